Source: an optimization exercise on an open RTL-to-GDS flow (aim: small area, a short achievable clock period and few clock cycles per item). Production flows keep margins and buffers that such runs may drop. RTL that was checked went through simulation tests only; none was proved equivalent to the original. Order is by start time. A run may have started before the one above it ended, and the first run may already hold edits. Some runs may be left out. An edit can pass the tests and still lose a function that they never use. No functional check of the RTL was part of runs 3 to 5. No activity file was given, so power comes from the tool's default toggle rates.

### flow/design.v
module bqd_section (
    input  wire        clk,
    input  wire        rst,
    input  wire        in_valid,
    output wire        in_ready,
    input  wire [31:0] in_x,
    input  wire [31:0] in_b0,
    input  wire [31:0] in_b1,
    input  wire [31:0] in_b2,
    input  wire [31:0] in_a1,
    input  wire [31:0] in_a2,
    input  wire        in_bypass,
    output reg         out_valid,
    output reg  [31:0] out_y,
    output reg  [1:0]  out_sat
);
    localparam [2:0] ST_IDLE = 3'd0;
    localparam [2:0] ST_MAC  = 3'd1;
    localparam [2:0] ST_DONE = 3'd2;
    reg [2:0] state;
    reg [2:0] step;
    reg [31:0] x, b0, b1, b2, a1, a2;
    reg        bypass;
    reg [31:0] x1, x2;      
    reg [31:0] y1r, y2r;    
    reg signed [71:0] acc;
    assign in_ready = (state == ST_IDLE);
    reg [31:0] op_c, op_d;
    reg        op_neg;
    always @(*) begin
        op_c   = b0;
        op_d   = x;
        op_neg = 1'b0;
        case (step)
            3'd0: begin op_c = b0; op_d = x;   op_neg = 1'b0; end
            3'd1: begin op_c = b1; op_d = x1;  op_neg = 1'b0; end
            3'd2: begin op_c = b2; op_d = x2;  op_neg = 1'b0; end
            3'd3: begin op_c = a1; op_d = y1r; op_neg = 1'b1; end
            3'd4: begin op_c = a2; op_d = y2r; op_neg = 1'b1; end
            default: ;
        endcase
    end
    wire signed [63:0] product = $signed(op_c) * $signed(op_d);
    wire signed [71:0] aligned = {{6{product[63]}}, product, 2'b00};
    wire signed [71:0] acc_sum = op_neg ? acc - aligned : acc + aligned;
    wire        ys_hi  = (acc > 72'sh0_7fff_ffff_ffff_ffff);
    wire        ys_lo  = (acc < -72'sh0_8000_0000_0000_0000);
    wire [63:0] ys     = ys_hi ? 64'h7fff_ffff_ffff_ffff :
                         ys_lo ? 64'h8000_0000_0000_0000 : acc[63:0];
    wire signed [72:0] rnd   = {acc[71], acc} + 73'sd1073741824;
    wire signed [41:0] rnd_q = rnd[72:31];
    wire        yo_hi  = (rnd_q > 42'sd2147483647);
    wire        yo_lo  = (rnd_q < -42'sd2147483648);
    wire [31:0] yo     = yo_hi ? 32'h7fff_ffff :
                         yo_lo ? 32'h8000_0000 : rnd_q[31:0];
    wire [63:0] y_new   = bypass ? {x[31], x, 31'd0} : ys;
    wire signed [64:0] yr_sum = {y_new[63], y_new} + 65'sd2147483648;
    wire signed [32:0] yr_q   = yr_sum[64:32];
    wire [31:0] y_new_r = (yr_q > 33'sd2147483647) ? 32'h7fff_ffff : yr_q[31:0];
    always @(posedge clk) begin
        if (rst) begin
            state     <= ST_IDLE;
            step      <= 3'd0;
            x         <= 32'd0;
            b0        <= 32'd0;
            b1        <= 32'd0;
            b2        <= 32'd0;
            a1        <= 32'd0;
            a2        <= 32'd0;
            bypass    <= 1'b0;
            x1        <= 32'd0;
            x2        <= 32'd0;
            y1r       <= 32'd0;
            y2r       <= 32'd0;
            acc       <= 72'd0;
            out_valid <= 1'b0;
            out_y     <= 32'd0;
            out_sat   <= 2'd0;
        end else begin
            out_valid <= 1'b0;
            case (state)
                ST_IDLE: begin
                    if (in_valid) begin
                        x      <= in_x;
                        b0     <= in_b0;
                        b1     <= in_b1;
                        b2     <= in_b2;
                        a1     <= in_a1;
                        a2     <= in_a2;
                        bypass <= in_bypass;
                        acc    <= 72'd0;
                        step   <= 3'd0;
                        state  <= ST_MAC;
                    end
                end
                ST_MAC: begin
                    acc <= acc_sum;
                    if (step == 3'd4) begin
                        state <= ST_DONE;
                    end else begin
                        step <= step + 3'd1;
                    end
                end
                ST_DONE: begin
                    x2        <= x1;
                    x1        <= x;
                    y2r       <= y1r;
                    y1r       <= y_new_r;
                    out_valid <= 1'b1;
                    if (bypass) begin
                        out_y   <= x;
                        out_sat <= 2'b00;
                    end else begin
                        out_y   <= yo;
                        out_sat <= {ys_hi | ys_lo, yo_hi | yo_lo};
                    end
                    state <= ST_IDLE;
                end
                default: state <= ST_IDLE;
            endcase
        end
    end
endmodule
### flow/run.sh
#!/bin/bash
# synth_recipe.tcl (not shown) runs the flow's synth.tcl, then flattens the netlist and writes it again
# the make line also repeats each setting of config.mk as NAME=value (left out here)
make -C /OpenROAD-flow-scripts/flow DESIGN_CONFIG=/design/flow/config.mk WORK_HOME=/design/flow/orfs CLKGATE_MAP_FILE= SYNTH_SCRIPT=/design/flow/synth_recipe.tcl finish
### flow/config.mk
export PLATFORM = sky130hd
export DESIGN_NAME = bqd_section
export DESIGN_NICKNAME = bqd_section
export VERILOG_FILES = /design/flow/design.v
export SDC_FILE = /design/flow/constraint.sdc
export NUM_CORES = 4
export LEC_CHECK = 0
export CAP_MARGIN = 20
export CORE_MARGIN = 2
export CORE_UTILIZATION = 40
export PLACE_DENSITY = 0.6
export SLEW_MARGIN = 20
### flow/constraint.sdc
create_clock -name core_clock -period 15.0 [get_ports {clk}]
set_input_delay 3.0000 -clock core_clock [delete_from_list [all_inputs] [get_ports {clk}]]
set_output_delay 3.0000 -clock core_clock [all_outputs]
set_load 0.01 [all_outputs]
==> results of run 1 <==
[timing repair]
| action | in CTS | in global routing |
|---|---|---|
| hold buffers | 0 | 0 |
| setup buffers | 0 | 22 |
| setup endpoints to repair | 0 | 11 |
| gates resized for setup | 0 | 13 |
[through the flow]
stage	utilization, %	setup WS (ns)	area (µm²)
floorplan	-	1.26	60900
global placement	43.7	0.391	66200
detailed placement	43.7	0.385	66200
CTS	44.8	0.280	67800
global route	45.0	-0.0635	68200
finish	45.0	0.648	68200
[final timing paths]
kind / startpoint / to / depth (start not counted)
setup reg to reg: step[0] / acc[70] / 49
setup / recovery: step[0] / acc[70] / 49
hold reg to reg: x1[13] / x2[13] / 2
hold / removal: x1[13] / x2[13] / 2
[critical path, delay by kind of cell, from the launching register on]
| family | cells | cell delay, ns |
|---|---|---|
| DFF | 1 | 0.43 |
| muxes | 1 | 0.66 |
| buffers and inverters | 11 | 1.31 |
| adders and majority gates | 11 | 5.21 |
| and+or+nand+nor | 17 | 4.34 |
| AOI/OAI and AO/OA | 7 | 1.93 |
| xor gates and xnor gates | 2 | 0.31 |
[synthesized netlist by cell type (all sizes together) (103+ instances only)]
library cell	n	area [µm²]
o21ai	153	777
dfxtp	431	8630
nor2	784	2940
a21oi	558	2830
xor2	103	902
a22oi	130	976
nand3	113	566
nand2	1345	5050
fa	1083	21700
clkbuf	379	1420
ha	261	3270
inv	1177	4420
xnor2	147	1290
[final cells by class]
type / instances / area, µm² / share of cell area [%]
clock inverter: 15 / 253 / 0.371
inverter: 1178 / 4420 / 6.49
clock buffer: 66 / 1340 / 1.96
tap: 2030 / 2540 / 3.73
timing repair buffer: 465 / 4290 / 6.29
antenna: 1 / 2.50 / 0.00367
sequential: 431 / 8630 / 12.7
multi-input combinational: 5441 / 46700 / 68.5
[registers in the layout (all words and copies together), names as in the netlist, 32 cells and up]
name,flops
a2,32
x2,32
x1,32
a1,32
x,32
b1,32
b2,32
b0,32
acc,70
out_y,32
y1r,32
y2r,32
[power breakdown]
part	switching, mW	internal, mW
Clock	0.510	0.710
Sequential	0.111	1.23
Combinational	2.55	1.48
[cell families (layout without fill, tap and decap cells)]
kind of cell             Yosys count  in the layout  synth area share (%)
AND/OR/NAND/NOR                 2545           2547                  17.3
buffers and inverters           1600           1724                  9.93
adder cells (fa/ha/maj)         1344           1344                  40.9
AO/OA/AOI/OAI                   1184           1185                  12.0
flip-flops                       431            431                  14.2
XOR/XNOR                         250            250                  3.59
multiplexers                     115            115                  2.00
other                              0              1                     0
[metal layers]
metal | track usage, % | vias to the layer above
li1 | - | 23500
met1 | 39.2 | 26200
met2 | 42.7 | 1838
met3 | 4.00 | 337
met4 | 9.28 | 0
met5 | 0 | -
==> run_results.csv, run 1 <==
group,metric,value,unit
power_and_ir_drop,powerDensity,96.6,nW/µm²
drt,wl_met3,15.4,mm
global_routing,antenna_found_initial,4,
yosys,synth_seq_area_share,14.2,%
worst_setup_path,critPathKind,"reg2reg",
worst_setup_path,reg2reg_slack,0.65,ns
global_routing,grt_pass1_vias,52500,
drt,vias,51900,
cts,insertion_delay,0.63,ns
global_routing,grt_pass1_wl,328,mm
global_routing,grt_usage,27.5,%
finish,area_growth,11.9,%
global_routing,grt_start_max_net_pins,108,
worst_setup_path,cp_slowest_cell,"mux2i_2",
cts,cts_made_buffers,46,
floorplan,chipHeight,394,µm
floorplan,top_level_ports,232,
yosys,syn_area,60900,µm²
place,place_congestion,0.970,
floorplan,start_util,40.2,%
finish,layout_common_cells,"nand2_1 (1343), inv_1 (1176), fa_1 (1083)",
finish,mostFrequentLayoutCell,"nand2_1",
drt,routedLengthMet1,93.3,mm
sta,report.final.hold_viol_count,0,
yosys,syn_inst,7469,
sta,setup_violations,0,
drt,ant_nets,0,
power_and_ir_drop,ir_drop,119,µV
drt,wl_met2,95.3,mm
sta,drv_slew,0,
worst_setup_path,cpMostUsedCell,"fa_1",
floorplan,dieArea,155000,µm²
cts,tritoncts,"done",
sta,period_minus_slack,14.35,ns
worst_setup_path,cp.arrival,14.86,ns
yosys,ys_seq_elements,431,
place,dpl.cell_count,9520,
floorplan,die_x,394,µm
cts,path_clk_slew,0.07,ns
sta,fin_setup_tns,0,ns
status,status,"timing/DRC/antenna clean",
finish,fillers,15000,
drt,drc_errors,0,
floorplan,fp-row-count,143,
drt,dr.pass1.iters,8,
place,numPortBuffers,231,
worst_setup_path,cp-end-kind,"flip-flop",
yosys,syn_area_per_cell,8.16,µm²
finish,fin_cells,9627,
place,hpwl,171,mm
cts,cts_sinks,431,
global_routing,grt_overflow,0,
sta,max_slew_margin,16.7,%
worst_setup_path,start_kind,"flip-flop",
cts,root_buffer,"clkbuf_16",
yosys,ys_types,97,
power_and_ir_drop,p_leak,31.1,nW
drt,wl,213,mm
sta,fmax,0.0697,GHz
worst_setup_path,worstPathMaxFanout,14,
power_and_ir_drop,total_power,6.59,mW
yosys,synth-main-ff-cell,"dfxtp_1",
drt,wl_per_cell,22.1,µm
yosys,synth-edff-count,0,
drt,drt_iter0_markers,4347,
floorplan,design.core.area,152000,µm²
sta,finalCritPeriodShare,95.7,%
yosys,syn_nets,9009,
drt,vias_per_cell,5.39,
worst_setup_path,required,15.50,ns
flow_run,cap_violations,0,
finish,num-nets-final,9103,
sta,hold_ws,0.429,ns
cts,clock_path_buffers,3,
sta,clock_skew,0.0569,ns
yosys,ys_warn_count,1,
sta,worst_pin_slew,1.21,ns
cts,cts_max_level,2,
finish,drive_above_1_share,6.49,%
drt,top_layer_used,"met4",
hold_path,hp-class,"reg2reg",
worst_setup_path,cpPeakStageDelay,0.66,ns
yosys,async_reset_ff_share,0,%
Testbench counts, summed over its fixed seeds: cycles 112,000, items 16,000.
==> run 2, diff against run 1 <==
==> flow/design.v (replaced) <==
module bqd_section (
    input  wire        clk,
    input  wire        rst,
    input  wire        in_valid,
    output wire        in_ready,
    input  wire [31:0] in_x,
    input  wire [31:0] in_b0,
    input  wire [31:0] in_b1,
    input  wire [31:0] in_b2,
    input  wire [31:0] in_a1,
    input  wire [31:0] in_a2,
    input  wire        in_bypass,
    output reg         out_valid,
    output reg  [31:0] out_y,
    output reg  [1:0]  out_sat
);
    reg  [4:0]  st;
    assign in_ready = st[4];
    reg  [31:0] op_a, op_b;
    reg         p_first, p_neg, p_last;
    reg  [31:0] x1, x2;      
    reg  [31:0] r1, r2;      
    reg  [65:0] acs, acc;
    reg         c_valid;
    reg  [37:0] tq;          
    reg         r_valid;
    wire        byp = in_bypass;
    wire [31:0] a_sel = ({32{st[0] & ~byp}} & in_b0) |
                        ({32{st[1] & ~byp}} & in_b1) |
                        ({32{st[2] & ~byp}} & in_b2) |
                        ({32{st[3] & ~byp}} & in_a2) |
                        ({32{st[4] & ~byp}} & in_a1) |
                        {2'b00, st[0] & byp, 29'd0};
    wire [31:0] b_sel = ({32{st[0]}} & in_x) |
                        ({32{st[1]}} & x1) |
                        ({32{st[2]}} & x2) |
                        ({32{st[3]}} & r2) |
                        ({32{st[4]}} & r1);
    wire [32:0] be = {op_b, 1'b0};
    wire [15:0] bo, bt, ng;
    genvar gi;
    generate
        for (gi = 0; gi < 16; gi = gi + 1) begin : g_booth
            assign bo[gi] = be[2*gi+1] ^ be[2*gi];
            assign bt[gi] = (be[2*gi+2] & ~be[2*gi+1] & ~be[2*gi]) |
                            (~be[2*gi+2] & be[2*gi+1] & be[2*gi]);
            assign ng[gi] = be[2*gi+2] ^ p_neg;
        end
    endgenerate
    wire [32:0] am  = {op_a[31], op_a};
    wire [32:0] am2 = {op_a, 1'b0};
    wire [32:0] pp0 = ({33{bo[0]}} & am) ^ ({33{bt[0]}} & am2) ^ {33{ng[0]}};
    wire [32:0] pp1 = ({33{bo[1]}} & am) ^ ({33{bt[1]}} & am2) ^ {33{ng[1]}};
    wire [32:0] pp2 = ({33{bo[2]}} & am) ^ ({33{bt[2]}} & am2) ^ {33{ng[2]}};
    wire [32:0] pp3 = ({33{bo[3]}} & am) ^ ({33{bt[3]}} & am2) ^ {33{ng[3]}};
    wire [32:0] pp4 = ({33{bo[4]}} & am) ^ ({33{bt[4]}} & am2) ^ {33{ng[4]}};
    wire [32:0] pp5 = ({33{bo[5]}} & am) ^ ({33{bt[5]}} & am2) ^ {33{ng[5]}};
    wire [32:0] pp6 = ({33{bo[6]}} & am) ^ ({33{bt[6]}} & am2) ^ {33{ng[6]}};
    wire [32:0] pp7 = ({33{bo[7]}} & am) ^ ({33{bt[7]}} & am2) ^ {33{ng[7]}};
    wire [32:0] pp8 = ({33{bo[8]}} & am) ^ ({33{bt[8]}} & am2) ^ {33{ng[8]}};
    wire [32:0] pp9 = ({33{bo[9]}} & am) ^ ({33{bt[9]}} & am2) ^ {33{ng[9]}};
    wire [32:0] pp10 = ({33{bo[10]}} & am) ^ ({33{bt[10]}} & am2) ^ {33{ng[10]}};
    wire [32:0] pp11 = ({33{bo[11]}} & am) ^ ({33{bt[11]}} & am2) ^ {33{ng[11]}};
    wire [32:0] pp12 = ({33{bo[12]}} & am) ^ ({33{bt[12]}} & am2) ^ {33{ng[12]}};
    wire [32:0] pp13 = ({33{bo[13]}} & am) ^ ({33{bt[13]}} & am2) ^ {33{ng[13]}};
    wire [32:0] pp14 = ({33{bo[14]}} & am) ^ ({33{bt[14]}} & am2) ^ {33{ng[14]}};
    wire [32:0] pp15 = ({33{bo[15]}} & am) ^ ({33{bt[15]}} & am2) ^ {33{ng[15]}};
    localparam [65:0] K = 66'h25555555710000000;
    wire [65:0] ga = p_first ? K : acs;
    wire [65:0] gc = p_first ? 66'd0 : acc;
    wire [65:0] ts, tc;
    wire fs0 = ga[0] ^ gc[0] ^ ng[0];
    wire fc0 = (ga[0] & gc[0]) | (ga[0] & ng[0]) | (gc[0] & ng[0]);
    wire fs1 = ga[1] ^ gc[1] ^ pp0[1];
    wire fc1 = (ga[1] & gc[1]) | (ga[1] & pp0[1]) | (gc[1] & pp0[1]);
    wire fs2 = ga[2] ^ gc[2] ^ ng[1];
    wire fc2 = (ga[2] & gc[2]) | (ga[2] & ng[1]) | (gc[2] & ng[1]);
    wire fs3 = pp0[2] ^ pp1[0] ^ fs2;
    wire fc3 = (pp0[2] & pp1[0]) | (pp0[2] & fs2) | (pp1[0] & fs2);
    wire fs4 = ga[3] ^ gc[3] ^ pp0[3];
    wire fc4 = (ga[3] & gc[3]) | (ga[3] & pp0[3]) | (gc[3] & pp0[3]);
    wire fs5 = pp1[1] ^ fc2 ^ fc3;
    wire fc5 = (pp1[1] & fc2) | (pp1[1] & fc3) | (fc2 & fc3);
    wire fs6 = ga[4] ^ gc[4] ^ ng[2];
    wire fc6 = (ga[4] & gc[4]) | (ga[4] & ng[2]) | (gc[4] & ng[2]);
    wire fs7 = pp0[4] ^ pp1[2] ^ pp2[0];
    wire fc7 = (pp0[4] & pp1[2]) | (pp0[4] & pp2[0]) | (pp1[2] & pp2[0]);
    wire fs8 = fs6 ^ fc4 ^ fs7;
    wire fc8 = (fs6 & fc4) | (fs6 & fs7) | (fc4 & fs7);
    wire fs9 = ga[5] ^ gc[5] ^ pp0[5];
    wire fc9 = (ga[5] & gc[5]) | (ga[5] & pp0[5]) | (gc[5] & pp0[5]);
    wire fs10 = pp1[3] ^ pp2[1] ^ fc6;
    wire fc10 = (pp1[3] & pp2[1]) | (pp1[3] & fc6) | (pp2[1] & fc6);
    wire fs11 = fc7 ^ fs9 ^ fs10;
    wire fc11 = (fc7 & fs9) | (fc7 & fs10) | (fs9 & fs10);
    wire fs12 = ga[6] ^ gc[6] ^ ng[3];
    wire fc12 = (ga[6] & gc[6]) | (ga[6] & ng[3]) | (gc[6] & ng[3]);
    wire fs13 = pp0[6] ^ pp1[4] ^ pp2[2];
    wire fc13 = (pp0[6] & pp1[4]) | (pp0[6] & pp2[2]) | (pp1[4] & pp2[2]);
    wire fs14 = pp3[0] ^ fs12 ^ fc9;
    wire fc14 = (pp3[0] & fs12) | (pp3[0] & fc9) | (fs12 & fc9);
    wire fs15 = fc10 ^ fs13 ^ fc11;
    wire fc15 = (fc10 & fs13) | (fc10 & fc11) | (fs13 & fc11);
    wire fs16 = ga[7] ^ gc[7] ^ pp0[7];
    wire fc16 = (ga[7] & gc[7]) | (ga[7] & pp0[7]) | (gc[7] & pp0[7]);
    wire fs17 = pp1[5] ^ pp2[3] ^ pp3[1];
    wire fc17 = (pp1[5] & pp2[3]) | (pp1[5] & pp3[1]) | (pp2[3] & pp3[1]);
    wire fs18 = fc12 ^ fc13 ^ fs16;
    wire fc18 = (fc12 & fc13) | (fc12 & fs16) | (fc13 & fs16);
    wire fs19 = fs17 ^ fc14 ^ fs18;
    wire fc19 = (fs17 & fc14) | (fs17 & fs18) | (fc14 & fs18);
    wire fs20 = ga[8] ^ gc[8] ^ ng[4];
    wire fc20 = (ga[8] & gc[8]) | (ga[8] & ng[4]) | (gc[8] & ng[4]);
    wire fs21 = pp0[8] ^ pp1[6] ^ pp2[4];
    wire fc21 = (pp0[8] & pp1[6]) | (pp0[8] & pp2[4]) | (pp1[6] & pp2[4]);
    wire fs22 = pp3[2] ^ pp4[0] ^ fs20;
    wire fc22 = (pp3[2] & pp4[0]) | (pp3[2] & fs20) | (pp4[0] & fs20);
    wire fs23 = fc16 ^ fc17 ^ fs21;
    wire fc23 = (fc16 & fc17) | (fc16 & fs21) | (fc17 & fs21);
    wire fs24 = fs22 ^ fc18 ^ fs23;
    wire fc24 = (fs22 & fc18) | (fs22 & fs23) | (fc18 & fs23);
    wire fs25 = ga[9] ^ gc[9] ^ pp0[9];
    wire fc25 = (ga[9] & gc[9]) | (ga[9] & pp0[9]) | (gc[9] & pp0[9]);
    wire fs26 = pp1[7] ^ pp2[5] ^ pp3[3];
    wire fc26 = (pp1[7] & pp2[5]) | (pp1[7] & pp3[3]) | (pp2[5] & pp3[3]);
    wire fs27 = pp4[1] ^ fc20 ^ fc21;
    wire fc27 = (pp4[1] & fc20) | (pp4[1] & fc21) | (fc20 & fc21);
    wire fs28 = fc22 ^ fs25 ^ fs26;
    wire fc28 = (fc22 & fs25) | (fc22 & fs26) | (fs25 & fs26);
    wire fs29 = fc23 ^ fs27 ^ fs28;
    wire fc29 = (fc23 & fs27) | (fc23 & fs28) | (fs27 & fs28);
    wire fs30 = ga[10] ^ gc[10] ^ ng[5];
    wire fc30 = (ga[10] & gc[10]) | (ga[10] & ng[5]) | (gc[10] & ng[5]);
    wire fs31 = pp0[10] ^ pp1[8] ^ pp2[6];
    wire fc31 = (pp0[10] & pp1[8]) | (pp0[10] & pp2[6]) | (pp1[8] & pp2[6]);
    wire fs32 = pp3[4] ^ pp4[2] ^ pp5[0];
    wire fc32 = (pp3[4] & pp4[2]) | (pp3[4] & pp5[0]) | (pp4[2] & pp5[0]);
    wire fs33 = fs30 ^ fc25 ^ fc26;
    wire fc33 = (fs30 & fc25) | (fs30 & fc26) | (fc25 & fc26);
    wire fs34 = fs31 ^ fs32 ^ fc27;
    wire fc34 = (fs31 & fs32) | (fs31 & fc27) | (fs32 & fc27);
    wire fs35 = fc28 ^ fs33 ^ fs34;
    wire fc35 = (fc28 & fs33) | (fc28 & fs34) | (fs33 & fs34);
    wire fs36 = ga[11] ^ gc[11] ^ pp0[11];
    wire fc36 = (ga[11] & gc[11]) | (ga[11] & pp0[11]) | (gc[11] & pp0[11]);
    wire fs37 = pp1[9] ^ pp2[7] ^ pp3[5];
    wire fc37 = (pp1[9] & pp2[7]) | (pp1[9] & pp3[5]) | (pp2[7] & pp3[5]);
    wire fs38 = pp4[3] ^ pp5[1] ^ fc30;
    wire fc38 = (pp4[3] & pp5[1]) | (pp4[3] & fc30) | (pp5[1] & fc30);
    wire fs39 = fc31 ^ fc32 ^ fs36;
    wire fc39 = (fc31 & fc32) | (fc31 & fs36) | (fc32 & fs36);
    wire fs40 = fs37 ^ fs38 ^ fc33;
    wire fc40 = (fs37 & fs38) | (fs37 & fc33) | (fs38 & fc33);
    wire fs41 = fs39 ^ fc34 ^ fs40;
    wire fc41 = (fs39 & fc34) | (fs39 & fs40) | (fc34 & fs40);
    wire fs42 = ga[12] ^ gc[12] ^ ng[6];
    wire fc42 = (ga[12] & gc[12]) | (ga[12] & ng[6]) | (gc[12] & ng[6]);
    wire fs43 = pp0[12] ^ pp1[10] ^ pp2[8];
    wire fc43 = (pp0[12] & pp1[10]) | (pp0[12] & pp2[8]) | (pp1[10] & pp2[8]);
    wire fs44 = pp3[6] ^ pp4[4] ^ pp5[2];
    wire fc44 = (pp3[6] & pp4[4]) | (pp3[6] & pp5[2]) | (pp4[4] & pp5[2]);
    wire fs45 = pp6[0] ^ fs42 ^ fc36;
    wire fc45 = (pp6[0] & fs42) | (pp6[0] & fc36) | (fs42 & fc36);
    wire fs46 = fc37 ^ fc38 ^ fs43;
    wire fc46 = (fc37 & fc38) | (fc37 & fs43) | (fc38 & fs43);
    wire fs47 = fs44 ^ fc39 ^ fs45;
    wire fc47 = (fs44 & fc39) | (fs44 & fs45) | (fc39 & fs45);
    wire fs48 = fs46 ^ fc40 ^ fs47;
    wire fc48 = (fs46 & fc40) | (fs46 & fs47) | (fc40 & fs47);
    wire fs49 = ga[13] ^ gc[13] ^ pp0[13];
    wire fc49 = (ga[13] & gc[13]) | (ga[13] & pp0[13]) | (gc[13] & pp0[13]);
    wire fs50 = pp1[11] ^ pp2[9] ^ pp3[7];
    wire fc50 = (pp1[11] & pp2[9]) | (pp1[11] & pp3[7]) | (pp2[9] & pp3[7]);
    wire fs51 = pp4[5] ^ pp5[3] ^ pp6[1];
    wire fc51 = (pp4[5] & pp5[3]) | (pp4[5] & pp6[1]) | (pp5[3] & pp6[1]);
    wire fs52 = fc42 ^ fc43 ^ fc44;
    wire fc52 = (fc42 & fc43) | (fc42 & fc44) | (fc43 & fc44);
    wire fs53 = fs49 ^ fs50 ^ fs51;
    wire fc53 = (fs49 & fs50) | (fs49 & fs51) | (fs50 & fs51);
    wire fs54 = fc45 ^ fc46 ^ fs52;
    wire fc54 = (fc45 & fc46) | (fc45 & fs52) | (fc46 & fs52);
    wire fs55 = fs53 ^ fc47 ^ fs54;
    wire fc55 = (fs53 & fc47) | (fs53 & fs54) | (fc47 & fs54);
    wire fs56 = ga[14] ^ gc[14] ^ ng[7];
    wire fc56 = (ga[14] & gc[14]) | (ga[14] & ng[7]) | (gc[14] & ng[7]);
    wire fs57 = pp0[14] ^ pp1[12] ^ pp2[10];
    wire fc57 = (pp0[14] & pp1[12]) | (pp0[14] & pp2[10]) | (pp1[12] & pp2[10]);
    wire fs58 = pp3[8] ^ pp4[6] ^ pp5[4];
    wire fc58 = (pp3[8] & pp4[6]) | (pp3[8] & pp5[4]) | (pp4[6] & pp5[4]);
    wire fs59 = pp6[2] ^ pp7[0] ^ fs56;
    wire fc59 = (pp6[2] & pp7[0]) | (pp6[2] & fs56) | (pp7[0] & fs56);
    wire fs60 = fc49 ^ fc50 ^ fc51;
    wire fc60 = (fc49 & fc50) | (fc49 & fc51) | (fc50 & fc51);
    wire fs61 = fs57 ^ fs58 ^ fs59;
    wire fc61 = (fs57 & fs58) | (fs57 & fs59) | (fs58 & fs59);
    wire fs62 = fc52 ^ fc53 ^ fs60;
    wire fc62 = (fc52 & fc53) | (fc52 & fs60) | (fc53 & fs60);
    wire fs63 = fs61 ^ fc54 ^ fs62;
    wire fc63 = (fs61 & fc54) | (fs61 & fs62) | (fc54 & fs62);
    wire fs64 = ga[15] ^ gc[15] ^ pp0[15];
    wire fc64 = (ga[15] & gc[15]) | (ga[15] & pp0[15]) | (gc[15] & pp0[15]);
    wire fs65 = pp1[13] ^ pp2[11] ^ pp3[9];
    wire fc65 = (pp1[13] & pp2[11]) | (pp1[13] & pp3[9]) | (pp2[11] & pp3[9]);
    wire fs66 = pp4[7] ^ pp5[5] ^ pp6[3];
    wire fc66 = (pp4[7] & pp5[5]) | (pp4[7] & pp6[3]) | (pp5[5] & pp6[3]);
    wire fs67 = pp7[1] ^ fc56 ^ fc57;
    wire fc67 = (pp7[1] & fc56) | (pp7[1] & fc57) | (fc56 & fc57);
    wire fs68 = fc58 ^ fc59 ^ fs64;
    wire fc68 = (fc58 & fc59) | (fc58 & fs64) | (fc59 & fs64);
    wire fs69 = fs65 ^ fs66 ^ fc60;
    wire fc69 = (fs65 & fs66) | (fs65 & fc60) | (fs66 & fc60);
    wire fs70 = fs67 ^ fs68 ^ fc61;
    wire fc70 = (fs67 & fs68) | (fs67 & fc61) | (fs68 & fc61);
    wire fs71 = fc62 ^ fs69 ^ fs70;
    wire fc71 = (fc62 & fs69) | (fc62 & fs70) | (fs69 & fs70);
    wire fs72 = ga[16] ^ gc[16] ^ ng[8];
    wire fc72 = (ga[16] & gc[16]) | (ga[16] & ng[8]) | (gc[16] & ng[8]);
    wire fs73 = pp0[16] ^ pp1[14] ^ pp2[12];
    wire fc73 = (pp0[16] & pp1[14]) | (pp0[16] & pp2[12]) | (pp1[14] & pp2[12]);
    wire fs74 = pp3[10] ^ pp4[8] ^ pp5[6];
    wire fc74 = (pp3[10] & pp4[8]) | (pp3[10] & pp5[6]) | (pp4[8] & pp5[6]);
    wire fs75 = pp6[4] ^ pp7[2] ^ pp8[0];
    wire fc75 = (pp6[4] & pp7[2]) | (pp6[4] & pp8[0]) | (pp7[2] & pp8[0]);
    wire fs76 = fs72 ^ fc64 ^ fc65;
    wire fc76 = (fs72 & fc64) | (fs72 & fc65) | (fc64 & fc65);
    wire fs77 = fc66 ^ fs73 ^ fs74;
    wire fc77 = (fc66 & fs73) | (fc66 & fs74) | (fs73 & fs74);
    wire fs78 = fs75 ^ fc67 ^ fc68;
    wire fc78 = (fs75 & fc67) | (fs75 & fc68) | (fc67 & fc68);
    wire fs79 = fs76 ^ fs77 ^ fc69;
    wire fc79 = (fs76 & fs77) | (fs76 & fc69) | (fs77 & fc69);
    wire fs80 = fc70 ^ fs78 ^ fs79;
    wire fc80 = (fc70 & fs78) | (fc70 & fs79) | (fs78 & fs79);
    wire fs81 = ga[17] ^ gc[17] ^ pp0[17];
    wire fc81 = (ga[17] & gc[17]) | (ga[17] & pp0[17]) | (gc[17] & pp0[17]);
    wire fs82 = pp1[15] ^ pp2[13] ^ pp3[11];
    wire fc82 = (pp1[15] & pp2[13]) | (pp1[15] & pp3[11]) | (pp2[13] & pp3[11]);
    wire fs83 = pp4[9] ^ pp5[7] ^ pp6[5];
    wire fc83 = (pp4[9] & pp5[7]) | (pp4[9] & pp6[5]) | (pp5[7] & pp6[5]);
    wire fs84 = pp7[3] ^ pp8[1] ^ fc72;
    wire fc84 = (pp7[3] & pp8[1]) | (pp7[3] & fc72) | (pp8[1] & fc72);
    wire fs85 = fc73 ^ fc74 ^ fc75;
    wire fc85 = (fc73 & fc74) | (fc73 & fc75) | (fc74 & fc75);
    wire fs86 = fs81 ^ fs82 ^ fs83;
    wire fc86 = (fs81 & fs82) | (fs81 & fs83) | (fs82 & fs83);
    wire fs87 = fs84 ^ fc76 ^ fc77;
    wire fc87 = (fs84 & fc76) | (fs84 & fc77) | (fc76 & fc77);
    wire fs88 = fs85 ^ fs86 ^ fc78;
    wire fc88 = (fs85 & fs86) | (fs85 & fc78) | (fs86 & fc78);
    wire fs89 = fs87 ^ fc79 ^ fs88;
    wire fc89 = (fs87 & fc79) | (fs87 & fs88) | (fc79 & fs88);
    wire fs90 = ga[18] ^ gc[18] ^ ng[9];
    wire fc90 = (ga[18] & gc[18]) | (ga[18] & ng[9]) | (gc[18] & ng[9]);
    wire fs91 = pp0[18] ^ pp1[16] ^ pp2[14];
    wire fc91 = (pp0[18] & pp1[16]) | (pp0[18] & pp2[14]) | (pp1[16] & pp2[14]);
    wire fs92 = pp3[12] ^ pp4[10] ^ pp5[8];
    wire fc92 = (pp3[12] & pp4[10]) | (pp3[12] & pp5[8]) | (pp4[10] & pp5[8]);
    wire fs93 = pp6[6] ^ pp7[4] ^ pp8[2];
    wire fc93 = (pp6[6] & pp7[4]) | (pp6[6] & pp8[2]) | (pp7[4] & pp8[2]);
    wire fs94 = pp9[0] ^ fs90 ^ fc81;
    wire fc94 = (pp9[0] & fs90) | (pp9[0] & fc81) | (fs90 & fc81);
    wire fs95 = fc82 ^ fc83 ^ fc84;
    wire fc95 = (fc82 & fc83) | (fc82 & fc84) | (fc83 & fc84);
    wire fs96 = fs91 ^ fs92 ^ fs93;
    wire fc96 = (fs91 & fs92) | (fs91 & fs93) | (fs92 & fs93);
    wire fs97 = fc85 ^ fc86 ^ fs94;
    wire fc97 = (fc85 & fc86) | (fc85 & fs94) | (fc86 & fs94);
    wire fs98 = fs95 ^ fs96 ^ fc87;
    wire fc98 = (fs95 & fs96) | (fs95 & fc87) | (fs96 & fc87);
    wire fs99 = fs97 ^ fc88 ^ fs98;
    wire fc99 = (fs97 & fc88) | (fs97 & fs98) | (fc88 & fs98);
    wire fs100 = ga[19] ^ gc[19] ^ pp0[19];
    wire fc100 = (ga[19] & gc[19]) | (ga[19] & pp0[19]) | (gc[19] & pp0[19]);
    wire fs101 = pp1[17] ^ pp2[15] ^ pp3[13];
    wire fc101 = (pp1[17] & pp2[15]) | (pp1[17] & pp3[13]) | (pp2[15] & pp3[13]);
    wire fs102 = pp4[11] ^ pp5[9] ^ pp6[7];
    wire fc102 = (pp4[11] & pp5[9]) | (pp4[11] & pp6[7]) | (pp5[9] & pp6[7]);
    wire fs103 = pp7[5] ^ pp8[3] ^ pp9[1];
    wire fc103 = (pp7[5] & pp8[3]) | (pp7[5] & pp9[1]) | (pp8[3] & pp9[1]);
    wire fs104 = fc90 ^ fc91 ^ fc92;
    wire fc104 = (fc90 & fc91) | (fc90 & fc92) | (fc91 & fc92);
    wire fs105 = fc93 ^ fs100 ^ fs101;
    wire fc105 = (fc93 & fs100) | (fc93 & fs101) | (fs100 & fs101);
    wire fs106 = fs102 ^ fs103 ^ fc94;
    wire fc106 = (fs102 & fs103) | (fs102 & fc94) | (fs103 & fc94);
    wire fs107 = fc95 ^ fc96 ^ fs104;
    wire fc107 = (fc95 & fc96) | (fc95 & fs104) | (fc96 & fs104);
    wire fs108 = fs105 ^ fc97 ^ fs106;
    wire fc108 = (fs105 & fc97) | (fs105 & fs106) | (fc97 & fs106);
    wire fs109 = fs107 ^ fc98 ^ fs108;
    wire fc109 = (fs107 & fc98) | (fs107 & fs108) | (fc98 & fs108);
    wire fs110 = ga[20] ^ gc[20] ^ ng[10];
    wire fc110 = (ga[20] & gc[20]) | (ga[20] & ng[10]) | (gc[20] & ng[10]);
    wire fs111 = pp0[20] ^ pp1[18] ^ pp2[16];
    wire fc111 = (pp0[20] & pp1[18]) | (pp0[20] & pp2[16]) | (pp1[18] & pp2[16]);
    wire fs112 = pp3[14] ^ pp4[12] ^ pp5[10];
    wire fc112 = (pp3[14] & pp4[12]) | (pp3[14] & pp5[10]) | (pp4[12] & pp5[10]);
    wire fs113 = pp6[8] ^ pp7[6] ^ pp8[4];
    wire fc113 = (pp6[8] & pp7[6]) | (pp6[8] & pp8[4]) | (pp7[6] & pp8[4]);
    wire fs114 = pp9[2] ^ pp10[0] ^ fs110;
    wire fc114 = (pp9[2] & pp10[0]) | (pp9[2] & fs110) | (pp10[0] & fs110);
    wire fs115 = fc100 ^ fc101 ^ fc102;
    wire fc115 = (fc100 & fc101) | (fc100 & fc102) | (fc101 & fc102);
    wire fs116 = fc103 ^ fs111 ^ fs112;
    wire fc116 = (fc103 & fs111) | (fc103 & fs112) | (fs111 & fs112);
    wire fs117 = fs113 ^ fs114 ^ fc104;
    wire fc117 = (fs113 & fs114) | (fs113 & fc104) | (fs114 & fc104);
    wire fs118 = fc105 ^ fs115 ^ fs116;
    wire fc118 = (fc105 & fs115) | (fc105 & fs116) | (fs115 & fs116);
    wire fs119 = fc106 ^ fc107 ^ fs117;
    wire fc119 = (fc106 & fc107) | (fc106 & fs117) | (fc107 & fs117);
    wire fs120 = fs118 ^ fc108 ^ fs119;
    wire fc120 = (fs118 & fc108) | (fs118 & fs119) | (fc108 & fs119);
    wire fs121 = ga[21] ^ gc[21] ^ pp0[21];
    wire fc121 = (ga[21] & gc[21]) | (ga[21] & pp0[21]) | (gc[21] & pp0[21]);
    wire fs122 = pp1[19] ^ pp2[17] ^ pp3[15];
    wire fc122 = (pp1[19] & pp2[17]) | (pp1[19] & pp3[15]) | (pp2[17] & pp3[15]);
    wire fs123 = pp4[13] ^ pp5[11] ^ pp6[9];
    wire fc123 = (pp4[13] & pp5[11]) | (pp4[13] & pp6[9]) | (pp5[11] & pp6[9]);
    wire fs124 = pp7[7] ^ pp8[5] ^ pp9[3];
    wire fc124 = (pp7[7] & pp8[5]) | (pp7[7] & pp9[3]) | (pp8[5] & pp9[3]);
    wire fs125 = pp10[1] ^ fc110 ^ fc111;
    wire fc125 = (pp10[1] & fc110) | (pp10[1] & fc111) | (fc110 & fc111);
    wire fs126 = fc112 ^ fc113 ^ fc114;
    wire fc126 = (fc112 & fc113) | (fc112 & fc114) | (fc113 & fc114);
    wire fs127 = fs121 ^ fs122 ^ fs123;
    wire fc127 = (fs121 & fs122) | (fs121 & fs123) | (fs122 & fs123);
    wire fs128 = fs124 ^ fc115 ^ fc116;
    wire fc128 = (fs124 & fc115) | (fs124 & fc116) | (fc115 & fc116);
    wire fs129 = fs125 ^ fs126 ^ fs127;
    wire fc129 = (fs125 & fs126) | (fs125 & fs127) | (fs126 & fs127);
    wire fs130 = fc117 ^ fc118 ^ fs128;
    wire fc130 = (fc117 & fc118) | (fc117 & fs128) | (fc118 & fs128);
    wire fs131 = fs129 ^ fc119 ^ fs130;
    wire fc131 = (fs129 & fc119) | (fs129 & fs130) | (fc119 & fs130);
    wire fs132 = ga[22] ^ gc[22] ^ ng[11];
    wire fc132 = (ga[22] & gc[22]) | (ga[22] & ng[11]) | (gc[22] & ng[11]);
    wire fs133 = pp0[22] ^ pp1[20] ^ pp2[18];
    wire fc133 = (pp0[22] & pp1[20]) | (pp0[22] & pp2[18]) | (pp1[20] & pp2[18]);
    wire fs134 = pp3[16] ^ pp4[14] ^ pp5[12];
    wire fc134 = (pp3[16] & pp4[14]) | (pp3[16] & pp5[12]) | (pp4[14] & pp5[12]);
    wire fs135 = pp6[10] ^ pp7[8] ^ pp8[6];
    wire fc135 = (pp6[10] & pp7[8]) | (pp6[10] & pp8[6]) | (pp7[8] & pp8[6]);
    wire fs136 = pp9[4] ^ pp10[2] ^ pp11[0];
    wire fc136 = (pp9[4] & pp10[2]) | (pp9[4] & pp11[0]) | (pp10[2] & pp11[0]);
    wire fs137 = fs132 ^ fc121 ^ fc122;
    wire fc137 = (fs132 & fc121) | (fs132 & fc122) | (fc121 & fc122);
    wire fs138 = fc123 ^ fc124 ^ fs133;
    wire fc138 = (fc123 & fc124) | (fc123 & fs133) | (fc124 & fs133);
    wire fs139 = fs134 ^ fs135 ^ fs136;
    wire fc139 = (fs134 & fs135) | (fs134 & fs136) | (fs135 & fs136);
    wire fs140 = fc125 ^ fc126 ^ fc127;
    wire fc140 = (fc125 & fc126) | (fc125 & fc127) | (fc126 & fc127);
    wire fs141 = fs137 ^ fs138 ^ fs139;
    wire fc141 = (fs137 & fs138) | (fs137 & fs139) | (fs138 & fs139);
    wire fs142 = fc128 ^ fc129 ^ fs140;
    wire fc142 = (fc128 & fc129) | (fc128 & fs140) | (fc129 & fs140);
    wire fs143 = fs141 ^ fc130 ^ fs142;
    wire fc143 = (fs141 & fc130) | (fs141 & fs142) | (fc130 & fs142);
    wire fs144 = ga[23] ^ gc[23] ^ pp0[23];
    wire fc144 = (ga[23] & gc[23]) | (ga[23] & pp0[23]) | (gc[23] & pp0[23]);
    wire fs145 = pp1[21] ^ pp2[19] ^ pp3[17];
    wire fc145 = (pp1[21] & pp2[19]) | (pp1[21] & pp3[17]) | (pp2[19] & pp3[17]);
    wire fs146 = pp4[15] ^ pp5[13] ^ pp6[11];
    wire fc146 = (pp4[15] & pp5[13]) | (pp4[15] & pp6[11]) | (pp5[13] & pp6[11]);
    wire fs147 = pp7[9] ^ pp8[7] ^ pp9[5];
    wire fc147 = (pp7[9] & pp8[7]) | (pp7[9] & pp9[5]) | (pp8[7] & pp9[5]);
    wire fs148 = pp10[3] ^ pp11[1] ^ fc132;
    wire fc148 = (pp10[3] & pp11[1]) | (pp10[3] & fc132) | (pp11[1] & fc132);
    wire fs149 = fc133 ^ fc134 ^ fc135;
    wire fc149 = (fc133 & fc134) | (fc133 & fc135) | (fc134 & fc135);
    wire fs150 = fc136 ^ fs144 ^ fs145;
    wire fc150 = (fc136 & fs144) | (fc136 & fs145) | (fs144 & fs145);
    wire fs151 = fs146 ^ fs147 ^ fs148;
    wire fc151 = (fs146 & fs147) | (fs146 & fs148) | (fs147 & fs148);
    wire fs152 = fc137 ^ fc138 ^ fc139;
    wire fc152 = (fc137 & fc138) | (fc137 & fc139) | (fc138 & fc139);
    wire fs153 = fs149 ^ fs150 ^ fs151;
    wire fc153 = (fs149 & fs150) | (fs149 & fs151) | (fs150 & fs151);
    wire fs154 = fc140 ^ fc141 ^ fs152;
    wire fc154 = (fc140 & fc141) | (fc140 & fs152) | (fc141 & fs152);
    wire fs155 = fs153 ^ fc142 ^ fs154;
    wire fc155 = (fs153 & fc142) | (fs153 & fs154) | (fc142 & fs154);
    wire fs156 = ga[24] ^ gc[24] ^ ng[12];
    wire fc156 = (ga[24] & gc[24]) | (ga[24] & ng[12]) | (gc[24] & ng[12]);
    wire fs157 = pp0[24] ^ pp1[22] ^ pp2[20];
    wire fc157 = (pp0[24] & pp1[22]) | (pp0[24] & pp2[20]) | (pp1[22] & pp2[20]);
    wire fs158 = pp3[18] ^ pp4[16] ^ pp5[14];
    wire fc158 = (pp3[18] & pp4[16]) | (pp3[18] & pp5[14]) | (pp4[16] & pp5[14]);
    wire fs159 = pp6[12] ^ pp7[10] ^ pp8[8];
    wire fc159 = (pp6[12] & pp7[10]) | (pp6[12] & pp8[8]) | (pp7[10] & pp8[8]);
    wire fs160 = pp9[6] ^ pp10[4] ^ pp11[2];
    wire fc160 = (pp9[6] & pp10[4]) | (pp9[6] & pp11[2]) | (pp10[4] & pp11[2]);
    wire fs161 = pp12[0] ^ fs156 ^ fc144;
    wire fc161 = (pp12[0] & fs156) | (pp12[0] & fc144) | (fs156 & fc144);
    wire fs162 = fc145 ^ fc146 ^ fc147;
    wire fc162 = (fc145 & fc146) | (fc145 & fc147) | (fc146 & fc147);
    wire fs163 = fc148 ^ fs157 ^ fs158;
    wire fc163 = (fc148 & fs157) | (fc148 & fs158) | (fs157 & fs158);
    wire fs164 = fs159 ^ fs160 ^ fc149;
    wire fc164 = (fs159 & fs160) | (fs159 & fc149) | (fs160 & fc149);
    wire fs165 = fc150 ^ fc151 ^ fs161;
    wire fc165 = (fc150 & fc151) | (fc150 & fs161) | (fc151 & fs161);
    wire fs166 = fs162 ^ fs163 ^ fc152;
    wire fc166 = (fs162 & fs163) | (fs162 & fc152) | (fs163 & fc152);
    wire fs167 = fs164 ^ fc153 ^ fs165;
    wire fc167 = (fs164 & fc153) | (fs164 & fs165) | (fc153 & fs165);
    wire fs168 = fc154 ^ fs166 ^ fs167;
    wire fc168 = (fc154 & fs166) | (fc154 & fs167) | (fs166 & fs167);
    wire fs169 = ga[25] ^ gc[25] ^ pp0[25];
    wire fc169 = (ga[25] & gc[25]) | (ga[25] & pp0[25]) | (gc[25] & pp0[25]);
    wire fs170 = pp1[23] ^ pp2[21] ^ pp3[19];
    wire fc170 = (pp1[23] & pp2[21]) | (pp1[23] & pp3[19]) | (pp2[21] & pp3[19]);
    wire fs171 = pp4[17] ^ pp5[15] ^ pp6[13];
    wire fc171 = (pp4[17] & pp5[15]) | (pp4[17] & pp6[13]) | (pp5[15] & pp6[13]);
    wire fs172 = pp7[11] ^ pp8[9] ^ pp9[7];
    wire fc172 = (pp7[11] & pp8[9]) | (pp7[11] & pp9[7]) | (pp8[9] & pp9[7]);
    wire fs173 = pp10[5] ^ pp11[3] ^ pp12[1];
    wire fc173 = (pp10[5] & pp11[3]) | (pp10[5] & pp12[1]) | (pp11[3] & pp12[1]);
    wire fs174 = fc156 ^ fc157 ^ fc158;
    wire fc174 = (fc156 & fc157) | (fc156 & fc158) | (fc157 & fc158);
    wire fs175 = fc159 ^ fc160 ^ fs169;
    wire fc175 = (fc159 & fc160) | (fc159 & fs169) | (fc160 & fs169);
    wire fs176 = fs170 ^ fs171 ^ fs172;
    wire fc176 = (fs170 & fs171) | (fs170 & fs172) | (fs171 & fs172);
    wire fs177 = fs173 ^ fc161 ^ fc162;
    wire fc177 = (fs173 & fc161) | (fs173 & fc162) | (fc161 & fc162);
    wire fs178 = fc163 ^ fs174 ^ fs175;
    wire fc178 = (fc163 & fs174) | (fc163 & fs175) | (fs174 & fs175);
    wire fs179 = fs176 ^ fc164 ^ fc165;
    wire fc179 = (fs176 & fc164) | (fs176 & fc165) | (fc164 & fc165);
    wire fs180 = fs177 ^ fs178 ^ fc166;
    wire fc180 = (fs177 & fs178) | (fs177 & fc166) | (fs178 & fc166);
    wire fs181 = fc167 ^ fs179 ^ fs180;
    wire fc181 = (fc167 & fs179) | (fc167 & fs180) | (fs179 & fs180);
    wire fs182 = ga[26] ^ gc[26] ^ ng[13];
    wire fc182 = (ga[26] & gc[26]) | (ga[26] & ng[13]) | (gc[26] & ng[13]);
    wire fs183 = pp0[26] ^ pp1[24] ^ pp2[22];
    wire fc183 = (pp0[26] & pp1[24]) | (pp0[26] & pp2[22]) | (pp1[24] & pp2[22]);
    wire fs184 = pp3[20] ^ pp4[18] ^ pp5[16];
    wire fc184 = (pp3[20] & pp4[18]) | (pp3[20] & pp5[16]) | (pp4[18] & pp5[16]);
    wire fs185 = pp6[14] ^ pp7[12] ^ pp8[10];
    wire fc185 = (pp6[14] & pp7[12]) | (pp6[14] & pp8[10]) | (pp7[12] & pp8[10]);
    wire fs186 = pp9[8] ^ pp10[6] ^ pp11[4];
    wire fc186 = (pp9[8] & pp10[6]) | (pp9[8] & pp11[4]) | (pp10[6] & pp11[4]);
    wire fs187 = pp12[2] ^ pp13[0] ^ fs182;
    wire fc187 = (pp12[2] & pp13[0]) | (pp12[2] & fs182) | (pp13[0] & fs182);
    wire fs188 = fc169 ^ fc170 ^ fc171;
    wire fc188 = (fc169 & fc170) | (fc169 & fc171) | (fc170 & fc171);
    wire fs189 = fc172 ^ fc173 ^ fs183;
    wire fc189 = (fc172 & fc173) | (fc172 & fs183) | (fc173 & fs183);
    wire fs190 = fs184 ^ fs185 ^ fs186;
    wire fc190 = (fs184 & fs185) | (fs184 & fs186) | (fs185 & fs186);
    wire fs191 = fs187 ^ fc174 ^ fc175;
    wire fc191 = (fs187 & fc174) | (fs187 & fc175) | (fc174 & fc175);
    wire fs192 = fc176 ^ fs188 ^ fs189;
    wire fc192 = (fc176 & fs188) | (fc176 & fs189) | (fs188 & fs189);
    wire fs193 = fs190 ^ fc177 ^ fc178;
    wire fc193 = (fs190 & fc177) | (fs190 & fc178) | (fc177 & fc178);
    wire fs194 = fs191 ^ fs192 ^ fc179;
    wire fc194 = (fs191 & fs192) | (fs191 & fc179) | (fs192 & fc179);
    wire fs195 = fs193 ^ fc180 ^ fs194;
    wire fc195 = (fs193 & fc180) | (fs193 & fs194) | (fc180 & fs194);
    wire fs196 = ga[27] ^ gc[27] ^ pp0[27];
    wire fc196 = (ga[27] & gc[27]) | (ga[27] & pp0[27]) | (gc[27] & pp0[27]);
    wire fs197 = pp1[25] ^ pp2[23] ^ pp3[21];
    wire fc197 = (pp1[25] & pp2[23]) | (pp1[25] & pp3[21]) | (pp2[23] & pp3[21]);
    wire fs198 = pp4[19] ^ pp5[17] ^ pp6[15];
    wire fc198 = (pp4[19] & pp5[17]) | (pp4[19] & pp6[15]) | (pp5[17] & pp6[15]);
    wire fs199 = pp7[13] ^ pp8[11] ^ pp9[9];
    wire fc199 = (pp7[13] & pp8[11]) | (pp7[13] & pp9[9]) | (pp8[11] & pp9[9]);
    wire fs200 = pp10[7] ^ pp11[5] ^ pp12[3];
    wire fc200 = (pp10[7] & pp11[5]) | (pp10[7] & pp12[3]) | (pp11[5] & pp12[3]);
    wire fs201 = pp13[1] ^ fc182 ^ fc183;
    wire fc201 = (pp13[1] & fc182) | (pp13[1] & fc183) | (fc182 & fc183);
    wire fs202 = fc184 ^ fc185 ^ fc186;
    wire fc202 = (fc184 & fc185) | (fc184 & fc186) | (fc185 & fc186);
    wire fs203 = fc187 ^ fs196 ^ fs197;
    wire fc203 = (fc187 & fs196) | (fc187 & fs197) | (fs196 & fs197);
    wire fs204 = fs198 ^ fs199 ^ fs200;
    wire fc204 = (fs198 & fs199) | (fs198 & fs200) | (fs199 & fs200);
    wire fs205 = fc188 ^ fc189 ^ fc190;
    wire fc205 = (fc188 & fc189) | (fc188 & fc190) | (fc189 & fc190);
    wire fs206 = fs201 ^ fs202 ^ fs203;
    wire fc206 = (fs201 & fs202) | (fs201 & fs203) | (fs202 & fs203);
    wire fs207 = fs204 ^ fc191 ^ fc192;
    wire fc207 = (fs204 & fc191) | (fs204 & fc192) | (fc191 & fc192);
    wire fs208 = fs205 ^ fs206 ^ fc193;
    wire fc208 = (fs205 & fs206) | (fs205 & fc193) | (fs206 & fc193);
    wire fs209 = fs207 ^ fc194 ^ fs208;
    wire fc209 = (fs207 & fc194) | (fs207 & fs208) | (fc194 & fs208);
    wire fs210 = ga[28] ^ gc[28] ^ ng[14];
    wire fc210 = (ga[28] & gc[28]) | (ga[28] & ng[14]) | (gc[28] & ng[14]);
    wire fs211 = pp0[28] ^ pp1[26] ^ pp2[24];
    wire fc211 = (pp0[28] & pp1[26]) | (pp0[28] & pp2[24]) | (pp1[26] & pp2[24]);
    wire fs212 = pp3[22] ^ pp4[20] ^ pp5[18];
    wire fc212 = (pp3[22] & pp4[20]) | (pp3[22] & pp5[18]) | (pp4[20] & pp5[18]);
    wire fs213 = pp6[16] ^ pp7[14] ^ pp8[12];
    wire fc213 = (pp6[16] & pp7[14]) | (pp6[16] & pp8[12]) | (pp7[14] & pp8[12]);
    wire fs214 = pp9[10] ^ pp10[8] ^ pp11[6];
    wire fc214 = (pp9[10] & pp10[8]) | (pp9[10] & pp11[6]) | (pp10[8] & pp11[6]);
    wire fs215 = pp12[4] ^ pp13[2] ^ pp14[0];
    wire fc215 = (pp12[4] & pp13[2]) | (pp12[4] & pp14[0]) | (pp13[2] & pp14[0]);
    wire fs216 = fs210 ^ fc196 ^ fc197;
    wire fc216 = (fs210 & fc196) | (fs210 & fc197) | (fc196 & fc197);
    wire fs217 = fc198 ^ fc199 ^ fc200;
    wire fc217 = (fc198 & fc199) | (fc198 & fc200) | (fc199 & fc200);
    wire fs218 = fs211 ^ fs212 ^ fs213;
    wire fc218 = (fs211 & fs212) | (fs211 & fs213) | (fs212 & fs213);
    wire fs219 = fs214 ^ fs215 ^ fc201;
    wire fc219 = (fs214 & fs215) | (fs214 & fc201) | (fs215 & fc201);
    wire fs220 = fc202 ^ fc203 ^ fc204;
    wire fc220 = (fc202 & fc203) | (fc202 & fc204) | (fc203 & fc204);
    wire fs221 = fs216 ^ fs217 ^ fs218;
    wire fc221 = (fs216 & fs217) | (fs216 & fs218) | (fs217 & fs218);
    wire fs222 = fc205 ^ fs219 ^ fc206;
    wire fc222 = (fc205 & fs219) | (fc205 & fc206) | (fs219 & fc206);
    wire fs223 = fs220 ^ fs221 ^ fc207;
    wire fc223 = (fs220 & fs221) | (fs220 & fc207) | (fs221 & fc207);
    wire fs224 = fs222 ^ fc208 ^ fs223;
    wire fc224 = (fs222 & fc208) | (fs222 & fs223) | (fc208 & fs223);
    wire fs225 = ga[29] ^ gc[29] ^ pp0[29];
    wire fc225 = (ga[29] & gc[29]) | (ga[29] & pp0[29]) | (gc[29] & pp0[29]);
    wire fs226 = pp1[27] ^ pp2[25] ^ pp3[23];
    wire fc226 = (pp1[27] & pp2[25]) | (pp1[27] & pp3[23]) | (pp2[25] & pp3[23]);
    wire fs227 = pp4[21] ^ pp5[19] ^ pp6[17];
    wire fc227 = (pp4[21] & pp5[19]) | (pp4[21] & pp6[17]) | (pp5[19] & pp6[17]);
    wire fs228 = pp7[15] ^ pp8[13] ^ pp9[11];
    wire fc228 = (pp7[15] & pp8[13]) | (pp7[15] & pp9[11]) | (pp8[13] & pp9[11]);
    wire fs229 = pp10[9] ^ pp11[7] ^ pp12[5];
    wire fc229 = (pp10[9] & pp11[7]) | (pp10[9] & pp12[5]) | (pp11[7] & pp12[5]);
    wire fs230 = pp13[3] ^ pp14[1] ^ fc210;
    wire fc230 = (pp13[3] & pp14[1]) | (pp13[3] & fc210) | (pp14[1] & fc210);
    wire fs231 = fc211 ^ fc212 ^ fc213;
    wire fc231 = (fc211 & fc212) | (fc211 & fc213) | (fc212 & fc213);
    wire fs232 = fc214 ^ fc215 ^ fs225;
    wire fc232 = (fc214 & fc215) | (fc214 & fs225) | (fc215 & fs225);
    wire fs233 = fs226 ^ fs227 ^ fs228;
    wire fc233 = (fs226 & fs227) | (fs226 & fs228) | (fs227 & fs228);
    wire fs234 = fs229 ^ fs230 ^ fc216;
    wire fc234 = (fs229 & fs230) | (fs229 & fc216) | (fs230 & fc216);
    wire fs235 = fc217 ^ fc218 ^ fs231;
    wire fc235 = (fc217 & fc218) | (fc217 & fs231) | (fc218 & fs231);
    wire fs236 = fs232 ^ fs233 ^ fc219;
    wire fc236 = (fs232 & fs233) | (fs232 & fc219) | (fs233 & fc219);
    wire fs237 = fc220 ^ fs234 ^ fc221;
    wire fc237 = (fc220 & fs234) | (fc220 & fc221) | (fs234 & fc221);
    wire fs238 = fs235 ^ fs236 ^ fc222;
    wire fc238 = (fs235 & fs236) | (fs235 & fc222) | (fs236 & fc222);
    wire fs239 = fs237 ^ fc223 ^ fs238;
    wire fc239 = (fs237 & fc223) | (fs237 & fs238) | (fc223 & fs238);
    wire fs240 = ga[30] ^ gc[30] ^ ng[15];
    wire fc240 = (ga[30] & gc[30]) | (ga[30] & ng[15]) | (gc[30] & ng[15]);
    wire fs241 = pp0[30] ^ pp1[28] ^ pp2[26];
    wire fc241 = (pp0[30] & pp1[28]) | (pp0[30] & pp2[26]) | (pp1[28] & pp2[26]);
    wire fs242 = pp3[24] ^ pp4[22] ^ pp5[20];
    wire fc242 = (pp3[24] & pp4[22]) | (pp3[24] & pp5[20]) | (pp4[22] & pp5[20]);
    wire fs243 = pp6[18] ^ pp7[16] ^ pp8[14];
    wire fc243 = (pp6[18] & pp7[16]) | (pp6[18] & pp8[14]) | (pp7[16] & pp8[14]);
    wire fs244 = pp9[12] ^ pp10[10] ^ pp11[8];
    wire fc244 = (pp9[12] & pp10[10]) | (pp9[12] & pp11[8]) | (pp10[10] & pp11[8]);
    wire fs245 = pp12[6] ^ pp13[4] ^ pp14[2];
    wire fc245 = (pp12[6] & pp13[4]) | (pp12[6] & pp14[2]) | (pp13[4] & pp14[2]);
    wire fs246 = pp15[0] ^ fs240 ^ fc225;
    wire fc246 = (pp15[0] & fs240) | (pp15[0] & fc225) | (fs240 & fc225);
    wire fs247 = fc226 ^ fc227 ^ fc228;
    wire fc247 = (fc226 & fc227) | (fc226 & fc228) | (fc227 & fc228);
    wire fs248 = fc229 ^ fc230 ^ fs241;
    wire fc248 = (fc229 & fc230) | (fc229 & fs241) | (fc230 & fs241);
    wire fs249 = fs242 ^ fs243 ^ fs244;
    wire fc249 = (fs242 & fs243) | (fs242 & fs244) | (fs243 & fs244);
    wire fs250 = fs245 ^ fc231 ^ fc232;
    wire fc250 = (fs245 & fc231) | (fs245 & fc232) | (fc231 & fc232);
    wire fs251 = fc233 ^ fs246 ^ fs247;
    wire fc251 = (fc233 & fs246) | (fc233 & fs247) | (fs246 & fs247);
    wire fs252 = fs248 ^ fs249 ^ fc234;
    wire fc252 = (fs248 & fs249) | (fs248 & fc234) | (fs249 & fc234);
    wire fs253 = fc235 ^ fs250 ^ fs251;
    wire fc253 = (fc235 & fs250) | (fc235 & fs251) | (fs250 & fs251);
    wire fs254 = fc236 ^ fs252 ^ fc237;
    wire fc254 = (fc236 & fs252) | (fc236 & fc237) | (fs252 & fc237);
    wire fs255 = fs253 ^ fc238 ^ fs254;
    wire fc255 = (fs253 & fc238) | (fs253 & fs254) | (fc238 & fs254);
    wire fs256 = ga[31] ^ gc[31] ^ pp0[31];
    wire fc256 = (ga[31] & gc[31]) | (ga[31] & pp0[31]) | (gc[31] & pp0[31]);
    wire fs257 = pp1[29] ^ pp2[27] ^ pp3[25];
    wire fc257 = (pp1[29] & pp2[27]) | (pp1[29] & pp3[25]) | (pp2[27] & pp3[25]);
    wire fs258 = pp4[23] ^ pp5[21] ^ pp6[19];
    wire fc258 = (pp4[23] & pp5[21]) | (pp4[23] & pp6[19]) | (pp5[21] & pp6[19]);
    wire fs259 = pp7[17] ^ pp8[15] ^ pp9[13];
    wire fc259 = (pp7[17] & pp8[15]) | (pp7[17] & pp9[13]) | (pp8[15] & pp9[13]);
    wire fs260 = pp10[11] ^ pp11[9] ^ pp12[7];
    wire fc260 = (pp10[11] & pp11[9]) | (pp10[11] & pp12[7]) | (pp11[9] & pp12[7]);
    wire fs261 = pp13[5] ^ pp14[3] ^ pp15[1];
    wire fc261 = (pp13[5] & pp14[3]) | (pp13[5] & pp15[1]) | (pp14[3] & pp15[1]);
    wire fs262 = fc240 ^ fc241 ^ fc242;
    wire fc262 = (fc240 & fc241) | (fc240 & fc242) | (fc241 & fc242);
    wire fs263 = fc243 ^ fc244 ^ fc245;
    wire fc263 = (fc243 & fc244) | (fc243 & fc245) | (fc244 & fc245);
    wire fs264 = fs256 ^ fs257 ^ fs258;
    wire fc264 = (fs256 & fs257) | (fs256 & fs258) | (fs257 & fs258);
    wire fs265 = fs259 ^ fs260 ^ fs261;
    wire fc265 = (fs259 & fs260) | (fs259 & fs261) | (fs260 & fs261);
    wire fs266 = fc246 ^ fc247 ^ fc248;
    wire fc266 = (fc246 & fc247) | (fc246 & fc248) | (fc247 & fc248);
    wire fs267 = fc249 ^ fs262 ^ fs263;
    wire fc267 = (fc249 & fs262) | (fc249 & fs263) | (fs262 & fs263);
    wire fs268 = fs264 ^ fs265 ^ fc250;
    wire fc268 = (fs264 & fs265) | (fs264 & fc250) | (fs265 & fc250);
    wire fs269 = fc251 ^ fs266 ^ fs267;
    wire fc269 = (fc251 & fs266) | (fc251 & fs267) | (fs266 & fs267);
    wire fs270 = fc252 ^ fc253 ^ fs268;
    wire fc270 = (fc252 & fc253) | (fc252 & fs268) | (fc253 & fs268);
    wire fs271 = fs269 ^ fc254 ^ fs270;
    wire fc271 = (fs269 & fc254) | (fs269 & fs270) | (fc254 & fs270);
    wire fs272 = ga[32] ^ gc[32] ^ ~pp0[32];
    wire fc272 = (ga[32] & gc[32]) | (ga[32] & ~pp0[32]) | (gc[32] & ~pp0[32]);
    wire fs273 = pp1[30] ^ pp2[28] ^ pp3[26];
    wire fc273 = (pp1[30] & pp2[28]) | (pp1[30] & pp3[26]) | (pp2[28] & pp3[26]);
    wire fs274 = pp4[24] ^ pp5[22] ^ pp6[20];
    wire fc274 = (pp4[24] & pp5[22]) | (pp4[24] & pp6[20]) | (pp5[22] & pp6[20]);
    wire fs275 = pp7[18] ^ pp8[16] ^ pp9[14];
    wire fc275 = (pp7[18] & pp8[16]) | (pp7[18] & pp9[14]) | (pp8[16] & pp9[14]);
    wire fs276 = pp10[12] ^ pp11[10] ^ pp12[8];
    wire fc276 = (pp10[12] & pp11[10]) | (pp10[12] & pp12[8]) | (pp11[10] & pp12[8]);
    wire fs277 = pp13[6] ^ pp14[4] ^ pp15[2];
    wire fc277 = (pp13[6] & pp14[4]) | (pp13[6] & pp15[2]) | (pp14[4] & pp15[2]);
    wire fs278 = fc256 ^ fc257 ^ fc258;
    wire fc278 = (fc256 & fc257) | (fc256 & fc258) | (fc257 & fc258);
    wire fs279 = fc259 ^ fc260 ^ fc261;
    wire fc279 = (fc259 & fc260) | (fc259 & fc261) | (fc260 & fc261);
    wire fs280 = fs272 ^ fs273 ^ fs274;
    wire fc280 = (fs272 & fs273) | (fs272 & fs274) | (fs273 & fs274);
    wire fs281 = fs275 ^ fs276 ^ fs277;
    wire fc281 = (fs275 & fs276) | (fs275 & fs277) | (fs276 & fs277);
    wire fs282 = fc262 ^ fc263 ^ fc264;
    wire fc282 = (fc262 & fc263) | (fc262 & fc264) | (fc263 & fc264);
    wire fs283 = fc265 ^ fs278 ^ fs279;
    wire fc283 = (fc265 & fs278) | (fc265 & fs279) | (fs278 & fs279);
    wire fs284 = fs280 ^ fs281 ^ fc266;
    wire fc284 = (fs280 & fs281) | (fs280 & fc266) | (fs281 & fc266);
    wire fs285 = fc267 ^ fs282 ^ fs283;
    wire fc285 = (fc267 & fs282) | (fc267 & fs283) | (fs282 & fs283);
    wire fs286 = fc268 ^ fc269 ^ fs284;
    wire fc286 = (fc268 & fc269) | (fc268 & fs284) | (fc269 & fs284);
    wire fs287 = fs285 ^ fc270 ^ fs286;
    wire fc287 = (fs285 & fc270) | (fs285 & fs286) | (fc270 & fs286);
    wire fs288 = ga[33] ^ gc[33] ^ pp1[31];
    wire fc288 = (ga[33] & gc[33]) | (ga[33] & pp1[31]) | (gc[33] & pp1[31]);
    wire fs289 = pp2[29] ^ pp3[27] ^ pp4[25];
    wire fc289 = (pp2[29] & pp3[27]) | (pp2[29] & pp4[25]) | (pp3[27] & pp4[25]);
    wire fs290 = pp5[23] ^ pp6[21] ^ pp7[19];
    wire fc290 = (pp5[23] & pp6[21]) | (pp5[23] & pp7[19]) | (pp6[21] & pp7[19]);
    wire fs291 = pp8[17] ^ pp9[15] ^ pp10[13];
    wire fc291 = (pp8[17] & pp9[15]) | (pp8[17] & pp10[13]) | (pp9[15] & pp10[13]);
    wire fs292 = pp11[11] ^ pp12[9] ^ pp13[7];
    wire fc292 = (pp11[11] & pp12[9]) | (pp11[11] & pp13[7]) | (pp12[9] & pp13[7]);
    wire fs293 = pp14[5] ^ pp15[3] ^ fc272;
    wire fc293 = (pp14[5] & pp15[3]) | (pp14[5] & fc272) | (pp15[3] & fc272);
    wire fs294 = fc273 ^ fc274 ^ fc275;
    wire fc294 = (fc273 & fc274) | (fc273 & fc275) | (fc274 & fc275);
    wire fs295 = fc276 ^ fc277 ^ fs288;
    wire fc295 = (fc276 & fc277) | (fc276 & fs288) | (fc277 & fs288);
    wire fs296 = fs289 ^ fs290 ^ fs291;
    wire fc296 = (fs289 & fs290) | (fs289 & fs291) | (fs290 & fs291);
    wire fs297 = fs292 ^ fc278 ^ fc279;
    wire fc297 = (fs292 & fc278) | (fs292 & fc279) | (fc278 & fc279);
    wire fs298 = fc280 ^ fc281 ^ fs293;
    wire fc298 = (fc280 & fc281) | (fc280 & fs293) | (fc281 & fs293);
    wire fs299 = fs294 ^ fs295 ^ fs296;
    wire fc299 = (fs294 & fs295) | (fs294 & fs296) | (fs295 & fs296);
    wire fs300 = fc282 ^ fc283 ^ fs297;
    wire fc300 = (fc282 & fc283) | (fc282 & fs297) | (fc283 & fs297);
    wire fs301 = fs298 ^ fs299 ^ fc284;
    wire fc301 = (fs298 & fs299) | (fs298 & fc284) | (fs299 & fc284);
    wire fs302 = fc285 ^ fs300 ^ fc286;
    wire fc302 = (fc285 & fs300) | (fc285 & fc286) | (fs300 & fc286);
    wire fs303 = fs301 ^ fc287 ^ fs302;
    wire fc303 = (fs301 & fc287) | (fs301 & fs302) | (fc287 & fs302);
    wire fs304 = ga[34] ^ gc[34] ^ ~pp1[32];
    wire fc304 = (ga[34] & gc[34]) | (ga[34] & ~pp1[32]) | (gc[34] & ~pp1[32]);
    wire fs305 = pp2[30] ^ pp3[28] ^ pp4[26];
    wire fc305 = (pp2[30] & pp3[28]) | (pp2[30] & pp4[26]) | (pp3[28] & pp4[26]);
    wire fs306 = pp5[24] ^ pp6[22] ^ pp7[20];
    wire fc306 = (pp5[24] & pp6[22]) | (pp5[24] & pp7[20]) | (pp6[22] & pp7[20]);
    wire fs307 = pp8[18] ^ pp9[16] ^ pp10[14];
    wire fc307 = (pp8[18] & pp9[16]) | (pp8[18] & pp10[14]) | (pp9[16] & pp10[14]);
    wire fs308 = pp11[12] ^ pp12[10] ^ pp13[8];
    wire fc308 = (pp11[12] & pp12[10]) | (pp11[12] & pp13[8]) | (pp12[10] & pp13[8]);
    wire fs309 = pp14[6] ^ pp15[4] ^ fc288;
    wire fc309 = (pp14[6] & pp15[4]) | (pp14[6] & fc288) | (pp15[4] & fc288);
    wire fs310 = fc289 ^ fc290 ^ fc291;
    wire fc310 = (fc289 & fc290) | (fc289 & fc291) | (fc290 & fc291);
    wire fs311 = fc292 ^ fs304 ^ fs305;
    wire fc311 = (fc292 & fs304) | (fc292 & fs305) | (fs304 & fs305);
    wire fs312 = fs306 ^ fs307 ^ fs308;
    wire fc312 = (fs306 & fs307) | (fs306 & fs308) | (fs307 & fs308);
    wire fs313 = fc293 ^ fc294 ^ fc295;
    wire fc313 = (fc293 & fc294) | (fc293 & fc295) | (fc294 & fc295);
    wire fs314 = fc296 ^ fs309 ^ fs310;
    wire fc314 = (fc296 & fs309) | (fc296 & fs310) | (fs309 & fs310);
    wire fs315 = fs311 ^ fs312 ^ fc297;
    wire fc315 = (fs311 & fs312) | (fs311 & fc297) | (fs312 & fc297);
    wire fs316 = fc298 ^ fc299 ^ fs313;
    wire fc316 = (fc298 & fc299) | (fc298 & fs313) | (fc299 & fs313);
    wire fs317 = fs314 ^ fc300 ^ fs315;
    wire fc317 = (fs314 & fc300) | (fs314 & fs315) | (fc300 & fs315);
    wire fs318 = fs316 ^ fc301 ^ fs317;
    wire fc318 = (fs316 & fc301) | (fs316 & fs317) | (fc301 & fs317);
    wire fs319 = fc302 ^ fs318 ^ fc303;
    wire fc319 = (fc302 & fs318) | (fc302 & fc303) | (fs318 & fc303);
    wire fs320 = ga[35] ^ gc[35] ^ pp2[31];
    wire fc320 = (ga[35] & gc[35]) | (ga[35] & pp2[31]) | (gc[35] & pp2[31]);
    wire fs321 = pp3[29] ^ pp4[27] ^ pp5[25];
    wire fc321 = (pp3[29] & pp4[27]) | (pp3[29] & pp5[25]) | (pp4[27] & pp5[25]);
    wire fs322 = pp6[23] ^ pp7[21] ^ pp8[19];
    wire fc322 = (pp6[23] & pp7[21]) | (pp6[23] & pp8[19]) | (pp7[21] & pp8[19]);
    wire fs323 = pp9[17] ^ pp10[15] ^ pp11[13];
    wire fc323 = (pp9[17] & pp10[15]) | (pp9[17] & pp11[13]) | (pp10[15] & pp11[13]);
    wire fs324 = pp12[11] ^ pp13[9] ^ pp14[7];
    wire fc324 = (pp12[11] & pp13[9]) | (pp12[11] & pp14[7]) | (pp13[9] & pp14[7]);
    wire fs325 = pp15[5] ^ fc304 ^ fc305;
    wire fc325 = (pp15[5] & fc304) | (pp15[5] & fc305) | (fc304 & fc305);
    wire fs326 = fc306 ^ fc307 ^ fc308;
    wire fc326 = (fc306 & fc307) | (fc306 & fc308) | (fc307 & fc308);
    wire fs327 = fs320 ^ fs321 ^ fs322;
    wire fc327 = (fs320 & fs321) | (fs320 & fs322) | (fs321 & fs322);
    wire fs328 = fs323 ^ fs324 ^ fc309;
    wire fc328 = (fs323 & fs324) | (fs323 & fc309) | (fs324 & fc309);
    wire fs329 = fc310 ^ fc311 ^ fc312;
    wire fc329 = (fc310 & fc311) | (fc310 & fc312) | (fc311 & fc312);
    wire fs330 = fs325 ^ fs326 ^ fs327;
    wire fc330 = (fs325 & fs326) | (fs325 & fs327) | (fs326 & fs327);
    wire fs331 = fc313 ^ fc314 ^ fs328;
    wire fc331 = (fc313 & fc314) | (fc313 & fs328) | (fc314 & fs328);
    wire fs332 = fs329 ^ fs330 ^ fc315;
    wire fc332 = (fs329 & fs330) | (fs329 & fc315) | (fs330 & fc315);
    wire fs333 = fc316 ^ fs331 ^ fc317;
    wire fc333 = (fc316 & fs331) | (fc316 & fc317) | (fs331 & fc317);
    wire fs334 = fs332 ^ fc318 ^ fs333;
    wire fc334 = (fs332 & fc318) | (fs332 & fs333) | (fc318 & fs333);
    wire fs335 = ga[36] ^ gc[36] ^ ~pp2[32];
    wire fc335 = (ga[36] & gc[36]) | (ga[36] & ~pp2[32]) | (gc[36] & ~pp2[32]);
    wire fs336 = pp3[30] ^ pp4[28] ^ pp5[26];
    wire fc336 = (pp3[30] & pp4[28]) | (pp3[30] & pp5[26]) | (pp4[28] & pp5[26]);
    wire fs337 = pp6[24] ^ pp7[22] ^ pp8[20];
    wire fc337 = (pp6[24] & pp7[22]) | (pp6[24] & pp8[20]) | (pp7[22] & pp8[20]);
    wire fs338 = pp9[18] ^ pp10[16] ^ pp11[14];
    wire fc338 = (pp9[18] & pp10[16]) | (pp9[18] & pp11[14]) | (pp10[16] & pp11[14]);
    wire fs339 = pp12[12] ^ pp13[10] ^ pp14[8];
    wire fc339 = (pp12[12] & pp13[10]) | (pp12[12] & pp14[8]) | (pp13[10] & pp14[8]);
    wire fs340 = pp15[6] ^ fc320 ^ fc321;
    wire fc340 = (pp15[6] & fc320) | (pp15[6] & fc321) | (fc320 & fc321);
    wire fs341 = fc322 ^ fc323 ^ fc324;
    wire fc341 = (fc322 & fc323) | (fc322 & fc324) | (fc323 & fc324);
    wire fs342 = fs335 ^ fs336 ^ fs337;
    wire fc342 = (fs335 & fs336) | (fs335 & fs337) | (fs336 & fs337);
    wire fs343 = fs338 ^ fs339 ^ fc325;
    wire fc343 = (fs338 & fs339) | (fs338 & fc325) | (fs339 & fc325);
    wire fs344 = fc326 ^ fc327 ^ fs340;
    wire fc344 = (fc326 & fc327) | (fc326 & fs340) | (fc327 & fs340);
    wire fs345 = fs341 ^ fs342 ^ fc328;
    wire fc345 = (fs341 & fs342) | (fs341 & fc328) | (fs342 & fc328);
    wire fs346 = fc329 ^ fs343 ^ fc330;
    wire fc346 = (fc329 & fs343) | (fc329 & fc330) | (fs343 & fc330);
    wire fs347 = fs344 ^ fc331 ^ fs345;
    wire fc347 = (fs344 & fc331) | (fs344 & fs345) | (fc331 & fs345);
    wire fs348 = fs346 ^ fc332 ^ fs347;
    wire fc348 = (fs346 & fc332) | (fs346 & fs347) | (fc332 & fs347);
    wire fs349 = fc333 ^ fs348 ^ fc334;
    wire fc349 = (fc333 & fs348) | (fc333 & fc334) | (fs348 & fc334);
    wire fs350 = ga[37] ^ gc[37] ^ pp3[31];
    wire fc350 = (ga[37] & gc[37]) | (ga[37] & pp3[31]) | (gc[37] & pp3[31]);
    wire fs351 = pp4[29] ^ pp5[27] ^ pp6[25];
    wire fc351 = (pp4[29] & pp5[27]) | (pp4[29] & pp6[25]) | (pp5[27] & pp6[25]);
    wire fs352 = pp7[23] ^ pp8[21] ^ pp9[19];
    wire fc352 = (pp7[23] & pp8[21]) | (pp7[23] & pp9[19]) | (pp8[21] & pp9[19]);
    wire fs353 = pp10[17] ^ pp11[15] ^ pp12[13];
    wire fc353 = (pp10[17] & pp11[15]) | (pp10[17] & pp12[13]) | (pp11[15] & pp12[13]);
    wire fs354 = pp13[11] ^ pp14[9] ^ pp15[7];
    wire fc354 = (pp13[11] & pp14[9]) | (pp13[11] & pp15[7]) | (pp14[9] & pp15[7]);
    wire fs355 = fc335 ^ fc336 ^ fc337;
    wire fc355 = (fc335 & fc336) | (fc335 & fc337) | (fc336 & fc337);
    wire fs356 = fc338 ^ fc339 ^ fs350;
    wire fc356 = (fc338 & fc339) | (fc338 & fs350) | (fc339 & fs350);
    wire fs357 = fs351 ^ fs352 ^ fs353;
    wire fc357 = (fs351 & fs352) | (fs351 & fs353) | (fs352 & fs353);
    wire fs358 = fs354 ^ fc340 ^ fc341;
    wire fc358 = (fs354 & fc340) | (fs354 & fc341) | (fc340 & fc341);
    wire fs359 = fc342 ^ fs355 ^ fs356;
    wire fc359 = (fc342 & fs355) | (fc342 & fs356) | (fs355 & fs356);
    wire fs360 = fs357 ^ fc343 ^ fc344;
    wire fc360 = (fs357 & fc343) | (fs357 & fc344) | (fc343 & fc344);
    wire fs361 = fs358 ^ fs359 ^ fc345;
    wire fc361 = (fs358 & fs359) | (fs358 & fc345) | (fs359 & fc345);
    wire fs362 = fc346 ^ fs360 ^ fc347;
    wire fc362 = (fc346 & fs360) | (fc346 & fc347) | (fs360 & fc347);
    wire fs363 = fs361 ^ fc348 ^ fs362;
    wire fc363 = (fs361 & fc348) | (fs361 & fs362) | (fc348 & fs362);
    wire fs364 = ga[38] ^ gc[38] ^ ~pp3[32];
    wire fc364 = (ga[38] & gc[38]) | (ga[38] & ~pp3[32]) | (gc[38] & ~pp3[32]);
    wire fs365 = pp4[30] ^ pp5[28] ^ pp6[26];
    wire fc365 = (pp4[30] & pp5[28]) | (pp4[30] & pp6[26]) | (pp5[28] & pp6[26]);
    wire fs366 = pp7[24] ^ pp8[22] ^ pp9[20];
    wire fc366 = (pp7[24] & pp8[22]) | (pp7[24] & pp9[20]) | (pp8[22] & pp9[20]);
    wire fs367 = pp10[18] ^ pp11[16] ^ pp12[14];
    wire fc367 = (pp10[18] & pp11[16]) | (pp10[18] & pp12[14]) | (pp11[16] & pp12[14]);
    wire fs368 = pp13[12] ^ pp14[10] ^ pp15[8];
    wire fc368 = (pp13[12] & pp14[10]) | (pp13[12] & pp15[8]) | (pp14[10] & pp15[8]);
    wire fs369 = fc350 ^ fc351 ^ fc352;
    wire fc369 = (fc350 & fc351) | (fc350 & fc352) | (fc351 & fc352);
    wire fs370 = fc353 ^ fc354 ^ fs364;
    wire fc370 = (fc353 & fc354) | (fc353 & fs364) | (fc354 & fs364);
    wire fs371 = fs365 ^ fs366 ^ fs367;
    wire fc371 = (fs365 & fs366) | (fs365 & fs367) | (fs366 & fs367);
    wire fs372 = fs368 ^ fc355 ^ fc356;
    wire fc372 = (fs368 & fc355) | (fs368 & fc356) | (fc355 & fc356);
    wire fs373 = fc357 ^ fs369 ^ fs370;
    wire fc373 = (fc357 & fs369) | (fc357 & fs370) | (fs369 & fs370);
    wire fs374 = fs371 ^ fc358 ^ fc359;
    wire fc374 = (fs371 & fc358) | (fs371 & fc359) | (fc358 & fc359);
    wire fs375 = fs372 ^ fs373 ^ fc360;
    wire fc375 = (fs372 & fs373) | (fs372 & fc360) | (fs373 & fc360);
    wire fs376 = fs374 ^ fc361 ^ fs375;
    wire fc376 = (fs374 & fc361) | (fs374 & fs375) | (fc361 & fs375);
    wire fs377 = fc362 ^ fs376 ^ fc363;
    wire fc377 = (fc362 & fs376) | (fc362 & fc363) | (fs376 & fc363);
    wire fs378 = ga[39] ^ gc[39] ^ pp4[31];
    wire fc378 = (ga[39] & gc[39]) | (ga[39] & pp4[31]) | (gc[39] & pp4[31]);
    wire fs379 = pp5[29] ^ pp6[27] ^ pp7[25];
    wire fc379 = (pp5[29] & pp6[27]) | (pp5[29] & pp7[25]) | (pp6[27] & pp7[25]);
    wire fs380 = pp8[23] ^ pp9[21] ^ pp10[19];
    wire fc380 = (pp8[23] & pp9[21]) | (pp8[23] & pp10[19]) | (pp9[21] & pp10[19]);
    wire fs381 = pp11[17] ^ pp12[15] ^ pp13[13];
    wire fc381 = (pp11[17] & pp12[15]) | (pp11[17] & pp13[13]) | (pp12[15] & pp13[13]);
    wire fs382 = pp14[11] ^ pp15[9] ^ fc364;
    wire fc382 = (pp14[11] & pp15[9]) | (pp14[11] & fc364) | (pp15[9] & fc364);
    wire fs383 = fc365 ^ fc366 ^ fc367;
    wire fc383 = (fc365 & fc366) | (fc365 & fc367) | (fc366 & fc367);
    wire fs384 = fc368 ^ fs378 ^ fs379;
    wire fc384 = (fc368 & fs378) | (fc368 & fs379) | (fs378 & fs379);
    wire fs385 = fs380 ^ fs381 ^ fc369;
    wire fc385 = (fs380 & fs381) | (fs380 & fc369) | (fs381 & fc369);
    wire fs386 = fc370 ^ fc371 ^ fs382;
    wire fc386 = (fc370 & fc371) | (fc370 & fs382) | (fc371 & fs382);
    wire fs387 = fs383 ^ fs384 ^ fc372;
    wire fc387 = (fs383 & fs384) | (fs383 & fc372) | (fs384 & fc372);
    wire fs388 = fs385 ^ fc373 ^ fs386;
    wire fc388 = (fs385 & fc373) | (fs385 & fs386) | (fc373 & fs386);
    wire fs389 = fc374 ^ fs387 ^ fs388;
    wire fc389 = (fc374 & fs387) | (fc374 & fs388) | (fs387 & fs388);
    wire fs390 = fc375 ^ fs389 ^ fc376;
    wire fc390 = (fc375 & fs389) | (fc375 & fc376) | (fs389 & fc376);
    wire fs391 = ga[40] ^ gc[40] ^ ~pp4[32];
    wire fc391 = (ga[40] & gc[40]) | (ga[40] & ~pp4[32]) | (gc[40] & ~pp4[32]);
    wire fs392 = pp5[30] ^ pp6[28] ^ pp7[26];
    wire fc392 = (pp5[30] & pp6[28]) | (pp5[30] & pp7[26]) | (pp6[28] & pp7[26]);
    wire fs393 = pp8[24] ^ pp9[22] ^ pp10[20];
    wire fc393 = (pp8[24] & pp9[22]) | (pp8[24] & pp10[20]) | (pp9[22] & pp10[20]);
    wire fs394 = pp11[18] ^ pp12[16] ^ pp13[14];
    wire fc394 = (pp11[18] & pp12[16]) | (pp11[18] & pp13[14]) | (pp12[16] & pp13[14]);
    wire fs395 = pp14[12] ^ pp15[10] ^ fc378;
    wire fc395 = (pp14[12] & pp15[10]) | (pp14[12] & fc378) | (pp15[10] & fc378);
    wire fs396 = fc379 ^ fc380 ^ fc381;
    wire fc396 = (fc379 & fc380) | (fc379 & fc381) | (fc380 & fc381);
    wire fs397 = fs391 ^ fs392 ^ fs393;
    wire fc397 = (fs391 & fs392) | (fs391 & fs393) | (fs392 & fs393);
    wire fs398 = fs394 ^ fc382 ^ fc383;
    wire fc398 = (fs394 & fc382) | (fs394 & fc383) | (fc382 & fc383);
    wire fs399 = fc384 ^ fs395 ^ fs396;
    wire fc399 = (fc384 & fs395) | (fc384 & fs396) | (fs395 & fs396);
    wire fs400 = fs397 ^ fc385 ^ fc386;
    wire fc400 = (fs397 & fc385) | (fs397 & fc386) | (fc385 & fc386);
    wire fs401 = fs398 ^ fs399 ^ fc387;
    wire fc401 = (fs398 & fs399) | (fs398 & fc387) | (fs399 & fc387);
    wire fs402 = fc388 ^ fs400 ^ fs401;
    wire fc402 = (fc388 & fs400) | (fc388 & fs401) | (fs400 & fs401);
    wire fs403 = fc389 ^ fs402 ^ fc390;
    wire fc403 = (fc389 & fs402) | (fc389 & fc390) | (fs402 & fc390);
    wire fs404 = ga[41] ^ gc[41] ^ pp5[31];
    wire fc404 = (ga[41] & gc[41]) | (ga[41] & pp5[31]) | (gc[41] & pp5[31]);
    wire fs405 = pp6[29] ^ pp7[27] ^ pp8[25];
    wire fc405 = (pp6[29] & pp7[27]) | (pp6[29] & pp8[25]) | (pp7[27] & pp8[25]);
    wire fs406 = pp9[23] ^ pp10[21] ^ pp11[19];
    wire fc406 = (pp9[23] & pp10[21]) | (pp9[23] & pp11[19]) | (pp10[21] & pp11[19]);
    wire fs407 = pp12[17] ^ pp13[15] ^ pp14[13];
    wire fc407 = (pp12[17] & pp13[15]) | (pp12[17] & pp14[13]) | (pp13[15] & pp14[13]);
    wire fs408 = pp15[11] ^ fc391 ^ fc392;
    wire fc408 = (pp15[11] & fc391) | (pp15[11] & fc392) | (fc391 & fc392);
    wire fs409 = fc393 ^ fc394 ^ fs404;
    wire fc409 = (fc393 & fc394) | (fc393 & fs404) | (fc394 & fs404);
    wire fs410 = fs405 ^ fs406 ^ fs407;
    wire fc410 = (fs405 & fs406) | (fs405 & fs407) | (fs406 & fs407);
    wire fs411 = fc395 ^ fc396 ^ fc397;
    wire fc411 = (fc395 & fc396) | (fc395 & fc397) | (fc396 & fc397);
    wire fs412 = fs408 ^ fs409 ^ fs410;
    wire fc412 = (fs408 & fs409) | (fs408 & fs410) | (fs409 & fs410);
    wire fs413 = fc398 ^ fc399 ^ fs411;
    wire fc413 = (fc398 & fc399) | (fc398 & fs411) | (fc399 & fs411);
    wire fs414 = fs412 ^ fc400 ^ fs413;
    wire fc414 = (fs412 & fc400) | (fs412 & fs413) | (fc400 & fs413);
    wire fs415 = fc401 ^ fs414 ^ fc402;
    wire fc415 = (fc401 & fs414) | (fc401 & fc402) | (fs414 & fc402);
    wire fs416 = ga[42] ^ gc[42] ^ ~pp5[32];
    wire fc416 = (ga[42] & gc[42]) | (ga[42] & ~pp5[32]) | (gc[42] & ~pp5[32]);
    wire fs417 = pp6[30] ^ pp7[28] ^ pp8[26];
    wire fc417 = (pp6[30] & pp7[28]) | (pp6[30] & pp8[26]) | (pp7[28] & pp8[26]);
    wire fs418 = pp9[24] ^ pp10[22] ^ pp11[20];
    wire fc418 = (pp9[24] & pp10[22]) | (pp9[24] & pp11[20]) | (pp10[22] & pp11[20]);
    wire fs419 = pp12[18] ^ pp13[16] ^ pp14[14];
    wire fc419 = (pp12[18] & pp13[16]) | (pp12[18] & pp14[14]) | (pp13[16] & pp14[14]);
    wire fs420 = pp15[12] ^ fc404 ^ fc405;
    wire fc420 = (pp15[12] & fc404) | (pp15[12] & fc405) | (fc404 & fc405);
    wire fs421 = fc406 ^ fc407 ^ fs416;
    wire fc421 = (fc406 & fc407) | (fc406 & fs416) | (fc407 & fs416);
    wire fs422 = fs417 ^ fs418 ^ fs419;
    wire fc422 = (fs417 & fs418) | (fs417 & fs419) | (fs418 & fs419);
    wire fs423 = fc408 ^ fc409 ^ fc410;
    wire fc423 = (fc408 & fc409) | (fc408 & fc410) | (fc409 & fc410);
    wire fs424 = fs420 ^ fs421 ^ fs422;
    wire fc424 = (fs420 & fs421) | (fs420 & fs422) | (fs421 & fs422);
    wire fs425 = fc411 ^ fc412 ^ fs423;
    wire fc425 = (fc411 & fc412) | (fc411 & fs423) | (fc412 & fs423);
    wire fs426 = fs424 ^ fc413 ^ fs425;
    wire fc426 = (fs424 & fc413) | (fs424 & fs425) | (fc413 & fs425);
    wire fs427 = fc414 ^ fs426 ^ fc415;
    wire fc427 = (fc414 & fs426) | (fc414 & fc415) | (fs426 & fc415);
    wire fs428 = ga[43] ^ gc[43] ^ pp6[31];
    wire fc428 = (ga[43] & gc[43]) | (ga[43] & pp6[31]) | (gc[43] & pp6[31]);
    wire fs429 = pp7[29] ^ pp8[27] ^ pp9[25];
    wire fc429 = (pp7[29] & pp8[27]) | (pp7[29] & pp9[25]) | (pp8[27] & pp9[25]);
    wire fs430 = pp10[23] ^ pp11[21] ^ pp12[19];
    wire fc430 = (pp10[23] & pp11[21]) | (pp10[23] & pp12[19]) | (pp11[21] & pp12[19]);
    wire fs431 = pp13[17] ^ pp14[15] ^ pp15[13];
    wire fc431 = (pp13[17] & pp14[15]) | (pp13[17] & pp15[13]) | (pp14[15] & pp15[13]);
    wire fs432 = fc416 ^ fc417 ^ fc418;
    wire fc432 = (fc416 & fc417) | (fc416 & fc418) | (fc417 & fc418);
    wire fs433 = fc419 ^ fs428 ^ fs429;
    wire fc433 = (fc419 & fs428) | (fc419 & fs429) | (fs428 & fs429);
    wire fs434 = fs430 ^ fs431 ^ fc420;
    wire fc434 = (fs430 & fs431) | (fs430 & fc420) | (fs431 & fc420);
    wire fs435 = fc421 ^ fc422 ^ fs432;
    wire fc435 = (fc421 & fc422) | (fc421 & fs432) | (fc422 & fs432);
    wire fs436 = fs433 ^ fc423 ^ fs434;
    wire fc436 = (fs433 & fc423) | (fs433 & fs434) | (fc423 & fs434);
    wire fs437 = fc424 ^ fs435 ^ fc425;
    wire fc437 = (fc424 & fs435) | (fc424 & fc425) | (fs435 & fc425);
    wire fs438 = fs436 ^ fc426 ^ fs437;
    wire fc438 = (fs436 & fc426) | (fs436 & fs437) | (fc426 & fs437);
    wire fs439 = ga[44] ^ gc[44] ^ ~pp6[32];
    wire fc439 = (ga[44] & gc[44]) | (ga[44] & ~pp6[32]) | (gc[44] & ~pp6[32]);
    wire fs440 = pp7[30] ^ pp8[28] ^ pp9[26];
    wire fc440 = (pp7[30] & pp8[28]) | (pp7[30] & pp9[26]) | (pp8[28] & pp9[26]);
    wire fs441 = pp10[24] ^ pp11[22] ^ pp12[20];
    wire fc441 = (pp10[24] & pp11[22]) | (pp10[24] & pp12[20]) | (pp11[22] & pp12[20]);
    wire fs442 = pp13[18] ^ pp14[16] ^ pp15[14];
    wire fc442 = (pp13[18] & pp14[16]) | (pp13[18] & pp15[14]) | (pp14[16] & pp15[14]);
    wire fs443 = fc428 ^ fc429 ^ fc430;
    wire fc443 = (fc428 & fc429) | (fc428 & fc430) | (fc429 & fc430);
    wire fs444 = fc431 ^ fs439 ^ fs440;
    wire fc444 = (fc431 & fs439) | (fc431 & fs440) | (fs439 & fs440);
    wire fs445 = fs441 ^ fs442 ^ fc432;
    wire fc445 = (fs441 & fs442) | (fs441 & fc432) | (fs442 & fc432);
    wire fs446 = fc433 ^ fs443 ^ fs444;
    wire fc446 = (fc433 & fs443) | (fc433 & fs444) | (fs443 & fs444);
    wire fs447 = fc434 ^ fc435 ^ fs445;
    wire fc447 = (fc434 & fc435) | (fc434 & fs445) | (fc435 & fs445);
    wire fs448 = fs446 ^ fc436 ^ fs447;
    wire fc448 = (fs446 & fc436) | (fs446 & fs447) | (fc436 & fs447);
    wire fs449 = fc437 ^ fs448 ^ fc438;
    wire fc449 = (fc437 & fs448) | (fc437 & fc438) | (fs448 & fc438);
    wire fs450 = ga[45] ^ gc[45] ^ pp7[31];
    wire fc450 = (ga[45] & gc[45]) | (ga[45] & pp7[31]) | (gc[45] & pp7[31]);
    wire fs451 = pp8[29] ^ pp9[27] ^ pp10[25];
    wire fc451 = (pp8[29] & pp9[27]) | (pp8[29] & pp10[25]) | (pp9[27] & pp10[25]);
    wire fs452 = pp11[23] ^ pp12[21] ^ pp13[19];
    wire fc452 = (pp11[23] & pp12[21]) | (pp11[23] & pp13[19]) | (pp12[21] & pp13[19]);
    wire fs453 = pp14[17] ^ pp15[15] ^ fc439;
    wire fc453 = (pp14[17] & pp15[15]) | (pp14[17] & fc439) | (pp15[15] & fc439);
    wire fs454 = fc440 ^ fc441 ^ fc442;
    wire fc454 = (fc440 & fc441) | (fc440 & fc442) | (fc441 & fc442);
    wire fs455 = fs450 ^ fs451 ^ fs452;
    wire fc455 = (fs450 & fs451) | (fs450 & fs452) | (fs451 & fs452);
    wire fs456 = fc443 ^ fc444 ^ fs453;
    wire fc456 = (fc443 & fc444) | (fc443 & fs453) | (fc444 & fs453);
    wire fs457 = fs454 ^ fs455 ^ fc445;
    wire fc457 = (fs454 & fs455) | (fs454 & fc445) | (fs455 & fc445);
    wire fs458 = fc446 ^ fs456 ^ fc447;
    wire fc458 = (fc446 & fs456) | (fc446 & fc447) | (fs456 & fc447);
    wire fs459 = fs457 ^ fc448 ^ fs458;
    wire fc459 = (fs457 & fc448) | (fs457 & fs458) | (fc448 & fs458);
    wire fs460 = ga[46] ^ gc[46] ^ ~pp7[32];
    wire fc460 = (ga[46] & gc[46]) | (ga[46] & ~pp7[32]) | (gc[46] & ~pp7[32]);
    wire fs461 = pp8[30] ^ pp9[28] ^ pp10[26];
    wire fc461 = (pp8[30] & pp9[28]) | (pp8[30] & pp10[26]) | (pp9[28] & pp10[26]);
    wire fs462 = pp11[24] ^ pp12[22] ^ pp13[20];
    wire fc462 = (pp11[24] & pp12[22]) | (pp11[24] & pp13[20]) | (pp12[22] & pp13[20]);
    wire fs463 = pp14[18] ^ pp15[16] ^ fc450;
    wire fc463 = (pp14[18] & pp15[16]) | (pp14[18] & fc450) | (pp15[16] & fc450);
    wire fs464 = fc451 ^ fc452 ^ fs460;
    wire fc464 = (fc451 & fc452) | (fc451 & fs460) | (fc452 & fs460);
    wire fs465 = fs461 ^ fs462 ^ fc453;
    wire fc465 = (fs461 & fs462) | (fs461 & fc453) | (fs462 & fc453);
    wire fs466 = fc454 ^ fc455 ^ fs463;
    wire fc466 = (fc454 & fc455) | (fc454 & fs463) | (fc455 & fs463);
    wire fs467 = fs464 ^ fc456 ^ fs465;
    wire fc467 = (fs464 & fc456) | (fs464 & fs465) | (fc456 & fs465);
    wire fs468 = fs466 ^ fc457 ^ fs467;
    wire fc468 = (fs466 & fc457) | (fs466 & fs467) | (fc457 & fs467);
    wire fs469 = fc458 ^ fs468 ^ fc459;
    wire fc469 = (fc458 & fs468) | (fc458 & fc459) | (fs468 & fc459);
    wire fs470 = ga[47] ^ gc[47] ^ pp8[31];
    wire fc470 = (ga[47] & gc[47]) | (ga[47] & pp8[31]) | (gc[47] & pp8[31]);
    wire fs471 = pp9[29] ^ pp10[27] ^ pp11[25];
    wire fc471 = (pp9[29] & pp10[27]) | (pp9[29] & pp11[25]) | (pp10[27] & pp11[25]);
    wire fs472 = pp12[23] ^ pp13[21] ^ pp14[19];
    wire fc472 = (pp12[23] & pp13[21]) | (pp12[23] & pp14[19]) | (pp13[21] & pp14[19]);
    wire fs473 = pp15[17] ^ fc460 ^ fc461;
    wire fc473 = (pp15[17] & fc460) | (pp15[17] & fc461) | (fc460 & fc461);
    wire fs474 = fc462 ^ fs470 ^ fs471;
    wire fc474 = (fc462 & fs470) | (fc462 & fs471) | (fs470 & fs471);
    wire fs475 = fs472 ^ fc463 ^ fc464;
    wire fc475 = (fs472 & fc463) | (fs472 & fc464) | (fc463 & fc464);
    wire fs476 = fs473 ^ fs474 ^ fc465;
    wire fc476 = (fs473 & fs474) | (fs473 & fc465) | (fs474 & fc465);
    wire fs477 = fc466 ^ fs475 ^ fc467;
    wire fc477 = (fc466 & fs475) | (fc466 & fc467) | (fs475 & fc467);
    wire fs478 = fs476 ^ fc468 ^ fs477;
    wire fc478 = (fs476 & fc468) | (fs476 & fs477) | (fc468 & fs477);
    wire fs479 = ga[48] ^ gc[48] ^ ~pp8[32];
    wire fc479 = (ga[48] & gc[48]) | (ga[48] & ~pp8[32]) | (gc[48] & ~pp8[32]);
    wire fs480 = pp9[30] ^ pp10[28] ^ pp11[26];
    wire fc480 = (pp9[30] & pp10[28]) | (pp9[30] & pp11[26]) | (pp10[28] & pp11[26]);
    wire fs481 = pp12[24] ^ pp13[22] ^ pp14[20];
    wire fc481 = (pp12[24] & pp13[22]) | (pp12[24] & pp14[20]) | (pp13[22] & pp14[20]);
    wire fs482 = pp15[18] ^ fc470 ^ fc471;
    wire fc482 = (pp15[18] & fc470) | (pp15[18] & fc471) | (fc470 & fc471);
    wire fs483 = fc472 ^ fs479 ^ fs480;
    wire fc483 = (fc472 & fs479) | (fc472 & fs480) | (fs479 & fs480);
    wire fs484 = fs481 ^ fc473 ^ fc474;
    wire fc484 = (fs481 & fc473) | (fs481 & fc474) | (fc473 & fc474);
    wire fs485 = fs482 ^ fs483 ^ fc475;
    wire fc485 = (fs482 & fs483) | (fs482 & fc475) | (fs483 & fc475);
    wire fs486 = fs484 ^ fc476 ^ fs485;
    wire fc486 = (fs484 & fc476) | (fs484 & fs485) | (fc476 & fs485);
    wire fs487 = fc477 ^ fs486 ^ fc478;
    wire fc487 = (fc477 & fs486) | (fc477 & fc478) | (fs486 & fc478);
    wire fs488 = ga[49] ^ gc[49] ^ pp9[31];
    wire fc488 = (ga[49] & gc[49]) | (ga[49] & pp9[31]) | (gc[49] & pp9[31]);
    wire fs489 = pp10[29] ^ pp11[27] ^ pp12[25];
    wire fc489 = (pp10[29] & pp11[27]) | (pp10[29] & pp12[25]) | (pp11[27] & pp12[25]);
    wire fs490 = pp13[23] ^ pp14[21] ^ pp15[19];
    wire fc490 = (pp13[23] & pp14[21]) | (pp13[23] & pp15[19]) | (pp14[21] & pp15[19]);
    wire fs491 = fc479 ^ fc480 ^ fc481;
    wire fc491 = (fc479 & fc480) | (fc479 & fc481) | (fc480 & fc481);
    wire fs492 = fs488 ^ fs489 ^ fs490;
    wire fc492 = (fs488 & fs489) | (fs488 & fs490) | (fs489 & fs490);
    wire fs493 = fc482 ^ fc483 ^ fs491;
    wire fc493 = (fc482 & fc483) | (fc482 & fs491) | (fc483 & fs491);
    wire fs494 = fs492 ^ fc484 ^ fs493;
    wire fc494 = (fs492 & fc484) | (fs492 & fs493) | (fc484 & fs493);
    wire fs495 = fc485 ^ fs494 ^ fc486;
    wire fc495 = (fc485 & fs494) | (fc485 & fc486) | (fs494 & fc486);
    wire fs496 = ga[50] ^ gc[50] ^ ~pp9[32];
    wire fc496 = (ga[50] & gc[50]) | (ga[50] & ~pp9[32]) | (gc[50] & ~pp9[32]);
    wire fs497 = pp10[30] ^ pp11[28] ^ pp12[26];
    wire fc497 = (pp10[30] & pp11[28]) | (pp10[30] & pp12[26]) | (pp11[28] & pp12[26]);
    wire fs498 = pp13[24] ^ pp14[22] ^ pp15[20];
    wire fc498 = (pp13[24] & pp14[22]) | (pp13[24] & pp15[20]) | (pp14[22] & pp15[20]);
    wire fs499 = fc488 ^ fc489 ^ fc490;
    wire fc499 = (fc488 & fc489) | (fc488 & fc490) | (fc489 & fc490);
    wire fs500 = fs496 ^ fs497 ^ fs498;
    wire fc500 = (fs496 & fs497) | (fs496 & fs498) | (fs497 & fs498);
    wire fs501 = fc491 ^ fc492 ^ fs499;
    wire fc501 = (fc491 & fc492) | (fc491 & fs499) | (fc492 & fs499);
    wire fs502 = fs500 ^ fc493 ^ fs501;
    wire fc502 = (fs500 & fc493) | (fs500 & fs501) | (fc493 & fs501);
    wire fs503 = fc494 ^ fs502 ^ fc495;
    wire fc503 = (fc494 & fs502) | (fc494 & fc495) | (fs502 & fc495);
    wire fs504 = ga[51] ^ gc[51] ^ pp10[31];
    wire fc504 = (ga[51] & gc[51]) | (ga[51] & pp10[31]) | (gc[51] & pp10[31]);
    wire fs505 = pp11[29] ^ pp12[27] ^ pp13[25];
    wire fc505 = (pp11[29] & pp12[27]) | (pp11[29] & pp13[25]) | (pp12[27] & pp13[25]);
    wire fs506 = pp14[23] ^ pp15[21] ^ fc496;
    wire fc506 = (pp14[23] & pp15[21]) | (pp14[23] & fc496) | (pp15[21] & fc496);
    wire fs507 = fc497 ^ fc498 ^ fs504;
    wire fc507 = (fc497 & fc498) | (fc497 & fs504) | (fc498 & fs504);
    wire fs508 = fs505 ^ fc499 ^ fc500;
    wire fc508 = (fs505 & fc499) | (fs505 & fc500) | (fc499 & fc500);
    wire fs509 = fs506 ^ fs507 ^ fc501;
    wire fc509 = (fs506 & fs507) | (fs506 & fc501) | (fs507 & fc501);
    wire fs510 = fs508 ^ fc502 ^ fs509;
    wire fc510 = (fs508 & fc502) | (fs508 & fs509) | (fc502 & fs509);
    wire fs511 = ga[52] ^ gc[52] ^ ~pp10[32];
    wire fc511 = (ga[52] & gc[52]) | (ga[52] & ~pp10[32]) | (gc[52] & ~pp10[32]);
    wire fs512 = pp11[30] ^ pp12[28] ^ pp13[26];
    wire fc512 = (pp11[30] & pp12[28]) | (pp11[30] & pp13[26]) | (pp12[28] & pp13[26]);
    wire fs513 = pp14[24] ^ pp15[22] ^ fc504;
    wire fc513 = (pp14[24] & pp15[22]) | (pp14[24] & fc504) | (pp15[22] & fc504);
    wire fs514 = fc505 ^ fs511 ^ fs512;
    wire fc514 = (fc505 & fs511) | (fc505 & fs512) | (fs511 & fs512);
    wire fs515 = fc506 ^ fc507 ^ fs513;
    wire fc515 = (fc506 & fc507) | (fc506 & fs513) | (fc507 & fs513);
    wire fs516 = fs514 ^ fc508 ^ fs515;
    wire fc516 = (fs514 & fc508) | (fs514 & fs515) | (fc508 & fs515);
    wire fs517 = fc509 ^ fs516 ^ fc510;
    wire fc517 = (fc509 & fs516) | (fc509 & fc510) | (fs516 & fc510);
    wire fs518 = ga[53] ^ gc[53] ^ pp11[31];
    wire fc518 = (ga[53] & gc[53]) | (ga[53] & pp11[31]) | (gc[53] & pp11[31]);
    wire fs519 = pp12[29] ^ pp13[27] ^ pp14[25];
    wire fc519 = (pp12[29] & pp13[27]) | (pp12[29] & pp14[25]) | (pp13[27] & pp14[25]);
    wire fs520 = pp15[23] ^ fc511 ^ fc512;
    wire fc520 = (pp15[23] & fc511) | (pp15[23] & fc512) | (fc511 & fc512);
    wire fs521 = fs518 ^ fs519 ^ fc513;
    wire fc521 = (fs518 & fs519) | (fs518 & fc513) | (fs519 & fc513);
    wire fs522 = fc514 ^ fs520 ^ fc515;
    wire fc522 = (fc514 & fs520) | (fc514 & fc515) | (fs520 & fc515);
    wire fs523 = fs521 ^ fc516 ^ fs522;
    wire fc523 = (fs521 & fc516) | (fs521 & fs522) | (fc516 & fs522);
    wire fs524 = ga[54] ^ gc[54] ^ ~pp11[32];
    wire fc524 = (ga[54] & gc[54]) | (ga[54] & ~pp11[32]) | (gc[54] & ~pp11[32]);
    wire fs525 = pp12[30] ^ pp13[28] ^ pp14[26];
    wire fc525 = (pp12[30] & pp13[28]) | (pp12[30] & pp14[26]) | (pp13[28] & pp14[26]);
    wire fs526 = pp15[24] ^ fc518 ^ fc519;
    wire fc526 = (pp15[24] & fc518) | (pp15[24] & fc519) | (fc518 & fc519);
    wire fs527 = fs524 ^ fs525 ^ fc520;
    wire fc527 = (fs524 & fs525) | (fs524 & fc520) | (fs525 & fc520);
    wire fs528 = fs526 ^ fc521 ^ fs527;
    wire fc528 = (fs526 & fc521) | (fs526 & fs527) | (fc521 & fs527);
    wire fs529 = fc522 ^ fs528 ^ fc523;
    wire fc529 = (fc522 & fs528) | (fc522 & fc523) | (fs528 & fc523);
    wire fs530 = ga[55] ^ gc[55] ^ pp12[31];
    wire fc530 = (ga[55] & gc[55]) | (ga[55] & pp12[31]) | (gc[55] & pp12[31]);
    wire fs531 = pp13[29] ^ pp14[27] ^ pp15[25];
    wire fc531 = (pp13[29] & pp14[27]) | (pp13[29] & pp15[25]) | (pp14[27] & pp15[25]);
    wire fs532 = fc524 ^ fc525 ^ fs530;
    wire fc532 = (fc524 & fc525) | (fc524 & fs530) | (fc525 & fs530);
    wire fs533 = fs531 ^ fc526 ^ fs532;
    wire fc533 = (fs531 & fc526) | (fs531 & fs532) | (fc526 & fs532);
    wire fs534 = fc527 ^ fs533 ^ fc528;
    wire fc534 = (fc527 & fs533) | (fc527 & fc528) | (fs533 & fc528);
    wire fs535 = ga[56] ^ gc[56] ^ ~pp12[32];
    wire fc535 = (ga[56] & gc[56]) | (ga[56] & ~pp12[32]) | (gc[56] & ~pp12[32]);
    wire fs536 = pp13[30] ^ pp14[28] ^ pp15[26];
    wire fc536 = (pp13[30] & pp14[28]) | (pp13[30] & pp15[26]) | (pp14[28] & pp15[26]);
    wire fs537 = fc530 ^ fc531 ^ fs535;
    wire fc537 = (fc530 & fc531) | (fc530 & fs535) | (fc531 & fs535);
    wire fs538 = fs536 ^ fc532 ^ fs537;
    wire fc538 = (fs536 & fc532) | (fs536 & fs537) | (fc532 & fs537);
    wire fs539 = fc533 ^ fs538 ^ fc534;
    wire fc539 = (fc533 & fs538) | (fc533 & fc534) | (fs538 & fc534);
    wire fs540 = ga[57] ^ gc[57] ^ pp13[31];
    wire fc540 = (ga[57] & gc[57]) | (ga[57] & pp13[31]) | (gc[57] & pp13[31]);
    wire fs541 = pp14[29] ^ pp15[27] ^ fc535;
    wire fc541 = (pp14[29] & pp15[27]) | (pp14[29] & fc535) | (pp15[27] & fc535);
    wire fs542 = fc536 ^ fs540 ^ fc537;
    wire fc542 = (fc536 & fs540) | (fc536 & fc537) | (fs540 & fc537);
    wire fs543 = fs541 ^ fc538 ^ fs542;
    wire fc543 = (fs541 & fc538) | (fs541 & fs542) | (fc538 & fs542);
    wire fs544 = ga[58] ^ gc[58] ^ ~pp13[32];
    wire fc544 = (ga[58] & gc[58]) | (ga[58] & ~pp13[32]) | (gc[58] & ~pp13[32]);
    wire fs545 = pp14[30] ^ pp15[28] ^ fc540;
    wire fc545 = (pp14[30] & pp15[28]) | (pp14[30] & fc540) | (pp15[28] & fc540);
    wire fs546 = fs544 ^ fc541 ^ fs545;
    wire fc546 = (fs544 & fc541) | (fs544 & fs545) | (fc541 & fs545);
    wire fs547 = fc542 ^ fs546 ^ fc543;
    wire fc547 = (fc542 & fs546) | (fc542 & fc543) | (fs546 & fc543);
    wire fs548 = ga[59] ^ gc[59] ^ pp14[31];
    wire fc548 = (ga[59] & gc[59]) | (ga[59] & pp14[31]) | (gc[59] & pp14[31]);
    wire fs549 = pp15[29] ^ fc544 ^ fs548;
    wire fc549 = (pp15[29] & fc544) | (pp15[29] & fs548) | (fc544 & fs548);
    wire fs550 = fc545 ^ fs549 ^ fc546;
    wire fc550 = (fc545 & fs549) | (fc545 & fc546) | (fs549 & fc546);
    wire fs551 = ga[60] ^ gc[60] ^ ~pp14[32];
    wire fc551 = (ga[60] & gc[60]) | (ga[60] & ~pp14[32]) | (gc[60] & ~pp14[32]);
    wire fs552 = pp15[30] ^ fc548 ^ fs551;
    wire fc552 = (pp15[30] & fc548) | (pp15[30] & fs551) | (fc548 & fs551);
    wire fs553 = fc549 ^ fs552 ^ fc550;
    wire fc553 = (fc549 & fs552) | (fc549 & fc550) | (fs552 & fc550);
    wire fs554 = ga[61] ^ gc[61] ^ pp15[31];
    wire fc554 = (ga[61] & gc[61]) | (ga[61] & pp15[31]) | (gc[61] & pp15[31]);
    wire fs555 = fc551 ^ fs554 ^ fc552;
    wire fc555 = (fc551 & fs554) | (fc551 & fc552) | (fs554 & fc552);
    wire fs556 = ga[62] ^ gc[62] ^ ~pp15[32];
    wire fc556 = (ga[62] & gc[62]) | (ga[62] & ~pp15[32]) | (gc[62] & ~pp15[32]);
    wire fs557 = fc554 ^ fs556 ^ fc555;
    wire fc557 = (fc554 & fs556) | (fc554 & fc555) | (fs556 & fc555);
    wire fs558 = ga[63] ^ gc[63] ^ fc556;
    wire fc558 = (ga[63] & gc[63]) | (ga[63] & fc556) | (gc[63] & fc556);
    wire fs559 = ga[64] ^ gc[64] ^ fc558;
    wire fc559 = (ga[64] & gc[64]) | (ga[64] & fc558) | (gc[64] & fc558);
    wire fs560 = ga[65] ^ gc[65] ^ fc559;
    wire fc560 = (ga[65] & gc[65]) | (ga[65] & fc559) | (gc[65] & fc559);
    assign ts = {fs560, fs559, fc557, fs557, fc553, fs553, fc547, fs547, fc539, fs539, fc529, fs529, fc517, fs517, fc503, fs503, fc487, fs487, fc469, fs469, fc449, fs449, fc427, fs427, fc403, fs403, fc377, fs377, fc349, fs349, fc319, fs319, fs303, fc271, fc255, fc239, fc224, fc209, fc195, fc181, fc168, fc155, fc143, fc131, fc120, fc109, fc99, fc89, fc80, fc71, fc63, fc55, fc48, fc41, fc35, fc29, fc24, fc19, fc15, fs14, fc8, fc5, fs4, fc1, fc0, pp0[0]};
    assign tc = {1'b0, 1'b0, fs558, 1'b0, fs555, 1'b0, fs550, 1'b0, fs543, 1'b0, fs534, 1'b0, fs523, 1'b0, fs510, 1'b0, fs495, 1'b0, fs478, 1'b0, fs459, 1'b0, fs438, 1'b0, fs415, 1'b0, fs390, 1'b0, fs363, 1'b0, fs334, 1'b0, 1'b0, fs287, fs271, fs255, fs239, fs224, fs209, fs195, fs181, fs168, fs155, fs143, fs131, fs120, fs109, fs99, fs89, fs80, fs71, fs63, fs55, fs48, fs41, fs35, fs29, fs24, fs19, fs15, fs11, fs8, fs5, fs3, fs1, fs0};
    wire [65:0] tsum = acs + acc;
    wire signed [37:0] u = tq;
    wire        samp_sat = ~(&tq[37:32]) & (|tq[37:32]);
    wire [31:0] yo = samp_sat ? {tq[37], {31{~tq[37]}}} : tq[32:1];
    wire        st_hi = (u > 38'sh2_0000_0000);
    wire        st_lo = (u < -38'sh1_ffff_ffff);
    wire [37:0] u1 = tq + 38'd1;
    wire [35:0] rr = u1[37:2];
    wire        r_top = ~rr[35] & (|rr[34:31]);
    wire [31:0] rn = st_hi ? 32'h7fff_ffff :
                     st_lo ? 32'h8000_0000 :
                     r_top ? 32'h7fff_ffff : rr[31:0];
    always @(posedge clk) begin
        op_a    <= a_sel;
        op_b    <= b_sel;
        acs     <= ts;
        acc     <= tc;
        tq      <= tsum[65:28];
        out_y   <= yo;
        out_sat <= {st_hi | st_lo, samp_sat};
        if (rst) begin
            st        <= 5'b00001;
            p_first   <= 1'b0;
            p_neg     <= 1'b0;
            p_last    <= 1'b0;
            c_valid   <= 1'b0;
            r_valid   <= 1'b0;
            out_valid <= 1'b0;
            x1        <= 32'd0;
            x2        <= 32'd0;
            r1        <= 32'd0;
            r2        <= 32'd0;
        end else begin
            p_first   <= st[0] & in_valid;
            p_neg     <= st[3] | st[4];
            p_last    <= st[4];
            c_valid   <= p_last;
            r_valid   <= c_valid;
            out_valid <= r_valid;
            if (st[0]) begin
                if (in_valid) st <= 5'b00010;
            end else begin
                st <= {st[3:0], st[4]};
            end
            if (st[4]) begin
                x1 <= in_x;
                x2 <= x1;
            end
            if (r_valid) begin
                r1 <= rn;
                r2 <= r1;
            end
        end
    end
endmodule
==> run 2 against run 1 <==
Against the previous run: still clean on timing, DRC and antenna; synthesized area fell by 29%; setup slack improved by 7.8 ns; routed wire length fell by 32%; non-clock buffer count fell by 128; sequential share of layout area rose by 3.5 points; register-to-register slack improved by 7.8 ns; worst hold slack improved by 0.014 ns; critical path type unchanged.
==> run_results.csv, run 2 <==
group,metric,value,unit
cts,cts_max_level,2,
floorplan,dieArea,110000,µm²
global_routing,grt_start_max_net_pins,79,
finish,drive_above_1_share,6.29,%
sta,rsz0062_at_grt,"no",
drt,vias_per_cell,5.25,
hold_path,hp-class,"reg2reg",
cts,tritoncts,"done",
global_routing,antenna_found_initial,0,
floorplan,top_level_ports,232,
finish,area_growth,12.3,%
finish,largestRegisters,"acs: 66 flops, acc: 48 flops, tq: 38 flops",
worst_setup_path,reg2reg_slack,8.41,ns
place,hpwl,98.5,mm
worst_setup_path,required,15.53,ns
yosys,ys_top_cells_by_area,"fa_1 (25%), xnor2_1 (20%), dfxtp_1 (18%), nand2_1 (9.9%), inv_1 (4.5%)",
drt,drt_iter0_markers,3448,
worst_setup_path,worstPathMaxFanout,29,
finish,largest_register_ffs,66,
finish,fin_cells,6526,
finish,num-nets-final,5890,
sta,fmax,0.152,GHz
yosys,synth-edff-count,0,
cts,clock_path_buffers,3,
power_and_ir_drop,total_power,13.5,mW
floorplan,fp-row-count,120,
drt,drc_errors,0,
floorplan,design.core.area,107000,µm²
yosys,ys_top_cells_by_count,"nand2_1 (1134), xnor2_1 (979), fa_1 (543)",
drt,ant_nets,0,
sta,hold_ws,0.443,ns
finish,fillers,10500,
finish,mostFrequentLayoutCell,"nand2_1",
worst_setup_path,cp-end-kind,"flip-flop",
sta,worst_pin_slew,1.16,ns
sta,report.final.hold_viol_count,0,
sta,max_slew_margin,21.8,%
worst_setup_path,worst-path-buf-inv,5,
sta,fin_setup_tns,0,ns
worst_setup_path,start_kind,"flip-flop",
cts,post-cts-setup-buffers,0,
worst_setup_path,r2r.worst_path.cells,16,
place,post_dp_cell_area,46800,µm²
finish,antenna_cells,0,
drt,wl,144,mm
sta,setup_violations,0,
yosys,async_reset_ff_share,0,%
place,place_congestion,0.906,
global_routing,grt_overflow,0,
floorplan,chipHeight,332,µm
finish,layout_common_cells,"nand2_1 (1134), xnor2_1 (966), fa_1 (543)",
floorplan,start_util,40.3,%
yosys,syn_inst,5087,
sta,clock_skew,0.0440,ns
global_routing,grt_pass1_vias,35000,
hold_path,whs_path_depth,1,
yosys,synth_top_area_share,25.2,%
cts,path_clk_slew,0.06,ns
global_routing,grt_pass1_wl,220,mm
place,dpl.cell_count,6443,
sta,drv_slew,0,
worst_setup_path,cp.depth,16,
global_routing,grt_usage,26.1,%
finish,multi_input_area,32100,µm²
worst_setup_path,cp_top_family,"adder cells",
power_and_ir_drop,powerDensity,280,nW/µm²
yosys,synth_seq_area_share,18.1,%
worst_setup_path,cpPeakStageDelay,0.76,ns
cts,cts_sinks,389,
cts,cts_hold_buf,0,
yosys,synth_most_common_cell,"nand2_1",
yosys,ys_warn_count,1,
flow_run,cap_violations,0,
place,numPortBuffers,231,
cts,ctsResizeCount,0,
status,status,"timing/DRC/antenna clean",
finish,final_cell_area,48400,µm²
worst_setup_path,cpMostUsedCell,"fa_1",
yosys,ys_seq_elements,389,
finish,regMostFlops,"acs",
drt,dr.pass1.iters,8,
worst_setup_path,critPathKind,"reg2reg",
drt,vias,34300,
yosys,synth-main-ff-cell,"dfxtp_1",
drt,wl_per_cell,22.1,µm
power_and_ir_drop,ir_drop,312,µV
floorplan,die_x,332,µm
cts,root_buffer,"clkbuf_16",
worst_setup_path,cp_slowest_cell,"dfxtp_4",
sta,finalCritPeriodShare,43.9,%
sta,period_minus_slack,6.59,ns
worst_setup_path,crit_chain,"buf_4, xnor2_2, buf_4, inv_2, xnor2_1, xnor2_1, fa_1, inv_1, fa_1, fa_1, fa_1, fa_1, fa_1, fa_1, inv_1, fa_1",
cts,cts_made_buffers,45,
yosys,yosys.area.top_type,"fa_1",
cts,insertion_delay,0.66,ns
power_and_ir_drop,p_leak,18.7,nW
yosys,syn_area,43100,µm²
yosys,syn_nets,5890,
worst_setup_path,cp.arrival,7.12,ns
finish,regArea,7800,µm²
yosys,ys_types,73,
yosys,syn_area_per_cell,8.47,µm²
## run 2: area by class of cell
type | instances | area share (%)
Sequential cell | 389 | 16.1
Inverter | 527 | 4.09
Clock buffer | 51 | 2.42
Timing Repair Buffer | 337 | 6.42
Tap cell | 1403 | 3.63
Multi-Input combinational cell | 3787 | 66.4
Clock inverter | 32 | 0.897
## run 2: metal layers
metal / vias up / track usage [%] / part of all wire, %
li1: 15500 / - / -
met2: 1835 / 40.9 / 44
met3: 323 / 5.59 / 11
met5: - / 0 / 0
met4: 0 / 10.1 / 4.3
met1: 16700 / 35.3 / 41
## run 2: logic make-up (layout without fill, tap and decap cells)
| kind of cell | after synthesis | in the layout | synth area share [%] |
|---|---|---|---|
| AOI/OAI and AO/OA | 396 | 396 | 6.34 |
| xor gates and xnor gates | 1108 | 1108 | 22.6 |
| adders and majority gates | 607 | 607 | 27.1 |
| buffers and inverters | 911 | 947 | 8.13 |
| and+or+nand+nor | 1570 | 1570 | 15.3 |
| muxes | 106 | 106 | 2.46 |
| DFF | 389 | 389 | 18.1 |
## run 2: final timing paths
| path | from | endpoint |
|---|---|---|
| worst max-delay path | p_neg | acs[34] |
| worst min-delay path | c_valid | r_valid |
| worst max register to register | p_neg | acs[34] |
| worst min register to register | c_valid | r_valid |
## run 2: where the power goes
group	internal (mW)	switching (mW)	total (mW)	leakage, nW
sequential	1.65	0.318	1.96	3.23
clock	0.694	0.517	1.21	0.783
combinational	4.34	6.03	10.4	14.7
total	6.68	6.86	13.5	18.7
## run 2: metrics by stage
stage | worst slack (ns) | utilization, %
floorplan | 9.49 | -
global placement | 8.41 | 43.8
detailed placement | 8.42 | 43.8
CTS | 8.44 | 45.3
global route | 8.23 | 45.3
finish | 8.41 | 45.3
Testbench counts for the RTL of run 2, summed over its fixed seeds: cycles 80,024, items 16,000.
--- run 3: outline of the changes from run 2 ---
flow/design.v: 1250 -> 1567 lines; modules unchanged: 0
  bqd_section: edited, 1250 -> 1567 lines, shown in part
==> module bqd_section, changes in run 3, first 41 of 2669 lines <==
@@ -16,8 +16,9 @@
 );
     reg  [4:0]  st;
     assign in_ready = st[4];
-    reg  [31:0] op_a, op_b;
-    reg         p_first, p_neg, p_last;
+    reg  [31:0] op_a;
+    reg  [15:0] bo, bt, ng;  
+    reg         p_first, p_last;
     reg  [31:0] x1, x2;      
     reg  [31:0] r1, r2;      
     reg  [65:0] acs, acc;
@@ -36,1164 +37,1480 @@
                         ({32{st[2]}} & x2) |
                         ({32{st[3]}} & r2) |
                         ({32{st[4]}} & r1);
-    wire [32:0] be = {op_b, 1'b0};
-    wire [15:0] bo, bt, ng;
+    wire        neg_sel = st[3] | st[4];
+    wire [32:0] be = {b_sel, 1'b0};
+    wire [15:0] bo_n, bt_n, ng_n;
     genvar gi;
     generate
         for (gi = 0; gi < 16; gi = gi + 1) begin : g_booth
-            assign bo[gi] = be[2*gi+1] ^ be[2*gi];
-            assign bt[gi] = (be[2*gi+2] & ~be[2*gi+1] & ~be[2*gi]) |
-                            (~be[2*gi+2] & be[2*gi+1] & be[2*gi]);
-            assign ng[gi] = be[2*gi+2] ^ p_neg;
+            assign bo_n[gi] = be[2*gi+1] ^ be[2*gi];
+            assign bt_n[gi] = (be[2*gi+2] & ~be[2*gi+1] & ~be[2*gi]) |
+                              (~be[2*gi+2] & be[2*gi+1] & be[2*gi]);
+            assign ng_n[gi] = be[2*gi+2] ^ neg_sel;
         end
     endgenerate
     wire [32:0] am  = {op_a[31], op_a};
     wire [32:0] am2 = {op_a, 1'b0};
-    wire [32:0] pp0 = ({33{bo[0]}} & am) ^ ({33{bt[0]}} & am2) ^ {33{ng[0]}};
-    wire [32:0] pp1 = ({33{bo[1]}} & am) ^ ({33{bt[1]}} & am2) ^ {33{ng[1]}};
-    wire [32:0] pp2 = ({33{bo[2]}} & am) ^ ({33{bt[2]}} & am2) ^ {33{ng[2]}};
-    wire [32:0] pp3 = ({33{bo[3]}} & am) ^ ({33{bt[3]}} & am2) ^ {33{ng[3]}};
-    wire [32:0] pp4 = ({33{bo[4]}} & am) ^ ({33{bt[4]}} & am2) ^ {33{ng[4]}};
removed: flow/run.sh
==> flow/flow/run.sh (new file) <==
#!/bin/bash
# The standard ORFS layout, with one change to synthesis: Yosys's synth runs
# with -noabc, so the fine-grained netlist reaches extract_fa before any ABC
# remapping and the adder tree maps to full-adder cells without inverters
# between them. Registers, their names and cell types are those of the
# standard synthesis.
set -euo pipefail
bash standard.sh SYNTH_ARGS=-noabc synth > synth.log 2>&1
bash standard.sh SYNTH_ARGS=-noabc finish > layout.log 2>&1
==> flow/standard.sh (new file) <==
#!/bin/bash
# synth_recipe.tcl (not shown) runs the flow's synth.tcl, then flattens the netlist and writes it again
# the make line also repeats each setting of config.mk as NAME=value (left out here)
make -C /OpenROAD-flow-scripts/flow DESIGN_CONFIG=/design/flow/config.mk WORK_HOME=/design/flow/orfs CLKGATE_MAP_FILE= SYNTH_SCRIPT=/design/flow/synth_recipe.tcl "${@:-finish}"
==> run 3 against run 2 <==
Against the previous run: utilization is 0.51 points higher; maximum frequency grew 39%; first-iteration DRC count rose by 5.8%; sequential cell count increased by 33; global-route usage up 0.91 points; critical path type unchanged.
==> run_results.csv, run 3 <==
group,metric,value,unit
status,status,"timing/DRC/antenna clean",
cts,cts_sinks,422,
sta,worst_pin_slew,1.23,ns
power_and_ir_drop,p_leak,15.7,nW
global_routing,grt_usage,27.0,%
worst_setup_path,critPathKind,"reg2reg",
cts,cts_max_level,2,
finish,multi_input_area,27700,µm²
yosys,syn_inst,3567,
yosys,syn_area,37800,µm²
place,hpwl,82.1,mm
global_routing,grt_pass1_wl,200,mm
floorplan,die_x,311,µm
finish,mostFrequentLayoutCell,"a22oi_1",
finish,regArea,8490,µm²
global_routing,grtUsageMet3,7.93,%
finish,fillers,8769,
cts,path_clk_slew,0.06,ns
sta,drv_slew,0,
drt,wl,132,mm
floorplan,chipHeight,311,µm
finish,drive_above_1_share,7.75,%
global_routing,antenna_found_initial,3,
hold_path,hp-class,"reg2reg",
sta,finalCritPeriodShare,31.6,%
cts,cts_hold_buf,0,
sta,fmax,0.211,GHz
global_routing,top_usage_layer,"met2",
yosys,synth_top_area_share,29.8,%
yosys,synth_most_common_cell,"a22oi_1",
sta,report.final.hold_viol_count,0,
global_routing,grtUsageMet1,35.3,%
drt,wl_per_cell,27.2,µm
finish,fin_cells,4867,
global_routing,grt_pass1_vias,31500,
worst_setup_path,worstPathMaxFanout,83,
floorplan,dieArea,97000,µm²
global_routing,grt_start_max_net_pins,84,
yosys,ys_warn_count,1,
sta,setup_violations,0,
yosys,ys_top_cells_by_count,"a22oi_1 (591), fa_1 (562), xnor2_1 (542)",
finish,area_growth,13.1,%
yosys,ys_top_cells_by_area,"fa_1 (30%), dfxtp_1 (22%), xnor2_1 (13%), a22oi_1 (12%), ha_1 (3.7%)",
place,post-place-ws,10.23,ns
floorplan,design.core.area,93500,µm²
yosys,synth_seq_area_share,22.3,%
yosys,synth-edff-count,0,
place,post_dp_cell_area,41000,µm²
floorplan,fp-row-count,112,
yosys,ys_types,59,
drt,dr.pass1.iters,6,
sta,fin_setup_tns,0,ns
cts,cts_made_buffers,51,
drt,ant_nets,0,
power_and_ir_drop,ir_drop,223,µV
worst_setup_path,critPathLaunch,"p_first",
sta,clock_skew,0.0342,ns
cts,ctsResizeCount,0,
cts,insertion_delay,0.65,ns
finish,layout_common_cells,"a22oi_1 (591), fa_1 (562), xnor2_1 (542)",
drt,drc_errors,0,
global_routing,grt_overflow,0,
finish,final_cell_area,42800,µm²
drt,vias_per_cell,6.08,
yosys,syn_area_per_cell,10.6,µm²
floorplan,top_level_ports,232,
flow_run,cap_violations,0,
floorplan,start_util,40.4,%
sta,rsz0062_at_grt,"no",
place,dpl.cell_count,4775,
cts,post-cts-setup-buffers,0,
worst_setup_path,r2r-start,"p_first",
place,place_congestion,0.895,
worst_setup_path,required,15.52,ns
finish,num-nets-final,4445,
drt,drt_iter0_markers,3648,
cts,root_buffer,"clkbuf_16",
hold_path,hp-start,"c_valid",
worst_setup_path,cp-end-kind,"flip-flop",
worst_setup_path,start_kind,"flip-flop",
finish,largestRegisters,"acc: 66 flops, acs: 66 flops, tq: 38 flops",
cts,tritoncts,"done",
yosys,async_reset_ff_share,0,%
sta,max_slew_margin,17.7,%
yosys,synth-main-ff-cell,"dfxtp_1",
drt,vias,29600,
power_and_ir_drop,powerDensity,283,nW/µm²
yosys,ys_seq_elements,422,
sta,period_minus_slack,4.73,ns
global_routing,grtUsageMet2,42.3,%
worst_setup_path,cp.arrival,5.26,ns
yosys,syn_nets,4438,
cts,clock_path_buffers,3,
yosys,yosys.area.top_type,"fa_1",
place,numPortBuffers,231,
sta,fin_ws,10.27,ns
-- run 3: changes by cell type after synthesis, sizes merged, moves of 26 or more --
cell	delta
a21o	+47
a21oi	-33
a22oi	+486
buf	-28
dfxtp	+33
ha	+49
inv	-469
nand2	-1004
nand2b	-63
nor2	-26
nor2b	+76
o21ai	-38
xnor2	-439
xor2	-64
-- run 3: layout make-up --
type	count	area share, %
Antenna cell	1	0.00585
Clock buffer	69	3.40
Sequential cell	422	19.8
Inverter	58	0.509
Timing Repair Buffer	322	7.00
Multi-Input combinational cell	2719	64.8
Clock inverter	22	0.731
Tap cell	1254	3.67
-- run 3: metrics by stage --
step | utilization [%] | hold slack (ns) | power (mW)
2_1_floorplan | - | 0.414 | 8.19
3_3_place_gp | 43.9 | 0.418 | 10.4
3_5_place_dp | 43.9 | 0.426 | 10.8
4_1_cts | 45.8 | 0.439 | 12.2
5_1_grt | 45.8 | 0.458 | 13.5
6_report | 45.8 | 0.435 | 12.1
-- run 3: worst paths after layout --
check	endpoint	slack, ns	depth (start not counted)
max	acs[30]	10.27	8
min reg2reg	r_valid	0.43	1
min	r_valid	0.43	1
max reg2reg	acs[30]	10.27	8
-- run 3: layer usage --
layer  share of wire [%]  wire length [µm]  up-vias
met5               0.011                15        -
met4                 4.0              5280        2
met3                  12             15600      407
met2                  45             59300     2074
met1                  39             52000    14800
li1                    -                 -    12300
-- run 3: worst max-delay path: stages, from the launching register on --
cell and delay, ns:
dfxtp_4 0.67, buf_4 0.80, nor2b_1 0.17, fa_1 0.57, fa_1 0.45, fa_1 0.55
fa_1 0.44, fa_1 0.51, fa_1 0.40
-- run 3: cells by family after synthesis --
kind of cell             share of synthesized area [%]
AO/OA/AOI/OAI                                     16.4
buffers and inverters                             4.38
flip-flops                                        22.3
XOR/XNOR                                          14.0
adder cells (fa/ha/maj)                           33.5
multiplexers                                      2.54
AND/OR/NAND/NOR                                   6.82
-- run 3: where the power goes --
part,switching [mW],internal (mW)
clock,0.545,0.768
combinational,4.63,4.04
sequential,0.372,1.75
total,5.55,6.56
==> run 4, diff against run 3 <==
--- a/flow/design.v
+++ b/flow/design.v
@@ -15,13 +15,16 @@
     output reg  [1:0]  out_sat
 );
     reg  [4:0]  st;
-    assign in_ready = st[4];
+    reg         rdy;         
+    assign in_ready = rdy;
     reg  [31:0] op_a;
     reg  [15:0] bo, bt, ng;  
-    reg         p_first, p_last;
+    reg         p_last;
+    reg         pf0, pf1, pf2, pf3;
     reg  [31:0] x1, x2;      
     reg  [31:0] r1, r2;      
     reg  [65:0] acs, acc;
+    reg         rst_r;       
     reg         c_valid;
     reg  [37:0] tq;          
     reg         r_valid;
@@ -68,23 +71,24 @@
     wire [32:0] pp14 = (({33{bo[14]}} & am) | ({33{bt[14]}} & am2)) ^ {33{ng[14]}};
     wire [32:0] pp15 = (({33{bo[15]}} & am) | ({33{bt[15]}} & am2)) ^ {33{ng[15]}};
     localparam [65:0] K = 66'h25555555710000000;
-    wire [65:0] ga = p_first ? K : acs;
-    wire [65:0] gc = p_first ? 66'd0 : acc;
+    wire [65:0] pfv = {{17{pf3}}, {17{pf2}}, {16{pf1}}, {16{pf0}}};
+    wire [65:0] ga = (pfv & K) | (~pfv & acs);
+    wire [65:0] gc = ~pfv & acc;
     wire [65:0] ts, tc;
-    wire hs0 = ga[20] ^ gc[20];
-    wire hc0 = ga[20] & gc[20];
+    wire hs0 = ng[10] ^ ga[20];
+    wire hc0 = ng[10] & ga[20];
     wire hs1 = ga[21] ^ gc[21];
     wire hc1 = ga[21] & gc[21];
-    wire fs0 = ga[22] ^ gc[22] ^ ng[11];
-    wire fc0 = (ga[22] & gc[22]) | (ga[22] & ng[11]) | (gc[22] & ng[11]);
+    wire fs0 = ng[11] ^ ga[22] ^ gc[22];
+    wire fc0 = (ng[11] & ga[22]) | (ng[11] & gc[22]) | (ga[22] & gc[22]);
     wire hs2 = pp0[22] ^ pp10[2];
     wire hc2 = pp0[22] & pp10[2];
     wire fs1 = ga[23] ^ gc[23] ^ pp0[23];
     wire fc1 = (ga[23] & gc[23]) | (ga[23] & pp0[23]) | (gc[23] & pp0[23]);
     wire hs3 = pp10[3] ^ pp11[1];
     wire hc3 = pp10[3] & pp11[1];
-    wire fs2 = ga[24] ^ gc[24] ^ ng[12];
-    wire fc2 = (ga[24] & gc[24]) | (ga[24] & ng[12]) | (gc[24] & ng[12]);
+    wire fs2 = ng[12] ^ ga[24] ^ gc[24];
+    wire fc2 = (ng[12] & ga[24]) | (ng[12] & gc[24]) | (ga[24] & gc[24]);
     wire fs3 = pp0[24] ^ pp10[4] ^ pp11[2];
     wire fc3 = (pp0[24] & pp10[4]) | (pp0[24] & pp11[2]) | (pp10[4] & pp11[2]);
     wire hs4 = pp12[0] ^ pp1[22];
@@ -95,8 +99,8 @@
     wire fc5 = (pp10[5] & pp11[3]) | (pp10[5] & pp12[1]) | (pp11[3] & pp12[1]);
     wire hs5 = pp1[23] ^ pp2[21];
     wire hc5 = pp1[23] & pp2[21];
-    wire fs6 = ga[26] ^ gc[26] ^ ng[13];
-    wire fc6 = (ga[26] & gc[26]) | (ga[26] & ng[13]) | (gc[26] & ng[13]);
+    wire fs6 = ng[13] ^ ga[26] ^ gc[26];
+    wire fc6 = (ng[13] & ga[26]) | (ng[13] & gc[26]) | (ga[26] & gc[26]);
     wire fs7 = pp0[26] ^ pp10[6] ^ pp11[4];
     wire fc7 = (pp0[26] & pp10[6]) | (pp0[26] & pp11[4]) | (pp10[6] & pp11[4]);
     wire fs8 = pp12[2] ^ pp13[0] ^ pp1[24];
@@ -111,8 +115,8 @@
     wire fc11 = (pp13[1] & pp1[25]) | (pp13[1] & pp2[23]) | (pp1[25] & pp2[23]);
     wire hs7 = pp3[21] ^ pp4[19];
     wire hc7 = pp3[21] & pp4[19];
-    wire fs12 = ga[28] ^ gc[28] ^ ng[14];
-    wire fc12 = (ga[28] & gc[28]) | (ga[28] & ng[14]) | (gc[28] & ng[14]);
+    wire fs12 = ng[14] ^ ga[28] ^ gc[28];
+    wire fc12 = (ng[14] & ga[28]) | (ng[14] & gc[28]) | (ga[28] & gc[28]);
     wire fs13 = pp0[28] ^ pp10[8] ^ pp11[6];
     wire fc13 = (pp0[28] & pp10[8]) | (pp0[28] & pp11[6]) | (pp10[8] & pp11[6]);
     wire fs14 = pp12[4] ^ pp13[2] ^ pp14[0];
@@ -131,8 +135,8 @@
     wire fc19 = (pp2[25] & pp3[23]) | (pp2[25] & pp4[21]) | (pp3[23] & pp4[21]);
     wire hs9 = pp5[19] ^ pp6[17];
     wire hc9 = pp5[19] & pp6[17];
-    wire fs20 = ga[30] ^ gc[30] ^ ng[15];
-    wire fc20 = (ga[30] & gc[30]) | (ga[30] & ng[15]) | (gc[30] & ng[15]);
+    wire fs20 = ng[15] ^ ga[30] ^ gc[30];
+    wire fc20 = (ng[15] & ga[30]) | (ng[15] & gc[30]) | (ga[30] & gc[30]);
     wire fs21 = pp0[30] ^ pp10[10] ^ pp11[8];
     wire fc21 = (pp0[30] & pp10[10]) | (pp0[30] & pp11[8]) | (pp10[10] & pp11[8]);
     wire fs22 = pp12[6] ^ pp13[4] ^ pp14[2];
@@ -227,20 +231,20 @@
     wire fc59 = (ga[41] & gc[41]) | (ga[41] & pp10[21]) | (gc[41] & pp10[21]);
     wire hs17 = ga[42] ^ gc[42];
     wire hc17 = ga[42] & gc[42];
-    wire hs18 = ga[12] ^ gc[12];
-    wire hc18 = ga[12] & gc[12];
+    wire hs18 = ng[6] ^ ga[12];
+    wire hc18 = ng[6] & ga[12];
     wire hs19 = ga[13] ^ gc[13];
     wire hc19 = ga[13] & gc[13];
-    wire fs60 = ga[14] ^ gc[14] ^ ng[7];
-    wire fc60 = (ga[14] & gc[14]) | (ga[14] & ng[7]) | (gc[14] & ng[7]);
+    wire fs60 = ng[7] ^ ga[14] ^ gc[14];
+    wire fc60 = (ng[7] & ga[14]) | (ng[7] & gc[14]) | (ga[14] & gc[14]);
     wire hs20 = pp0[14] ^ pp1[12];
     wire hc20 = pp0[14] & pp1[12];
     wire fs61 = ga[15] ^ gc[15] ^ pp0[15];
     wire fc61 = (ga[15] & gc[15]) | (ga[15] & pp0[15]) | (gc[15] & pp0[15]);
     wire hs21 = pp1[13] ^ pp2[11];
     wire hc21 = pp1[13] & pp2[11];
-    wire fs62 = ga[16] ^ gc[16] ^ ng[8];
-    wire fc62 = (ga[16] & gc[16]) | (ga[16] & ng[8]) | (gc[16] & ng[8]);
+    wire fs62 = ng[8] ^ ga[16] ^ gc[16];
+    wire fc62 = (ng[8] & ga[16]) | (ng[8] & gc[16]) | (ga[16] & gc[16]);
     wire fs63 = pp0[16] ^ pp1[14] ^ pp2[12];
     wire fc63 = (pp0[16] & pp1[14]) | (pp0[16] & pp2[12]) | (pp1[14] & pp2[12]);
     wire hs22 = pp3[10] ^ pp4[8];
@@ -251,8 +255,8 @@
     wire fc65 = (pp1[15] & pp2[13]) | (pp1[15] & pp3[11]) | (pp2[13] & pp3[11]);
     wire hs23 = pp4[9] ^ pp5[7];
     wire hc23 = pp4[9] & pp5[7];
-    wire fs66 = ga[18] ^ gc[18] ^ ng[9];
-    wire fc66 = (ga[18] & gc[18]) | (ga[18] & ng[9]) | (gc[18] & ng[9]);
+    wire fs66 = ng[9] ^ ga[18] ^ gc[18];
+    wire fc66 = (ng[9] & ga[18]) | (ng[9] & gc[18]) | (ga[18] & gc[18]);
     wire fs67 = pp0[18] ^ pp1[16] ^ pp2[14];
     wire fc67 = (pp0[18] & pp1[16]) | (pp0[18] & pp2[14]) | (pp1[16] & pp2[14]);
     wire fs68 = pp3[12] ^ pp4[10] ^ pp5[8];
@@ -267,8 +271,8 @@
     wire fc71 = (pp4[11] & pp5[9]) | (pp4[11] & pp6[7]) | (pp5[9] & pp6[7]);
     wire hs25 = pp7[5] ^ pp8[3];
     wire hc25 = pp7[5] & pp8[3];
-    wire fs72 = ng[10] ^ hs0 ^ pp0[20];
-    wire fc72 = (ng[10] & hs0) | (ng[10] & pp0[20]) | (hs0 & pp0[20]);
+    wire fs72 = gc[20] ^ hs0 ^ pp0[20];
+    wire fc72 = (gc[20] & hs0) | (gc[20] & pp0[20]) | (hs0 & pp0[20]);
     wire fs73 = pp10[0] ^ pp1[18] ^ pp2[16];
     wire fc73 = (pp10[0] & pp1[18]) | (pp10[0] & pp2[16]) | (pp1[18] & pp2[16]);
     wire fs74 = pp3[14] ^ pp4[12] ^ pp5[10];
@@ -491,20 +495,20 @@
     wire fc179 = (ga[49] & gc[49]) | (ga[49] & pp10[29]) | (gc[49] & pp10[29]);
     wire hs29 = ga[50] ^ gc[50];
     wire hc29 = ga[50] & gc[50];
-    wire hs30 = ga[6] ^ gc[6];
-    wire hc30 = ga[6] & gc[6];
+    wire hs30 = ng[3] ^ ga[6];
+    wire hc30 = ng[3] & ga[6];
     wire hs31 = ga[7] ^ gc[7];
     wire hc31 = ga[7] & gc[7];
-    wire fs180 = ga[8] ^ gc[8] ^ ng[4];
-    wire fc180 = (ga[8] & gc[8]) | (ga[8] & ng[4]) | (gc[8] & ng[4]);
+    wire fs180 = ng[4] ^ ga[8] ^ gc[8];
+    wire fc180 = (ng[4] & ga[8]) | (ng[4] & gc[8]) | (ga[8] & gc[8]);
     wire hs32 = pp0[8] ^ pp1[6];
     wire hc32 = pp0[8] & pp1[6];
     wire fs181 = ga[9] ^ gc[9] ^ pp0[9];
     wire fc181 = (ga[9] & gc[9]) | (ga[9] & pp0[9]) | (gc[9] & pp0[9]);
     wire hs33 = pp1[7] ^ pp2[5];
     wire hc33 = pp1[7] & pp2[5];
-    wire fs182 = ga[10] ^ gc[10] ^ ng[5];
-    wire fc182 = (ga[10] & gc[10]) | (ga[10] & ng[5]) | (gc[10] & ng[5]);
+    wire fs182 = ng[5] ^ ga[10] ^ gc[10];
+    wire fc182 = (ng[5] & ga[10]) | (ng[5] & gc[10]) | (ga[10] & gc[10]);
     wire fs183 = pp0[10] ^ pp1[8] ^ pp2[6];
     wire fc183 = (pp0[10] & pp1[8]) | (pp0[10] & pp2[6]) | (pp1[8] & pp2[6]);
     wire hs34 = pp3[4] ^ pp4[2];
@@ -515,8 +519,8 @@
     wire fc185 = (pp1[9] & pp2[7]) | (pp1[9] & pp3[5]) | (pp2[7] & pp3[5]);
     wire hs35 = pp4[3] ^ pp5[1];
     wire hc35 = pp4[3] & pp5[1];
-    wire fs186 = ng[6] ^ hs18 ^ pp0[12];
-    wire fc186 = (ng[6] & hs18) | (ng[6] & pp0[12]) | (hs18 & pp0[12]);
+    wire fs186 = gc[12] ^ hs18 ^ pp0[12];
+    wire fc186 = (gc[12] & hs18) | (gc[12] & pp0[12]) | (hs18 & pp0[12]);
     wire fs187 = pp1[10] ^ pp2[8] ^ pp3[6];
     wire fc187 = (pp1[10] & pp2[8]) | (pp1[10] & pp3[6]) | (pp2[8] & pp3[6]);
     wire fs188 = pp4[4] ^ pp5[2] ^ pp6[0];
@@ -773,20 +777,20 @@
     wire fc311 = (ga[55] & gc[55]) | (ga[55] & pp12[31]) | (gc[55] & pp12[31]);
     wire hs38 = ga[56] ^ gc[56];
     wire hc38 = ga[56] & gc[56];
-    wire hs39 = ga[2] ^ gc[2];
-    wire hc39 = ga[2] & gc[2];
+    wire hs39 = ng[1] ^ ga[2];
+    wire hc39 = ng[1] & ga[2];
     wire hs40 = ga[3] ^ gc[3];
     wire hc40 = ga[3] & gc[3];
-    wire fs312 = ga[4] ^ gc[4] ^ ng[2];
-    wire fc312 = (ga[4] & gc[4]) | (ga[4] & ng[2]) | (gc[4] & ng[2]);
+    wire fs312 = ng[2] ^ ga[4] ^ gc[4];
+    wire fc312 = (ng[2] & ga[4]) | (ng[2] & gc[4]) | (ga[4] & gc[4]);
     wire hs41 = pp0[4] ^ pp1[2];
     wire hc41 = pp0[4] & pp1[2];
     wire fs313 = ga[5] ^ gc[5] ^ pp0[5];
     wire fc313 = (ga[5] & gc[5]) | (ga[5] & pp0[5]) | (gc[5] & pp0[5]);
     wire hs42 = pp1[3] ^ pp2[1];
     wire hc42 = pp1[3] & pp2[1];
-    wire fs314 = ng[3] ^ hs30 ^ pp0[6];
-    wire fc314 = (ng[3] & hs30) | (ng[3] & pp0[6]) | (hs30 & pp0[6]);
+    wire fs314 = gc[6] ^ hs30 ^ pp0[6];
+    wire fc314 = (gc[6] & hs30) | (gc[6] & pp0[6]) | (hs30 & pp0[6]);
     wire fs315 = pp1[4] ^ pp2[2] ^ pp3[0];
     wire fc315 = (pp1[4] & pp2[2]) | (pp1[4] & pp3[0]) | (pp2[2] & pp3[0]);
     wire fs316 = hc30 ^ hs31 ^ pp0[7];
@@ -855,8 +859,8 @@
     wire fc347 = (fs216 & fs217) | (fs216 & fs218) | (fs217 & fs218);
     wire fs348 = fc216 ^ fc217 ^ fs219;
     wire fc348 = (fc216 & fc217) | (fc216 & fs219) | (fc217 & fs219);
-    wire fs349 = fs220 ^ fc218 ^ fs221;
-    wire fc349 = (fs220 & fc218) | (fs220 & fs221) | (fc218 & fs221);
+    wire fs349 = fc218 ^ fs220 ^ fs221;
+    wire fc349 = (fc218 & fs220) | (fc218 & fs221) | (fs220 & fs221);
     wire fs350 = fc219 ^ fc220 ^ fs222;
     wire fc350 = (fc219 & fc220) | (fc219 & fs222) | (fc220 & fs222);
     wire fs351 = fs223 ^ fc221 ^ fs224;
@@ -1001,12 +1005,12 @@
     wire fc419 = (ga[59] & gc[59]) | (ga[59] & pp14[31]) | (gc[59] & pp14[31]);
     wire hs44 = ga[60] ^ gc[60];
     wire hc44 = ga[60] & gc[60];
-    wire hs45 = ga[0] ^ gc[0];
-    wire hc45 = ga[0] & gc[0];
+    wire hs45 = ng[0] ^ ga[0];
+    wire hc45 = ng[0] & ga[0];
     wire hs46 = ga[1] ^ gc[1];
     wire hc46 = ga[1] & gc[1];
-    wire fs420 = ng[1] ^ hs39 ^ pp0[2];
-    wire fc420 = (ng[1] & hs39) | (ng[1] & pp0[2]) | (hs39 & pp0[2]);
+    wire fs420 = gc[2] ^ hs39 ^ pp0[2];
+    wire fc420 = (gc[2] & hs39) | (gc[2] & pp0[2]) | (hs39 & pp0[2]);
     wire fs421 = hc39 ^ hs40 ^ pp0[3];
     wire fc421 = (hc39 & hs40) | (hc39 & pp0[3]) | (hs40 & pp0[3]);
     wire fs422 = hc40 ^ pp2[0] ^ fs312;
@@ -1127,8 +1131,8 @@
     wire fc479 = (ga[61] & gc[61]) | (ga[61] & hc44) | (gc[61] & hc44);
     wire hs47 = ga[62] ^ gc[62];
     wire hc47 = ga[62] & gc[62];
-    wire hs48 = ng[0] ^ hs45;
-    wire hc48 = ng[0] & hs45;
+    wire hs48 = gc[0] ^ hs45;
+    wire hc48 = gc[0] & hs45;
     wire fs480 = hc45 ^ hs46 ^ pp0[1];
     wire fc480 = (hc45 & hs46) | (hc45 & pp0[1]) | (hs46 & pp0[1]);
     wire fs481 = hc46 ^ pp1[0] ^ fs420;
@@ -1532,19 +1536,37 @@
         tq      <= tsum_hi;
         out_y   <= yo;
         out_sat <= {st_hi | st_lo, samp_sat};
+        pf2     <= st[0] & in_valid;
+        if (st[0] | pf3) pf3 <= st[0] & in_valid;
+        rst_r   <= rst;
+        if (rst_r) begin
+            x1        <= 32'd0;
+            x2        <= 32'd0;
+            r1        <= 32'd0;
+            r2        <= 32'd0;
+        end else begin
+            if (st[4]) begin
+                x1 <= in_x;
+                x2 <= x1;
+            end
+            if (r_valid) begin
+                r1 <= rn;
+                r2 <= r1;
+            end
+        end
         if (rst) begin
             st        <= 5'b00001;
-            p_first   <= 1'b0;
+            rdy       <= 1'b0;
+            pf0       <= 1'b0;
+            pf1       <= 1'b1;
             p_last    <= 1'b0;
             c_valid   <= 1'b0;
             r_valid   <= 1'b0;
             out_valid <= 1'b0;
-            x1        <= 32'd0;
-            x2        <= 32'd0;
-            r1        <= 32'd0;
-            r2        <= 32'd0;
         end else begin
-            p_first   <= st[0] & in_valid;
+            pf0       <= st[0] & in_valid;
+            pf1       <= st[0] & in_valid;
+            rdy       <= st[3];
             p_last    <= st[4];
             c_valid   <= p_last;
             r_valid   <= c_valid;
@@ -1554,14 +1576,6 @@
             end else begin
                 st <= {st[3:0], st[4]};
             end
-            if (st[4]) begin
-                x1 <= in_x;
-                x2 <= x1;
-            end
-            if (r_valid) begin
-                r1 <= rn;
-                r2 <= r1;
-            end
         end
     end
 endmodule
==> flow/flow/run.sh (replaced) <==
#!/bin/bash
# The standard ORFS layout with two changes:
# - Yosys's synth runs with -noabc, so the fine-grained netlist reaches
#   extract_fa before any ABC remapping and the adder tree maps to full-adder
#   cells without inverters between them. Registers, their names and cell
#   types are those of the standard synthesis.
# - every port still gets a buffer, but a plain buf_2 rather than the delay
#   buffer the resizer picks by default.
set -euo pipefail
args=(SYNTH_ARGS=-noabc "BUFFER_PORTS_ARGS=-buffer_cell sky130_fd_sc_hd__buf_2")
bash standard.sh "${args[@]}" synth > synth.log 2>&1
bash standard.sh "${args[@]}" finish > layout.log 2>&1
--- a/flow/config.mk
+++ b/flow/config.mk
@@ -7,6 +7,6 @@
 export LEC_CHECK = 0
 export CAP_MARGIN = 20
 export CORE_MARGIN = 2
-export CORE_UTILIZATION = 40
-export PLACE_DENSITY = 0.6
+export CORE_UTILIZATION = 60
+export PLACE_DENSITY = 0.7
 export SLEW_MARGIN = 20
==> run 4 against run 3 <==
Against the previous run: still clean; first-iteration DRC count up 12%; combinational power down 7.9%; power decreased by 6.2%; register-to-register slack gained 0.06 ns; clock-buffer cell count fell by 6; worst hold slack improved by 0.0042 ns; global-route usage rose by 13 points; highest routed layer unchanged.
==> run_results.csv, run 4 <==
group,metric,value,unit
status,status,"timing/DRC/antenna clean",
cts,post-cts-setup-buffers,0,
hold_path,hp-class,"reg2reg",
cts,cts_made_buffers,48,
global_routing,grt_pass1_vias,32500,
floorplan,die_x,255,µm
drt,wl_per_cell,28.8,µm
yosys,synth_top_area_share,29.8,%
drt,vias,30500,
finish,regArea,8610,µm²
sta,clock_skew,0.0258,ns
sta,rsz0062_at_grt,"no",
floorplan,top_level_ports,232,
finish,layout_common_cells,"a22oi_1 (592), fa_1 (562), xnor2_1 (545)",
sta,drv_slew,0,
yosys,ys_seq_elements,427,
power_and_ir_drop,p_switching,5.19,mW
power_and_ir_drop,p_clk_share,11.6,%
finish,mostFrequentLayoutCell,"a22oi_1",
cts,clock_path_buffers,3,
yosys,syn_area,37800,µm²
worst_setup_path,worst-path-buf-inv,1,
yosys,yosys.area.top_type,"fa_1",
sta,max_slew_margin,19.5,%
worst_setup_path,crit_chain,"buf_4, a22oi_1, xnor2_1, fa_1, fa_1, fa_1, fa_1, fa_1, fa_1",
finish,area_growth,8.86,%
floorplan,chipHeight,255,µm
worst_setup_path,cpMostUsedCell,"fa_1",
yosys,ys_top_cells_by_count,"a22oi_1 (592), fa_1 (562), xnor2_1 (545)",
yosys,syn_nets,4443,
worst_setup_path,required,15.50,ns
yosys,synth_fa_ha_area_share,33.5,%
sta,period_minus_slack,4.68,ns
global_routing,antenna_found_initial,4,
worst_setup_path,critPathKind,"reg2reg",
drt,dr.pass1.iters,9,
worst_setup_path,worstPathMaxFanout,20,
floorplan,dieArea,65000,µm²
yosys,async_reset_ff_share,0,%
yosys,synth_seq_area_share,22.6,%
place,hpwl,80.7,mm
power_and_ir_drop,p_seq_share,18.0,%
power_and_ir_drop,comb_power_share,70.3,%
sta,fmax,0.214,GHz
cts,tritoncts,"done",
finish,num-nets-final,4447,
floorplan,fp-row-count,91,
worst_setup_path,start_kind,"flip-flop",
sta,finalCritPeriodShare,31.2,%
yosys,synth_comb_area_leader,"adder cells",
global_routing,grt_overflow,0,
yosys,syn_inst,3572,
floorplan,design.core.area,61900,µm²
yosys,synth-simple-area-share,6.80,%
worst_setup_path,cpPeakStageDelay,0.82,ns
cts,insertion_delay,0.63,ns
drt,drt_iter0_markers,4099,
yosys,synth_compound_gate_area_share,16.2,%
yosys,synth-edff-count,1,
place,place_congestion,0.942,
worst_setup_path,critPathLaunch,"op_a[28]",
worst_setup_path,cp.arrival,5.17,ns
place,numPortBuffers,231,
place,post-place-ws,10.44,ns
sta,fin_setup_tns,0,ns
sta,setup_violations,0,
worst_setup_path,cp_top_family,"adder cells",
yosys,synth_most_common_cell,"a22oi_1",
yosys,synth-main-ff-cell,"dfxtp_1",
sta,fin_ws,10.32,ns
sta,worst_pin_slew,1.21,ns
worst_setup_path,cp-end-kind,"flip-flop",
cts,cts_hold_buf,0,
yosys,ys_types,61,
power_and_ir_drop,switching_share,45.6,%
sta,report.final.hold_viol_count,0,
global_routing,grt_usage,39.9,%
worst_setup_path,r2r-start,"op_a[28]",
cts,root_buffer,"clkbuf_16",
flow_run,cap_violations,0,
drt,ant_nets,0,
finish,multi_input_area,27700,µm²
yosys,yosys-mux-area-fraction,2.54,%
cts,ctsResizeCount,0,
finish,drive_above_1_share,13.3,%
drt,vias_per_cell,6.84,
yosys,syn_area_per_cell,10.6,µm²
cts,path_clk_slew,0.07,ns
yosys,ys_warn_count,1,
global_routing,grt_start_max_net_pins,99,
floorplan,start_util,61.0,%
cts,cts_sinks,427,
hold_path,hp-start,"p_last",
yosys,ys_top_cells_by_area,"fa_1 (30%), dfxtp_1 (23%), xnor2_1 (13%), a22oi_1 (12%), ha_1 (3.7%)",
power_and_ir_drop,ir_drop,199,µV
power_and_ir_drop,internal_power,6.18,mW
cts,cts_max_level,2,
finish,fillers,4841,
worst_setup_path,cp_slowest_cell,"dfxtp_1",
power_and_ir_drop,powerDensity,276,nW/µm²
drt,drc_errors,0,
finish,largestRegisters,"acc: 66 flops, acs: 66 flops, tq: 38 flops",
global_routing,grt_pass1_wl,195,mm
drt,wl,128,mm
power_and_ir_drop,p_leak,15.8,nW
yosys,synthXorXnorAreaFrac,14.0,%
## run 4: cell types whose count changed after synthesis, moves of 4 or more
| cell | delta |
|---|---|
| buf_6 | -4 |
| and4_1 | -4 |
| nor3b_1 | +4 |
| a21o_1 | -20 |
| nand2_1 | -8 |
| a41o_1 | +5 |
| a21oi_1 | +30 |
| o21a_1 | +13 |
| dfxtp_1 | +4 |
| nor2_1 | +7 |
| o21ai_0 | -4 |
| a21oi_2 | -30 |
## run 4: layout make-up
cell class	instances	share of cell area (%)
multi-input combinational	2723	67.2
clock inverter	26	1.08
sequential	427	20.9
antenna	2	0.0122
tap	837	2.55
timing repair buffer	320	4.45
clock buffer	63	3.23
inverter	56	0.511
## run 4: through the flow
stage	hold slack, ns	power [mW]	std cells	utilization, %	instance area [µm²]
final	0.439	11.4	4454	66.4	41100
after global placement	0.421	9.46	4362	63.5	39300
after floorplan	0.414	7.56	3572	-	37800
after detailed placement	0.442	9.91	4362	63.5	39300
after global routing	0.463	12.5	4454	66.4	41100
after CTS	0.447	11.4	4451	66.4	41100
## run 4: worst register-to-register path: stages, from the launching register on
cell and delay [ns]:
dfxtp_1 0.82, buf_4 0.50, a22oi_1 0.18, xnor2_1 0.19, fa_1 0.48, fa_1 0.57, fa_1 0.44, fa_1 0.41
fa_1 0.54, fa_1 0.41
## run 4: worst paths after layout
kind                  end  slack (ns)  depth (start not counted)
setup reg to reg  acs[32]       10.32                          9
hold / removal    c_valid        0.44                          1
hold reg to reg   c_valid        0.44                          1
setup / recovery  acs[32]       10.32                          9
## run 4: power groups by stage
stage | combinational [mW] | sequential (mW) | clock [mW]
final | 7.99 | 2.05 | 1.32
after CTS | 7.98 | 2.04 | 1.33
after floorplan | 5.65 | 1.91 | 0
after detailed placement | 7.85 | 2.06 | 0
after global routing | 9.03 | 2.08 | 1.38
after global placement | 7.41 | 2.05 | 0
## run 4: layer usage
metal	track usage, %	wire (µm)
met5	0.226	13
met4	18.9	6960
met3	12.6	17200
met2	62.3	58400
met1	50.8	45900
## run 4: cell families (layout without fill, tap and decap cells)
logic type      Yosys count  in the layout
compound gates          841            841
fa+ha+maj               675            675
xor+xnor                606            606
simple gates            505            505
flops                   427            427
buf+inv                 422            465
mux                      96             96
other cells               0              2
==> run 5, diff against run 4 <==
--- a/flow/flow/run.sh
+++ b/flow/flow/run.sh
@@ -6,7 +6,9 @@
 #   types are those of the standard synthesis.
 # - every port still gets a buffer, but a plain buf_2 rather than the delay
 #   buffer the resizer picks by default.
+# - timing repair aims for 10.6 ns of setup slack, i.e. a 4.4 ns cycle; the
+#   constraints and the clock period stay the design's.
 set -euo pipefail
-args=(SYNTH_ARGS=-noabc "BUFFER_PORTS_ARGS=-buffer_cell sky130_fd_sc_hd__buf_2")
+args=(SYNTH_ARGS=-noabc "BUFFER_PORTS_ARGS=-buffer_cell sky130_fd_sc_hd__buf_2" SETUP_SLACK_MARGIN=10.6)
 bash standard.sh "${args[@]}" synth > synth.log 2>&1
 bash standard.sh "${args[@]}" finish > layout.log 2>&1
==> run 5 against run 4 <==
Against the previous run: power barely moved; sequential share of layout area is essentially flat; global-route usage fell by 0.054 points; register-to-register slack improved by 0.34 ns; die area unchanged; critical endpoint unchanged; still clean on timing, DRC and antenna; highest routed layer unchanged; largest cell class unchanged; clock power hardly changed; sequential power hardly changed; synthesized cell count stayed put; utilization about the same; clock-buffer cell count unchanged; maximum frequency is 7.9% higher; non-clock buffer count unchanged.
==> run_results.csv, run 5 <==
group,metric,value,unit
global_routing,grt_overflow,0,
sta,report.final.hold_viol_count,0,
finish,multi_input_area,27700,µm²
place,numPortBuffers,231,
cts,tritoncts,"done",
cts,clock_path_buffers,3,
place,place_congestion,0.942,
status,status,"timing/DRC/antenna clean",
cts,post-cts-setup-buffers,0,
yosys,syn_area,37800,µm²
yosys,ys_warn_count,1,
drt,vias,30400,
global_routing,grt_usage,39.9,%
sta,finalCritPeriodShare,28.9,%
floorplan,design.core.area,61900,µm²
worst_setup_path,required,15.49,ns
worst_setup_path,cp-end-kind,"flip-flop",
global_routing,grt_pass1_wl,194,mm
worst_setup_path,start_kind,"flip-flop",
place,hpwl,80.7,mm
drt,drt_iter0_markers,4074,
floorplan,die_x,255,µm
drt,wl_per_cell,28.8,µm
worst_setup_path,reg2reg_slack,10.67,ns
worst_setup_path,critPathKind,"reg2reg",
sta,period_minus_slack,4.33,ns
floorplan,start_util,61.0,%
sta,max_slew_margin,28.9,%
yosys,synth_top_area_share,29.8,%
cts,insertion_delay,0.63,ns
worst_setup_path,critPathLaunch,"bt[8]",
drt,drc_errors,0,
drt,dr.pass1.iters,7,
worst_setup_path,cp.arrival,4.82,ns
sta,rsz0062_at_grt,"no",
sta,fin_setup_tns,0,ns
cts,cts_max_level,2,
yosys,async_reset_ff_share,0,%
worst_setup_path,worstPathMaxFanout,32,
cts,cts_sinks,427,
finish,drive_above_1_share,13.3,%
yosys,ys_top_cells_by_area,"fa_1 (30%), dfxtp_1 (23%), xnor2_1 (13%), a22oi_1 (12%), ha_1 (3.7%)",
finish,largestRegisters,"acc: 66 flops, acs: 66 flops, tq: 38 flops",
flow_run,cap_violations,0,
yosys,yosys.area.top_type,"fa_1",
finish,num-nets-final,4447,
worst_setup_path,cp_slowest_cell,"dfxtp_2",
sta,worst_pin_slew,1.07,ns
floorplan,chipHeight,255,µm
finish,mostFrequentLayoutCell,"a22oi_1",
global_routing,antenna_found_initial,4,
yosys,synth-edff-count,1,
power_and_ir_drop,total_power,11.4,mW
yosys,synth_seq_area_share,22.6,%
global_routing,grt_pass1_vias,32400,
cts,root_buffer,"clkbuf_16",
yosys,ys_seq_elements,427,
finish,final_cell_area,41200,µm²
finish,area_growth,8.93,%
hold_path,hp-class,"reg2reg",
power_and_ir_drop,p_leak,15.8,nW
yosys,syn_inst,3572,
drt,ant_nets,0,
place,post_dp_cell_area,39300,µm²
yosys,ys_top_cells_by_count,"a22oi_1 (592), fa_1 (562), xnor2_1 (545)",
worst_setup_path,r2r.worst_path.cells,10,
worst_setup_path,cpPeakStageDelay,0.99,ns
finish,layout_common_cells,"a22oi_1 (592), fa_1 (562), xnor2_1 (545)",
yosys,ys_types,61,
sta,drv_slew,0,
worst_setup_path,r2r-start,"bt[8]",
finish,fillers,4842,
sta,clock_skew,0.0259,ns
floorplan,dieArea,65000,µm²
power_and_ir_drop,ir_drop,216,µV
sta,setup_violations,0,
worst_setup_path,worstSetupEndpoint,"acs[32]",
worst_setup_path,rr_endpoint,"acs[32]",
yosys,synth_most_common_cell,"a22oi_1",
worst_setup_path,cpMostUsedCell,"fa_1",
yosys,syn_nets,4443,
yosys,synth-main-ff-cell,"dfxtp_1",
power_and_ir_drop,powerDensity,276,nW/µm²
global_routing,grt_start_max_net_pins,99,
floorplan,top_level_ports,232,
drt,wl,128,mm
drt,vias_per_cell,6.82,
worst_setup_path,crit_chain,"a22oi_1, xnor2_1, ha_1, inv_1, fa_1, inv_1, fa_1, fa_1, fa_1, fa_1",
sta,fmax,0.231,GHz
cts,cts_made_buffers,48,
finish,regArea,8630,µm²
floorplan,fp-row-count,91,
cts,path_clk_slew,0.06,ns
cts,cts_hold_buf,0,
yosys,syn_area_per_cell,10.6,µm²
run 5: cell counts after synthesis:
No cell type changed its count.
run 5: worst min-delay path by stage:
| stage | startpoint | endpoint | slack, ns | cells past startpoint |
|---|---|---|---|---|
| 3_5_place_dp | c_valid | r_valid | 0.44 | 1 |
| 6_report | p_last | c_valid | 0.44 | 1 |
| 2_1_floorplan | p_last | c_valid | 0.41 | 1 |
| 4_1_cts | p_last | c_valid | 0.45 | 1 |
| 5_1_grt | p_last | c_valid | 0.46 | 1 |
| 3_3_place_gp | p_last | c_valid | 0.42 | 1 |
run 5: worst max-delay path: cells and delay by family (launching register included):
kind	cells	cell delay, ns
buffers and inverters	2	0.11
adders and majority gates	6	2.67
AOI/OAI and AO/OA	1	0.19
xor gates and xnor gates	1	0.21
DFF	1	0.99
run 5: stage by stage:
| stage | instances | util [%] | hold slack (ns) | setup slack, ns |
|---|---|---|---|---|
| 6_report | 4454 | 66.5 | 0.439 | 10.67 |
| 5_1_grt | 4454 | 66.5 | 0.463 | 10.61 |
| 4_1_cts | 4451 | 66.4 | 0.447 | 10.63 |
| 3_5_place_dp | 4362 | 63.5 | 0.442 | 10.44 |
| 3_3_place_gp | 4362 | 63.5 | 0.421 | 10.27 |
| 2_1_floorplan | 3572 | - | 0.414 | 10.85 |
run 5: cell families after synthesis:
family                   synth area share, %
XOR/XNOR                                14.0
adder cells (fa/ha/maj)                 33.5
AO/OA/AOI/OAI                           16.2
buffers and inverters                   4.23
multiplexers                            2.54
flip-flops                              22.6
AND/OR/NAND/NOR                         6.80
run 5: what timing repair did:
action	4_1_cts	5_1_grt
gates resized for setup	4	7
setup endpoints to repair	15	27
pin swaps	0	0
run 5: area by class of cell:
class / count / share of cell area [%]
clock inverters: 26 / 1.08
well taps: 837 / 2.54
clock buffers: 63 / 3.23
repair buffers: 320 / 4.46
flip-flops and latches: 427 / 21.0
inverters: 56 / 0.511
multi-input cells: 2723 / 67.2
diodes: 2 / 0.0122
run 5: layer usage:
| metal | vias to the layer above | global-route usage, % | part of all wire, % |
|---|---|---|---|
| met2 | 2369 | 62.0 | 45 |
| met1 | 15100 | 50.8 | 36 |
| li1 | 12300 | - | - |
| met4 | 2 | 19.2 | 5.6 |
| met5 | - | 0.226 | 0.018 |
| met3 | 611 | 12.4 | 13 |
run 5: power breakdown:
part	total (mW)	internal [mW]	switching (mW)	leakage, nW
logic	8.00	3.68	4.31	11.4
clock network	1.32	0.789	0.533	0.862
registers	2.05	1.71	0.339	3.54
total	11.4	6.18	5.19	15.8
==> run 6, diff against run 5 <==
--- a/flow/design.v
+++ b/flow/design.v
@@ -23,8 +23,8 @@
     reg         pf0, pf1, pf2, pf3;
     reg  [31:0] x1, x2;      
     reg  [31:0] r1, r2;      
+    reg         x1v, x2v, r1v, r2v;
     reg  [65:0] acs, acc;
-    reg         rst_r;       
     reg         c_valid;
     reg  [37:0] tq;          
     reg         r_valid;
@@ -36,10 +36,10 @@
                         ({32{st[4] & ~byp}} & in_a1) |
                         {2'b00, st[0] & byp, 29'd0};
     wire [31:0] b_sel = ({32{st[0]}} & in_x) |
-                        ({32{st[1]}} & x1) |
-                        ({32{st[2]}} & x2) |
-                        ({32{st[3]}} & r2) |
-                        ({32{st[4]}} & r1);
+                        ({32{st[1] & x1v}} & x1) |
+                        ({32{st[2] & x2v}} & x2) |
+                        ({32{st[3] & r2v}} & r2) |
+                        ({32{st[4] & r1v}} & r1);
     wire        neg_sel = st[3] | st[4];
     wire [32:0] be = {b_sel, 1'b0};
     wire [15:0] bo_n, bt_n, ng_n;
@@ -1538,21 +1538,13 @@
         out_sat <= {st_hi | st_lo, samp_sat};
         pf2     <= st[0] & in_valid;
         if (st[0] | pf3) pf3 <= st[0] & in_valid;
-        rst_r   <= rst;
-        if (rst_r) begin
-            x1        <= 32'd0;
-            x2        <= 32'd0;
-            r1        <= 32'd0;
-            r2        <= 32'd0;
-        end else begin
-            if (st[4]) begin
-                x1 <= in_x;
-                x2 <= x1;
-            end
-            if (r_valid) begin
-                r1 <= rn;
-                r2 <= r1;
-            end
+        if (st[4]) begin
+            x1 <= in_x;
+            x2 <= x1;
+        end
+        if (r_valid) begin
+            r1 <= rn;
+            r2 <= r1;
         end
         if (rst) begin
             st        <= 5'b00001;
@@ -1563,7 +1555,19 @@
             c_valid   <= 1'b0;
             r_valid   <= 1'b0;
             out_valid <= 1'b0;
+            x1v       <= 1'b0;
+            x2v       <= 1'b0;
+            r1v       <= 1'b0;
+            r2v       <= 1'b0;
         end else begin
+            if (st[4]) begin
+                x1v <= 1'b1;
+                x2v <= x1v;
+            end
+            if (r_valid) begin
+                r1v <= 1'b1;
+                r2v <= r1v;
+            end
             pf0       <= st[0] & in_valid;
             pf1       <= st[0] & in_valid;
             rdy       <= st[3];
--- a/flow/flow/run.sh
+++ b/flow/flow/run.sh
@@ -6,9 +6,9 @@
 #   types are those of the standard synthesis.
 # - every port still gets a buffer, but a plain buf_2 rather than the delay
 #   buffer the resizer picks by default.
-# - timing repair aims for 10.6 ns of setup slack, i.e. a 4.4 ns cycle; the
+# - timing repair aims for 11 ns of setup slack, i.e. a 4 ns cycle; the
 #   constraints and the clock period stay the design's.
 set -euo pipefail
-args=(SYNTH_ARGS=-noabc "BUFFER_PORTS_ARGS=-buffer_cell sky130_fd_sc_hd__buf_2" SETUP_SLACK_MARGIN=10.6)
+args=(SYNTH_ARGS=-noabc "BUFFER_PORTS_ARGS=-buffer_cell sky130_fd_sc_hd__buf_2" SETUP_SLACK_MARGIN=11.0)
 bash standard.sh "${args[@]}" synth > synth.log 2>&1
 bash standard.sh "${args[@]}" finish > layout.log 2>&1
==> run 6 against run 5 <==
Against the previous run: die area shrank 0.31%; register-to-register slack gained 0.28 ns; synthesized area shrank 0.32%; final cell count shrank 1.1%; largest cell class unchanged; synthesized cell count shrank 5.7%; worst hold slack gained 0.0050 ns.
==> run_results.csv, run 6 <==
group,metric,value,unit
finish,largestRegisters,"acc: 66 flops, acs: 66 flops, tq: 38 flops",
finish,final_cell_area,44300,µm²
power_and_ir_drop,p_clk_share,10.6,%
power_and_ir_drop,powerDensity,271,nW/µm²
sta,hold_ws,0.444,ns
yosys,synth_seq_area_share,26.3,%
floorplan,chipHeight,255,µm
worst_setup_path,cpPeakStageDelay,0.31,ns
worst_setup_path,r2r.worst_path.cells,9,
hold_path,whs_path_depth,1,
global_routing,grt_pass1_wl,194,mm
finish,layout_common_cells,"a22oi_1 (591), xnor2_1 (535), fa_1 (518)",
sta,worst_pin_slew,1.09,ns
drt,drc_errors,0,
floorplan,start_util,60.8,%
floorplan,die_x,255,µm
worst_setup_path,required,12.00,ns
yosys,ys_warn_count,1,
worst_setup_path,rr_endpoint,"acs[33]",
finish,drive_above_1_share,21.1,%
floorplan,design.core.area,61900,µm²
yosys,synth_most_common_cell,"a22oi_1",
sta,drv_slew,0,
global_routing,antenna_found_initial,9,
worst_setup_path,r2r-start,"op_a[7]",
finish,area_growth,17.7,%
cts,cts_sinks,430,
floorplan,dieArea,64800,µm²
place,place_congestion,0.900,
global_routing,grt_pass1_vias,31500,
power_and_ir_drop,ir_drop,236,µV
global_routing,grt_start_max_net_pins,68,
sta,finalCritPeriodShare,27.1,%
cts,clock_path_buffers,3,
cts,cts_hold_buf,0,
worst_setup_path,start_kind,"flip-flop",
finish,final_util,71.6,%
finish,regArea,10100,µm²
sta,period_minus_slack,4.06,ns
cts,insertion_delay,0.64,ns
place,post_dp_cell_area,39200,µm²
yosys,async_reset_ff_share,0,%
power_and_ir_drop,p_seq_share,17.9,%
yosys,syn_area_per_cell,11.2,µm²
power_and_ir_drop,comb_power_share,71.5,%
drt,wl_per_cell,31.9,µm
worst_setup_path,worstPathMaxFanout,1,
sta,report.final.hold_viol_count,0,
drt,ant_nets,0,
sta,clock_skew,0.0298,ns
worst_setup_path,cp_top_family,"flip-flops",
power_and_ir_drop,p_switching,5.47,mW
sta,fmax,0.246,GHz
yosys,ys_seq_elements,430,
cts,cts_max_level,2,
worst_setup_path,worst-path-buf-inv,1,
yosys,ys_top_cells_by_area,"fa_1 (30%), dfxtp_1 (16%), xnor2_1 (13%), a22oi_1 (12%), edfxtp_1 (10%)",
yosys,yosys.area.top_type,"fa_1",
power_and_ir_drop,p_leak,16.8,nW
drt,drt_iter0_markers,5109,
power_and_ir_drop,internal_power,6.56,mW
floorplan,fp-row-count,91,
worst_setup_path,cp.arrival,1.06,ns
cts,path_clk_slew,0.06,ns
global_routing,grt_usage,40.4,%
sta,max_slew_margin,27.3,%
yosys,syn_area,37700,µm²
place,hpwl,79.0,mm
sta,fin_setup_tns,0,ns
drt,vias,31100,
yosys,synth-main-ff-cell,"dfxtp_1",
worst_setup_path,reg2reg_slack,10.94,ns
worst_setup_path,cp_slowest_cell,"dfxtp_1",
worst_setup_path,crit_chain,"buf_2",
hold_path,hp-class,"reg2reg",
hold_path,hp-start,"c_valid",
status,status,"timing/DRC/antenna clean",
global_routing,grt_overflow,0,
worst_setup_path,critPathKind,"reg2out",
yosys,synth-edff-count,129,
drt,dr.pass1.iters,10,
finish,mostFrequentLayoutCell,"a22oi_1",
worst_setup_path,cp-end-kind,"output pin",
finish,multi_input_area,26600,µm²
sta,setup_violations,0,
floorplan,top_level_ports,232,
cts,tritoncts,"done",
finish,fillers,4399,
drt,vias_per_cell,7.06,
sta,rsz0062_at_grt,"yes",
yosys,ys_top_cells_by_count,"a22oi_1 (617), fa_1 (562), xnor2_1 (541)",
hold_path,whs_endpoint,"r_valid",
flow_run,cap_violations,0,
power_and_ir_drop,switching_share,45.5,%
cts,root_buffer,"clkbuf_16",
drt,wl,141,mm
yosys,syn_inst,3369,
yosys,ys_types,56,
cts,cts_made_buffers,48,
yosys,synth_top_area_share,29.9,%
finish,num-nets-final,4394,
place,numPortBuffers,231,
yosys,syn_nets,4240,
run 6: worst max path at each step:
stage | startpoint | endpoint | slack [ns] | depth (start not counted)
final | out_y[16] | out_y[16] | 10.94 | 1
after global routing | bo[2] | acs[33] | 10.90 | 9
after CTS | out_y[16] | out_y[16] | 10.91 | 1
after detailed placement | bo[11] | acs[29] | 10.55 | 8
after global placement | bo[11] | acs[34] | 10.63 | 8
after floorplan | ng[7] | acs[35] | 11.00 | 9
run 6: area by class of cell:
cell class              count  share of cell area, %
well taps                 837                   2.36
clock inverters            32                  0.931
diodes                      6                 0.0339
clock buffers              58                   2.86
flip-flops and latches    430                   22.9
inverters                  51                  0.432
multi-input cells        2543                   60.0
repair buffers            449                   10.5
run 6: kinds of logic (layout without fill, tap and decap cells):
group	after synthesis	in the layout	share of synthesized area [%]
AO/OA/AOI/OAI	806	806	15.5
adder cells (fa/ha/maj)	675	675	33.6
XOR/XNOR	607	607	14.1
AND/OR/NAND/NOR	453	453	6.39
flip-flops	430	430	26.3
buffers and inverters	396	590	4.01
multiplexers	2	2	0.0532
other	0	6	0
run 6: stage by stage:
step	cells	power, mW	setup WS, ns
2_1_floorplan	3369	7.64	11.00
3_3_place_gp	4172	9.70	10.63
3_5_place_dp	4172	10.2	10.55
4_1_cts	4280	11.6	10.91
5_1_grt	4401	13.1	10.90
6_report	4406	12.0	10.94
run 6: timing repair:
action | 4_1_cts | 5_1_grt
setup buffers | 16 | 83
resized for setup | 167 | 218
endpoints found under the setup margin | 97 | 77
pin swaps | 1 | 51
gates cloned | 2 | 37
run 6: power by group through the flow:
stage          logic (mW)  clock network [mW]  registers [mW]
3_5_place_dp         7.99                   0            2.16
5_1_grt              9.56                1.33            2.17
3_3_place_gp         7.54                   0            2.15
6_report             8.60                1.27            2.15
2_1_floorplan        5.67                   0            1.97
4_1_cts              8.19                1.28            2.13
run 6: routing by layer:
metal / global-route usage, % / share of wire, % / up-vias
met3: 13.0 / 15 / 905
met1: 51.1 / 34 / 15300
met2: 62.2 / 44 / 2888
li1: - / - / 12000
met4: 21.3 / 7.3 / 8
met5: 0 / 0.061 / -
Testbench counts for the RTL of run 6, summed over its fixed seeds: cycles 80,024, items 16,000.
==> run 7, diff against run 6 <==
--- a/flow/flow/run.sh
+++ b/flow/flow/run.sh
@@ -6,9 +6,9 @@
 #   types are those of the standard synthesis.
 # - every port still gets a buffer, but a plain buf_2 rather than the delay
 #   buffer the resizer picks by default.
-# - timing repair aims for 11 ns of setup slack, i.e. a 4 ns cycle; the
+# - timing repair aims for 10.7 ns of setup slack, i.e. a 4.3 ns cycle; the
 #   constraints and the clock period stay the design's.
 set -euo pipefail
-args=(SYNTH_ARGS=-noabc "BUFFER_PORTS_ARGS=-buffer_cell sky130_fd_sc_hd__buf_2" SETUP_SLACK_MARGIN=11.0)
+args=(SYNTH_ARGS=-noabc "BUFFER_PORTS_ARGS=-buffer_cell sky130_fd_sc_hd__buf_2" SETUP_SLACK_MARGIN=10.7)
 bash standard.sh "${args[@]}" synth > synth.log 2>&1
 bash standard.sh "${args[@]}" finish > layout.log 2>&1
--- a/flow/config.mk
+++ b/flow/config.mk
@@ -7,6 +7,7 @@
 export LEC_CHECK = 0
 export CAP_MARGIN = 20
 export CORE_MARGIN = 2
-export CORE_UTILIZATION = 60
-export PLACE_DENSITY = 0.7
+export CORE_UTILIZATION = 70
+export CTS_BUF_LIST = sky130_fd_sc_hd__clkbuf_8
+export PLACE_DENSITY = 0.78
 export SLEW_MARGIN = 20
==> run 7 against run 6 <==
Against the previous run: critical path depth rose by 8; power fell by 4.7%; critical path type is now reg2reg; combinational power fell by 4.8%; sequential power barely moved; die area fell by 14%; routed wire length fell by 10%; clock-buffer cell count rose by 31; global-route usage rose by 5.2 points; highest routed layer is now met4; still clean on timing, DRC and antenna.
==> run_results.csv, run 7 <==
group,metric,value,unit
status,status,"timing/DRC/antenna clean",
worst_setup_path,worstSetupEndpoint,"acs[35]",
yosys,ys_types,56,
global_routing,grt_pass1_vias,31900,
finish,largestRegisters,"acc: 66 flops, acs: 66 flops, tq: 38 flops",
floorplan,top_level_ports,232,
worst_setup_path,cpPeakStageDelay,0.51,ns
drt,drt_iter0_markers,4155,
finish,mostFrequentLayoutCell,"a22oi_1",
floorplan,fp-row-count,85,
worst_setup_path,cpMostUsedCell,"fa_1",
place,post-place-ws,10.49,ns
place,numPortBuffers,231,
worst_setup_path,required,15.54,ns
finish,regArea,9990,µm²
finish,area_growth,8.50,%
yosys,ys_seq_elements,430,
global_routing,antenna_found_initial,2,
worst_setup_path,critPathLaunch,"bo[4]",
drt,wl_per_cell,30.3,µm
cts,cts_max_level,3,
yosys,synth-edff-count,129,
sta,max_slew_margin,38.1,%
sta,fin_ws,10.66,ns
yosys,ys_top_cells_by_count,"a22oi_1 (617), fa_1 (562), xnor2_1 (541)",
sta,period_minus_slack,4.34,ns
sta,fin_setup_tns,0,ns
worst_setup_path,r2r.worst_path.cells,9,
yosys,synth_most_common_cell,"a22oi_1",
sta,rsz0062_at_grt,"no",
global_routing,grt_pass1_wl,190,mm
place,hpwl,77.3,mm
finish,num-nets-final,4286,
yosys,async_reset_ff_share,0,%
drt,ant_nets,0,
worst_setup_path,cp.arrival,4.88,ns
flow_run,cap_violations,0,
yosys,syn_nets,4240,
yosys,synth-main-ff-cell,"dfxtp_1",
drt,vias,29800,
sta,fmax,0.231,GHz
cts,clock_path_buffers,3,
worst_setup_path,cp_slowest_cell,"fa_1",
yosys,synth_top_area_share,29.9,%
sta,setup_violations,0,
finish,multi_input_area,26300,µm²
yosys,synth_seq_area_share,26.3,%
floorplan,chipHeight,236,µm
worst_setup_path,critPathKind,"reg2reg",
cts,tritoncts,"done",
worst_setup_path,r2r-start,"bo[4]",
drt,vias_per_cell,7.14,
sta,hold_ws,0.442,ns
sta,finalCritPeriodShare,28.9,%
drt,drc_errors,0,
worst_setup_path,cp-end-kind,"flip-flop",
floorplan,design.core.area,53500,µm²
worst_setup_path,crit_chain,"buf_4, a22oi_1, xnor2_1, fa_1, fa_1, fa_1, fa_1, fa_1, fa_1",
cts,path_clk_slew,0.07,ns
yosys,syn_area_per_cell,11.2,µm²
place,place_congestion,0.952,
global_routing,grt_overflow,0,
yosys,syn_inst,3369,
cts,cts_hold_buf,0,
drt,dr.pass1.iters,10,
floorplan,start_util,70.4,%
finish,drive_above_1_share,14.8,%
finish,final_util,76.4,%
cts,insertion_delay,0.71,ns
yosys,ys_top_cells_by_area,"fa_1 (30%), dfxtp_1 (16%), xnor2_1 (13%), a22oi_1 (12%), edfxtp_1 (10%)",
sta,clock_skew,0.0413,ns
hold_path,hp-class,"reg2reg",
worst_setup_path,worstPathMaxFanout,33,
sta,drv_slew,0,
drt,wl,126,mm
worst_setup_path,reg2reg_slack,10.66,ns
power_and_ir_drop,powerDensity,280,nW/µm²
global_routing,grt_start_max_net_pins,71,
cts,cts_sinks,430,
cts,root_buffer,"clkbuf_8",
sta,worst_pin_slew,0.928,ns
yosys,syn_area,37700,µm²
finish,fillers,3565,
finish,layout_common_cells,"a22oi_1 (617), fa_1 (562), xnor2_1 (541)",
floorplan,die_x,236,µm
worst_setup_path,cp_top_family,"adder cells",
power_and_ir_drop,ir_drop,228,µV
cts,cts_made_buffers,73,
power_and_ir_drop,p_leak,15.6,nW
worst_setup_path,rr_endpoint,"acs[35]",
worst_setup_path,worst-path-buf-inv,1,
yosys,ys_warn_count,1,
global_routing,grt_usage,45.6,%
sta,report.final.hold_viol_count,0,
worst_setup_path,cp.depth,9,
yosys,yosys.area.top_type,"fa_1",
worst_setup_path,start_kind,"flip-flop",
floorplan,dieArea,55700,µm²
run 7: repair_timing:
action                                  in CTS  in global routing
endpoints found under the setup margin      31                 40
gates resized for setup                     16                 45
setup buffers                                0                  1
run 7: stage by stage:
step | instance area, µm² | instances | power (mW)
floorplan | 37700 | 3369 | 7.64
global placement | 39100 | 4033 | 9.67
global route | 40900 | 4167 | 12.6
finish | 40900 | 4168 | 11.5
detailed placement | 39100 | 4033 | 10.1
CTS | 40600 | 4162 | 11.3
run 7: worst register-to-register path, stage by stage, from the launching register on:
cell     delay (ns)
dfxtp_2        0.31
buf_4          0.50
a22oi_1        0.28
xnor2_1        0.31
fa_1           0.49
fa_1           0.51
fa_1           0.44
fa_1           0.42
fa_1           0.45
fa_1           0.50
run 7: final cells by class:
cell class | instances | area share [%]
clock inverters | 40 | 0.719
flip-flops and latches | 430 | 24.4
multi-input cells | 2543 | 64.4
diodes | 3 | 0.0184
clock buffers | 89 | 3.00
inverters | 51 | 0.468
repair buffers | 316 | 4.83
well taps | 696 | 2.13
run 7: cells by family (layout without fill, tap and decap cells):
kind of cell | count (synthesis) | count (layout) | share of synthesized area [%]
simple gates | 453 | 453 | 6.39
mux | 2 | 2 | 0.0532
flops | 430 | 430 | 26.3
fa+ha+maj | 675 | 675 | 33.6
compound gates | 806 | 806 | 15.5
xor+xnor | 607 | 607 | 14.1
buf+inv | 396 | 496 | 4.01
other cells | 0 | 3 | 0
run 7: worst min-delay path by stage:
stage,startpoint,endpoint,slack [ns],cells after the start
6_report,x1[10],x2[10],0.44,0
5_1_grt,x1[10],x2[10],0.45,0
4_1_cts,x1[10],x2[10],0.44,0
3_5_place_dp,x1[10],x2[10],0.43,0
3_3_place_gp,p_last,c_valid,0.42,1
2_1_floorplan,p_last,c_valid,0.41,1
run 7: where the power goes:
group	internal, mW	switching (mW)	total, mW
Sequential	1.78	0.369	2.15
Combinational	3.79	4.40	8.19
Clock	0.584	0.535	1.12
run 7: per-layer routing:
metal	global-route usage (%)	share of wire [%]	vias to the layer above
li1	-	-	11800
met1	58.7	35	14700
met2	68.7	44	2606
met3	14.9	15	731
met4	25.1	6.5	0
met5	0.260	0	-
==> run 8, diff against run 7 <==
==> flow/flow/run.sh (replaced) <==
#!/bin/bash
# The standard ORFS layout with two changes:
# - Yosys's synth runs with -noabc, so the fine-grained netlist reaches
#   extract_fa before any ABC remapping and the adder tree maps to full-adder
#   cells without inverters between them. Registers, their names and cell
#   types are those of the standard synthesis.
# - every port still gets a buffer, but a plain buf_1 rather than the delay
#   buffer the resizer picks by default.
# - timing repair aims for 11 ns of setup slack, i.e. a 4 ns cycle; the
#   constraints and the clock period stay the design's.
set -euo pipefail
args=(SYNTH_ARGS=-noabc "BUFFER_PORTS_ARGS=-buffer_cell sky130_fd_sc_hd__buf_1" SETUP_SLACK_MARGIN=11.0)
bash standard.sh "${args[@]}" synth > synth.log 2>&1
bash standard.sh "${args[@]}" finish > layout.log 2>&1
--- a/flow/config.mk
+++ b/flow/config.mk
@@ -7,7 +7,7 @@
 export LEC_CHECK = 0
 export CAP_MARGIN = 20
 export CORE_MARGIN = 2
-export CORE_UTILIZATION = 70
+export CORE_UTILIZATION = 80
 export CTS_BUF_LIST = sky130_fd_sc_hd__clkbuf_8
-export PLACE_DENSITY = 0.78
+export PLACE_DENSITY = 0.86
 export SLEW_MARGIN = 20
==> run 8 against run 7 <==
Against the previous run: the run now fails in global routing; synthesized area unchanged; synthesized cell count stayed put.
==> run_results.csv, run 8 <==
group,metric,value,unit
sta,worstEndpointGrtRepair,"out_valid",
cts,root_buffer,"clkbuf_8",
yosys,synth_top_area_share,29.9,%
place,post_dp_cell_area,38600,µm²
floorplan,start_util,80.9,%
yosys,synth-edff-count,129,
yosys,ys_warn_count,1,
yosys,async_reset_ff_share,0,%
floorplan,chipHeight,221,µm
yosys,syn_inst,3369,
yosys,syn_area_per_cell,11.2,µm²
floorplan,die_x,221,µm
yosys,ys_seq_elements,430,
global_routing,grt_overflow,20,
place,place_congestion,0.960,
cts,clock_path_buffers,3,
yosys,yosys.area.top_type,"fa_1",
yosys,ys_top_cells_by_count,"a22oi_1 (617), fa_1 (562), xnor2_1 (541)",
cts,cts_hold_buf,0,
status,failed_stage,"global routing",
yosys,ys_top_cells_by_area,"fa_1 (30%), dfxtp_1 (16%), xnor2_1 (13%), a22oi_1 (12%), edfxtp_1 (10%)",
yosys,ys_types,56,
cts,cts_sinks,430,
place,numPortBuffers,231,
place,hpwl,79.1,mm
sta,worstEndpointType,"top-level output",
floorplan,top_level_ports,232,
status,stop_error,"[ERROR GRT-0232] Routing congestion too high. Check the congestion heatmap in the GUI.",
yosys,synth_seq_area_share,26.3,%
global_routing,grt_start_max_net_pins,70,
place,post-place-ws,10.46,ns
floorplan,fp-row-count,79,
yosys,synth-main-ff-cell,"dfxtp_1",
status,status,"did not finish",
global_routing,grt_usage,80.1,%
yosys,syn_area,37700,µm²
cts,cts_made_buffers,73,
yosys,syn_nets,4240,
cts,cts_max_level,3,
yosys,synth_most_common_cell,"a22oi_1",
==> run 8: cell counts after synthesis <==
No cell type changed its count.
==> run 8: what timing repair did <==
item,in CTS
pin swaps,3
setup endpoints to repair,102
gates resized for setup,227
endpoints found under the hold margin,0
gates cloned,5
setup buffers,21
==> run 8: worst max path at each step <==
stage,to,cells after the start,from
2_1_floorplan,acs[35],9,ng[7]
3_3_place_gp,acs[34],9,op_a[28]
3_5_place_dp,acs[34],9,op_a[28]
4_1_cts,out_valid,1,out_valid
==> run 8: cells by family after synthesis <==
family | count (synthesis) | share of synthesized area (%)
AO/OA/AOI/OAI | 806 | 15.5
adder cells (fa/ha/maj) | 675 | 33.6
XOR/XNOR | 607 | 14.1
AND/OR/NAND/NOR | 453 | 6.39
flip-flops | 430 | 26.3
buffers and inverters | 396 | 4.01
multiplexers | 2 | 0.0532
==> run 8: routing by layer <==
layer | GRT overflow | GRT usage [%]
met2 | 8 | 94.2
met3 | 1 | 68.5
met1 | 0 | 78.8
met4 | 11 | 79.3
met5 | 0 | 47.1
==> run 8: power by group through the flow <==
stage	Sequential [mW]	Combinational (mW)	Clock, mW
floorplan	1.97	5.67	0
global placement	2.17	7.21	0
detailed placement	2.18	7.91	0
CTS	2.14	8.25	1.13
==> run 8: metrics by stage <==
step	std cells	power, mW
detailed placement	3939	10.1
floorplan	3369	7.64
CTS	4099	11.5
global placement	3939	9.38
==> run 9, diff against run 8 <==
--- a/flow/config.mk
+++ b/flow/config.mk
@@ -7,7 +7,7 @@
 export LEC_CHECK = 0
 export CAP_MARGIN = 20
 export CORE_MARGIN = 2
-export CORE_UTILIZATION = 80
+export CORE_UTILIZATION = 70
 export CTS_BUF_LIST = sky130_fd_sc_hd__clkbuf_8
-export PLACE_DENSITY = 0.86
+export PLACE_DENSITY = 0.78
 export SLEW_MARGIN = 20
==> run 9 against run 8 <==
Against the previous run: the run now finishes clean; synthesized cell count unchanged; synthesized area did not move.
==> run_results.csv, run 9 <==
group,metric,value,unit
status,status,"timing/DRC/antenna clean",
finish,layout_common_cells,"a22oi_1 (594), xnor2_1 (534), fa_1 (519)",
drt,drt_iter0_markers,5906,
global_routing,grt_pass1_vias,32600,
sta,clock_skew,0.0784,ns
finish,final_util,81.8,%
finish,mostFrequentLayoutCell,"a22oi_1",
cts,cts_max_level,3,
yosys,ys_top_cells_by_area,"fa_1 (30%), dfxtp_1 (16%), xnor2_1 (13%), a22oi_1 (12%), edfxtp_1 (10%)",
worst_setup_path,cp_slowest_cell,"dfxtp_2",
floorplan,fp-row-count,85,
drt,vias,32000,
floorplan,start_util,70.4,%
yosys,syn_nets,4240,
drt,dr.pass1.iters,14,
global_routing,antenna_found_initial,9,
worst_setup_path,crit_chain,"buf_6",
power_and_ir_drop,powerDensity,272,nW/µm²
yosys,synth-main-ff-cell,"dfxtp_1",
cts,tritoncts,"done",
worst_setup_path,worst-path-buf-inv,1,
cts,cts_made_buffers,75,
yosys,ys_top_cells_by_count,"a22oi_1 (617), fa_1 (562), xnor2_1 (541)",
sta,fmax,0.241,GHz
floorplan,chipHeight,236,µm
place,place_congestion,0.990,
worst_setup_path,cp_top_family,"flip-flops",
power_and_ir_drop,ir_drop,210,µV
global_routing,grt_start_max_net_pins,73,
finish,drive_above_1_share,16.6,%
sta,period_minus_slack,4.15,ns
drt,drc_errors,0,
worst_setup_path,cp.arrival,1.15,ns
worst_setup_path,cp.depth,1,
yosys,ys_seq_elements,430,
global_routing,grt_usage,46.9,%
sta,max_slew_margin,27.0,%
yosys,syn_area,37700,µm²
drt,vias_per_cell,7.40,
finish,area_growth,16.2,%
power_and_ir_drop,p_leak,16.4,nW
floorplan,top_level_ports,232,
sta,rsz0062_at_grt,"yes",
yosys,synth_most_common_cell,"a22oi_1",
yosys,async_reset_ff_share,0,%
worst_setup_path,critPathLaunch,"out_y[1]",
worst_setup_path,worstSetupEndpoint,"out_y[1]",
worst_setup_path,start_kind,"flip-flop",
worst_setup_path,worstPathMaxFanout,1,
yosys,ys_types,56,
worst_setup_path,r2r-start,"bo[13]",
drt,wl,144,mm
yosys,synth_top_area_share,29.9,%
place,hpwl,77.8,mm
yosys,synth_seq_area_share,26.3,%
global_routing,grt_overflow,0,
cts,path_clk_slew,0.07,ns
worst_setup_path,r2r.worst_path.cells,10,
drt,wl_per_cell,33.3,µm
finish,largestRegisters,"acc: 66 flops, acs: 66 flops, tq: 38 flops",
sta,setup_violations,0,
worst_setup_path,cpPeakStageDelay,0.35,ns
finish,fillers,3072,
floorplan,design.core.area,53500,µm²
floorplan,dieArea,55700,µm²
floorplan,die_x,236,µm
global_routing,grt_pass1_wl,195,mm
sta,finalCritPeriodShare,27.7,%
drt,ant_nets,0,
cts,insertion_delay,0.72,ns
yosys,synth-edff-count,129,
flow_run,cap_violations,0,
worst_setup_path,reg2reg_slack,10.96,ns
cts,root_buffer,"clkbuf_8",
worst_setup_path,cp-end-kind,"output pin",
cts,cts_sinks,430,
place,numPortBuffers,231,
worst_setup_path,critPathKind,"reg2out",
worst_setup_path,rr_endpoint,"acs[48]",
hold_path,hp-class,"reg2reg",
finish,num-nets-final,4430,
sta,fin_setup_tns,0,ns
sta,drv_slew,0,
cts,clock_path_buffers,3,
yosys,syn_inst,3369,
worst_setup_path,required,12.00,ns
cts,cts_hold_buf,0,
yosys,yosys.area.top_type,"fa_1",
sta,report.final.hold_viol_count,0,
sta,worst_pin_slew,1.10,ns
yosys,syn_area_per_cell,11.2,µm²
yosys,ys_warn_count,1,
run 9: power breakdown:
group | internal [mW] | switching [mW] | leakage, nW
sequential | 1.78 | 0.378 | 3.71
clock | 0.572 | 0.547 | 0.843
combinational | 4.04 | 4.58 | 11.8
total | 6.40 | 5.51 | 16.4
run 9: how the worst min path moves through the flow:
stage                     startpoint       to  slack (ns)  depth (start not counted)
after detailed placement      x1[14]   x2[14]        0.44                          0
after CTS                      x1[7]    x2[7]        0.43                          0
after global routing           x1[7]    x2[7]        0.44                          0
final                          x1[7]    x2[7]        0.44                          0
after floorplan               p_last  c_valid        0.41                          1
after global placement        p_last  c_valid        0.43                          1
run 9: what timing repair did:
item	4_1_cts	5_1_grt
resized for setup	195	228
pin swaps	0	53
hold endpoints to repair	0	0
setup buffers	17	90
gates cloned	2	39
endpoints found under the setup margin	117	87
run 9: area by class of cell:
cell class	count	area, µm²	area share [%]
diodes	8	20.0	0.0457
clock buffers	86	1180	2.70
clock inverters	49	337	0.769
inverters	51	191	0.437
multi-input cells	2543	26600	60.8
flip-flops and latches	430	10100	23.2
well taps	696	871	1.99
repair buffers	458	4410	10.1
run 9: stage by stage:
stage / instance area (µm²) / power, mW / std cells / setup WS (ns) / hold WS (ns)
floorplan: 37700 / 7.64 / 3369 / 11.00 / 0.414
global placement: 38800 / 9.58 / 4029 / 10.62 / 0.427
detailed placement: 38800 / 10.1 / 4029 / 10.52 / 0.440
CTS: 41300 / 11.3 / 4183 / 10.83 / 0.434
global route: 43800 / 12.8 / 4316 / 10.81 / 0.442
finish: 43800 / 11.9 / 4321 / 10.85 / 0.438
run 9: cell families (layout without fill, tap and decap cells):
| group | count (synthesis) | after routing | synth area share (%) |
|---|---|---|---|
| XOR/XNOR | 607 | 607 | 14.1 |
| AO/OA/AOI/OAI | 806 | 806 | 15.5 |
| flip-flops | 430 | 430 | 26.3 |
| other | 0 | 8 | 0 |
| buffers and inverters | 396 | 644 | 4.01 |
| multiplexers | 2 | 2 | 0.0532 |
| AND/OR/NAND/NOR | 453 | 453 | 6.39 |
| adder cells (fa/ha/maj) | 675 | 675 | 33.6 |
run 9: per-layer routing:
layer	GRT usage (%)	up-vias	routed length (µm)	part of all wire [%]
li1	-	12100	-	-
met1	58.6	15400	45400	32
met2	69.5	3357	59800	42
met3	17.3	1185	25300	18
met4	28.8	8	13300	9.2
met5	1.30	-	272	0.19
==> run 10, diff against run 9 <==
==> flow/flow/run.sh (replaced) <==
#!/bin/bash
# The standard ORFS layout with two changes:
# - Yosys's synth runs with -noabc, so the fine-grained netlist reaches
#   extract_fa before any ABC remapping and the adder tree maps to full-adder
#   cells without inverters between them. Registers, their names and cell
#   types are those of the standard synthesis.
# - every port still gets a buffer, but a plain buf_2 rather than the delay
#   buffer the resizer picks by default.
# - timing repair aims for 11 ns of setup slack, i.e. a 4 ns cycle; the
#   constraints and the clock period stay the design's.
set -euo pipefail
args=(SYNTH_ARGS=-noabc "BUFFER_PORTS_ARGS=-buffer_cell sky130_fd_sc_hd__buf_2" SETUP_SLACK_MARGIN=11.0)
bash standard.sh "${args[@]}" synth > synth.log 2>&1
bash standard.sh "${args[@]}" finish > layout.log 2>&1
==> run 10 against run 9 <==
Against the previous run: sequential share of layout area rose by 0.22 points; global-route usage down 0.97 points; power fell by 2.0%; maximum frequency grew 0.91%; setup slack improved by 0.038 ns; via count down 3.2%; worst hold slack improved by 0.010 ns; register-to-register slack hardly changed; critical path type unchanged; largest power group unchanged; highest routed layer unchanged.
==> run_results.csv, run 10 <==
group,metric,value,unit
sta,fmax,0.243,GHz
worst_setup_path,cpPeakStageDelay,0.31,ns
drt,vias_per_cell,7.26,
yosys,synth_most_common_cell,"a22oi_1",
worst_setup_path,cp-end-kind,"output pin",
sta,drv_slew,0,
yosys,ys_top_cells_by_count,"a22oi_1 (617), fa_1 (562), xnor2_1 (541)",
global_routing,grt_start_max_net_pins,72,
worst_setup_path,r2r.worst_path.cells,9,
finish,layout_common_cells,"a22oi_1 (586), xnor2_1 (533), fa_1 (532)",
floorplan,chipHeight,236,µm
drt,drc_errors,0,
sta,clock_skew,0.0433,ns
finish,fin_cells,4267,
power_and_ir_drop,p_seq_share,18.5,%
finish,final_util,80.9,%
yosys,syn_inst,3369,
power_and_ir_drop,internal_power,6.28,mW
global_routing,antenna_found_initial,5,
drt,drt_iter0_markers,5225,
sta,period_minus_slack,4.11,ns
yosys,synth-main-ff-cell,"dfxtp_1",
floorplan,dieArea,55700,µm²
drt,wl,138,mm
power_and_ir_drop,p_leak,16.6,nW
hold_path,hp-start,"r1[22]",
worst_setup_path,cp.arrival,1.11,ns
power_and_ir_drop,p_switching,5.39,mW
global_routing,grt_pass1_vias,32200,
global_routing,grt_overflow,0,
yosys,ys_types,56,
place,dpl.cell_count,4027,
finish,fillers,3085,
yosys,ys_top_cells_by_area,"fa_1 (30%), dfxtp_1 (16%), xnor2_1 (13%), a22oi_1 (12%), edfxtp_1 (10%)",
yosys,syn_nets,4240,
power_and_ir_drop,p_clk_share,9.1,%
finish,num-nets-final,4380,
yosys,yosys.area.top_type,"fa_1",
sta,max_slew_margin,36.1,%
worst_setup_path,worst-path-buf-inv,1,
yosys,syn_area,37700,µm²
worst_setup_path,crit_chain,"buf_2",
hold_path,whs_path_depth,0,
cts,cts_max_level,3,
yosys,syn_area_per_cell,11.2,µm²
global_routing,grt_usage,45.9,%
global_routing,grt_pass1_wl,191,mm
worst_setup_path,reg2reg_slack,10.97,ns
worst_setup_path,cp_slowest_cell,"dfxtp_1",
worst_setup_path,cp_top_family,"flip-flops",
drt,vias,31000,
yosys,async_reset_ff_share,0,%
power_and_ir_drop,powerDensity,270,nW/µm²
cts,path_clk_slew,0.06,ns
sta,worst_pin_slew,0.958,ns
sta,fin_setup_tns,0,ns
sta,report.final.hold_viol_count,0,
drt,wl_per_cell,32.2,µm
sta,setup_violations,0,
cts,cts_made_buffers,74,
worst_setup_path,critPathKind,"reg2out",
worst_setup_path,required,12.00,ns
hold_path,whs_endpoint,"r2[22]",
place,place_congestion,0.967,
cts,root_buffer,"clkbuf_8",
worst_setup_path,r2r-start,"bo[10]",
yosys,ys_warn_count,1,
finish,drive_above_1_share,20.4,%
power_and_ir_drop,ir_drop,240,µV
finish,largestRegisters,"acc: 66 flops, acs: 66 flops, tq: 38 flops",
floorplan,die_x,236,µm
worst_setup_path,rr_endpoint,"acs[39]",
yosys,synth_top_area_share,29.9,%
cts,insertion_delay,0.71,ns
drt,ant_nets,0,
finish,mostFrequentLayoutCell,"a22oi_1",
worst_setup_path,worstPathMaxFanout,1,
status,status,"timing/DRC/antenna clean",
sta,rsz0062_at_grt,"yes",
cts,tritoncts,"done",
place,numPortBuffers,231,
floorplan,fp-row-count,85,
worst_setup_path,start_kind,"flip-flop",
yosys,synth-edff-count,129,
yosys,synth_seq_area_share,26.3,%
power_and_ir_drop,switching_share,46.2,%
hold_path,hp-class,"reg2reg",
floorplan,top_level_ports,232,
floorplan,start_util,70.4,%
floorplan,design.core.area,53500,µm²
place,hpwl,77.8,mm
flow_run,cap_violations,0,
yosys,ys_seq_elements,430,
power_and_ir_drop,comb_power_share,72.4,%
drt,dr.pass1.iters,14,
cts,cts_sinks,430,
finish,area_growth,15.0,%
sta,finalCritPeriodShare,27.4,%
cts,clock_path_buffers,3,
-- run 10: changes by cell type in the layout (fill, tap and decap cells not counted), sizes merged --
cell,before,now
clkinvlp,3,0
clkinv,22,19
inv,73,81
clkbuf,129,119
bufbuf,2,0
bufinv,2,1
buf,413,374
diode,8,4
-- run 10: worst reg2reg max path, stage by stage, from the launching register on --
cell,delay (ns)
dfxtp_4,0.46
clkbuf_16,0.23
a22oi_2,0.11
xnor2_1,0.30
fa_1,0.46
fa_1,0.53
fa_1,0.47
fa_1,0.41
fa_1,0.54
fa_1,0.42
-- run 10: kinds of logic (layout without fill, tap and decap cells) --
family	Yosys count	after routing	synth area share (%)
other cells	0	4	0
fa+ha+maj	675	675	33.6
flops	430	430	26.3
compound gates	806	806	15.5
buf+inv	396	594	4.01
mux	2	2	0.0532
simple gates	453	453	6.39
xor+xnor	607	607	14.1
-- run 10: worst max path at each step --
stage	from	endpoint	slack, ns	depth (start not counted)
3_5_place_dp	op_a[28]	acs[30]	10.42	9
3_3_place_gp	op_a[28]	acs[35]	10.57	9
5_1_grt	out_y[16]	out_y[16]	10.87	1
6_report	out_y[30]	out_y[30]	10.89	1
2_1_floorplan	ng[7]	acs[35]	11.00	9
4_1_cts	out_y[16]	out_y[16]	10.87	1
-- run 10: power groups by stage --
| stage | Sequential, mW | Clock, mW | Combinational [mW] |
|---|---|---|---|
| 5_1_grt | 2.18 | 1.11 | 9.38 |
| 3_3_place_gp | 2.17 | 0 | 7.34 |
| 2_1_floorplan | 1.97 | 0 | 5.67 |
| 3_5_place_dp | 2.18 | 0 | 7.88 |
| 4_1_cts | 2.13 | 1.07 | 8.06 |
| 6_report | 2.16 | 1.07 | 8.45 |
-- run 10: area by class of cell --
| type | count | area (µm²) | area share [%] |
|---|---|---|---|
| multi-input cells | 2543 | 26600 | 61.5 |
| flip-flops and latches | 430 | 10100 | 23.4 |
| repair buffers | 409 | 4030 | 9.31 |
| clock buffers | 84 | 1160 | 2.67 |
| well taps | 696 | 871 | 2.01 |
| clock inverters | 50 | 290 | 0.670 |
| inverters | 51 | 191 | 0.442 |
| diodes | 4 | 10.0 | 0.0231 |
-- run 10: routing by layer --
layer	part of all wire [%]	track usage, %	wire, µm	up-vias
li1	-	-	-	11900
met1	33	57.8	45000	15000
met2	43	69.2	58800	3049
met3	17	16.5	22800	968
met4	7.9	25.7	10900	2
met5	0.028	0	38	-
-- run 10: what timing repair did --
action                                  CTS  global route
gates cloned                              0            31
setup buffers                            20            50
endpoints found under the setup margin   99            83
pin swaps                                 0            35
gates resized for setup                 164           192
hold buffers                              0             0
-- run 10: stage by stage --
| stage | instance area [µm²] | power [mW] | hold slack [ns] | setup slack [ns] |
|---|---|---|---|---|
| after global routing | 43300 | 12.7 | 0.450 | 10.87 |
| after CTS | 41400 | 11.3 | 0.437 | 10.87 |
| after floorplan | 37700 | 7.64 | 0.414 | 11.00 |
| final | 43300 | 11.7 | 0.448 | 10.89 |
| after global placement | 39000 | 9.51 | 0.419 | 10.57 |
| after detailed placement | 39000 | 10.1 | 0.436 | 10.42 |

## afterwards: timing with drivers on the ports
The flow's constraints put no driver on any port. The routed layouts listed below were extracted and timed again, unchanged, in two steps.
Step 1 (the two cells are an assumption about what drives the block):
set clk [get_ports {clk}]
set_driving_cell -lib_cell sky130_fd_sc_hd__clkbuf_16 $clk
set_driving_cell -lib_cell sky130_fd_sc_hd__buf_2 [delete_from_list [all_inputs] $clk]
Step 2 times the ports against the registers' clock, not the clock port: input delays grow and output delays shrink by t, the midpoint of the rising clock arrivals with the driver on.
a / b / c = ideal ports / drivers / drivers and shift; a / b = the first two.
run	t (ns)	setup WS [ns]	worst setup path at the end	latest minus earliest clock arrival (ns)	cell pins on the clock port's net
run 1	0.667	0.648 / 0.648 / 0.648	register to register	0.059 / 0.058	1
run 2	0.704	8.409 / 8.409 / 8.409	register to register	0.044 / 0.044	1
run 3	0.700	10.265 / 10.265 / 10.206	input to register	0.034 / 0.034	1
run 4	0.679	10.324 / 10.324 / 10.324	register to register	0.027 / 0.027	1
run 5	0.673	10.666 / 10.666 / 10.666	register to register	0.027 / 0.027	1
run 6	0.681	10.942 / 10.886 / 10.638	input to register	0.029 / 0.029	1
run 7	0.744	10.663 / 10.663 / 10.582	input to register	0.042 / 0.043	1
run 9	0.738	10.851 / 10.796 / 10.534	input to register	0.080 / 0.080	1
run 10	0.744	10.888 / 10.831 / 10.611	input to register	0.043 / 0.043	1
After both steps every run listed still meets setup and hold. For run 9, which loses most, drivers alone change the setup slack by -0.055 ns; drivers and shift together by -0.317 ns.
